Source: an optimization exercise on an open RTL-to-GDS flow (aim: small area, a short achievable clock period and few clock cycles per item). Production flows keep margins and buffers that such runs may drop. Function was checked by simulation only, so behaviour that the tests miss may differ from the original. Order is by start time. A run may have started before the one above it ended, and the first run may already hold edits. Not every run is shown, and edits may drop behaviour that the tests do not exercise. Power is estimated from default activity; no workload was simulated.

--- flow/design.v ---
module symcode_cw_decoder (
    input  wire [31:0] syn,        
    output wire [35:0] fix,        
    output wire [7:0]  s0,
    output wire [1:0]  status      
);
    function [7:0] gf_mul;
        input [7:0] a;
        input [7:0] b;
        reg   [7:0] acc;
        reg   [7:0] x;
        integer     i;
        begin
            acc = 8'h00;
            x   = a;
            for (i = 0; i < 8; i = i + 1) begin
                if (b[i])
                    acc = acc ^ x;
                x = x[7] ? ({x[6:0], 1'b0} ^ 8'h1D) : {x[6:0], 1'b0};
            end
            gf_mul = acc;
        end
    endfunction
    function [7:0] alpha_pow;
        input integer n;
        reg   [7:0] x;
        integer     i;
        begin
            x = 8'h01;
            for (i = 0; i < n; i = i + 1)
                x = x[7] ? ({x[6:0], 1'b0} ^ 8'h1D) : {x[6:0], 1'b0};
            alpha_pow = x;
        end
    endfunction
    wire [7:0] s1 = syn[15:8];
    wire [7:0] s2 = syn[23:16];
    wire [7:0] s3 = syn[31:24];
    assign s0 = syn[7:0];
    wire [35:0] match;
    genvar p;
    generate
        for (p = 0; p < 36; p = p + 1) begin : g_match
            localparam [7:0] AP = alpha_pow(p);
            assign match[p] = (gf_mul(s0, AP) == s1) &&
                              (gf_mul(s1, AP) == s2) &&
                              (gf_mul(s2, AP) == s3);
        end
    endgenerate
    wire nz    = (s0 != 8'h00);
    wire clean = !nz && (s1 == 8'h00) && (s2 == 8'h00) && (s3 == 8'h00);
    wire corr  = nz && (match != 36'd0);
    assign fix    = nz ? match : 36'd0;
    assign status = clean ? 2'b00 : (corr ? 2'b01 : 2'b10);
endmodule
module symcode_decoder (
    input  wire        clk,
    input  wire        rst,
    input  wire        in_valid,
    output wire        in_ready,
    input  wire [71:0] in_beat,
    output wire        out_valid,
    input  wire        out_ready,
    output wire [63:0] out_data,
    output wire [3:0]  out_status
);
    function [7:0] gf_mul;
        input [7:0] a;
        input [7:0] b;
        reg   [7:0] acc;
        reg   [7:0] x;
        integer     i;
        begin
            acc = 8'h00;
            x   = a;
            for (i = 0; i < 8; i = i + 1) begin
                if (b[i])
                    acc = acc ^ x;
                x = x[7] ? ({x[6:0], 1'b0} ^ 8'h1D) : {x[6:0], 1'b0};
            end
            gf_mul = acc;
        end
    endfunction
    function [7:0] alpha_pow;
        input integer n;
        reg   [7:0] x;
        integer     i;
        begin
            x = 8'h01;
            for (i = 0; i < n; i = i + 1)
                x = x[7] ? ({x[6:0], 1'b0} ^ 8'h1D) : {x[6:0], 1'b0};
            alpha_pow = x;
        end
    endfunction
    reg [63:0] buf_q [0:7];
    reg [2:0]  in_idx, out_idx;
    reg        busy;                     
    reg [31:0] acc_d [0:1];              
    reg [31:0] acc_c [0:1];              
    reg [31:0] syn_q [0:1];              
    wire in_c    = in_idx[0];
    wire in_last = (in_idx == 3'd7);
    wire first_g = (in_idx[2:1] == 2'd0);
    wire [31:0] beat_d;
    wire [31:0] nxt_d, nxt_c;
    wire [31:0] fin0, fin1;
    genvar i, l;
    generate
        for (i = 0; i < 4; i = i + 1) begin : g_i
            wire [7:0] t [0:7];
            for (l = 0; l < 8; l = l + 1) begin : g_l
                localparam [7:0] AP = alpha_pow(i * (7 - l));
                assign t[l] = gf_mul(in_beat[8*l +: 8], AP);
            end
            assign beat_d[8*i +: 8] = t[0] ^ t[1] ^ t[2] ^ t[3] ^ t[4] ^ t[5] ^ t[6] ^ t[7];
            localparam [7:0] A8 = alpha_pow(8 * i);
            localparam [7:0] A1 = alpha_pow(i);
            localparam [7:0] A4 = alpha_pow(4 * i);
            assign nxt_d[8*i +: 8] = (first_g ? 8'h00 : gf_mul(acc_d[in_c][8*i +: 8], A8)) ^ beat_d[8*i +: 8];
            assign nxt_c[8*i +: 8] = (first_g ? 8'h00 : gf_mul(acc_c[in_c][8*i +: 8], A1)) ^ in_beat[71:64];
            assign fin0[8*i +: 8]  = gf_mul(acc_d[0][8*i +: 8], A4) ^ acc_c[0][8*i +: 8];
            assign fin1[8*i +: 8]  = gf_mul(nxt_d[8*i +: 8], A4) ^ nxt_c[8*i +: 8];
        end
    endgenerate
    wire [35:0] fix0, fix1;
    wire [7:0]  e0, e1;
    wire [1:0]  st0, st1;
    symcode_cw_decoder u_d0 (.syn(syn_q[0]), .fix(fix0), .s0(e0), .status(st0));
    symcode_cw_decoder u_d1 (.syn(syn_q[1]), .fix(fix1), .s0(e1), .status(st1));
    wire        out_c = out_idx[0];
    wire [1:0]  out_g = out_idx[2:1];
    wire [35:0] fix   = out_c ? fix1 : fix0;
    wire [7:0]  e     = out_c ? e1 : e0;
    wire [63:0] mask;
    generate
        for (l = 0; l < 8; l = l + 1) begin : g_mask
            assign mask[8*l +: 8] = fix[35 - l - 8 * out_g] ? e : 8'h00;
        end
    endgenerate
    assign out_valid  = busy;
    assign out_data   = buf_q[out_idx] ^ mask;
    assign out_status = {st1, st0};
    wire out_fire = busy && out_ready;
    assign in_ready = !busy;
    wire in_fire = in_valid && !busy;
    always @(posedge clk) begin
        if (in_fire)
            buf_q[in_idx] <= in_beat[63:0];
        if (in_fire) begin
            acc_d[in_c] <= nxt_d;
            acc_c[in_c] <= nxt_c;
        end
        if (in_fire && in_last) begin
            syn_q[0] <= fin0;
            syn_q[1] <= fin1;
        end
        if (rst) begin
            in_idx  <= 3'd0;
            out_idx <= 3'd0;
            busy    <= 1'b0;
        end else begin
            if (in_fire)
                in_idx <= in_idx + 3'd1;
            if (in_fire && in_last) begin
                busy    <= 1'b1;
                out_idx <= 3'd0;
            end else if (out_fire) begin
                out_idx <= out_idx + 3'd1;
                if (out_idx == 3'd7)
                    busy <= 1'b0;
            end
        end
    end
endmodule
--- flow/run.sh ---
#!/bin/bash
# synth_recipe.tcl (not shown) runs the flow's synth.tcl, then flattens the netlist and writes it again
# the make line also repeats each setting of config.mk as NAME=value (left out here)
make -C /OpenROAD-flow-scripts/flow DESIGN_CONFIG=/design/flow/config.mk WORK_HOME=/design/flow/orfs CLKGATE_MAP_FILE= SYNTH_SCRIPT=/design/flow/synth_recipe.tcl finish
--- flow/config.mk ---
export PLATFORM = sky130hd
export DESIGN_NAME = symcode_decoder
export DESIGN_NICKNAME = symcode_decoder
export VERILOG_FILES = /design/flow/design.v
export SDC_FILE = /design/flow/constraint.sdc
export NUM_CORES = 4
export LEC_CHECK = 0
export CAP_MARGIN = 20
export CORE_MARGIN = 2
export CORE_UTILIZATION = 40
export SETUP_SLACK_MARGIN = 0.4
export SLEW_MARGIN = 20
--- flow/constraint.sdc ---
create_clock -name core_clock -period 10.0 [get_ports {clk}]
set_input_delay 2.0000 -clock core_clock [delete_from_list [all_inputs] [get_ports {clk}]]
set_output_delay 2.0000 -clock core_clock [all_outputs]
set_load 0.01 [all_outputs]
==> flow_summary.json, run 1 <==
{
  "status": "finished clean",
  "pin_count": 146,
  "yosysWarningCount": 4,
  "p_leak_nw": 25.08,
  "ant_nets": 0,
  "grt_overflow": 0,
  "hold_path.class": "reg -> reg",
  "synth-simple-area-share": 0.1108,
  "syn-num-nets": 6051,
  "cts.htree.levels": 3,
  "power_mw": 11.26,
  "port-buffer-count": 145,
  "drive_gt1_frac": 0.1354,
  "synth_seq_cells": 715,
  "worstMarginPinSlew_ps": 1339,
  "cp.required_ps": 8000,
  "syn2layout_area_growth_pct": 12.12,
  "grtUsageMet1": 0.5701,
  "min_period_ps": 8995,
  "ys_types": 92,
  "post_cts_buffers": 0,
  "grt_first_pass_wirelength_um": 479900,
  "coreArea_um2": 164600,
  "synth_comb_area_leader": "XOR/XNOR gates",
  "synth-main-ff-cell": "edfxtp_1",
  "skew_ps": 27.52,
  "grt_pass1_vias": 49501,
  "antenna_found_initial": 30,
  "syn_area_per_cell_um2": 11.13,
  "routed_via_density": 6.333,
  "path_class": "reg -> out",
  "cts.path.max_buffers": 3,
  "cts_made_buffers": 68,
  "ctsHoldBuffers": 0,
  "setup_viol": 0,
  "routedWlPerCell_um": 43.95,
  "hold_depth": 2,
  "critical_path.max_fanout": 11,
  "max-slew-margin-rel": 0.1046,
  "synthArstFlopShare": 0,
  "end_kind": "primary output",
  "ys_seq_area_frac": 0.3226,
  "die-area_um2": 168800,
  "gp_congestion": 1.129,
  "initial_core_util": 0.4022,
  "grt_usage": 0.4261,
  "cts_num_sinks": 715,
  "cts_resized": 0,
  "period_share": 0.8995,
  "synth.mux.area_fraction": 0.07103,
  "r2r_cells": 9,
  "syn_inst": 5950,
  "drtIter0Drc": 9057,
  "r2r_slack_ps": 5570,
  "met3_usage": 0.1601,
  "p_per_area_nw_per_um2": 151.7,
  "mappedNetlistArea_um2": 66210,
  "hpwl_um": 282800,
  "synth_compound_area_frac": 0.03938,
  "maxSlewViolCount": 0,
  "worstPathArrival_ps": 7000,
  "n_fill_cell": 15337,
  "top_usage_layer": "met2",
  "fin_nets": 6220,
  "hold_violations": 0,
  "synth_fa_ha_area_frac": 0.004724,
  "ir_drop_v": 0.0005199,
  "max_freq_mhz": 111.2,
  "cts_root_buf": "clkbuf_16",
  "gr-usage-met2": 0.5978,
  "crit_path_top_delay_cell": "edfxtp_1",
  "cp-start-kind": "flip-flop",
  "clk_latency_ps": 620,
  "clk_pin_slew_ps": 60,
  "fin_setup_tns_ps": 0,
  "drc": 0,
  "num_vias": 52998,
  "grt_max_degree": 70,
  "core.rowCount": 149,
  "synth-xor-area-share": 0.4140,
  "wirelength_um": 367700,
  "die_h_um": 410.9,
  "path_cells": "inv_1 -> ha_1 -> xnor2_1 -> nand4_1 -> nor4b_2 -> nand4_1 -> or4_1 -> o2111a_1 -> nor3_2 -> a41oi_2 -> nor2_1 -> xnor2_1 -> clkdlybuf4s50_1",
  "first_pass_iters": 8,
  "stdcell_count": 8368,
  "cpPeakStageDelay_ps": 960,
  "dpl.cell_count": 8237,
  "rsz0062_at_grt": "false",
  "cts_tree": "done",
  "synth-edff-count": 704,
  "die_w_um": 410.9,
  "max-cap-violations": 0
}
==> worst max-delay path, delay by kind of cell (launching register included) <==
kind,cells,cell delay [ps]
flops,1,960
xor+xnor,2,890
buf+inv,2,1220
simple gates,6,1950
compound gates,2,700
fa+ha+maj,1,630
==> area by class of cell <==
class / count / area [um^2] / area share
repair buffers: 517 / 4476 / 0.06029
inverters: 56 / 210.2 / 0.002832
diodes: 11 / 27.53 / 0.0003708
multi-input cells: 4761 / 43190 / 0.5818
well taps: 2189 / 2739 / 0.03689
clock inverters: 38 / 436.7 / 0.005882
clock buffers: 81 / 1782 / 0.02400
flip-flops and latches: 715 / 21380 / 0.2879
==> power breakdown <==
group          internal, mW  switching [mW]  total (mW)  leakage, nW
Clock                  1.49            1.14        2.63         1.08
Sequential             3.85           0.138        3.99         6.52
Combinational          1.74            2.90        4.64         17.5
==> synth_stat cells (52+ instances only) <==
master | n | area share
buf_4 | 65 | 0.0074
or3_1 | 109 | 0.010
nor2_1 | 237 | 0.013
buf_2 | 146 | 0.011
buf_1 | 52 | 0.0029
xnor2_1 | 1761 | 0.23
nand2_1 | 194 | 0.011
nand4_1 | 137 | 0.013
and3_1 | 81 | 0.0077
clkbuf_1 | 119 | 0.0067
xnor2_2 | 55 | 0.014
nor4_1 | 106 | 0.010
mux4_2 | 130 | 0.044
xnor3_1 | 172 | 0.059
mux2i_1 | 167 | 0.025
xor2_1 | 639 | 0.085
nor3_1 | 162 | 0.012
edfxtp_1 | 704 | 0.32
nand3_1 | 180 | 0.014
==> cells by family (layout without fill, tap and decap cells) <==
logic type,after synthesis,count (layout)
fa+ha+maj,25,25
xor+xnor,2699,2699
compound gates,346,346
mux,306,306
buf+inv,474,692
other cells,0,11
simple gates,1385,1385
flops,715,715
==> layer usage <==
layer	wire, um	part of all wire	up-vias
li1	-	-	21329
met1	147400	0.40	26967
met2	148100	0.40	3826
met3	48420	0.13	844
met4	23630	0.064	32
met5	202	0.00055	-
==> registers in the layout, summed over array words and instances, names as in the netlist, named ones only <==
register  cells
out_idx       3
busy          1
buf_q       512
acc_c        64
in_idx        3
acc_d        64
syn_q        64
==> through the flow <==
step	instance area [um^2]	hold WS, ps	worst slack [ps]	utilization
final	74230	563.3	1005	0.4510
after global routing	74210	585.1	949.9	0.4508
after CTS	74150	560.0	1236	0.4504
after detailed placement	71930	549.4	1910	0.4370
after global placement	71750	546.3	941.0	0.4358
after floorplan	66210	489.8	3717	-
==> cell usage in the layout (no fill, tap or decap), drive strengths merged, types with 11 or more instances in the layout <==
master,Yosys,final
xor3,34,34
or3,109,109
a211oi,26,26
nand2b,33,33
nor2,237,237
o22ai,31,31
a22oi,21,21
clkinv,11,32
or4,34,34
ha,25,25
xor2,663,663
o211ai,24,24
clkdlybuf4s50,0,145
nor3,163,163
mux4,130,130
nand3,180,180
edfxtp,704,704
o2111ai,20,20
nand2,194,194
o221ai,12,12
nor2b,11,11
clkbuf,119,81
inv,45,51
a31oi,11,11
diode,0,11
buf,299,371
dfxtp,11,11
o21ai,36,36
a21oi,44,44
a2111oi,36,36
and2,36,36
nand4,137,137
xnor2,1828,1828
and3,81,81
nor4,106,106
xnor3,174,174
mux2i,168,168
==> path summary, 6_finish.rpt <==
kind | to | startpoint
hold / removal | in_idx[0] | in_idx[0]
setup reg to reg | syn_q[1][18] | flip-flop
hold reg to reg | in_idx[0] | in_idx[0]
setup / recovery | out_data[20] | syn_q[0][22]
Testbench counts, summed over its fixed seeds: cycles 25,600, bursts 1,600.
==> inputs of run 2 (changes only) <==
==> flow/design.v (replaced) <==
module symcode_cw_decoder (
    input  wire [31:0] syn,        
    output wire [7:0]  e,          
    output wire        fx,         
    output wire [4:0]  j,          
    output wire [1:0]  status      
);
    function [7:0] gf_mul;
        input [7:0] a;
        input [7:0] b;
        reg   [7:0] acc;
        reg   [7:0] x;
        integer     i;
        begin
            acc = 8'h00;
            x   = a;
            for (i = 0; i < 8; i = i + 1) begin
                if (b[i])
                    acc = acc ^ x;
                x = x[7] ? ({x[6:0], 1'b0} ^ 8'h1D) : {x[6:0], 1'b0};
            end
            gf_mul = acc;
        end
    endfunction
    function [7:0] gf_sq;
        input [7:0] a;
        begin
            gf_sq = gf_mul(a, a);
        end
    endfunction
    function [7:0] alpha_pow;
        input integer n;
        reg   [7:0] x;
        integer     i;
        begin
            x = 8'h01;
            for (i = 0; i < n; i = i + 1)
                x = x[7] ? ({x[6:0], 1'b0} ^ 8'h1D) : {x[6:0], 1'b0};
            alpha_pow = x;
        end
    endfunction
    wire [7:0] t0 = syn[7:0];
    wire [7:0] t1 = syn[15:8];
    wire [7:0] t2 = syn[23:16];
    wire [7:0] t3 = syn[31:24];
    wire [35:0] m;
    genvar p;
    generate
        for (p = 0; p < 36; p = p + 1) begin : g_m
            localparam [7:0] AP = alpha_pow((p + 251) % 255);
            assign m[p] = (gf_mul(t0, AP) == t1);
        end
    endgenerate
    wire nz    = (t0 != 8'h00);
    wire clean = !nz && (t1 == 8'h00) && (t2 == 8'h00) && (t3 == 8'h00);
    wire geo   = (gf_mul(t0, t2) == gf_sq(t1)) && (gf_mul(t1, t3) == gf_sq(t2));
    wire corr  = nz && geo && (m != 36'd0);
    reg [4:0] jj;
    integer k;
    always @(*) begin
        jj = 5'd0;
        for (k = 4; k < 36; k = k + 1)
            if (m[k])
                jj = jj | (35 - k);
    end
    assign e      = t0;
    assign fx     = corr && (m[35:4] != 32'd0);
    assign j      = jj;
    assign status = clean ? 2'b00 : (corr ? 2'b01 : 2'b10);
endmodule
module symcode_decoder (
    input  wire        clk,
    input  wire        rst,
    input  wire        in_valid,
    output wire        in_ready,
    input  wire [71:0] in_beat,
    output wire        out_valid,
    input  wire        out_ready,
    output wire [63:0] out_data,
    output wire [3:0]  out_status
);
    localparam integer L = 11;
    function [7:0] gf_mul;
        input [7:0] a;
        input [7:0] b;
        reg   [7:0] acc;
        reg   [7:0] x;
        integer     i;
        begin
            acc = 8'h00;
            x   = a;
            for (i = 0; i < 8; i = i + 1) begin
                if (b[i])
                    acc = acc ^ x;
                x = x[7] ? ({x[6:0], 1'b0} ^ 8'h1D) : {x[6:0], 1'b0};
            end
            gf_mul = acc;
        end
    endfunction
    function [7:0] alpha_pow;
        input integer n;
        reg   [7:0] x;
        integer     i;
        begin
            x = 8'h01;
            for (i = 0; i < n; i = i + 1)
                x = x[7] ? ({x[6:0], 1'b0} ^ 8'h1D) : {x[6:0], 1'b0};
            alpha_pow = x;
        end
    endfunction
    reg  [63:0] ring [0:L-1];
    reg  [L-1:0] v;                  
    reg         in_rdy_q;
    reg  [3:0]  w;                   
    reg  [3:0]  bc;                  
    reg         nb;                  
    reg  [2:0]  in_idx, nb_idx;
    reg  [7:0]  cb_q;
    wire in_fire = in_valid && in_rdy_q;
    assign in_ready = in_rdy_q;
    always @(posedge clk) begin
        ring[0] <= in_rdy_q ? in_beat[63:0] : ring[L-1];
        cb_q    <= in_beat[71:64];
        nb_idx  <= in_idx;
    end
    genvar s;
    generate
        for (s = 1; s < L; s = s + 1) begin : g_ring
            always @(posedge clk) ring[s] <= ring[s-1];
        end
    endgenerate
    reg  [31:0] acc0, acc1;
    wire        nb_c = nb_idx[0];
    wire [1:0]  nb_g = nb_idx[2:1];
    wire [31:0] acc_sel = nb_c ? acc1 : acc0;
    wire [31:0] acc_nxt;
    genvar i, l;
    generate
        for (i = 0; i < 4; i = i + 1) begin : g_syn
            wire [7:0] t [0:7];
            for (l = 0; l < 8; l = l + 1) begin : g_l
                localparam [7:0] AP = alpha_pow(i * (7 - l));
                assign t[l] = gf_mul(ring[0][8*l +: 8], AP);
            end
            localparam [7:0] W0 = alpha_pow((i * (255 - 25)) % 255);
            localparam [7:0] W1 = alpha_pow((i * (255 - 18)) % 255);
            localparam [7:0] W2 = alpha_pow((i * (255 - 11)) % 255);
            localparam [7:0] W3 = alpha_pow((i * (255 - 4)) % 255);
            wire [7:0] cw = (nb_g == 2'd0) ? gf_mul(cb_q, W0) :
                            (nb_g == 2'd1) ? gf_mul(cb_q, W1) :
                            (nb_g == 2'd2) ? gf_mul(cb_q, W2) : gf_mul(cb_q, W3);
            localparam [7:0] A8 = alpha_pow((8 * i) % 255);
            wire [7:0] fb = (nb_g == 2'd0) ? 8'h00 : gf_mul(acc_sel[8*i +: 8], A8);
            assign acc_nxt[8*i +: 8] = fb ^ cw ^ t[0] ^ t[1] ^ t[2] ^ t[3] ^ t[4] ^ t[5] ^ t[6] ^ t[7];
        end
    endgenerate
    always @(posedge clk) begin
        if (nb && !nb_c) acc0 <= acc_nxt;
        if (nb &&  nb_c) acc1 <= acc_nxt;
    end
    reg        dec0, dec1;
    wire [7:0] d_e;
    wire       d_fx;
    wire [4:0] d_j;
    wire [1:0] d_st;
    symcode_cw_decoder u_dec (.syn(dec1 ? acc1 : acc0), .e(d_e), .fx(d_fx), .j(d_j), .status(d_st));
    reg  [7:0] res_e0, res_e1;
    reg        res_fx0, res_fx1;
    reg  [4:0] res_j0, res_j1;
    reg  [1:0] res_st0, res_st1;
    reg        res_v;                
    always @(posedge clk) begin
        if (dec0) begin
            res_e0 <= d_e; res_fx0 <= d_fx; res_j0 <= d_j; res_st0 <= d_st;
        end
        if (dec1) begin
            res_e1 <= d_e; res_fx1 <= d_fx; res_j1 <= d_j; res_st1 <= d_st;
        end
    end
    reg  [63:0] out_q;
    reg  [3:0]  out_st;
    reg         out_v;
    reg  [2:0]  out_idx;
    reg  [7:0]  o_e0, o_e1;
    reg         o_fx0, o_fx1;
    reg  [4:0]  o_j0, o_j1;
    wire first   = (out_idx == 3'd0);
    wire at_exit = v[L-2] && (bc == 4'd0);
    wire room    = !out_v || out_ready;
    wire deliver = at_exit && room && (!first || res_v);
    wire miss    = at_exit && !deliver;
    wire [7:0] m_e  = first ? res_e0  : (out_idx[0] ? o_e1  : o_e0);
    wire       m_fx = first ? res_fx0 : (out_idx[0] ? o_fx1 : o_fx0);
    wire [4:0] m_j  = first ? res_j0  : (out_idx[0] ? o_j1  : o_j0);
    wire [63:0] mask;
    generate
        for (l = 0; l < 8; l = l + 1) begin : g_mask
            assign mask[8*l +: 8] = (m_fx && m_j == {out_idx[2:1], l[2:0]}) ? m_e : 8'h00;
        end
    endgenerate
    always @(posedge clk) begin
        if (deliver) begin
            out_q <= ring[L-2] ^ mask;
            if (first) begin
                out_st <= {res_st1, res_st0};
                o_e0 <= res_e0; o_fx0 <= res_fx0; o_j0 <= res_j0;
                o_e1 <= res_e1; o_fx1 <= res_fx1; o_j1 <= res_j1;
            end
        end
    end
    assign out_valid  = out_v;
    assign out_data   = out_q;
    assign out_status = out_st;
    wire [L-1:0] v_nxt;
    assign v_nxt[0] = in_fire || (v[L-1] && !in_rdy_q);
    generate
        for (s = 1; s < L; s = s + 1) begin : g_v
            if (s == L - 1)
                assign v_nxt[s] = v[s-1] && !deliver;
            else
                assign v_nxt[s] = v[s-1];
        end
    endgenerate
    wire [3:0] w_nxt = in_fire ? 4'd0 : (w == 4'd0 ? L - 1 : w - 4'd1);
    always @(posedge clk) begin
        if (rst) begin
            v        <= {L{1'b0}};
            in_rdy_q <= 1'b1;
            w        <= 4'd0;
            bc       <= 4'd0;
            nb       <= 1'b0;
            in_idx   <= 3'd0;
            dec0     <= 1'b0;
            dec1     <= 1'b0;
            res_v    <= 1'b0;
            out_v    <= 1'b0;
            out_idx  <= 3'd0;
        end else begin
            v        <= v_nxt;
            in_rdy_q <= !v_nxt[L-1] && (w_nxt == 4'd0 || v_nxt == {L{1'b0}});
            w        <= w_nxt;
            bc       <= miss ? L - 1 : (bc != 4'd0 ? bc - 4'd1 : 4'd0);
            nb       <= in_fire;
            if (in_fire)
                in_idx <= in_idx + 3'd1;
            dec0     <= nb && (nb_idx == 3'd6);
            dec1     <= nb && (nb_idx == 3'd7);
            if (dec1)
                res_v <= 1'b1;
            else if (deliver && first)
                res_v <= 1'b0;
            out_v    <= deliver || (out_v && !out_ready);
            if (deliver)
                out_idx <= out_idx + 3'd1;
        end
    end
endmodule
==> flow_summary.json, run 2 <==
{
  "status": "finished clean",
  "ys_types": 83,
  "die_w_um": 334.6,
  "regMostFlops": "ring",
  "drive_gt1_frac": 0.09883,
  "grt_max_degree": 65,
  "yosysMostFrequentCell": "xnor2_1",
  "ant_nets": 0,
  "routed_via_density": 5.163,
  "min_period_ps": 6001,
  "antenna_found_initial": 2,
  "synthArstFlopShare": 0,
  "path_delay_family": "buffers and inverters",
  "syn-num-nets": 3942,
  "wirelength_um": 137900,
  "synth-main-ff-cell": "dfxtp_1",
  "clk_latency_ps": 670,
  "crit_path_top_delay_cell": "buf_4",
  "max-slew-margin-rel": 0.2547,
  "clk_pin_slew_ps": 80,
  "crit_path_frequent_cell": "xnor3_1",
  "cts.htree.levels": 3,
  "pin_count": 146,
  "port-buffer-count": 145,
  "cp.buffers_inverters": 3,
  "grt_usage": 0.2428,
  "path_class": "reg -> reg",
  "n_fill_cell": 9993,
  "multiInputGateArea_um2": 21820,
  "die-area_um2": 111900,
  "gp_congestion": 1.010,
  "ctsHoldBuffers": 0,
  "critical_path.max_fanout": 64,
  "reg_top3": "ring: 704 flops, out_q: 64 flops",
  "end_kind": "flip-flop",
  "die_h_um": 334.6,
  "cp.required_ps": 10500,
  "grt_overflow": 0,
  "worstMarginPinSlew_ps": 1108,
  "skew_ps": 62.27,
  "cp-start-kind": "flip-flop",
  "hold_path.class": "reg -> reg",
  "path_cells": "buf_4 -> buf_4 -> mux2i_2 -> inv_1 -> ha_1 -> xnor2_1 -> o22ai_1 -> xor2_1 -> xnor3_1 -> xnor3_1 -> xnor3_1 -> xnor2_1 -> nand3_1 -> or4b_1 -> a41oi_1",
  "syn_area_per_cell_um2": 11.34,
  "final_cell_mix": "xnor2_1 (865), dfxtp_1 (743), xor2_1 (404), nor2_1 (256), edfxtp_1 (192)",
  "cpPeakStageDelay_ps": 700,
  "yosys-top-cells-count": "xnor2_1 (865), dfxtp_1 (746), xor2_1 (404)",
  "post_cts_buffers": 0,
  "largest_reg_flops": 704,
  "drtIter0Drc": 2567,
  "antennaDiodeCount": 0,
  "ys_top_cells_by_area": "dfxtp_1 (34%), xnor2_1 (17%), edfxtp_1 (13%)",
  "netlist.top_cell.by_area": "dfxtp_1",
  "fin_nets": 4034,
  "max_freq_mhz": 166.7,
  "hpwl_um": 100400,
  "cts_resized": 0,
  "syn_inst": 3854,
  "maxSlewViolCount": 0,
  "cts_made_buffers": 86,
  "cts_tree": "done",
  "final_common_cell": "xnor2_1",
  "num_vias": 28040,
  "drc": 0,
  "synth_top_area_frac": 0.3416,
  "syn2layout_area_growth_pct": 13.70,
  "synth-edff-count": 192,
  "synth_seq_cells": 938,
  "fin_setup_tns_ps": 0,
  "initial_core_util": 0.4022,
  "timing.hold.ws_ps": 272.2,
  "period_share": 0.6001,
  "first_pass_iters": 7,
  "seq_area_um2": 20710,
  "grt_pass1_vias": 27467,
  "ys_seq_area_frac": 0.4735,
  "yosysWarningCount": 3,
  "coreArea_um2": 108700,
  "worstPathArrival_ps": 6500,
  "cts_num_sinks": 938,
  "setup_viol": 0,
  "rsz0062_at_grt": "false",
  "max-cap-violations": 0,
  "mappedNetlistArea_um2": 43710,
  "grt_first_pass_wirelength_um": 197600,
  "hold_violations": 0,
  "cts_root_buf": "clkbuf_16",
  "routedWlPerCell_um": 25.39,
  "core.rowCount": 121,
  "cts.path.max_buffers": 3
}
==> run 2: layout make-up <==
cell class | count | area share
Tap cell | 1414 | 0.03559
Sequential cell | 938 | 0.4166
Timing Repair Buffer | 248 | 0.04476
Multi-Input combinational cell | 2642 | 0.4391
Clock inverter | 38 | 0.009616
Clock buffer | 121 | 0.05196
Inverter | 30 | 0.002366
==> run 2: metal layers <==
| metal | up-vias | global-route usage | routed length, um |
|---|---|---|---|
| met5 | - | 0 | 0 |
| met4 | 0 | 0.09093 | 5535 |
| met2 | 986 | 0.3874 | 62650 |
| li1 | 13029 | - | - |
| met1 | 13793 | 0.3349 | 61510 |
| met3 | 232 | 0.03360 | 8206 |
==> run 2: path summary, 6_finish.rpt <==
kind         cells past startpoint  startpoint         end  slack, ps
max                             15        dec1     res_fx0       4000
min                              0  ring[5][2]  ring[6][2]        270
max reg2reg                     15        dec1     res_fx0       4000
min reg2reg                      0  ring[5][2]  ring[6][2]        270
==> run 2: metrics by stage <==
stage | cell area, um^2 | worst slack, ps | utilization | std cells
floorplan | 43710 | 4859 | - | 3854
CTS | 49710 | 4122 | 0.4573 | 5431
global route | 49710 | 3761 | 0.4573 | 5431
global placement | 46640 | 4181 | 0.4291 | 5272
finish | 49710 | 3999 | 0.4573 | 5431
detailed placement | 46640 | 4074 | 0.4291 | 5272
==> run 2: cell families (layout without fill, tap and decap cells) <==
| group | Yosys count | in the layout | synth area share |
|---|---|---|---|
| compound gates | 340 | 340 | 0.05149 |
| xor+xnor | 1376 | 1376 | 0.3083 |
| fa+ha+maj | 12 | 12 | 0.003435 |
| buf+inv | 274 | 437 | 0.02834 |
| flops | 938 | 938 | 0.4735 |
| mux | 250 | 250 | 0.06386 |
| simple gates | 664 | 664 | 0.07107 |
Testbench counts for the RTL of run 2, summed over its fixed seeds: cycles 12,888, bursts 1,600.
Power of run 2 is left out: the tool's default activity adds up to more than one toggle a clock period on the data nets, which glitch-free logic cannot reach.
==> inputs of run 3 (changes only) <==
--- a/flow/design.v
+++ b/flow/design.v
@@ -81,3 +81,3 @@
 );
-    localparam integer L = 11;
+    localparam integer L = 10;
     function [7:0] gf_mul;
@@ -131,6 +131,5 @@
     endgenerate
-    reg  [31:0] acc0, acc1;
-    wire        nb_c = nb_idx[0];
+    reg  [31:0] acc_a, acc_b;
     wire [1:0]  nb_g = nb_idx[2:1];
-    wire [31:0] acc_sel = nb_c ? acc1 : acc0;
+    wire [31:0] acc_sel = acc_a;
     wire [31:0] acc_nxt;
@@ -139,7 +138,12 @@
         for (i = 0; i < 4; i = i + 1) begin : g_syn
-            wire [7:0] t [0:7];
-            for (l = 0; l < 8; l = l + 1) begin : g_l
-                localparam [7:0] AP = alpha_pow(i * (7 - l));
-                assign t[l] = gf_mul(ring[0][8*l +: 8], AP);
-            end
+            localparam [7:0] A1 = alpha_pow(i);
+            localparam [7:0] A2 = alpha_pow(2 * i);
+            localparam [7:0] A4 = alpha_pow(4 * i);
+            wire [7:0] pr [0:3];
+            for (l = 0; l < 4; l = l + 1) begin : g_p
+                assign pr[l] = gf_mul(ring[0][16*l +: 8], A1) ^ ring[0][16*l+8 +: 8];
+            end
+            wire [7:0] q0 = gf_mul(pr[0], A2) ^ pr[1];
+            wire [7:0] q1 = gf_mul(pr[2], A2) ^ pr[3];
+            wire [7:0] td = gf_mul(q0, A4) ^ q1;
             localparam [7:0] W0 = alpha_pow((i * (255 - 25)) % 255);
@@ -153,8 +157,12 @@
             wire [7:0] fb = (nb_g == 2'd0) ? 8'h00 : gf_mul(acc_sel[8*i +: 8], A8);
-            assign acc_nxt[8*i +: 8] = fb ^ cw ^ t[0] ^ t[1] ^ t[2] ^ t[3] ^ t[4] ^ t[5] ^ t[6] ^ t[7];
-        end
-    endgenerate
-    always @(posedge clk) begin
-        if (nb && !nb_c) acc0 <= acc_nxt;
-        if (nb &&  nb_c) acc1 <= acc_nxt;
+            assign acc_nxt[8*i +: 8] = fb ^ cw ^ td;
+        end
+    endgenerate
+    reg  [31:0] dsyn;                
+    always @(posedge clk) begin
+        if (nb) begin
+            acc_a <= acc_b;
+            acc_b <= acc_nxt;
+        end
+        dsyn <= acc_nxt;
     end
@@ -165,3 +173,3 @@
     wire [1:0] d_st;
-    symcode_cw_decoder u_dec (.syn(dec1 ? acc1 : acc0), .e(d_e), .fx(d_fx), .j(d_j), .status(d_st));
+    symcode_cw_decoder u_dec (.syn(dsyn), .e(d_e), .fx(d_fx), .j(d_j), .status(d_st));
     reg  [7:0] res_e0, res_e1;
@@ -170,3 +178,3 @@
     reg  [1:0] res_st0, res_st1;
-    reg        res_v;                
+    reg        res_v0, res_v1;       
     always @(posedge clk) begin
@@ -189,3 +197,3 @@
     wire room    = !out_v || out_ready;
-    wire deliver = at_exit && room && (!first || res_v);
+    wire deliver = at_exit && room && (!first || (res_v0 && (res_v1 || dec1)));
     wire miss    = at_exit && !deliver;
@@ -204,5 +212,9 @@
             if (first) begin
-                out_st <= {res_st1, res_st0};
+                out_st <= {dec1 ? d_st : res_st1, res_st0};
                 o_e0 <= res_e0; o_fx0 <= res_fx0; o_j0 <= res_j0;
-                o_e1 <= res_e1; o_fx1 <= res_fx1; o_j1 <= res_j1;
+                if (dec1) begin
+                    o_e1 <= d_e; o_fx1 <= d_fx; o_j1 <= d_j;
+                end else begin
+                    o_e1 <= res_e1; o_fx1 <= res_fx1; o_j1 <= res_j1;
+                end
             end
@@ -234,3 +246,4 @@
             dec1     <= 1'b0;
-            res_v    <= 1'b0;
+            res_v0   <= 1'b0;
+            res_v1   <= 1'b0;
             out_v    <= 1'b0;
@@ -247,6 +260,9 @@
             dec1     <= nb && (nb_idx == 3'd7);
-            if (dec1)
-                res_v <= 1'b1;
-            else if (deliver && first)
-                res_v <= 1'b0;
+            if (deliver && first) begin
+                res_v0 <= 1'b0;
+                res_v1 <= 1'b0;
+            end else begin
+                if (dec0) res_v0 <= 1'b1;
+                if (dec1) res_v1 <= 1'b1;
+            end
             out_v    <= deliver || (out_v && !out_ready);
--- a/flow/config.mk
+++ b/flow/config.mk
@@ -10,3 +10,3 @@
 export CORE_UTILIZATION = 40
-export SETUP_SLACK_MARGIN = 0.4
+export SETUP_SLACK_MARGIN = 5
 export SLEW_MARGIN = 20
==> flow_summary.json, run 3 <==
{
  "status": "finished clean",
  "worstMarginPinSlew_ps": 1178,
  "initial_core_util": 0.4041,
  "antenna_found_initial": 3,
  "grt_max_degree": 67,
  "routed_via_density": 4.817,
  "yosys-top-cells-count": "dfxtp_1 (730), xnor2_1 (710), xor2_1 (337)",
  "reg_top3": "ring: 640 flops, out_q: 64 flops",
  "clk_latency_ps": 650,
  "core.rowCount": 112,
  "dp_slack_ps": 5491,
  "die_w_um": 311.1,
  "grt_usage": 0.2085,
  "syn-num-nets": 3317,
  "ctsHoldBuffers": 0,
  "post_cts_buffers": 0,
  "cts_made_buffers": 82,
  "mappedNetlistArea_um2": 37710,
  "utilization": 0.4633,
  "cts.htree.levels": 3,
  "synth-edff-count": 176,
  "synth_seq_cells": 906,
  "ys_types": 84,
  "worst_slack_ps": 5379,
  "die_h_um": 311.1,
  "stdcell_count": 4672,
  "hold_depth": 0,
  "hold_violations": 0,
  "final_cell_mix": "dfxtp_1 (716), xnor2_1 (710), xor2_1 (337), nand2_1 (217), nor2_1 (192)",
  "syn_area_per_cell_um2": 11.68,
  "syn2layout_area_growth_pct": 14.66,
  "yosysMostFrequentCell": "dfxtp_1",
  "synthArstFlopShare": 0,
  "final_common_cell": "dfxtp_1",
  "coreArea_um2": 93330,
  "maxSlewViolCount": 0,
  "pin_count": 146,
  "max_freq_mhz": 216.4,
  "cp-start-kind": "flip-flop",
  "fin_setup_tns_ps": 0,
  "drive_gt1_frac": 0.09980,
  "fin_nets": 3437,
  "ys_seq_area_frac": 0.5277,
  "critical_path.max_fanout": 39,
  "grt_overflow": 0,
  "hpwl_um": 72200,
  "regMostFlops": "ring",
  "wirelength_um": 102000,
  "synth_top_area_frac": 0.3875,
  "max-cap-violations": 0,
  "first_pass_iters": 5,
  "yosysWarningCount": 3,
  "period_share": 0.4621,
  "port-buffer-count": 145,
  "num_vias": 22507,
  "cp.required_ps": 10370,
  "dpl.cell_count": 4518,
  "min_period_ps": 4621,
  "cts.path.max_buffers": 3,
  "worstPathArrival_ps": 4990,
  "synth-main-ff-cell": "dfxtp_1",
  "gp_congestion": 0.9736,
  "r2r_cells": 12,
  "hold_path.class": "reg -> reg",
  "largest_reg_flops": 640,
  "drc": 0,
  "ys_top_cells_by_area": "dfxtp_1 (39%), xnor2_1 (16%), edfxtp_1 (14%)",
  "clk_pin_slew_ps": 60,
  "ant_nets": 0,
  "die-area_um2": 96750,
  "syn_inst": 3228,
  "cts_root_buf": "clkbuf_16",
  "cts_tree": "done",
  "drtIter0Drc": 1754,
  "grt_first_pass_wirelength_um": 150700,
  "grt_pass1_vias": 22360,
  "max-slew-margin-rel": 0.2087,
  "cts_num_sinks": 906,
  "netlist.top_cell.by_area": "dfxtp_1",
  "cts_resized": 0,
  "skew_ps": 30.51,
  "end_kind": "flip-flop",
  "rsz0062_at_grt": "false",
  "setup_viol": 0,
  "routedWlPerCell_um": 21.84,
  "path_class": "reg -> reg"
}
[run 3: per-stage QoR]
step / cell area [um^2] / hold WS [ps]
2_1_floorplan: 37710 / 309.6
3_3_place_gp: 40350 / 309.8
3_5_place_dp: 40350 / 312.1
4_1_cts: 43240 / 309.3
5_1_grt: 43240 / 323.3
6_report: 43240 / 315.0
[run 3: cell type report]
type | instances | area, um^2
fill | 8664 | 50090
inverter | 27 | 101.3
clock buffer | 117 | 2460
multi-input combinational | 2128 | 16870
tap | 1254 | 1569
clock inverter | 36 | 430.4
antenna | 1 | 2.502
sequential | 906 | 19920
timing repair buffer | 203 | 1887
[run 3: kinds of logic (layout without fill, tap and decap cells)]
logic type	Yosys count	in the layout	share of synthesized area
simple gates	647	647	0.07976
other cells	0	1	0
xor+xnor	1134	1134	0.2922
mux	122	122	0.03520
fa+ha+maj	13	13	0.004313
buf+inv	194	383	0.02525
compound gates	212	212	0.03563
flops	906	906	0.5277
[run 3: routing by layer]
layer / vias up / share of wire / track usage
met2: 557 / 0.46 / 0.3372
met5: - / 0 / 0
met3: 126 / 0.043 / 0.02613
met4: 0 / 0.025 / 0.05852
li1: 10824 / - / -
met1: 11000 / 0.47 / 0.2930
[run 3: worst paths after layout]
kind	slack, ps	to	from
worst max-delay path	5380	out_st[3]	dsyn[5]
worst min-delay path	310	ring[7][41]	ring[6][41]
worst max register to register	5380	out_st[3]	dsyn[5]
worst min register to register	310	ring[7][41]	ring[6][41]
[run 3: critical path: stages (launching register included)]
cell and delay [ps]:
dfxtp_2 310, buf_4 580, xnor2_4 340, xor2_1 740, buf_4 290, nand2_1 70
xnor2_1 200, xnor2_1 170, xnor2_1 80, or4_1 450, nand4bb_1 500, nor3_2 420
o22ai_1 160
Testbench counts for the RTL of run 3, summed over its fixed seeds: cycles 12,880, bursts 1,600.
Power of run 3 is left out for the same reason.
==> inputs of run 4 (changes only) <==
==> flow/flow/run.sh (new file) <==
#!/bin/bash
set -uo pipefail
MARGIN=${MARGIN:-7}
sed "s/SETUP_SLACK_MARGIN=[0-9.]*/SETUP_SLACK_MARGIN=$MARGIN/" standard.sh > standard_margin.sh
grep -q "SETUP_SLACK_MARGIN=$MARGIN" standard_margin.sh || sed -i "s/make -C/make SETUP_SLACK_MARGIN=$MARGIN -C/" standard_margin.sh
bash standard_margin.sh > standard.log 2>&1
==> flow/standard.sh (new file) <==
#!/bin/bash
# synth_recipe.tcl (not shown) runs the flow's synth.tcl, then flattens the netlist and writes it again
# the make line also repeats each setting of config.mk as NAME=value (left out here)
make -C /OpenROAD-flow-scripts/flow DESIGN_CONFIG=/design/flow/config.mk WORK_HOME=/design/flow/orfs CLKGATE_MAP_FILE= SYNTH_SCRIPT=/design/flow/synth_recipe.tcl "${@:-finish}"
removed: flow/run.sh
==> flow_summary.json, run 4 <==
{
  "status": "finished clean",
  "synthArstFlopShare": 0,
  "hold_violations": 0,
  "drive_gt1_frac": 0.2262,
  "initial_core_util": 0.4041,
  "multiInputGateArea_um2": 18670,
  "die_h_um": 311.1,
  "timing.hold.ws_ps": 317.7,
  "fin_setup_tns_ps": 0,
  "hpwl_um": 71960,
  "grt_first_pass_wirelength_um": 164200,
  "clk_pin_slew_ps": 60,
  "syn-num-nets": 3317,
  "gp_congestion": 0.9654,
  "largest_reg_flops": 640,
  "port-buffer-count": 145,
  "grt_overflow": 0,
  "final_cell_mix": "dfxtp_1 (683), xnor2_1 (643), xor2_1 (301), nand2_1 (209), nor2_1 (191)",
  "drtIter0Drc": 2001,
  "yosysWarningCount": 3,
  "ys_seq_area_frac": 0.5277,
  "max_freq_mhz": 295.1,
  "cts.path.max_buffers": 3,
  "grt_pass1_vias": 23751,
  "coreArea_um2": 93330,
  "cts_made_buffers": 82,
  "min_period_ps": 3389,
  "drc": 0,
  "cts_num_sinks": 906,
  "cp.required_ps": 10360,
  "die-area_um2": 96750,
  "max-slew-margin-rel": 0.3066,
  "rsz0062_at_grt": "true",
  "regMostFlops": "ring",
  "worstMarginPinSlew_ps": 1032,
  "hold_depth": 0,
  "cp-start-kind": "flip-flop",
  "synth-main-ff-cell": "dfxtp_1",
  "synth_top_area_frac": 0.3875,
  "routedWlPerCell_um": 23.35,
  "max-cap-violations": 0,
  "n_fill_cell": 8201,
  "reg_top3": "ring: 640 flops, out_q: 64 flops",
  "yosysMostFrequentCell": "dfxtp_1",
  "path_class": "reg -> reg",
  "syn2layout_area_growth_pct": 26.24,
  "die_w_um": 311.1,
  "critical_path.max_fanout": 5,
  "syn_area_per_cell_um2": 11.68,
  "ant_nets": 0,
  "period_share": 0.3389,
  "grt_usage": 0.2303,
  "synth_seq_cells": 906,
  "cts_tree": "done",
  "r2r_cells": 14,
  "pin_count": 146,
  "setup_viol": 0,
  "seq_area_um2": 20010,
  "synth-edff-count": 176,
  "fin_nets": 3636,
  "clk_latency_ps": 650,
  "netlist.top_cell.by_area": "dfxtp_1",
  "core.rowCount": 112,
  "yosys-top-cells-count": "dfxtp_1 (730), xnor2_1 (710), xor2_1 (337)",
  "grt_max_degree": 67,
  "wirelength_um": 113700,
  "maxSlewViolCount": 0,
  "mappedNetlistArea_um2": 37710,
  "ys_types": 84,
  "cts.htree.levels": 3,
  "worstPathArrival_ps": 3750,
  "final_common_cell": "dfxtp_1",
  "first_pass_iters": 7,
  "antenna_found_initial": 3,
  "ys_top_cells_by_area": "dfxtp_1 (39%), xnor2_1 (16%), edfxtp_1 (14%)",
  "routed_via_density": 4.980,
  "num_vias": 24256,
  "hold_path.class": "reg -> reg",
  "end_kind": "flip-flop",
  "syn_inst": 3228,
  "cts_root_buf": "clkbuf_16",
  "skew_ps": 25.64
}
-- run 4: through the flow --
stage	std cells	worst slack (ps)	cell area (um^2)	util
after floorplan	3228	6647	37960	-
after global placement	4520	5710	40500	0.4339
after detailed placement	4520	5645	40510	0.4341
after CTS	4850	6658	46970	0.5033
after global routing	4871	6577	47610	0.5101
final	4871	6611	47610	0.5101
-- run 4: final cells by class --
type	instances	area share
inverter	27	0.002760
clock inverter	41	0.009251
sequential	906	0.4203
antenna	1	0.00005256
timing repair buffer	400	0.09306
tap	1254	0.03296
multi-input combinational	2130	0.3921
clock buffer	112	0.04954
-- run 4: final timing paths --
path / startpoint / end / slack [ps]
min reg2reg: ring[5][61] / ring[6][61] / 320
max: dsyn[6] / out_st[3] / 6610
max reg2reg: dsyn[6] / out_st[3] / 6610
min: ring[5][61] / ring[6][61] / 320
-- run 4: what timing repair did --
item / CTS / global route
pin swaps: 60 / 20
setup endpoints to repair: 271 / 157
gates resized for setup: 597 / 74
setup buffers: 144 / 19
hold buffers: 0 / 0
cloned: 33 / 1
-- run 4: worst max-delay path, cell delays in order (launching register included) --
cell and delay (ps):
dfxtp_4 370, buf_12 170, xnor2_4 230, buf_6 170, xor2_1 190, buf_6 170, buf_4 150, nand2_1 70
xnor2_1 160, xnor2_1 310, xnor2_1 180, nand4_1 130, nand4bb_4 380, nor3_4 320, o22ai_2 100
-- run 4: layer usage --
layer / vias to the layer above / global-route usage / share of wire
li1: 11231 / - / -
met1: 11758 / 0.3142 / 0.44
met2: 984 / 0.3630 / 0.45
met3: 283 / 0.04019 / 0.070
met4: 0 / 0.09168 / 0.042
met5: - / 0 / 0
-- run 4: cells by family (layout without fill, tap and decap cells) --
family | count (synthesis) | after routing | share of synthesized area
other cells | 0 | 1 | 0
xor+xnor | 1134 | 1134 | 0.2922
fa+ha+maj | 13 | 13 | 0.004313
buf+inv | 194 | 580 | 0.02525
mux | 122 | 122 | 0.03520
compound gates | 212 | 212 | 0.03563
simple gates | 647 | 649 | 0.07976
flops | 906 | 906 | 0.5277
Power of run 4 is left out for the same reason.
==> inputs of run 5 (changes only) <==
--- a/flow/design.v
+++ b/flow/design.v
@@ -1,2 +1,3 @@
 module symcode_cw_decoder (
+    input  wire        clk,
     input  wire [31:0] syn,        
@@ -7,34 +8,59 @@
 );
-    function [7:0] gf_mul;
-        input [7:0] a;
-        input [7:0] b;
-        reg   [7:0] acc;
-        reg   [7:0] x;
+    localparam [3:0] LAM = 4'd10;
+    function [3:0] m4;             
+        input [3:0] a;
+        input [3:0] b;
+        reg   [3:0] acc;
+        reg   [3:0] x;
         integer     i;
         begin
-            acc = 8'h00;
+            acc = 4'h0;
             x   = a;
-            for (i = 0; i < 8; i = i + 1) begin
+            for (i = 0; i < 4; i = i + 1) begin
                 if (b[i])
                     acc = acc ^ x;
-                x = x[7] ? ({x[6:0], 1'b0} ^ 8'h1D) : {x[6:0], 1'b0};
+                x = x[3] ? ({x[2:0], 1'b0} ^ 4'h3) : {x[2:0], 1'b0};
             end
-            gf_mul = acc;
+            m4 = acc;
         end
     endfunction
-    function [7:0] gf_sq;
+    function [3:0] i4;             
+        input [3:0] a;
+        begin
+            case (a)
+                4'd0: i4 = 4'd0;
+                4'd1: i4 = 4'd1;
+                4'd2: i4 = 4'd9;
+                4'd3: i4 = 4'd14;
+                4'd4: i4 = 4'd13;
+                4'd5: i4 = 4'd11;
+                4'd6: i4 = 4'd7;
+                4'd7: i4 = 4'd6;
+                4'd8: i4 = 4'd15;
+                4'd9: i4 = 4'd2;
+                4'd10: i4 = 4'd12;
+                4'd11: i4 = 4'd5;
+                4'd12: i4 = 4'd10;
+                4'd13: i4 = 4'd4;
+                4'd14: i4 = 4'd3;
+                4'd15: i4 = 4'd8;
+                default: i4 = 4'd0;
+            endcase
+        end
+    endfunction
+    function [7:0] m8;             
         input [7:0] a;
+        input [7:0] b;
+        reg   [3:0] h, l, k;
         begin
-            gf_sq = gf_mul(a, a);
+            h  = m4(a[7:4], b[7:4]);
+            l  = m4(a[3:0], b[3:0]);
+            k  = m4(a[7:4] ^ a[3:0], b[7:4] ^ b[3:0]);
+            m8 = {k ^ l, m4(h, LAM) ^ l};
         end
     endfunction
-    function [7:0] alpha_pow;
-        input integer n;
-        reg   [7:0] x;
-        integer     i;
+    function [7:0] s8;             
+        input [7:0] a;
         begin
-            x = 8'h01;
-            for (i = 0; i < n; i = i + 1)
-                x = x[7] ? ({x[6:0], 1'b0} ^ 8'h1D) : {x[6:0], 1'b0};
-            alpha_pow = x;
+            s8 = m8(a, a);
         end
@@ -45,14 +71,90 @@
     wire [7:0] t3 = syn[31:24];
-    wire [35:0] m;
-    genvar p;
-    generate
-        for (p = 0; p < 36; p = p + 1) begin : g_m
-            localparam [7:0] AP = alpha_pow((p + 251) % 255);
-            assign m[p] = (gf_mul(t0, AP) == t1);
-        end
-    endgenerate
-    wire nz    = (t0 != 8'h00);
-    wire clean = !nz && (t1 == 8'h00) && (t2 == 8'h00) && (t3 == 8'h00);
-    wire geo   = (gf_mul(t0, t2) == gf_sq(t1)) && (gf_mul(t1, t3) == gf_sq(t2));
-    wire corr  = nz && geo && (m != 36'd0);
+    wire [7:0] u0, u1, u2, u3;
+    assign u0[7] = t0[5];
+    assign u0[6] = t0[2] ^ t0[5] ^ t0[6];
+    assign u0[5] = t0[1] ^ t0[3] ^ t0[4];
+    assign u0[4] = t0[4] ^ t0[7];
+    assign u0[3] = t0[2] ^ t0[3] ^ t0[7];
+    assign u0[2] = t0[1] ^ t0[2] ^ t0[3] ^ t0[5] ^ t0[6];
+    assign u0[1] = t0[3] ^ t0[4];
+    assign u0[0] = t0[0] ^ t0[2] ^ t0[4] ^ t0[5] ^ t0[6];
+    assign u1[7] = t1[5];
+    assign u1[6] = t1[2] ^ t1[5] ^ t1[6];
+    assign u1[5] = t1[1] ^ t1[3] ^ t1[4];
+    assign u1[4] = t1[4] ^ t1[7];
+    assign u1[3] = t1[2] ^ t1[3] ^ t1[7];
+    assign u1[2] = t1[1] ^ t1[2] ^ t1[3] ^ t1[5] ^ t1[6];
+    assign u1[1] = t1[3] ^ t1[4];
+    assign u1[0] = t1[0] ^ t1[2] ^ t1[4] ^ t1[5] ^ t1[6];
+    assign u2[7] = t2[5];
+    assign u2[6] = t2[2] ^ t2[5] ^ t2[6];
+    assign u2[5] = t2[1] ^ t2[3] ^ t2[4];
+    assign u2[4] = t2[4] ^ t2[7];
+    assign u2[3] = t2[2] ^ t2[3] ^ t2[7];
+    assign u2[2] = t2[1] ^ t2[2] ^ t2[3] ^ t2[5] ^ t2[6];
+    assign u2[1] = t2[3] ^ t2[4];
+    assign u2[0] = t2[0] ^ t2[2] ^ t2[4] ^ t2[5] ^ t2[6];
+    assign u3[7] = t3[5];
+    assign u3[6] = t3[2] ^ t3[5] ^ t3[6];
+    assign u3[5] = t3[1] ^ t3[3] ^ t3[4];
+    assign u3[4] = t3[4] ^ t3[7];
+    assign u3[3] = t3[2] ^ t3[3] ^ t3[7];
+    assign u3[2] = t3[1] ^ t3[2] ^ t3[3] ^ t3[5] ^ t3[6];
+    assign u3[1] = t3[3] ^ t3[4];
+    assign u3[0] = t3[0] ^ t3[2] ^ t3[4] ^ t3[5] ^ t3[6];
+    wire [7:0] cj  = {u0[7:4], u0[3:0] ^ u0[7:4]};                       
+    wire [3:0] nrm = m4(m4(u0[7:4], u0[7:4]), LAM) ^ m4(u0[7:4], u0[3:0]) ^ m4(u0[3:0], u0[3:0]);
+    wire       geo = (m8(u0, u2) == s8(u1)) && (m8(u1, u3) == s8(u2));
+    reg  [7:0] p_q;                
+    reg  [3:0] ni_q;               
+    reg  [7:0] e_q;
+    reg        nz_q, clean_q, geo_q;
+    always @(posedge clk) begin
+        p_q     <= m8(u1, cj);
+        ni_q    <= i4(nrm);
+        e_q     <= t0;
+        nz_q    <= (t0 != 8'h00);
+        clean_q <= (syn == 32'd0);
+        geo_q   <= geo;
+    end
+    wire [7:0] q = {m4(p_q[7:4], ni_q), m4(p_q[3:0], ni_q)};
+    reg  [35:0] m;
+    always @(*) begin
+        m[0] = (q == 8'h40);    
+        m[1] = (q == 8'hbf);    
+        m[2] = (q == 8'h2d);    
+        m[3] = (q == 8'h5f);    
+        m[4] = (q == 8'h01);    
+        m[5] = (q == 8'h24);    
+        m[6] = (q == 8'h4d);    
+        m[7] = (q == 8'h2e);    
+        m[8] = (q == 8'h33);    
+        m[9] = (q == 8'hc5);    
+        m[10] = (q == 8'h45);    
+        m[11] = (q == 8'h18);    
+        m[12] = (q == 8'h51);    
+        m[13] = (q == 8'hfc);    
+        m[14] = (q == 8'hfe);    
+        m[15] = (q == 8'hb6);    
+        m[16] = (q == 8'h3f);    
+        m[17] = (q == 8'h70);    
+        m[18] = (q == 8'h16);    
+        m[19] = (q == 8'hac);    
+        m[20] = (q == 8'h26);    
+        m[21] = (q == 8'h05);    
+        m[22] = (q == 8'ha7);    
+        m[23] = (q == 8'h7c);    
+        m[24] = (q == 8'ha3);    
+        m[25] = (q == 8'hff);    
+        m[26] = (q == 8'h92);    
+        m[27] = (q == 8'h72);    
+        m[28] = (q == 8'h5e);    
+        m[29] = (q == 8'h25);    
+        m[30] = (q == 8'h69);    
+        m[31] = (q == 8'h63);    
+        m[32] = (q == 8'h1d);    
+        m[33] = (q == 8'hf6);    
+        m[34] = (q == 8'h80);    
+        m[35] = (q == 8'h5d);    
+    end
     reg [4:0] jj;
@@ -65,6 +167,7 @@
     end
-    assign e      = t0;
+    wire corr = nz_q && geo_q && (m != 36'd0);
+    assign e      = e_q;
     assign fx     = corr && (m[35:4] != 32'd0);
     assign j      = jj;
-    assign status = clean ? 2'b00 : (corr ? 2'b01 : 2'b10);
+    assign status = clean_q ? 2'b00 : (corr ? 2'b01 : 2'b10);
 endmodule
@@ -81,3 +184,3 @@
 );
-    localparam integer L = 10;
+    localparam integer L = 11;
     function [7:0] gf_mul;
@@ -168,3 +271,4 @@
     end
-    reg        dec0, dec1;
+    reg        in0, in1;             
+    reg        dec0, dec1;           
     wire [7:0] d_e;
@@ -173,3 +277,3 @@
     wire [1:0] d_st;
-    symcode_cw_decoder u_dec (.syn(dsyn), .e(d_e), .fx(d_fx), .j(d_j), .status(d_st));
+    symcode_cw_decoder u_dec (.clk(clk), .syn(dsyn), .e(d_e), .fx(d_fx), .j(d_j), .status(d_st));
     reg  [7:0] res_e0, res_e1;
@@ -244,2 +348,4 @@
             in_idx   <= 3'd0;
+            in0      <= 1'b0;
+            in1      <= 1'b0;
             dec0     <= 1'b0;
@@ -258,4 +364,6 @@
                 in_idx <= in_idx + 3'd1;
-            dec0     <= nb && (nb_idx == 3'd6);
-            dec1     <= nb && (nb_idx == 3'd7);
+            in0      <= nb && (nb_idx == 3'd6);
+            in1      <= nb && (nb_idx == 3'd7);
+            dec0     <= in0;
+            dec1     <= in1;
             if (deliver && first) begin
==> flow_summary.json, run 5 <==
{
  "drc": 0,
  "largest_reg_flops": 704,
  "netlist.top_cell.by_area": "dfxtp_1",
  "ys_types": 79,
  "antenna_found_initial": 4,
  "max_freq_mhz": 294.0,
  "startpoint": "dsyn[13]",
  "final_common_cell": "dfxtp_1",
  "dp_slack_ps": 4991,
  "path_class": "reg -> reg",
  "drtIter0Drc": 1445,
  "syn_area_per_cell_um2": 11.94,
  "period_share": 0.3402,
  "cts.htree.levels": 3,
  "min-delay-start": "ring[3][41]",
  "die_h_um": 306.0,
  "cts_root_buf": "clkbuf_16",
  "cts_made_buffers": 93,
  "end_kind": "flip-flop",
  "reg_top3": "ring: 704 flops, out_q: 64 flops",
  "synthArstFlopShare": 0,
  "cp.required_ps": 10570,
  "grt_overflow": 0,
  "cts.path.max_buffers": 3,
  "critical_path.max_fanout": 6,
  "num_vias": 21545,
  "initial_core_util": 0.4047,
  "ctsHoldBuffers": 0,
  "hold_violations": 0,
  "mappedNetlistArea_um2": 36480,
  "timing.hold.ws_ps": 282.1,
  "setup_viol": 0,
  "pin_count": 146,
  "ys_top_cells_by_area": "dfxtp_1 (45%), xnor2_1 (15%), edfxtp_1 (14%)",
  "regMostFlops": "ring",
  "synth-main-ff-cell": "dfxtp_1",
  "die-area_um2": 93640,
  "worst_slack_ps": 6598,
  "grtUsageMet1": 0.2622,
  "clk_pin_slew_ps": 70,
  "syn_inst": 3056,
  "core.rowCount": 110,
  "coreArea_um2": 90150,
  "status": "finished clean",
  "reg2reg_from": "dsyn[13]",
  "gr-usage-met2": 0.2981,
  "n_fill_cell": 7836,
  "routedWlPerCell_um": 18.98,
  "grt_pass1_vias": 20805,
  "synth-edff-count": 176,
  "cts_num_sinks": 996,
  "rsz0062_at_grt": "true",
  "fin_setup_tns_ps": 0,
  "max-cap-violations": 0,
  "wirelength_um": 87050,
  "ant_nets": 0,
  "worstPathArrival_ps": 3970,
  "first_pass_iters": 7,
  "utilization": 0.4987,
  "skew_ps": 63.44,
  "yosysMostFrequentCell": "dfxtp_1",
  "r2r_cells": 16,
  "grt_first_pass_wirelength_um": 130200,
  "min_period_ps": 3402,
  "hold_depth": 0,
  "max-slew-margin-rel": 0.3784,
  "synth_top_area_frac": 0.4499,
  "cts_tree": "done",
  "grt_max_degree": 65,
  "yosysWarningCount": 3,
  "port-buffer-count": 145,
  "gp_congestion": 0.8586,
  "routed_via_density": 4.698,
  "hold_path.class": "reg -> reg",
  "synth_seq_cells": 996,
  "yosys-top-cells-count": "dfxtp_1 (820), xnor2_1 (625), nor2_1 (241)",
  "ys_seq_area_frac": 0.5948,
  "final_cell_mix": "dfxtp_1 (773), xnor2_1 (564), nor2_1 (233), xor2_1 (211), edfxtp_1 (176)",
  "syn-num-nets": 3160,
  "hpwl_um": 60600,
  "grt_usage": 0.1845,
  "clk_latency_ps": 670,
  "met3_usage": 0.02378,
  "fin_nets": 3432,
  "top_usage_layer": "met2",
  "maxSlewViolCount": 0,
  "syn2layout_area_growth_pct": 23.23,
  "drive_gt1_frac": 0.2183,
  "die_w_um": 306.0,
  "cp-start-kind": "flip-flop",
  "worstMarginPinSlew_ps": 932.4
}
run 5: changes by cell type after synthesis, moves of 37 or more:
cell / delta
xor2_1: -98
nand2_1: -37
dfxtp_1: +90
nor2_1: +49
xnor2_1: -85
xnor3_1: -41
run 5: layer usage:
layer  up-vias  wire [um]
met2       455      40340
met3       100       3805
li1      10555          -
met5         -          0
met4         0       1657
met1     10435      41250
run 5: area by class of cell:
class,count,area [um^2],share of cell area
inverters,35,170.2,0.003785
multi-input cells,1913,15830,0.3521
repair buffers,289,2426,0.05396
well taps,1176,1471,0.03273
clock buffers,132,2761,0.06142
flip-flops and latches,996,21820,0.4854
clock inverters,43,474.2,0.01055
diodes,2,5.005,0.0001113
run 5: what timing repair did:
| action | 4_1_cts | 5_1_grt |
|---|---|---|
| setup endpoints to repair | 304 | 173 |
| gates cloned | 8 | 0 |
| gates resized for setup | 471 | 107 |
| pin swaps | 55 | 47 |
| setup buffers | 81 | 25 |
| endpoints found under the hold margin | 0 | 0 |
run 5: cell families (layout without fill, tap and decap cells):
| kind of cell | Yosys count | in the layout | synth area share |
|---|---|---|---|
| flops | 996 | 996 | 0.5948 |
| simple gates | 584 | 588 | 0.07044 |
| compound gates | 278 | 278 | 0.04674 |
| buf+inv | 152 | 499 | 0.01732 |
| xor+xnor | 900 | 901 | 0.2256 |
| fa+ha+maj | 28 | 28 | 0.009603 |
| other cells | 0 | 2 | 0 |
| mux | 118 | 118 | 0.03546 |
run 5: path summary, 6_finish.rpt:
| check | to | slack, ps |
|---|---|---|
| setup reg to reg | u_dec.geo_q | 6600 |
| setup / recovery | u_dec.geo_q | 6600 |
| hold / removal | ring[4][41] | 280 |
| hold reg to reg | ring[4][41] | 280 |
run 5: metrics by stage:
| stage | std cells | instance area [um^2] |
|---|---|---|
| after floorplan | 3056 | 36990 |
| after global routing | 4584 | 44950 |
| after detailed placement | 4295 | 39580 |
| after CTS | 4559 | 44150 |
| after global placement | 4295 | 39580 |
| final | 4586 | 44960 |
run 5: worst max-delay path, stage by stage (launching register included):
cell and delay, ps:
dfxtp_2 330, buf_12 120, xor3_4 530, xnor2_4 260, ha_4 270, xnor2_4 170, xnor2_2 150, nor2_1 120
a21oi_1 50, mux2_4 310, xnor2_4 140, xnor2_2 160, xnor2_2 160, buf_4 150, nor3_4 110, o22ai_2 90
nor4_2 200
Testbench counts for the RTL of run 5, summed over its fixed seeds: cycles 12,888, bursts 1,600.
Power of run 5 is left out for the same reason.
==> inputs of run 6 (changes only) <==
--- a/flow/design.v
+++ b/flow/design.v
@@ -184,3 +184,3 @@
 );
-    localparam integer L = 11;
+    localparam integer L = 10;
     function [7:0] gf_mul;
@@ -218,5 +218,3 @@
     reg  [3:0]  bc;                  
-    reg         nb;                  
-    reg  [2:0]  in_idx, nb_idx;
-    reg  [7:0]  cb_q;
+    reg  [2:0]  in_idx;
     wire in_fire = in_valid && in_rdy_q;
@@ -225,4 +223,2 @@
         ring[0] <= in_rdy_q ? in_beat[63:0] : ring[L-1];
-        cb_q    <= in_beat[71:64];
-        nb_idx  <= in_idx;
     end
@@ -235,3 +231,3 @@
     reg  [31:0] acc_a, acc_b;
-    wire [1:0]  nb_g = nb_idx[2:1];
+    wire [1:0]  nb_g = in_idx[2:1];
     wire [31:0] acc_sel = acc_a;
@@ -246,3 +242,3 @@
             for (l = 0; l < 4; l = l + 1) begin : g_p
-                assign pr[l] = gf_mul(ring[0][16*l +: 8], A1) ^ ring[0][16*l+8 +: 8];
+                assign pr[l] = gf_mul(in_beat[16*l +: 8], A1) ^ in_beat[16*l+8 +: 8];
             end
@@ -255,5 +251,5 @@
             localparam [7:0] W3 = alpha_pow((i * (255 - 4)) % 255);
-            wire [7:0] cw = (nb_g == 2'd0) ? gf_mul(cb_q, W0) :
-                            (nb_g == 2'd1) ? gf_mul(cb_q, W1) :
-                            (nb_g == 2'd2) ? gf_mul(cb_q, W2) : gf_mul(cb_q, W3);
+            wire [7:0] cw = (nb_g == 2'd0) ? gf_mul(in_beat[71:64], W0) :
+                            (nb_g == 2'd1) ? gf_mul(in_beat[71:64], W1) :
+                            (nb_g == 2'd2) ? gf_mul(in_beat[71:64], W2) : gf_mul(in_beat[71:64], W3);
             localparam [7:0] A8 = alpha_pow((8 * i) % 255);
@@ -265,3 +261,3 @@
     always @(posedge clk) begin
-        if (nb) begin
+        if (in_fire) begin
             acc_a <= acc_b;
@@ -346,3 +342,2 @@
             bc       <= 4'd0;
-            nb       <= 1'b0;
             in_idx   <= 3'd0;
@@ -361,7 +356,6 @@
             bc       <= miss ? L - 1 : (bc != 4'd0 ? bc - 4'd1 : 4'd0);
-            nb       <= in_fire;
             if (in_fire)
                 in_idx <= in_idx + 3'd1;
-            in0      <= nb && (nb_idx == 3'd6);
-            in1      <= nb && (nb_idx == 3'd7);
+            in0      <= in_fire && (in_idx == 3'd6);
+            in1      <= in_fire && (in_idx == 3'd7);
             dec0     <= in0;
==> flow_summary.json, run 6 <==
{
  "mappedNetlistArea_um2": 35170,
  "regMostFlops": "ring",
  "worstMarginPinSlew_ps": 1146,
  "die_w_um": 300.5,
  "ant_nets": 0,
  "synthArstFlopShare": 0,
  "core.rowCount": 108,
  "syn_inst": 3025,
  "pin_count": 146,
  "ys_top_cells_by_area": "dfxtp_1 (42%), xnor2_1 (16%), edfxtp_1 (15%)",
  "final_common_cell": "dfxtp_1",
  "hold_violations": 0,
  "syn_area_per_cell_um2": 11.63,
  "synth-edff-count": 176,
  "cp.required_ps": 10350,
  "worst_slack_ps": 6373,
  "yosys-top-cells-count": "dfxtp_1 (743), xnor2_1 (637), xor2_1 (244)",
  "max-slew-margin-rel": 0.2308,
  "cpPeakStageDelay_ps": 310,
  "fin_area_um2": 47720,
  "first_pass_iters": 5,
  "path_cells": "buf_6 -> buf_6 -> xor2_4 -> xor2_2 -> xnor2_2 -> xnor2_2 -> xor2_2 -> xor2_2 -> xnor2_1 -> xnor2_1 -> xnor2_1",
  "setup_viol": 0,
  "clk_latency_ps": 660,
  "die_h_um": 300.5,
  "cts_made_buffers": 90,
  "min-delay-start": "ring[3][56]",
  "startpoint": "in_beat[23]",
  "grt_first_pass_wirelength_um": 143700,
  "max_freq_mhz": 275.7,
  "status": "finished clean",
  "grt_overflow": 0,
  "netlist.top_cell.by_area": "dfxtp_1",
  "coreArea_um2": 86890,
  "routed_via_density": 4.860,
  "yosysWarningCount": 3,
  "drive_gt1_frac": 0.3403,
  "fin_setup_tns_ps": 0,
  "maxSlewViolCount": 0,
  "largest_reg_flops": 640,
  "hold_depth": 0,
  "ys_seq_area_frac": 0.5732,
  "ys_types": 83,
  "yosysMostFrequentCell": "dfxtp_1",
  "grt_usage": 0.2114,
  "worstPathArrival_ps": 3980,
  "max-cap-violations": 0,
  "cts.htree.levels": 3,
  "min_period_ps": 3627,
  "rsz0062_at_grt": "true",
  "top_layer_used": "met5",
  "critical_path.max_fanout": 3,
  "initial_core_util": 0.4048,
  "route.met3.wl_um": 4442,
  "cts.path.max_buffers": 3,
  "die-area_um2": 90310,
  "cp-start-kind": "primary input",
  "wirelength_um": 97650,
  "path_class": "in -> reg",
  "ctsHoldBuffers": 0,
  "crit_path_top_delay_cell": "xor2_2",
  "num_vias": 22608,
  "dp_slack_ps": 4358,
  "gp_congestion": 0.8768,
  "grt_max_degree": 72,
  "reg_top3": "ring: 640 flops, out_q: 64 flops",
  "syn-num-nets": 3131,
  "end_kind": "flip-flop",
  "syn2layout_area_growth_pct": 35.67,
  "hpwl_um": 64630,
  "antennaDiodeCount": 0,
  "final_cell_mix": "dfxtp_1 (710), xnor2_1 (388), nor2_1 (233), buf_4 (226), xnor2_2 (188)",
  "dpl-instance-area_um2": 38620,
  "hold_path.class": "reg -> reg",
  "port-buffer-count": 145,
  "drtIter0Drc": 1589,
  "cts_tree": "done",
  "r2r_cells": 15,
  "drc": 0,
  "grt_pass1_vias": 22876,
  "reg2reg_from": "dsyn[22]",
  "skew_ps": 57.18,
  "cts_num_sinks": 919,
  "synth_top_area_frac": 0.4229,
  "wl_met1_um": 41350,
  "synth-main-ff-cell": "dfxtp_1",
  "clk_pin_slew_ps": 60,
  "synth_seq_cells": 919,
  "period_share": 0.3627,
  "fin_nets": 3528,
  "routedWlPerCell_um": 20.99,
  "timing.hold.ws_ps": 301.6,
  "wl_met2_um": 48770,
  "cts_root_buf": "clkbuf_16",
  "antenna_found_initial": 9
}
-- run 6: cell types whose count changed in the layout (fill, tap and decap cells not counted), moves of 25 or more --
| cell | before | now |
|---|---|---|
| buf_6 | 18 | 77 |
| clkdlybuf4s50_1 | 74 | 2 |
| buf_12 | 6 | 31 |
| xnor2_4 | 17 | 69 |
| xnor2_2 | 64 | 188 |
| buf_4 | 119 | 226 |
| a21oi_1 | 92 | 66 |
| dfxtp_1 | 773 | 710 |
| xnor2_1 | 564 | 388 |
| xor2_1 | 211 | 184 |
-- run 6: worst paths after layout --
check | to | slack, ps
max | acc_b[19] | 6370
max reg2reg | u_dec.geo_q | 6440
min reg2reg | ring[4][56] | 300
min | ring[4][56] | 300
-- run 6: what timing repair did --
action,in CTS,in global routing
setup buffers,207,55
cloned,8,2
gates resized for setup,1120,195
pin swaps,240,142
setup endpoints to repair,305,275
-- run 6: logic make-up (layout without fill, tap and decap cells) --
group,Yosys count,after routing,share of synthesized area
simple gates,581,584,0.07115
mux,121,121,0.03821
compound gates,280,281,0.05023
flops,919,919,0.5732
buf+inv,184,652,0.02145
fa+ha+maj,31,31,0.01096
xor+xnor,909,909,0.2348
-- run 6: area by class of cell --
cell class / instances / area [um^2]
timing repair buffer: 444 / 4053
clock buffer: 127 / 2594
multi-input combinational: 1926 / 18720
sequential: 919 / 20240
tap: 1155 / 1445
timing repair inverter: 1 / 8.758
fill: 7141 / 39170
clock inverter: 40 / 445.4
inverter: 40 / 206.4
-- run 6: worst max-delay path, delay by kind of cell --
| family | cells | cell delay, ps |
|---|---|---|
| buffers and inverters | 2 | 210 |
| XOR/XNOR | 9 | 1750 |
-- run 6: metrics by stage --
step	std cells	utilization
2_1_floorplan	3025	-
3_3_place_gp	4213	0.4445
3_5_place_dp	4213	0.4445
4_1_cts	4595	0.5306
5_1_grt	4652	0.5492
6_report	4652	0.5492
-- run 6: per-layer routing --
| layer | vias to the layer above | GRT usage |
|---|---|---|
| met4 | 14 | 0.06310 |
| met5 | - | 0 |
| met3 | 175 | 0.03377 |
| li1 | 10714 | - |
| met1 | 11104 | 0.2734 |
| met2 | 601 | 0.3637 |
Testbench counts for the RTL of run 6, summed over its fixed seeds: cycles 12,880, bursts 1,600.
Power of run 6 is left out for the same reason.
==> inputs of run 7 (changes only) <==
--- a/flow/design.v
+++ b/flow/design.v
@@ -259,3 +259,2 @@
     endgenerate
-    reg  [31:0] dsyn;                
     always @(posedge clk) begin
@@ -265,3 +264,2 @@
         end
-        dsyn <= acc_nxt;
     end
@@ -273,3 +271,3 @@
     wire [1:0] d_st;
-    symcode_cw_decoder u_dec (.clk(clk), .syn(dsyn), .e(d_e), .fx(d_fx), .j(d_j), .status(d_st));
+    symcode_cw_decoder u_dec (.clk(clk), .syn(acc_b), .e(d_e), .fx(d_fx), .j(d_j), .status(d_st));
     reg  [7:0] res_e0, res_e1;
--- a/flow/config.mk
+++ b/flow/config.mk
@@ -9,3 +9,3 @@
 export CORE_MARGIN = 2
-export CORE_UTILIZATION = 40
+export CORE_UTILIZATION = 55
 export SETUP_SLACK_MARGIN = 5
==> flow_summary.json, run 7 <==
{
  "skew_ps": 31.61,
  "cpPeakStageDelay_ps": 610,
  "cts_tree": "done",
  "synth-edff-count": 176,
  "synth_top_area_frac": 0.4116,
  "routed_via_density": 5.273,
  "critical_path.max_fanout": 5,
  "largest_reg_flops": 640,
  "setup_viol": 0,
  "path_cells": "xnor3_4 -> xnor2_4 -> inv_4 -> ha_4 -> xor3_1 -> and2_4 -> mux2i_1 -> xnor2_1 -> xnor2_1 -> xnor2_1 -> xnor2_1 -> or2_1 -> o221ai_1 -> o21ai_1 -> nor4_2",
  "syn-num-nets": 3102,
  "fin_nets": 3478,
  "antenna_found_initial": 2,
  "ys_types": 81,
  "initial_core_util": 0.5583,
  "antennaDiodeCount": 0,
  "min_period_ps": 3799,
  "synthArstFlopShare": 0,
  "crit_path_top_delay_cell": "xnor3_4",
  "drtIter0Drc": 1595,
  "gp_congestion": 0.9367,
  "regMostFlops": "ring",
  "worst_slack_ps": 6201,
  "max-cap-violations": 0,
  "route.met3.wl_um": 4743,
  "coreArea_um2": 61940,
  "grt_max_degree": 72,
  "dp_slack_ps": 4656,
  "seq_area_um2": 19560,
  "fin_area_um2": 46020,
  "hold_violations": 0,
  "grt_pass1_vias": 22736,
  "ant_nets": 0,
  "dpl-instance-area_um2": 37550,
  "pin_count": 146,
  "die_w_um": 254.7,
  "cp.required_ps": 10530,
  "syn2layout_area_growth_pct": 33.09,
  "port-buffer-count": 145,
  "synth_seq_cells": 887,
  "clk_pin_slew_ps": 60,
  "final_common_cell": "dfxtp_1",
  "drc": 0,
  "top_layer_used": "met5",
  "final_cell_mix": "dfxtp_1 (696), xnor2_1 (419), nor2_1 (250), buf_4 (236), edfxtp_1 (176)",
  "timing.hold.ws_ps": 299.5,
  "n_fill_cell": 4106,
  "grt_overflow": 0,
  "die_h_um": 254.7,
  "worstPathArrival_ps": 4320,
  "multiInputGateArea_um2": 18460,
  "yosysWarningCount": 3,
  "syn_inst": 2996,
  "cts.path.max_buffers": 3,
  "hpwl_um": 62110,
  "ys_seq_area_frac": 0.5644,
  "fin_setup_tns_ps": 0,
  "cts_made_buffers": 83,
  "cts_num_sinks": 887,
  "end_kind": "flip-flop",
  "cts.htree.levels": 3,
  "path_class": "reg -> reg",
  "r2r_slack_ps": 6200,
  "drive_gt1_frac": 0.3244,
  "max_freq_mhz": 263.2,
  "cts_root_buf": "clkbuf_16",
  "netlist.top_cell.by_area": "dfxtp_1",
  "grt_first_pass_wirelength_um": 139900,
  "yosysMostFrequentCell": "dfxtp_1",
  "worstMarginPinSlew_ps": 1087,
  "clk_latency_ps": 640,
  "core.rowCount": 91,
  "wl_met2_um": 48050,
  "rsz0062_at_grt": "true",
  "wl_met1_um": 39530,
  "num_vias": 22569,
  "syn_area_per_cell_um2": 11.54,
  "period_share": 0.3799,
  "max-slew-margin-rel": 0.2750,
  "yosys-top-cells-count": "dfxtp_1 (711), xnor2_1 (634), nor2_1 (261)",
  "crit_path_frequent_cell": "xnor2_1",
  "die-area_um2": 64900,
  "wirelength_um": 96150,
  "first_pass_iters": 8,
  "grt_usage": 0.2902,
  "routedWlPerCell_um": 22.47,
  "reg_top3": "ring: 640 flops, out_q: 64 flops",
  "synth-main-ff-cell": "dfxtp_1",
  "mappedNetlistArea_um2": 34580,
  "maxSlewViolCount": 0,
  "status": "finished clean",
  "cp-start-kind": "flip-flop",
  "ys_top_cells_by_area": "dfxtp_1 (41%), xnor2_1 (16%), edfxtp_1 (15%)",
  "hold_path.class": "reg -> reg"
}
==> run 7: cell count changes in the layout (fill, tap and decap cells not counted), sizes merged, moves of 11 or more <==
cell and delta:
nand2 -17, nor2 +17, xor2 -17, dfxtp -32, nor3 -11, buf -14
==> run 7: kinds of logic after synthesis <==
family	synth area share
AND/OR/NAND/NOR	0.07718
adder cells (fa/ha/maj)	0.01143
buffers and inverters	0.02236
AO/OA/AOI/OAI	0.04791
XOR/XNOR	0.2382
multiplexers	0.03850
flip-flops	0.5644
==> run 7: area by class of cell <==
cell class	count	share of cell area
tap	837	0.02275
sequential	887	0.4250
clock inverter	40	0.01232
inverter	42	0.004622
multi-input combinational	1922	0.4011
timing repair buffer	436	0.08131
clock buffer	116	0.05293
==> run 7: worst max-delay path: cells and delay by family, from the launching register on <==
kind / cells / cell delay, ps
adders and majority gates: 1 / 280
DFF: 1 / 440
xor gates and xnor gates: 7 / 1730
and+or+nand+nor: 3 / 710
muxes: 1 / 160
buffers and inverters: 1 / 80
AOI/OAI and AO/OA: 2 / 280
==> run 7: worst paths after layout <==
check	startpoint	end	depth (start not counted)
max	acc_b[22]	u_dec.geo_q	15
min	ring[6][51]	ring[7][51]	0
max reg2reg	acc_b[22]	u_dec.geo_q	15
min reg2reg	ring[6][51]	ring[7][51]	0
==> run 7: metal layers <==
metal / track usage / up-vias
li1: - / 10568
met1: 0.3718 / 11126
met2: 0.4938 / 673
met3: 0.04052 / 198
met4: 0.1223 / 4
met5: 0 / -
==> run 7: timing repair <==
| action | in CTS | in global routing |
|---|---|---|
| pin swaps | 197 | 163 |
| setup endpoints to repair | 299 | 261 |
| gates resized for setup | 1016 | 198 |
| cloned | 1 | 4 |
| hold buffers | 0 | 0 |
| setup buffers | 167 | 97 |
==> run 7: stage by stage <==
| step | instances | utilization |
|---|---|---|
| after CTS | 4179 | 0.7113 |
| final | 4280 | 0.7430 |
| after global placement | 3855 | 0.6063 |
| after global routing | 4280 | 0.7430 |
| after floorplan | 2996 | - |
| after detailed placement | 3855 | 0.6063 |
Testbench counts for the RTL of run 7, summed over its fixed seeds: cycles 12,880, bursts 1,600.
Power of run 7 is left out for the same reason.
==> inputs of run 8 (changes only) <==
--- a/flow/design.v
+++ b/flow/design.v
@@ -64,3 +64,3 @@
         begin
-            s8 = m8(a, a);
+            s8 = {a[7], a[5] ^ a[7], a[6], a[4] ^ a[6], a[3] ^ a[4] ^ a[5] ^ a[6], a[1] ^ a[3] ^ a[5] ^ a[6], a[2] ^ a[4] ^ a[5], a[0] ^ a[2] ^ a[6] ^ a[7]};
         end
@@ -184,3 +184,3 @@
 );
-    localparam integer L = 10;
+    localparam integer L = 11;
     function [7:0] gf_mul;
@@ -218,3 +218,5 @@
     reg  [3:0]  bc;                  
-    reg  [2:0]  in_idx;
+    reg         nb;                  
+    reg  [2:0]  in_idx, nb_idx;
+    reg  [7:0]  cb_q;
     wire in_fire = in_valid && in_rdy_q;
@@ -223,2 +225,4 @@
         ring[0] <= in_rdy_q ? in_beat[63:0] : ring[L-1];
+        cb_q    <= in_beat[71:64];
+        nb_idx  <= in_idx;
     end
@@ -231,5 +235,132 @@
     reg  [31:0] acc_a, acc_b;
-    wire [1:0]  nb_g = in_idx[2:1];
+    wire [1:0]  nb_g = nb_idx[2:1];
     wire [31:0] acc_sel = acc_a;
     wire [31:0] acc_nxt;
+    wire [63:0] ring0 = ring[0];
+    wire [31:0] lin_d;
+    wire lx64 = ring0[14] ^ ring0[46];
+    wire lx65 = ring0[10] ^ ring0[55];
+    wire lx66 = ring0[13] ^ ring0[23];
+    wire lx67 = ring0[19] ^ ring0[28];
+    wire lx68 = ring0[38] ^ ring0[47];
+    wire lx69 = ring0[1] ^ ring0[12];
+    wire lx70 = ring0[3] ^ ring0[30];
+    wire lx71 = ring0[5] ^ ring0[15];
+    wire lx72 = ring0[11] ^ ring0[21];
+    wire lx73 = ring0[20] ^ ring0[29];
+    wire lx74 = ring0[2] ^ ring0[22];
+    wire lx75 = ring0[4] ^ ring0[31];
+    wire lx76 = ring0[6] ^ lx64;
+    wire lx77 = ring0[8] ^ ring0[24];
+    wire lx78 = ring0[25] ^ ring0[35];
+    wire lx79 = ring0[39] ^ lx67;
+    wire lx80 = ring0[0] ^ ring0[44];
+    wire lx81 = ring0[9] ^ ring0[18];
+    wire lx82 = ring0[16] ^ ring0[36];
+    wire lx83 = ring0[34] ^ ring0[45];
+    wire lx84 = ring0[37] ^ lx68;
+    wire lx85 = ring0[7] ^ ring0[26];
+    wire lx86 = ring0[17] ^ ring0[27];
+    wire lx87 = ring0[54] ^ lx81;
+    wire lx88 = lx65 ^ lx72;
+    wire lx89 = lx66 ^ lx83;
+    wire lx90 = ring0[7] ^ lx73;
+    wire lx91 = ring0[32] ^ ring0[43];
+    wire lx92 = ring0[33] ^ lx80;
+    wire lx93 = ring0[42] ^ ring0[53];
+    wire lx94 = lx69 ^ lx79;
+    wire lx95 = lx82 ^ lx85;
+    wire lx96 = ring0[1] ^ ring0[41];
+    wire lx97 = ring0[2] ^ lx90;
+    wire lx98 = ring0[3] ^ lx84;
+    wire lx99 = ring0[4] ^ lx77;
+    wire lx100 = ring0[9] ^ ring0[57];
+    wire lx101 = ring0[11] ^ lx74;
+    wire lx102 = ring0[12] ^ ring0[28];
+    wire lx103 = ring0[14] ^ lx71;
+    wire lx104 = ring0[17] ^ ring0[35];
+    wire lx105 = ring0[22] ^ lx88;
+    wire lx106 = ring0[24] ^ ring0[46];
+    wire lx107 = ring0[30] ^ ring0[38];
+    wire lx108 = ring0[31] ^ ring0[39];
+    wire lx109 = ring0[37] ^ lx76;
+    wire lx110 = ring0[47] ^ lx78;
+    wire lx111 = ring0[48] ^ lx77;
+    wire lx112 = lx65 ^ lx71;
+    wire lx113 = lx66 ^ lx75;
+    wire lx114 = lx70 ^ lx93;
+    wire lx115 = lx72 ^ lx75;
+    wire lx116 = lx92 ^ lx105;
+    wire lx117 = ring0[0] ^ ring0[19];
+    wire lx118 = ring0[2] ^ ring0[10];
+    wire lx119 = ring0[5] ^ ring0[21];
+    wire lx120 = ring0[6] ^ ring0[63];
+    wire lx121 = ring0[7] ^ ring0[23];
+    wire lx122 = ring0[8] ^ ring0[53];
+    wire lx123 = ring0[12] ^ ring0[39];
+    wire lx124 = ring0[13] ^ ring0[37];
+    wire lx125 = ring0[16] ^ ring0[61];
+    wire lx126 = ring0[18] ^ ring0[42];
+    wire lx127 = ring0[18] ^ lx89;
+    wire lx128 = ring0[19] ^ ring0[27];
+    wire lx129 = ring0[20] ^ ring0[40];
+    wire lx130 = ring0[22] ^ ring0[62];
+    wire lx131 = ring0[23] ^ ring0[54];
+    wire lx132 = ring0[25] ^ lx100;
+    wire lx133 = ring0[27] ^ lx103;
+    wire lx134 = ring0[31] ^ lx87;
+    wire lx135 = ring0[32] ^ lx84;
+    wire lx136 = ring0[34] ^ ring0[58];
+    wire lx137 = ring0[36] ^ ring0[52];
+    wire lx138 = ring0[44] ^ lx74;
+    wire lx139 = ring0[45] ^ ring0[61];
+    wire lx140 = ring0[51] ^ ring0[55];
+    wire lx141 = ring0[52] ^ lx74;
+    wire lx142 = ring0[54] ^ lx78;
+    wire lx143 = ring0[56] ^ lx99;
+    wire lx144 = ring0[60] ^ lx70;
+    wire lx145 = lx64 ^ lx101;
+    wire lx146 = lx69 ^ lx91;
+    wire lx147 = lx70 ^ lx123;
+    wire lx148 = lx76 ^ lx94;
+    wire lx149 = lx79 ^ lx86;
+    wire lx150 = lx86 ^ lx95;
+    wire lx151 = lx89 ^ lx104;
+    wire lx152 = lx91 ^ lx134;
+    wire lx153 = lx106 ^ lx129;
+    wire lx154 = lx109 ^ lx112;
+    wire lx155 = lx111 ^ lx148;
+    wire lx156 = lx131 ^ lx146;
+    assign lin_d[0] = ring0[0] ^ ring0[16] ^ ring0[32] ^ ring0[40] ^ ring0[56] ^ lx111;
+    assign lin_d[1] = ring0[17] ^ ring0[33] ^ ring0[49] ^ lx96 ^ lx132;
+    assign lin_d[2] = ring0[26] ^ ring0[50] ^ lx118 ^ lx126 ^ lx136;
+    assign lin_d[3] = ring0[3] ^ ring0[11] ^ ring0[35] ^ ring0[43] ^ ring0[51] ^ ring0[59] ^ lx128;
+    assign lin_d[4] = ring0[4] ^ ring0[20] ^ ring0[44] ^ ring0[60] ^ lx102 ^ lx137;
+    assign lin_d[5] = ring0[29] ^ ring0[53] ^ lx119 ^ lx124 ^ lx139;
+    assign lin_d[6] = ring0[54] ^ lx76 ^ lx107 ^ lx130;
+    assign lin_d[7] = ring0[15] ^ ring0[47] ^ ring0[55] ^ ring0[63] ^ lx108 ^ lx121;
+    assign lin_d[8] = ring0[1] ^ ring0[56] ^ lx67 ^ lx121 ^ lx154;
+    assign lin_d[9] = ring0[6] ^ ring0[11] ^ ring0[15] ^ ring0[48] ^ ring0[57] ^ lx68 ^ lx97;
+    assign lin_d[10] = ring0[21] ^ ring0[23] ^ ring0[40] ^ ring0[49] ^ ring0[58] ^ lx70 ^ lx94 ^ lx154;
+    assign lin_d[11] = ring0[5] ^ ring0[50] ^ ring0[59] ^ lx65 ^ lx67 ^ lx73 ^ lx96 ^ lx113 ^ lx135 ^ lx145;
+    assign lin_d[12] = ring0[33] ^ ring0[42] ^ ring0[51] ^ lx84 ^ lx88 ^ lx94 ^ lx97 ^ lx106 ^ lx144;
+    assign lin_d[13] = ring0[13] ^ ring0[25] ^ ring0[34] ^ ring0[43] ^ lx68 ^ lx73 ^ lx115 ^ lx125 ^ lx141 ^ lx147;
+    assign lin_d[14] = ring0[14] ^ ring0[26] ^ ring0[44] ^ lx104 ^ lx113 ^ lx119 ^ lx122 ^ lx130 ^ lx147;
+    assign lin_d[15] = ring0[0] ^ ring0[22] ^ ring0[36] ^ ring0[45] ^ lx87 ^ lx113 ^ lx120 ^ lx133;
+    assign lin_d[16] = ring0[10] ^ ring0[14] ^ ring0[34] ^ lx79 ^ lx80 ^ lx87 ^ lx90 ^ lx107 ^ lx143;
+    assign lin_d[17] = ring0[1] ^ ring0[30] ^ ring0[45] ^ lx71 ^ lx73 ^ lx78 ^ lx88 ^ lx100 ^ lx108 ^ lx117;
+    assign lin_d[18] = ring0[29] ^ ring0[38] ^ lx87 ^ lx95 ^ lx115 ^ lx136 ^ lx138 ^ lx155;
+    assign lin_d[19] = ring0[49] ^ ring0[55] ^ ring0[59] ^ lx86 ^ lx98 ^ lx99 ^ lx102 ^ lx103 ^ lx127 ^ lx138 ^ lx142;
+    assign lin_d[20] = ring0[6] ^ ring0[50] ^ lx80 ^ lx89 ^ lx95 ^ lx112 ^ lx142 ^ lx144 ^ lx153;
+    assign lin_d[21] = lx96 ^ lx109 ^ lx110 ^ lx115 ^ lx139 ^ lx140 ^ lx150;
+    assign lin_d[22] = ring0[8] ^ ring0[46] ^ ring0[62] ^ lx71 ^ lx102 ^ lx126 ^ lx135 ^ lx141 ^ lx150;
+    assign lin_d[23] = ring0[29] ^ ring0[33] ^ ring0[43] ^ lx66 ^ lx81 ^ lx98 ^ lx120 ^ lx122 ^ lx149;
+    assign lin_d[24] = ring0[15] ^ ring0[26] ^ ring0[36] ^ lx110 ^ lx114 ^ lx117 ^ lx124 ^ lx143 ^ lx145;
+    assign lin_d[25] = ring0[20] ^ ring0[26] ^ lx75 ^ lx82 ^ lx98 ^ lx132 ^ lx133 ^ lx156;
+    assign lin_d[26] = ring0[5] ^ ring0[58] ^ lx68 ^ lx76 ^ lx77 ^ lx78 ^ lx82 ^ lx114 ^ lx116 ^ lx149;
+    assign lin_d[27] = ring0[59] ^ lx97 ^ lx114 ^ lx151 ^ lx152 ^ lx155;
+    assign lin_d[28] = ring0[37] ^ ring0[49] ^ ring0[60] ^ lx73 ^ lx85 ^ lx93 ^ lx116 ^ lx152;
+    assign lin_d[29] = ring0[8] ^ ring0[50] ^ lx83 ^ lx107 ^ lx116 ^ lx125 ^ lx128 ^ lx156;
+    assign lin_d[30] = ring0[9] ^ ring0[28] ^ ring0[62] ^ lx69 ^ lx92 ^ lx101 ^ lx108 ^ lx140 ^ lx151 ^ lx153;
+    assign lin_d[31] = ring0[3] ^ ring0[21] ^ ring0[24] ^ ring0[29] ^ ring0[41] ^ ring0[63] ^ lx64 ^ lx69 ^ lx110 ^ lx118 ^ lx127 ^ lx137;
     genvar i, l;
@@ -237,12 +368,3 @@
         for (i = 0; i < 4; i = i + 1) begin : g_syn
-            localparam [7:0] A1 = alpha_pow(i);
-            localparam [7:0] A2 = alpha_pow(2 * i);
-            localparam [7:0] A4 = alpha_pow(4 * i);
-            wire [7:0] pr [0:3];
-            for (l = 0; l < 4; l = l + 1) begin : g_p
-                assign pr[l] = gf_mul(in_beat[16*l +: 8], A1) ^ in_beat[16*l+8 +: 8];
-            end
-            wire [7:0] q0 = gf_mul(pr[0], A2) ^ pr[1];
-            wire [7:0] q1 = gf_mul(pr[2], A2) ^ pr[3];
-            wire [7:0] td = gf_mul(q0, A4) ^ q1;
+            wire [7:0] td = lin_d[8*i +: 8];
             localparam [7:0] W0 = alpha_pow((i * (255 - 25)) % 255);
@@ -251,5 +373,5 @@
             localparam [7:0] W3 = alpha_pow((i * (255 - 4)) % 255);
-            wire [7:0] cw = (nb_g == 2'd0) ? gf_mul(in_beat[71:64], W0) :
-                            (nb_g == 2'd1) ? gf_mul(in_beat[71:64], W1) :
-                            (nb_g == 2'd2) ? gf_mul(in_beat[71:64], W2) : gf_mul(in_beat[71:64], W3);
+            wire [7:0] cw = (nb_g == 2'd0) ? gf_mul(cb_q, W0) :
+                            (nb_g == 2'd1) ? gf_mul(cb_q, W1) :
+                            (nb_g == 2'd2) ? gf_mul(cb_q, W2) : gf_mul(cb_q, W3);
             localparam [7:0] A8 = alpha_pow((8 * i) % 255);
@@ -260,3 +382,3 @@
     always @(posedge clk) begin
-        if (in_fire) begin
+        if (nb) begin
             acc_a <= acc_b;
@@ -340,2 +462,3 @@
             bc       <= 4'd0;
+            nb       <= 1'b0;
             in_idx   <= 3'd0;
@@ -354,6 +477,7 @@
             bc       <= miss ? L - 1 : (bc != 4'd0 ? bc - 4'd1 : 4'd0);
+            nb       <= in_fire;
             if (in_fire)
                 in_idx <= in_idx + 3'd1;
-            in0      <= in_fire && (in_idx == 3'd6);
-            in1      <= in_fire && (in_idx == 3'd7);
+            in0      <= nb && (nb_idx == 3'd6);
+            in1      <= nb && (nb_idx == 3'd7);
             dec0     <= in0;
--- a/flow/config.mk
+++ b/flow/config.mk
@@ -9,3 +9,3 @@
 export CORE_MARGIN = 2
-export CORE_UTILIZATION = 55
+export CORE_UTILIZATION = 40
 export SETUP_SLACK_MARGIN = 5
==> flow_summary.json, run 8 <==
{
  "port-buffer-count": 145,
  "drc": 0,
  "path_class": "reg -> reg",
  "cts_made_buffers": 90,
  "cts.htree.levels": 3,
  "ys_types": 89,
  "crit_path_top_delay_cell": "edfxtp_1",
  "final_cell_mix": "dfxtp_1 (764), xnor2_1 (527), xor2_1 (224), nor2_1 (223), buf_4 (180)",
  "max-cap-violations": 0,
  "ys_top_cells_by_area": "dfxtp_1 (44%), edfxtp_1 (15%), xnor2_1 (14%)",
  "utilization": 0.5060,
  "max-slew-margin-rel": 0.3026,
  "path_cells": "inv_2 -> ha_4 -> xnor2_4 -> xnor2_4 -> xnor2_1 -> nor3_1 -> a21o_1 -> a22oi_1 -> xnor2_1 -> xnor2_1 -> and3_1 -> o221ai_1 -> a2111oi_2",
  "synth_top_area_frac": 0.4444,
  "grt_max_degree": 66,
  "first_pass_iters": 5,
  "yosysMostFrequentCell": "dfxtp_1",
  "end_kind": "flip-flop",
  "yosysWarningCount": 3,
  "grt_overflow": 0,
  "pin_count": 146,
  "drive_gt1_frac": 0.2408,
  "initial_core_util": 0.4029,
  "hold_path.class": "reg -> reg",
  "clk_pin_slew_ps": 70,
  "max_freq_mhz": 297.6,
  "fin_area_um2": 44580,
  "hpwl_um": 63930,
  "coreArea_um2": 88100,
  "setup_viol": 0,
  "regMostFlops": "ring",
  "antenna_found_initial": 4,
  "cp-start-kind": "flip-flop",
  "cts.path.max_buffers": 3,
  "maxSlewViolCount": 0,
  "hold_violations": 0,
  "yosys-top-cells-count": "dfxtp_1 (788), xnor2_1 (581), xor2_1 (245)",
  "cp.buffers_inverters": 1,
  "worstMarginPinSlew_ps": 1046,
  "path_delay_family": "XOR/XNOR gates",
  "ys_seq_area_frac": 0.5933,
  "dpl-instance-area_um2": 38450,
  "cts_tree": "done",
  "largest_reg_flops": 704,
  "stdcell_count": 4552,
  "die-area_um2": 91140,
  "die_w_um": 301.9,
  "synthArstFlopShare": 0,
  "dpl.cell_count": 4192,
  "skew_ps": 53.51,
  "final_common_cell": "dfxtp_1",
  "ant_nets": 0,
  "reg_top3": "ring: 704 flops, out_q: 64 flops",
  "synth-main-ff-cell": "dfxtp_1",
  "grt_pass1_vias": 22119,
  "mappedNetlistArea_um2": 35500,
  "synth_seq_cells": 964,
  "rsz0062_at_grt": "true",
  "syn2layout_area_growth_pct": 25.58,
  "cts_root_buf": "clkbuf_16",
  "gp_congestion": 0.9114,
  "status": "finished clean",
  "synth-edff-count": 176,
  "num_vias": 21920,
  "syn_area_per_cell_um2": 12.00,
  "drtIter0Drc": 1621,
  "grt_first_pass_wirelength_um": 140600,
  "clk_latency_ps": 670,
  "critical_path.max_fanout": 11,
  "worstPathArrival_ps": 3930,
  "core.rowCount": 109,
  "fin_setup_tns_ps": 0,
  "die_h_um": 301.9,
  "routedWlPerCell_um": 20.99,
  "min_period_ps": 3360,
  "crit_path_frequent_cell": "xnor2_1",
  "grt_usage": 0.2067,
  "cp.required_ps": 10570,
  "syn-num-nets": 3054,
  "period_share": 0.3360,
  "routed_via_density": 4.815,
  "netlist.top_cell.by_area": "dfxtp_1",
  "cts_num_sinks": 964,
  "syn_inst": 2957,
  "cpPeakStageDelay_ps": 440,
  "fin_nets": 3408,
  "wirelength_um": 95540
}
## run 8: cell types whose count changed in the layout (fill, tap and decap cells not counted), moves of 13 or more
cell             before  now
nor2_1              250  223
clkdlybuf4s50_1       2   74
buf_12               22    9
xnor2_1             419  527
buf_4               236  180
xor2_1              168  224
clkdlybuf4s15_2      16    0
buf_6                58   29
xnor2_4              76   18
buf_2                82   65
xor2_2               34   21
dfxtp_1             696  764
xor2_4               32   12
xnor2_2             151   53
## run 8: cells by family after synthesis
kind of cell / count (synthesis) / share of synthesized area
muxes: 124 / 0.03849
xor gates and xnor gates: 865 / 0.2247
adders and majority gates: 22 / 0.007684
AOI/OAI and AO/OA: 279 / 0.04850
DFF: 964 / 0.5933
and+or+nand+nor: 563 / 0.07018
buffers and inverters: 140 / 0.01713
## run 8: path summary, 6_finish.rpt
path                                  start          end  slack (ps)  cells past startpoint
worst max-delay path              acc_b[11]  u_dec.geo_q        6640                     13
worst min-delay path            ring[3][19]  ring[4][19]         300                      0
worst max register to register    acc_b[11]  u_dec.geo_q        6640                     13
worst min register to register  ring[3][19]  ring[4][19]         300                      0
## run 8: cell type report
type	count	area [um^2]
Sequential cell	964	21120
Tap cell	1165	1458
Timing Repair Buffer	365	3092
Antenna cell	2	5.005
Inverter	31	158.9
Clock buffer	125	2636
Multi-Input combinational cell	1859	15630
Fill cell	7683	43530
Clock inverter	41	476.7
## run 8: routing by layer
metal / vias up / global-route usage / share of wire / routed length (um)
li1: 10465 / - / - / -
met1: 10785 / 0.2869 / 0.46 / 44160
met2: 537 / 0.3452 / 0.48 / 45630
met3: 133 / 0.02801 / 0.041 / 3905
met4: 0 / 0.04326 / 0.019 / 1842
met5: - / 0 / 0 / 0
## run 8: timing repair
| item | CTS | global route |
|---|---|---|
| gates resized for setup | 527 | 109 |
| setup endpoints to repair | 282 | 239 |
| pin swaps | 88 | 54 |
| setup buffers | 129 | 54 |
| hold buffers | 0 | 0 |
| cloned | 6 | 3 |
## run 8: per-stage QoR
stage | setup slack, ps | hold WS, ps
2_1_floorplan | 5989 | 309.6
3_3_place_gp | 5050 | 309.6
3_5_place_dp | 5002 | 312.1
4_1_cts | 6505 | 306.9
5_1_grt | 6491 | 302.4
6_report | 6640 | 303.1
Testbench counts for the RTL of run 8, summed over its fixed seeds: cycles 12,888, bursts 1,600.
Power of run 8 is left out for the same reason.
==> inputs of run 9 (changes only) <==
--- a/flow/design.v
+++ b/flow/design.v
@@ -106,3 +106,2 @@
     wire [3:0] nrm = m4(m4(u0[7:4], u0[7:4]), LAM) ^ m4(u0[7:4], u0[3:0]) ^ m4(u0[3:0], u0[3:0]);
-    wire       geo = (m8(u0, u2) == s8(u1)) && (m8(u1, u3) == s8(u2));
     reg  [7:0] p_q;                
@@ -110,3 +109,4 @@
     reg  [7:0] e_q;
-    reg        nz_q, clean_q, geo_q;
+    reg  [7:0] g1_q, g2_q;         
+    reg        nz_q, clean_q;
     always @(posedge clk) begin
@@ -117,3 +117,4 @@
         clean_q <= (syn == 32'd0);
-        geo_q   <= geo;
+        g1_q    <= m8(u0, u2) ^ s8(u1);
+        g2_q    <= m8(u1, u3) ^ s8(u2);
     end
@@ -167,3 +168,4 @@
     end
-    wire corr = nz_q && geo_q && (m != 36'd0);
+    wire geo  = (g1_q == 8'h00) && (g2_q == 8'h00);
+    wire corr = nz_q && geo && (m != 36'd0);
     assign e      = e_q;
--- a/flow/config.mk
+++ b/flow/config.mk
@@ -9,3 +9,3 @@
 export CORE_MARGIN = 2
-export CORE_UTILIZATION = 40
+export CORE_UTILIZATION = 55
 export SETUP_SLACK_MARGIN = 5
==> flow_summary.json, run 9 <==
{
  "r2r_slack_ps": 6500,
  "yosys-top-cells-count": "dfxtp_1 (803), xnor2_1 (622), xor2_1 (263)",
  "routed_via_density": 5.266,
  "rsz0062_at_grt": "true",
  "synth.mux.area_fraction": 0.03654,
  "cp.required_ps": 10370,
  "regMostFlops": "ring",
  "synth-main-ff-cell": "dfxtp_1",
  "multiInputGateArea_um2": 15610,
  "end_kind": "flip-flop",
  "max-cap-violations": 0,
  "core.rowCount": 93,
  "max_freq_mhz": 285.3,
  "initial_core_util": 0.5567,
  "seq_area_um2": 21420,
  "synth-simple-area-share": 0.07629,
  "grt_usage": 0.2752,
  "cts_tree": "done",
  "syn_inst": 3034,
  "syn_area_per_cell_um2": 11.85,
  "skew_ps": 39.04,
  "path_cells": "buf_12 -> buf_4 -> nand3b_4 -> o211ai_4 -> buf_6 -> mux2i_2 -> or4_4 -> o22ai_4 -> buf_6 -> a211oi_2 -> a21oi_2 -> nand2_1 -> or4_4 -> mux2_4",
  "coreArea_um2": 64580,
  "netlist.top_cell.by_area": "dfxtp_1",
  "synthArstFlopShare": 0,
  "cts.htree.levels": 3,
  "gp_congestion": 0.9090,
  "antenna_found_initial": 5,
  "ys_top_cells_by_area": "dfxtp_1 (45%), xnor2_1 (15%), edfxtp_1 (15%)",
  "synth_comb_area_leader": "XOR/XNOR gates",
  "synth_compound_area_frac": 0.05095,
  "status": "finished clean",
  "hold_violations": 0,
  "hpwl_um": 63030,
  "synth_seq_cells": 979,
  "largest_reg_flops": 704,
  "ys_types": 87,
  "synth_fa_ha_area_frac": 0.006961,
  "cts_num_sinks": 979,
  "synth_top_area_frac": 0.4472,
  "drive_gt1_frac": 0.2094,
  "critical_path.max_fanout": 8,
  "drtIter0Drc": 1546,
  "mappedNetlistArea_um2": 35950,
  "num_vias": 22516,
  "path_delay_family": "simple AND/OR/NAND/NOR gates",
  "die_h_um": 259.7,
  "yosysWarningCount": 3,
  "period_share": 0.3505,
  "die_w_um": 259.7,
  "max-slew-margin-rel": 0.3081,
  "clk_latency_ps": 660,
  "synth-edff-count": 176,
  "setup_viol": 0,
  "syn2layout_area_growth_pct": 22.80,
  "worstPathArrival_ps": 3880,
  "hold_path.class": "reg -> reg",
  "cpPeakStageDelay_ps": 590,
  "path_class": "reg -> reg",
  "drc": 0,
  "min_period_ps": 3505,
  "syn-num-nets": 3130,
  "maxSlewViolCount": 0,
  "grt_overflow": 0,
  "cts.path.max_buffers": 3,
  "first_pass_iters": 6,
  "pin_count": 146,
  "crit_path_top_delay_cell": "or4_4",
  "worstMarginPinSlew_ps": 1038,
  "reg_top3": "ring: 704 flops, out_q: 64 flops",
  "fin_setup_tns_ps": 0,
  "routedWlPerCell_um": 21.93,
  "cts_root_buf": "clkbuf_16",
  "final_cell_mix": "dfxtp_1 (781), xnor2_1 (571), xor2_1 (232), nor2_1 (231), edfxtp_1 (176)",
  "cp-start-kind": "flip-flop",
  "clk_pin_slew_ps": 60,
  "cp.buffers_inverters": 4,
  "fin_nets": 3442,
  "die-area_um2": 67420,
  "yosysMostFrequentCell": "dfxtp_1",
  "final_common_cell": "dfxtp_1",
  "synth-xor-area-share": 0.2184,
  "n_fill_cell": 4682,
  "ys_seq_area_frac": 0.5942,
  "grt_pass1_vias": 22594,
  "wirelength_um": 93750,
  "ant_nets": 0,
  "grt_max_degree": 66,
  "grt_first_pass_wirelength_um": 138500,
  "port-buffer-count": 145,
  "cts_made_buffers": 90
}
-- run 9: per-layer routing --
metal	part of all wire	GRT usage
met3	0.052	0.03704
met4	0.024	0.07280
met2	0.49	0.4651
met5	0	0
met1	0.44	0.3730
-- run 9: worst register-to-register path, cell delays in order, from the launching register on --
cell and delay (ps):
dfxtp_4 380, buf_12 140, buf_4 130, nand3b_4 70
o211ai_4 90, buf_6 140, mux2i_2 150, or4_4 590
o22ai_4 230, buf_6 200, a211oi_2 50, a21oi_2 160
nand2_1 90, or4_4 540, mux2_4 280
-- run 9: layout make-up --
type	count	area share
multi-input combinational	1913	0.3535
sequential	979	0.4851
timing repair buffer	325	0.06419
tap	855	0.02423
clock inverter	36	0.01054
antenna	1	0.00005668
inverter	37	0.003628
clock buffer	130	0.05878
-- run 9: kinds of logic after synthesis --
logic type,Yosys count
DFF,979
xor gates and xnor gates,890
and+or+nand+nor,606
AOI/OAI and AO/OA,276
buffers and inverters,144
muxes,119
adders and majority gates,20
-- run 9: path summary, 6_finish.rpt --
kind,end,cells after the start,from
max,o_j1[2],14,u_dec.ni_q[3]
min,ring[9][55],0,ring[8][55]
min reg2reg,ring[9][55],0,ring[8][55]
max reg2reg,o_j1[2],14,u_dec.ni_q[3]
-- run 9: repair_timing --
item / 4_1_cts / 5_1_grt
gates resized for setup: 464 / 106
endpoints found under the setup margin: 303 / 224
hold buffers: 0 / 0
pin swaps: 54 / 57
setup buffers: 98 / 44
gates cloned: 4 / 1
-- run 9: metrics by stage --
| stage | util | area, um^2 | hold slack, ps | worst slack (ps) | cells |
|---|---|---|---|---|---|
| 2_1_floorplan | - | 36200 | 309.6 | 5989 | 3034 |
| 3_3_place_gp | 0.5962 | 38510 | 309.5 | 5668 | 3962 |
| 3_5_place_dp | 0.5962 | 38510 | 312.1 | 5489 | 3962 |
| 4_1_cts | 0.6693 | 43220 | 303.6 | 6568 | 4230 |
| 5_1_grt | 0.6836 | 44140 | 311.2 | 6316 | 4275 |
| 6_report | 0.6836 | 44150 | 311.3 | 6495 | 4276 |
Testbench counts for the RTL of run 9, summed over its fixed seeds: cycles 12,888, bursts 1,600.
Power of run 9 is left out for the same reason.
==> inputs of run 10 (changes only) <==
--- a/flow/design.v
+++ b/flow/design.v
@@ -106,2 +106,3 @@
     wire [3:0] nrm = m4(m4(u0[7:4], u0[7:4]), LAM) ^ m4(u0[7:4], u0[3:0]) ^ m4(u0[3:0], u0[3:0]);
+    wire       geo = (m8(u0, u2) == s8(u1)) && (m8(u1, u3) == s8(u2));
     reg  [7:0] p_q;                
@@ -109,4 +110,3 @@
     reg  [7:0] e_q;
-    reg  [7:0] g1_q, g2_q;         
-    reg        nz_q, clean_q;
+    reg        nz_q, clean_q, geo_q;
     always @(posedge clk) begin
@@ -117,4 +117,3 @@
         clean_q <= (syn == 32'd0);
-        g1_q    <= m8(u0, u2) ^ s8(u1);
-        g2_q    <= m8(u1, u3) ^ s8(u2);
+        geo_q   <= geo;
     end
@@ -168,4 +167,3 @@
     end
-    wire geo  = (g1_q == 8'h00) && (g2_q == 8'h00);
-    wire corr = nz_q && geo && (m != 36'd0);
+    wire corr = nz_q && geo_q && (m != 36'd0);
     assign e      = e_q;
--- a/flow/flow/run.sh
+++ b/flow/flow/run.sh
@@ -2,3 +2,3 @@
 set -uo pipefail
-MARGIN=${MARGIN:-7}
+MARGIN=${MARGIN:-6.3}
 sed "s/SETUP_SLACK_MARGIN=[0-9.]*/SETUP_SLACK_MARGIN=$MARGIN/" standard.sh > standard_margin.sh
--- a/flow/config.mk
+++ b/flow/config.mk
@@ -9,3 +9,3 @@
 export CORE_MARGIN = 2
-export CORE_UTILIZATION = 55
+export CORE_UTILIZATION = 40
 export SETUP_SLACK_MARGIN = 5
==> flow_summary.json, run 10 <==
{
  "synth_comb_area_leader": "XOR/XNOR gates",
  "setup_viol": 0,
  "multiInputGateArea_um2": 14390,
  "hpwl_um": 63530,
  "port-buffer-count": 145,
  "reg_top3": "ring: 704 flops, out_q: 64 flops",
  "grt_pass1_vias": 20924,
  "gp_congestion": 0.9221,
  "crit_path_top_delay_cell": "clkdlybuf4s50_1",
  "min-delay-start": "ring[6][19]",
  "timing.rr.end": "u_dec.ni_q[3]",
  "r2r_cells": 17,
  "cts_tree": "done",
  "cts_made_buffers": 88,
  "cts_num_sinks": 964,
  "max-cap-violations": 0,
  "yosys-top-cells-count": "dfxtp_1 (788), xnor2_1 (581), xor2_1 (245)",
  "status": "finished clean",
  "pin_count": 146,
  "end_kind": "primary output",
  "core.rowCount": 109,
  "synth_fa_ha_area_frac": 0.007684,
  "synth-xor-area-share": 0.2247,
  "initial_core_util": 0.4029,
  "worstMarginPinSlew_ps": 1086,
  "first_pass_iters": 6,
  "path_class": "reg -> out",
  "largest_reg_flops": 704,
  "coreArea_um2": 88100,
  "path_delay_family": "buffers and inverters",
  "synth_top_area_frac": 0.4444,
  "syn-num-nets": 3054,
  "die_w_um": 301.9,
  "skew_ps": 30.43,
  "clk_pin_slew_ps": 60,
  "synth.mux.area_fraction": 0.03849,
  "antennaDiodeCount": 0,
  "num_vias": 21106,
  "fin_nets": 3254,
  "mappedNetlistArea_um2": 35500,
  "die_h_um": 301.9,
  "drive_gt1_frac": 0.1324,
  "path_cells": "clkdlybuf4s50_1",
  "cp.required_ps": 8000,
  "grt_max_degree": 66,
  "routedWlPerCell_um": 20.28,
  "ys_top_cells_by_area": "dfxtp_1 (44%), edfxtp_1 (15%), xnor2_1 (14%)",
  "drc": 0,
  "yosysWarningCount": 3,
  "syn_area_per_cell_um2": 12.00,
  "critical_path.max_fanout": 1,
  "cts.path.max_buffers": 3,
  "cts.htree.levels": 3,
  "synth_compound_area_frac": 0.04850,
  "hold_violations": 0,
  "max-slew-margin-rel": 0.2758,
  "min_period_ps": 3608,
  "final_cell_mix": "dfxtp_1 (778), xnor2_1 (561), xor2_1 (237), nor2_1 (233), edfxtp_1 (176)",
  "ys_seq_area_frac": 0.5933,
  "die-area_um2": 91140,
  "period_share": 0.3608,
  "clk_latency_ps": 640,
  "synth-simple-area-share": 0.07018,
  "ctsHoldBuffers": 0,
  "antenna_found_initial": 5,
  "max_freq_mhz": 277.1,
  "grt_overflow": 0,
  "holdPathEnd": "ring[7][19]",
  "worstPathArrival_ps": 1610,
  "cpPeakStageDelay_ps": 560,
  "ys_types": 89,
  "seq_area_um2": 21080,
  "ant_nets": 0,
  "n_fill_cell": 7909,
  "final_common_cell": "dfxtp_1",
  "cp-start-kind": "flip-flop",
  "hold_depth": 0,
  "reg2reg_from": "acc_b[3]",
  "fin_setup_tns_ps": 0,
  "grt_usage": 0.1947,
  "rsz0062_at_grt": "true",
  "wirelength_um": 89170,
  "syn2layout_area_growth_pct": 19.04,
  "routed_via_density": 4.800,
  "synth_seq_cells": 964,
  "synthArstFlopShare": 0,
  "cp.buffers_inverters": 1,
  "grt_first_pass_wirelength_um": 132800,
  "hold_path.class": "reg -> reg",
  "regMostFlops": "ring",
  "maxSlewViolCount": 0,
  "yosysMostFrequentCell": "dfxtp_1",
  "synth-edff-count": 176,
  "synth-main-ff-cell": "dfxtp_1",
  "drtIter0Drc": 1516,
  "netlist.top_cell.by_area": "dfxtp_1",
  "cts_root_buf": "clkbuf_16",
  "syn_inst": 2957,
  "r2r_slack_ps": 6400
}
[run 10: changes by cell type after synthesis, moves of 13 or more]
cell     before  now
xnor2_2       2   15
xnor2_1     622  581
dfxtp_1     803  788
xor2_1      263  245
[run 10: cell type report]
cell class | count | area share
sequential | 964 | 0.4989
tap | 1165 | 0.03450
clock buffer | 123 | 0.06103
multi-input combinational | 1853 | 0.3406
inverter | 31 | 0.003435
clock inverter | 42 | 0.01235
timing repair buffer | 219 | 0.04915
[run 10: how the worst max path moves through the flow]
stage | from | endpoint | slack [ps] | cells after the start
2_1_floorplan | out_ready | o_e0[0] | 5990 | 5
3_3_place_gp | out_ready | out_q[27] | 5660 | 6
3_5_place_dp | acc_b[2] | u_dec.ni_q[0] | 5520 | 14
4_1_cts | out_st[2] | out_status[2] | 6300 | 1
5_1_grt | acc_b[3] | u_dec.ni_q[0] | 6260 | 17
6_report | out_st[2] | out_status[2] | 6390 | 1
[run 10: per-layer routing]
metal / up-vias / part of all wire / track usage
li1: 10149 / - / -
met1: 10324 / 0.47 / 0.2806
met2: 537 / 0.47 / 0.3126
met3: 96 / 0.043 / 0.02571
met4: 0 / 0.017 / 0.04220
met5: - / 0 / 0
[run 10: cell families after synthesis]
family          count (synthesis)
buf+inv                       140
compound gates                279
simple gates                  563
xor+xnor                      865
mux                           124
fa+ha+maj                      22
flops                         964
[run 10: timing repair]
item,4_1_cts,5_1_grt
gates resized for setup,33,60
endpoints found under the setup margin,102,72
setup buffers,19,26
pin swaps,7,11
[run 10: metrics by stage]
stage                       util  setup WS, ps  hold slack [ps]  area, um^2  std cells
final                     0.4796          6392            306.1       42250       4397
after global routing      0.4796          6259            318.8       42250       4397
after CTS                 0.4730          6305            298.5       41670       4371
after detailed placement  0.4340          5518            312.1       38230       4187
after global placement    0.4339          5662            309.9       38230       4187
after floorplan                -          5989            309.6       35570       2957
Testbench counts for the RTL of run 10, summed over its fixed seeds: cycles 12,888, bursts 1,600.
Power of run 10 is left out for the same reason.
==> inputs of run 11 (changes only) <==
--- a/flow/flow/run.sh
+++ b/flow/flow/run.sh
@@ -2,3 +2,3 @@
 set -uo pipefail
-MARGIN=${MARGIN:-6.3}
+MARGIN=${MARGIN:-6.7}
 sed "s/SETUP_SLACK_MARGIN=[0-9.]*/SETUP_SLACK_MARGIN=$MARGIN/" standard.sh > standard_margin.sh
==> flow_summary.json, run 11 <==
{
  "hpwl_um": 63690,
  "first_pass_iters": 6,
  "antenna_found_initial": 7,
  "fin_setup_tns_ps": 0,
  "die_w_um": 301.9,
  "dpl-instance-area_um2": 38320,
  "fin_nets": 3350,
  "worstPathArrival_ps": 4060,
  "syn_area_per_cell_um2": 12.00,
  "dpl.cell_count": 4187,
  "status": "finished clean",
  "grt_max_degree": 66,
  "antennaDiodeCount": 0,
  "setup_viol": 0,
  "yosysMostFrequentCell": "dfxtp_1",
  "worst_slack_ps": 6517,
  "worstMarginPinSlew_ps": 1218,
  "synth_top_area_frac": 0.4444,
  "core.rowCount": 109,
  "initial_core_util": 0.4029,
  "stdcell_count": 4496,
  "clk_latency_ps": 650,
  "yosysWarningCount": 3,
  "cts_tree": "done",
  "max-slew-margin-rel": 0.1882,
  "cp.required_ps": 10580,
  "wirelength_um": 91690,
  "final_cell_mix": "dfxtp_1 (770), xnor2_1 (540), xor2_1 (229), nor2_1 (227), edfxtp_1 (176)",
  "cp-start-kind": "flip-flop",
  "synth-edff-count": 176,
  "rsz0062_at_grt": "true",
  "min_period_ps": 3483,
  "grt_usage": 0.1979,
  "grt_pass1_vias": 21205,
  "largest_reg_flops": 704,
  "final_common_cell": "dfxtp_1",
  "port-buffer-count": 145,
  "coreArea_um2": 88100,
  "hold_violations": 0,
  "drc": 0,
  "netlist.top_cell.by_area": "dfxtp_1",
  "crit_path_frequent_cell": "xnor2_1",
  "routedWlPerCell_um": 20.39,
  "num_vias": 21574,
  "n_fill_cell": 7760,
  "ys_types": 89,
  "clk_pin_slew_ps": 60,
  "maxSlewViolCount": 0,
  "synthArstFlopShare": 0,
  "period_share": 0.3483,
  "cts.htree.levels": 3,
  "path_class": "reg -> reg",
  "synth-main-ff-cell": "dfxtp_1",
  "routed_via_density": 4.798,
  "synth_seq_cells": 964,
  "cts_root_buf": "clkbuf_16",
  "cpPeakStageDelay_ps": 570,
  "pin_count": 146,
  "fin_area_um2": 43440,
  "syn_inst": 2957,
  "grt_overflow": 0,
  "regMostFlops": "ring",
  "skew_ps": 44.43,
  "grt_first_pass_wirelength_um": 134000,
  "max_freq_mhz": 287.1,
  "yosys-top-cells-count": "dfxtp_1 (788), xnor2_1 (581), xor2_1 (245)",
  "max-cap-violations": 0,
  "path_cells": "xnor3_4 -> buf_12 -> xnor2_4 -> ha_4 -> xor2_1 -> xnor2_1 -> nand2_1 -> xnor2_2 -> xnor2_1 -> xnor2_1 -> xnor2_2 -> inv_2 -> buf_6 -> ha_4 -> mux2i_2 -> nand2_1 -> o21ai_1",
  "dp_slack_ps": 5410,
  "hold_path.class": "reg -> reg",
  "ant_nets": 0,
  "critical_path.max_fanout": 5,
  "mappedNetlistArea_um2": 35500,
  "drtIter0Drc": 1577,
  "ys_seq_area_frac": 0.5933,
  "die_h_um": 301.9,
  "crit_path_top_delay_cell": "xnor3_4",
  "drive_gt1_frac": 0.2038,
  "cts.path.max_buffers": 3,
  "syn-num-nets": 3054,
  "die-area_um2": 91140,
  "cts_made_buffers": 90,
  "end_kind": "flip-flop",
  "cts_num_sinks": 964,
  "ys_top_cells_by_area": "dfxtp_1 (44%), edfxtp_1 (15%), xnor2_1 (14%)",
  "syn2layout_area_growth_pct": 22.39,
  "cp.buffers_inverters": 3,
  "gp_congestion": 0.9148,
  "ctsHoldBuffers": 0,
  "reg_top3": "ring: 704 flops, out_q: 64 flops",
  "path_delay_family": "XOR/XNOR gates"
}
[run 11: layout make-up]
cell class | instances | area [um^2] | area share
Clock inverter | 37 | 386.6 | 0.008900
Sequential cell | 964 | 21100 | 0.4857
Timing Repair Buffer | 310 | 2532 | 0.05829
Clock buffer | 133 | 2679 | 0.06166
Inverter | 31 | 146.4 | 0.003370
Multi-Input combinational cell | 1856 | 15140 | 0.3485
Tap cell | 1165 | 1458 | 0.03355
[run 11: through the flow]
stage	utilization	hold slack, ps
after floorplan	-	309.6
after global placement	0.4349	309.7
after detailed placement	0.4349	312.1
after CTS	0.4853	297.4
after global routing	0.4931	311.5
final	0.4931	301.2
[run 11: repair_timing]
item	CTS	global route
endpoints found under the setup margin	272	100
gates resized for setup	343	119
cloned	1	2
pin swaps	43	43
setup buffers	93	43
[run 11: path summary, 6_finish.rpt]
path / from / end / slack, ps / depth (start not counted)
min: ring[7][60] / ring[8][60] / 300 / 0
min reg2reg: ring[7][60] / ring[8][60] / 300 / 0
max: acc_b[6] / u_dec.ni_q[1] / 6520 / 17
max reg2reg: acc_b[6] / u_dec.ni_q[1] / 6520 / 17
[run 11: kinds of logic after synthesis]
family                   count (synthesis)  synth area share
multiplexers                           124           0.03849
XOR/XNOR                               865            0.2247
adder cells (fa/ha/maj)                 22          0.007684
AND/OR/NAND/NOR                        563           0.07018
AO/OA/AOI/OAI                          279           0.04850
buffers and inverters                  140           0.01713
flip-flops                             964            0.5933
[run 11: layer usage]
| layer | vias to the layer above | wire length [um] | GRT usage |
|---|---|---|---|
| met4 | 0 | 1888 | 0.05198 |
| met2 | 597 | 42600 | 0.3195 |
| met5 | - | 0 | 0 |
| li1 | 10327 | - | - |
| met3 | 109 | 5107 | 0.03412 |
| met1 | 10541 | 42090 | 0.2752 |
Power of run 11 is left out for the same reason.
==> inputs of run 12 (changes only) <==
--- a/flow/flow/run.sh
+++ b/flow/flow/run.sh
@@ -2,3 +2,3 @@
 set -uo pipefail
-MARGIN=${MARGIN:-6.7}
+MARGIN=${MARGIN:-7}
 sed "s/SETUP_SLACK_MARGIN=[0-9.]*/SETUP_SLACK_MARGIN=$MARGIN/" standard.sh > standard_margin.sh
--- a/flow/config.mk
+++ b/flow/config.mk
@@ -7,2 +7,3 @@
 export LEC_CHECK = 0
+export ABC_AREA = 1
 export CAP_MARGIN = 20
==> flow_summary.json, run 12 <==
{
  "status": "finished clean",
  "cts_root_buf": "clkbuf_16",
  "max_freq_mhz": 305.0,
  "min-delay-start": "ring[3][61]",
  "max-cap-violations": 0,
  "cp-start-kind": "flip-flop",
  "synthArstFlopShare": 0,
  "drc": 0,
  "path_cells": "buf_2",
  "startpoint": "out_q[33]",
  "syn-num-nets": 3847,
  "reg2reg_from": "acc_b[9]",
  "ys_seq_area_frac": 0.5802,
  "fin_nets": 4105,
  "cts_made_buffers": 90,
  "n_fill_cell": 8340,
  "cts_tree": "done",
  "multiInputGateArea_um2": 14610,
  "pin_count": 146,
  "skew_ps": 19.23,
  "fin_area_um2": 43160,
  "largest_reg_flops": 704,
  "final_cell_mix": "nand2_1 (1,038), dfxtp_1 (773), xor2_1 (351), xnor2_1 (328), nor2_1 (217)",
  "crit_path_top_delay_cell": "edfxtp_1",
  "final_common_cell": "nand2_1",
  "mappedNetlistArea_um2": 36300,
  "yosysWarningCount": 3,
  "end_kind": "primary output",
  "rsz0062_at_grt": "true",
  "cts.path.max_buffers": 3,
  "die-area_um2": 93180,
  "dpl-instance-area_um2": 39100,
  "grt_overflow": 0,
  "critical_path.max_fanout": 1,
  "hold_path.class": "reg -> reg",
  "synth_seq_cells": 964,
  "fin_setup_tns_ps": 0,
  "synth-main-ff-cell": "dfxtp_1",
  "min_period_ps": 3279,
  "ctsHoldBuffers": 0,
  "synth-edff-count": 176,
  "wirelength_um": 93420,
  "grt_first_pass_wirelength_um": 138500,
  "grt_pass1_vias": 22893,
  "port-buffer-count": 145,
  "cpPeakStageDelay_ps": 460,
  "synth_top_area_frac": 0.4346,
  "syn2layout_area_growth_pct": 18.89,
  "syn_area_per_cell_um2": 9.680,
  "antenna_found_initial": 5,
  "dpl.cell_count": 5017,
  "drtIter0Drc": 1969,
  "num_vias": 24644,
  "yosys-top-cells-count": "nand2_1 (1,060), dfxtp_1 (788), xor2_1 (362)",
  "cts_num_sinks": 964,
  "clk_pin_slew_ps": 70,
  "die_w_um": 305.3,
  "initial_core_util": 0.4033,
  "stdcell_count": 5261,
  "ys_types": 52,
  "clk_latency_ps": 650,
  "gp_congestion": 0.9438,
  "grt_max_degree": 67,
  "grt_usage": 0.1957,
  "worstMarginPinSlew_ps": 914.1,
  "netlist.top_cell.by_area": "dfxtp_1",
  "regMostFlops": "ring",
  "drive_gt1_frac": 0.1186,
  "routedWlPerCell_um": 17.76,
  "cts.htree.levels": 3,
  "path_class": "reg -> out",
  "routed_via_density": 4.684,
  "path_delay_family": "flip-flops",
  "period_share": 0.3279,
  "timing.hold.ws_ps": 315.0,
  "setup_viol": 0,
  "maxSlewViolCount": 0,
  "ys_top_cells_by_area": "dfxtp_1 (43%), edfxtp_1 (15%), nand2_1 (11%)",
  "die_h_um": 305.3,
  "cp.required_ps": 8000,
  "hold_violations": 0,
  "ant_nets": 0,
  "core.rowCount": 110,
  "cp.buffers_inverters": 1,
  "syn_inst": 3750,
  "max-slew-margin-rel": 0.3906,
  "coreArea_um2": 90010,
  "worstPathArrival_ps": 1280,
  "hpwl_um": 67570,
  "first_pass_iters": 6,
  "yosysMostFrequentCell": "nand2_1",
  "seq_area_um2": 21100,
  "reg_top3": "ring: 704 flops, out_q: 64 flops"
}
run 12: worst paths after layout:
kind	end	slack [ps]	depth (start not counted)
setup reg to reg	u_dec.geo_q	6950	22
hold / removal	ring[4][61]	320	0
hold reg to reg	ring[4][61]	320	0
setup / recovery	out_data[33]	6720	1
run 12: metrics by stage:
stage,util,worst slack [ps]
6_report,0.4795,6721
4_1_cts,0.4733,6649
2_1_floorplan,-,6486
3_5_place_dp,0.4344,5634
3_3_place_gp,0.4343,5665
5_1_grt,0.4794,6654
run 12: layer usage:
metal / wire length, um / up-vias / global-route usage
met5: 0 / - / 0
met4: 1373 / 0 / 0.04101
met3: 4792 / 97 / 0.02600
met2: 43260 / 613 / 0.3196
met1: 43990 / 11666 / 0.2775
li1: - / 12268 / -
run 12: cells by family (layout without fill, tap and decap cells):
family,after synthesis,count (layout),share of synthesized area
and+or+nand+nor,1554,1554,0.1741
DFF,964,964,0.5802
xor gates and xnor gates,715,715,0.1766
buffers and inverters,317,649,0.03481
AOI/OAI and AO/OA,178,178,0.02685
adders and majority gates,21,21,0.007238
muxes,1,1,0.0002757
other,0,3,0
run 12: layout make-up:
type                            count  area share
Sequential cell                   964      0.4888
Multi-Input combinational cell   2469      0.3385
Clock buffer                      129     0.05981
Timing Repair Buffer              239     0.04650
Tap cell                         1176     0.03409
Inverter                          244     0.02255
Clock inverter                     37    0.009596
Antenna cell                        3   0.0001739
run 12: timing repair:
item,CTS,global route
gates resized for setup,370,92
gates cloned,1,0
setup buffers,49,25
setup endpoints to repair,268,166
pin swaps,22,27
Power of run 12 is left out for the same reason.
==> inputs of run 13 (changes only) <==
--- a/flow/config.mk
+++ b/flow/config.mk
@@ -7,6 +7,5 @@
 export LEC_CHECK = 0
-export ABC_AREA = 1
 export CAP_MARGIN = 20
 export CORE_MARGIN = 2
-export CORE_UTILIZATION = 40
+export CORE_UTILIZATION = 60
 export SETUP_SLACK_MARGIN = 5
==> flow_summary.json, run 13 <==
{
  "synth-main-ff-cell": "dfxtp_1",
  "synth_seq_cells": 964,
  "synth_top_area_frac": 0.4444,
  "hold_path.class": "reg -> reg",
  "grt_max_degree": 66,
  "end_kind": "flip-flop",
  "min_period_ps": 3471,
  "mappedNetlistArea_um2": 35500,
  "clk_latency_ps": 650,
  "dp_slack_ps": 5410,
  "setup_viol": 0,
  "grt_overflow": 0,
  "path_delay_family": "XOR/XNOR gates",
  "num_vias": 22218,
  "first_pass_iters": 5,
  "worstMarginPinSlew_ps": 979.9,
  "period_share": 0.3471,
  "routedWlPerCell_um": 22.64,
  "cp-start-kind": "flip-flop",
  "r2r_cells": 14,
  "hold_depth": 0,
  "worstPathArrival_ps": 3970,
  "drive_gt1_frac": 0.2141,
  "grt_usage": 0.3037,
  "yosysWarningCount": 3,
  "top_layer_used": "met4",
  "clk_pin_slew_ps": 60,
  "yosysMostFrequentCell": "dfxtp_1",
  "timing.rr.end": "u_dec.ni_q[3]",
  "hpwl_um": 61830,
  "port-buffer-count": 145,
  "syn-num-nets": 3054,
  "gp_congestion": 0.9332,
  "cp.required_ps": 10500,
  "ant_nets": 0,
  "cp.buffers_inverters": 1,
  "syn2layout_area_growth_pct": 21.81,
  "grt_first_pass_wirelength_um": 137900,
  "reg2reg_from": "acc_b[6]",
  "drtIter0Drc": 1593,
  "fin_setup_tns_ps": 0,
  "wl_met1_um": 40460,
  "hold_violations": 0,
  "cts_tree": "done",
  "netlist.top_cell.by_area": "dfxtp_1",
  "syn_area_per_cell_um2": 12.00,
  "coreArea_um2": 58800,
  "fin_nets": 3380,
  "largest_reg_flops": 704,
  "synthArstFlopShare": 0,
  "final_cell_mix": "dfxtp_1 (771), xnor2_1 (533), nor2_1 (228), xor2_1 (223)",
  "status": "finished clean",
  "die_h_um": 247.2,
  "die_w_um": 247.2,
  "critical_path.max_fanout": 4,
  "cts_root_buf": "clkbuf_16",
  "initial_core_util": 0.6037,
  "max-slew-margin-rel": 0.3467,
  "path_class": "reg -> reg",
  "r2r_slack_ps": 6530,
  "cts.path.max_buffers": 3,
  "n_fill_cell": 3797,
  "cts.htree.levels": 3,
  "pin_count": 146,
  "ys_seq_area_frac": 0.5933,
  "reg_top3": "ring: 704 flops, out_q: 64 flops",
  "cts_made_buffers": 87,
  "regMostFlops": "ring",
  "ctsHoldBuffers": 0,
  "core.rowCount": 89,
  "wirelength_um": 93520,
  "skew_ps": 50.01,
  "routed_via_density": 5.380,
  "rsz0062_at_grt": "true",
  "antenna_found_initial": 6,
  "route.met3.wl_um": 4553,
  "crit_path_frequent_cell": "xnor2_1",
  "syn_inst": 2957,
  "ys_top_cells_by_area": "dfxtp_1 (44%), edfxtp_1 (15%), xnor2_1 (14%)",
  "cpPeakStageDelay_ps": 630,
  "wl_met2_um": 46240,
  "ys_types": 89,
  "worst_slack_ps": 6529,
  "holdPathEnd": "ring[5][33]",
  "crit_path_top_delay_cell": "xnor3_4",
  "min-delay-start": "ring[4][33]",
  "die-area_um2": 61120,
  "path_cells": "xnor3_4 -> xnor2_4 -> ha_4 -> xor2_2 -> xnor2_1 -> nand2_1 -> xnor2_2 -> xnor2_1 -> xnor2_1 -> xnor2_2 -> buf_4 -> ha_4 -> o31ai_4 -> mux2i_1",
  "grt_pass1_vias": 22393,
  "yosys-top-cells-count": "dfxtp_1 (788), xnor2_1 (581), xor2_1 (245)",
  "maxSlewViolCount": 0,
  "cts_num_sinks": 964,
  "max_freq_mhz": 288.1,
  "max-cap-violations": 0,
  "final_common_cell": "dfxtp_1",
  "drc": 0,
  "synth-edff-count": 176
}
[run 13: changes by cell type in the layout (fill, tap and decap cells not counted), sizes merged, moves of 18 or more]
cell,before,now
mux2i,1,39
mux2,0,84
xor2,371,257
a21oi,49,90
nand2,1087,172
buf,163,268
nor2b,0,19
inv,241,31
xnor2,343,598
nand3b,25,7
nand3,162,28
nor3,11,32
a211oi,0,18
[run 13: cells by family (layout without fill, tap and decap cells)]
group	count (synthesis)	after routing	synth area share
buf+inv	140	535	0.01713
xor+xnor	865	865	0.2247
other cells	0	3	0
mux	124	124	0.03849
simple gates	563	565	0.07018
fa+ha+maj	22	22	0.007684
flops	964	964	0.5933
compound gates	279	279	0.04850
[run 13: layer usage]
layer,vias up,global-route usage
li1,10407,-
met1,11006,0.4001
met2,663,0.5220
met3,142,0.04450
met4,0,0.08507
met5,-,0
[run 13: layout make-up]
class,instances,area (um^2),share of cell area
Sequential cell,964,21100,0.4879
Multi-Input combinational cell,1855,15240,0.3525
Timing Repair Buffer,344,2833,0.06552
Clock buffer,125,2566,0.05935
Tap cell,773,967.2,0.02237
Clock inverter,35,369.1,0.008537
Inverter,31,153.9,0.003560
Antenna cell,3,7.507,0.0001736
[run 13: worst max path at each step]
| stage | depth (start not counted) | end | slack [ps] | from |
|---|---|---|---|---|
| after floorplan | 5 | o_e0[0] | 5990 | out_ready |
| after global placement | 14 | u_dec.ni_q[0] | 5660 | acc_b[5] |
| after detailed placement | 14 | u_dec.ni_q[0] | 5410 | acc_b[5] |
| after CTS | 14 | u_dec.ni_q[3] | 6510 | acc_b[2] |
| after global routing | 14 | u_dec.ni_q[0] | 6350 | acc_b[6] |
| final | 14 | u_dec.ni_q[3] | 6530 | acc_b[6] |
[run 13: worst register-to-register path: stages, from the launching register on]
cell	delay, ps
edfxtp_1	400
xnor3_4	630
xnor2_4	250
ha_4	250
xor2_2	170
xnor2_1	140
nand2_1	100
xnor2_2	170
xnor2_1	140
xnor2_1	260
xnor2_2	130
buf_4	180
ha_4	160
o31ai_4	240
mux2i_1	120
[run 13: through the flow]
| step | hold WS [ps] | cell area, um^2 | instances | utilization |
|---|---|---|---|---|
| global route | 295.6 | 43230 | 4128 | 0.7353 |
| global placement | 309.7 | 37920 | 3793 | 0.6449 |
| CTS | 287.8 | 42210 | 4067 | 0.7180 |
| detailed placement | 312.1 | 37940 | 3793 | 0.6452 |
| finish | 295.5 | 43240 | 4130 | 0.7353 |
| floorplan | 309.6 | 35800 | 2957 | - |
[run 13: repair_timing]
action | in CTS | in global routing
gates resized for setup | 416 | 96
pin swaps | 47 | 36
setup buffers | 112 | 58
cloned | 2 | 2
setup endpoints to repair | 296 | 196
Power of run 13 is left out for the same reason.
==> inputs of run 14 (changes only) <==
--- a/flow/design.v
+++ b/flow/design.v
@@ -228,2 +228,3 @@
     end
+    wire [63:0] cmask;               
     genvar s;
@@ -231,3 +232,6 @@
         for (s = 1; s < L; s = s + 1) begin : g_ring
-            always @(posedge clk) ring[s] <= ring[s-1];
+            if (s == L - 2)
+                always @(posedge clk) ring[s] <= ring[s-1] ^ cmask;
+            else
+                always @(posedge clk) ring[s] <= ring[s-1];
         end
@@ -407,2 +411,16 @@
     end
+    reg        a0, a1;               
+    reg  [2:0] c0, c1;               
+    wire       k0 = a0 && !c0[0];    
+    wire       k1 = a1 && !c1[0];
+    wire [7:0] x_e  = ({8{dec0 || dec1}} & d_e) | ({8{k0}} & res_e0) | ({8{k1}} & res_e1);
+    wire       x_fx = ((dec0 || dec1) && d_fx) || (k0 && res_fx0) || (k1 && res_fx1);
+    wire [4:0] x_j  = ({5{dec0 || dec1}} & d_j) | ({5{k0}} & res_j0) | ({5{k1}} & res_j1);
+    wire [1:0] x_g  = ({2{k0}} & c0[2:1]) | ({2{k1}} & c1[2:1]);
+    genvar l2;
+    generate
+        for (l2 = 0; l2 < 8; l2 = l2 + 1) begin : g_cmask
+            assign cmask[8*l2 +: 8] = (x_fx && x_j == {x_g, l2[2:0]}) ? x_e : 8'h00;
+        end
+    endgenerate
     reg  [63:0] out_q;
@@ -411,5 +429,2 @@
     reg  [2:0]  out_idx;
-    reg  [7:0]  o_e0, o_e1;
-    reg         o_fx0, o_fx1;
-    reg  [4:0]  o_j0, o_j1;
     wire first   = (out_idx == 3'd0);
@@ -419,23 +434,7 @@
     wire miss    = at_exit && !deliver;
-    wire [7:0] m_e  = first ? res_e0  : (out_idx[0] ? o_e1  : o_e0);
-    wire       m_fx = first ? res_fx0 : (out_idx[0] ? o_fx1 : o_fx0);
-    wire [4:0] m_j  = first ? res_j0  : (out_idx[0] ? o_j1  : o_j0);
-    wire [63:0] mask;
-    generate
-        for (l = 0; l < 8; l = l + 1) begin : g_mask
-            assign mask[8*l +: 8] = (m_fx && m_j == {out_idx[2:1], l[2:0]}) ? m_e : 8'h00;
-        end
-    endgenerate
     always @(posedge clk) begin
         if (deliver) begin
-            out_q <= ring[L-2] ^ mask;
-            if (first) begin
+            out_q <= ring[L-2];
+            if (first)
                 out_st <= {dec1 ? d_st : res_st1, res_st0};
-                o_e0 <= res_e0; o_fx0 <= res_fx0; o_j0 <= res_j0;
-                if (dec1) begin
-                    o_e1 <= d_e; o_fx1 <= d_fx; o_j1 <= d_j;
-                end else begin
-                    o_e1 <= res_e1; o_fx1 <= res_fx1; o_j1 <= res_j1;
-                end
-            end
         end
@@ -470,2 +469,4 @@
             res_v1   <= 1'b0;
+            a0       <= 1'b0;
+            a1       <= 1'b0;
             out_v    <= 1'b0;
@@ -491,2 +492,12 @@
             end
+            if (dec0) begin
+                a0 <= 1'b1; c0 <= 3'd1;
+            end else if (a0) begin
+                a0 <= (c0 != 3'd6); c0 <= c0 + 3'd1;
+            end
+            if (dec1) begin
+                a1 <= 1'b1; c1 <= 3'd1;
+            end else if (a1) begin
+                a1 <= (c1 != 3'd6); c1 <= c1 + 3'd1;
+            end
             out_v    <= deliver || (out_v && !out_ready);
--- a/flow/config.mk
+++ b/flow/config.mk
@@ -7,5 +7,6 @@
 export LEC_CHECK = 0
+export ABC_AREA = 1
 export CAP_MARGIN = 20
 export CORE_MARGIN = 2
-export CORE_UTILIZATION = 60
+export CORE_UTILIZATION = 40
 export SETUP_SLACK_MARGIN = 5
==> flow_summary.json, run 14 <==
{
  "cts.path.max_buffers": 3,
  "dpl.cell_count": 5031,
  "path_class": "reg -> out",
  "core.rowCount": 110,
  "grt_usage": 0.2010,
  "skew_ps": 35.80,
  "initial_core_util": 0.4020,
  "largest_reg_flops": 704,
  "grt_overflow": 0,
  "final_cell_mix": "nand2_1 (916), dfxtp_1 (747), xor2_1 (352), xnor2_1 (248), inv_1 (235)",
  "wirelength_um": 96030,
  "drtIter0Drc": 2087,
  "cts_tree": "done",
  "critical_path.max_fanout": 1,
  "mappedNetlistArea_um2": 36070,
  "cp-start-kind": "flip-flop",
  "grt_first_pass_wirelength_um": 142000,
  "setup_viol": 0,
  "maxSlewViolCount": 0,
  "netlist.top_cell.by_area": "dfxtp_1",
  "fin_nets": 4200,
  "num_vias": 25395,
  "first_pass_iters": 5,
  "pin_count": 146,
  "cpPeakStageDelay_ps": 420,
  "grt_max_degree": 66,
  "clk_latency_ps": 670,
  "syn_area_per_cell_um2": 9.546,
  "clk_pin_slew_ps": 70,
  "regMostFlops": "ring",
  "min_period_ps": 3256,
  "max-cap-violations": 0,
  "yosysWarningCount": 3,
  "yosysMostFrequentCell": "nand2_1",
  "synth_top_area_frac": 0.4306,
  "routedWlPerCell_um": 17.96,
  "coreArea_um2": 89740,
  "path_cells": "buf_2",
  "drive_gt1_frac": 0.1884,
  "reg_top3": "ring: 704 flops, out_q: 64 flops",
  "syn2layout_area_growth_pct": 25.13,
  "end_kind": "primary output",
  "die_h_um": 304.3,
  "cp.buffers_inverters": 1,
  "cts_num_sinks": 944,
  "synth-main-ff-cell": "dfxtp_1",
  "syn_inst": 3779,
  "period_share": 0.3256,
  "cts_made_buffers": 88,
  "synth_seq_cells": 944,
  "cts.htree.levels": 3,
  "max-slew-margin-rel": 0.2700,
  "max_freq_mhz": 307.1,
  "synthArstFlopShare": 0,
  "crit_path_top_delay_cell": "edfxtp_1",
  "yosys-top-cells-count": "nand2_1 (1,032), dfxtp_1 (776), xor2_1 (392)",
  "path_delay_family": "flip-flops",
  "antennaDiodeCount": 0,
  "ys_types": 53,
  "ant_nets": 0,
  "syn-num-nets": 3879,
  "hold_path.class": "reg -> reg",
  "port-buffer-count": 145,
  "rsz0062_at_grt": "true",
  "die-area_um2": 92600,
  "hpwl_um": 66230,
  "final_common_cell": "nand2_1",
  "fin_setup_tns_ps": 0,
  "hold_violations": 0,
  "cts_root_buf": "clkbuf_16",
  "drc": 0,
  "grt_pass1_vias": 24059,
  "worstPathArrival_ps": 1260,
  "ys_top_cells_by_area": "dfxtp_1 (43%), edfxtp_1 (14%), nand2_1 (11%)",
  "synth-edff-count": 168,
  "antenna_found_initial": 7,
  "r2r_slack_ps": 6780,
  "ys_seq_area_frac": 0.5705,
  "cp.required_ps": 8000,
  "gp_congestion": 0.9141,
  "status": "finished clean",
  "stdcell_count": 5348,
  "routed_via_density": 4.749,
  "worstMarginPinSlew_ps": 1092,
  "die_w_um": 304.3
}
[run 14: cell count changes in the layout (fill, tap and decap cells not counted), moves of 31 or more]
| cell | before | now |
|---|---|---|
| inv_1 | 22 | 235 |
| xor2_1 | 223 | 352 |
| nand2_1 | 163 | 916 |
| mux2i_1 | 33 | 0 |
| nand3_1 | 27 | 103 |
| mux2_2 | 84 | 0 |
| nand2_4 | 2 | 60 |
| nor2_1 | 228 | 197 |
| xnor2_1 | 533 | 248 |
| nand3b_1 | 7 | 72 |
| nand2_2 | 7 | 67 |
| buf_4 | 176 | 131 |
[run 14: per-stage QoR]
stage	cell area [um^2]	util	hold WS, ps	worst slack [ps]
2_1_floorplan	36210	-	309.6	6496
3_3_place_gp	38850	0.4329	309.6	5727
3_5_place_dp	38850	0.4329	312.1	5724
4_1_cts	43770	0.4877	293.5	6687
5_1_grt	45140	0.5030	292.3	6639
6_report	45140	0.5030	302.0	6744
[run 14: routing by layer]
metal,share of wire,GRT usage,up-vias
met5,0,0,-
met4,0.020,0.04858,0
met3,0.057,0.02821,126
met2,0.46,0.3240,687
met1,0.46,0.2851,12105
li1,-,-,12477
[run 14: final cells by class]
cell class / instances / area (um^2)
flip-flops and latches: 944 / 20660
well taps: 1176 / 1471
multi-input cells: 2467 / 16020
clock inverters: 52 / 628.1
clock buffers: 110 / 2471
inverters: 282 / 1109
repair buffers: 317 / 2785
fillers: 8154 / 44600
[run 14: kinds of logic after synthesis]
family,after synthesis,share of synthesized area
XOR/XNOR,668,0.1636
AND/OR/NAND/NOR,1575,0.1860
buffers and inverters,368,0.04075
adder cells (fa/ha/maj),24,0.008324
flip-flops,944,0.5705
AO/OA/AOI/OAI,200,0.03087
[run 14: path summary, 6_finish.rpt]
path | startpoint | to | cells past startpoint
max | out_q[2] | out_data[2] | 1
min | ring[1][43] | ring[2][43] | 0
max reg2reg | u_dec.ni_q[0] | ring[9][57] | 28
min reg2reg | ring[1][43] | ring[2][43] | 0
[run 14: timing repair]
| action | CTS | global route |
|---|---|---|
| gates resized for setup | 577 | 204 |
| setup buffers | 91 | 60 |
| endpoints found under the setup margin | 222 | 164 |
| gates cloned | 3 | 1 |
| hold buffers | 0 | 0 |
| pin swaps | 82 | 124 |
Testbench counts for the RTL of run 14, summed over its fixed seeds: cycles 12,888, bursts 1,600.
Power of run 14 is left out for the same reason.
==> inputs of run 15 (changes only) <==
==> flow/design.v: back to that of run 8 <==
--- a/flow/flow/run.sh
+++ b/flow/flow/run.sh
@@ -2,3 +2,3 @@
 set -uo pipefail
-MARGIN=${MARGIN:-7}
+MARGIN=${MARGIN:-6.7}
 sed "s/SETUP_SLACK_MARGIN=[0-9.]*/SETUP_SLACK_MARGIN=$MARGIN/" standard.sh > standard_margin.sh
==> flow_summary.json, run 15 <==
{
  "r2r_cells": 9,
  "syn_area_per_cell_um2": 9.680,
  "hold_depth": 0,
  "netlist.top_cell.by_area": "dfxtp_1",
  "hold_violations": 0,
  "final_cell_mix": "nand2_1 (1,048), dfxtp_1 (778), xor2_1 (358), xnor2_1 (333), nor2_1 (223)",
  "ys_types": 52,
  "yosys-top-cells-count": "nand2_1 (1,060), dfxtp_1 (788), xor2_1 (362)",
  "initial_core_util": 0.4033,
  "cts_tree": "done",
  "drive_gt1_frac": 0.1031,
  "first_pass_iters": 6,
  "reg_top3": "ring: 704 flops, out_q: 64 flops",
  "yosysMostFrequentCell": "nand2_1",
  "setup_viol": 0,
  "end_kind": "primary output",
  "die_h_um": 305.3,
  "cpPeakStageDelay_ps": 450,
  "synth_top_area_frac": 0.4346,
  "cts_root_buf": "clkbuf_16",
  "routed_via_density": 4.650,
  "pin_count": 146,
  "die-area_um2": 93180,
  "synth-main-ff-cell": "dfxtp_1",
  "num_vias": 24383,
  "min-delay-start": "ring[4][58]",
  "routedWlPerCell_um": 18.00,
  "path_class": "reg -> out",
  "cp-start-kind": "flip-flop",
  "syn-num-nets": 3847,
  "skew_ps": 47.40,
  "grt_usage": 0.2000,
  "rsz0062_at_grt": "true",
  "regMostFlops": "ring",
  "port-buffer-count": 145,
  "cts_num_sinks": 964,
  "max_freq_mhz": 305.4,
  "cp.buffers_inverters": 1,
  "ys_top_cells_by_area": "dfxtp_1 (43%), edfxtp_1 (15%), nand2_1 (11%)",
  "status": "finished clean",
  "final_common_cell": "nand2_1",
  "core.rowCount": 110,
  "timing.rr.end": "acc_b[17]",
  "mappedNetlistArea_um2": 36300,
  "fin_setup_tns_ps": 0,
  "yosysWarningCount": 3,
  "cp.required_ps": 8000,
  "path_cells": "buf_6",
  "drc": 0,
  "fin_nets": 4086,
  "grt_pass1_vias": 23269,
  "max-cap-violations": 0,
  "n_fill_cell": 8407,
  "reg2reg_from": "nb_idx[2]",
  "ant_nets": 0,
  "hold_path.class": "reg -> reg",
  "clk_latency_ps": 680,
  "cts.htree.levels": 3,
  "coreArea_um2": 90010,
  "drtIter0Drc": 2020,
  "syn2layout_area_growth_pct": 17.94,
  "grt_overflow": 0,
  "largest_reg_flops": 704,
  "crit_path_top_delay_cell": "edfxtp_1",
  "period_share": 0.3275,
  "path_delay_family": "flip-flops",
  "critical_path.max_fanout": 1,
  "maxSlewViolCount": 0,
  "synth_seq_cells": 964,
  "antenna_found_initial": 5,
  "holdPathEnd": "ring[5][58]",
  "die_w_um": 305.3,
  "seq_area_um2": 21080,
  "worstMarginPinSlew_ps": 1134,
  "cts_made_buffers": 93,
  "synth-edff-count": 176,
  "syn_inst": 3750,
  "multiInputGateArea_um2": 14290,
  "cts.path.max_buffers": 3,
  "gp_congestion": 0.9473,
  "grt_first_pass_wirelength_um": 140800,
  "wirelength_um": 94380,
  "worstPathArrival_ps": 1270,
  "clk_pin_slew_ps": 60,
  "max-slew-margin-rel": 0.2414,
  "r2r_slack_ps": 6830,
  "hpwl_um": 67780,
  "min_period_ps": 3275,
  "synthArstFlopShare": 0,
  "grt_max_degree": 67,
  "ys_seq_area_frac": 0.5802
}
==> run 15: changes by cell type after synthesis, sizes merged, moves of 10 or more <==
cell	previous run	this run
nand4	32	16
xnor2	271	343
dfxtp	776	788
xor2	395	371
inv	276	241
nand2	1045	1087
a21oi	59	49
nor2	250	235
nand3	141	162
nand3b	73	25
==> run 15: cells by family after synthesis <==
| family | count (synthesis) | synth area share |
|---|---|---|
| buffers and inverters | 317 | 0.03481 |
| AND/OR/NAND/NOR | 1554 | 0.1741 |
| adder cells (fa/ha/maj) | 21 | 0.007238 |
| AO/OA/AOI/OAI | 178 | 0.02685 |
| flip-flops | 964 | 0.5802 |
| multiplexers | 1 | 0.0002757 |
| XOR/XNOR | 715 | 0.1766 |
==> run 15: how the worst max path moves through the flow <==
stage / from / end / slack [ps] / cells past startpoint
floorplan: out_ready / out_q[0] / 6490 / 4
global placement: out_ready / out_idx[2] / 5690 / 9
detailed placement: out_ready / out_idx[2] / 5690 / 9
CTS: in_rdy_q / in_ready / 6600 / 2
global route: acc_b[11] / u_dec.geo_q / 6570 / 22
finish: out_q[55] / out_data[55] / 6730 / 1
==> run 15: final cells by class <==
cell class,instances,share of cell area
Clock buffer,140,0.06564
Multi-Input combinational cell,2470,0.3339
Antenna cell,3,0.0001754
Sequential cell,964,0.4923
Inverter,244,0.02224
Tap cell,1176,0.03437
Clock inverter,31,0.01008
Timing Repair Buffer,216,0.04130
==> run 15: metal layers <==
layer  GRT usage  part of all wire
met2      0.3228              0.46
met1      0.2807              0.47
met5           0                 0
met3     0.03064             0.052
met4     0.05098             0.020
==> run 15: stage by stage <==
stage / hold WS, ps / instances / util / setup WS, ps / area [um^2]
after CTS: 292.9 / 5203 / 0.4708 / 6599 / 42380
after global routing: 298.9 / 5241 / 0.4755 / 6575 / 42800
after global placement: 309.6 / 5014 / 0.4339 / 5692 / 39060
after floorplan: 309.6 / 3750 / - / 6486 / 36340
after detailed placement: 312.1 / 5015 / 0.4340 / 5685 / 39070
final: 300.4 / 5244 / 0.4756 / 6725 / 42810
==> run 15: timing repair <==
action | in CTS | in global routing
hold buffers | 0 | 0
setup buffers | 15 | 37
setup endpoints to repair | 251 | 124
gates cloned | 2 | 1
pin swaps | 3 | 11
resized for setup | 304 | 52
Testbench counts for the RTL of run 15, summed over its fixed seeds: cycles 12,888, bursts 1,600.
Power of run 15 is left out for the same reason.
==> inputs of run 16 (changes only) <==
--- a/flow/design.v
+++ b/flow/design.v
@@ -370,8 +370,7 @@
             localparam [7:0] W0 = alpha_pow((i * (255 - 25)) % 255);
-            localparam [7:0] W1 = alpha_pow((i * (255 - 18)) % 255);
-            localparam [7:0] W2 = alpha_pow((i * (255 - 11)) % 255);
-            localparam [7:0] W3 = alpha_pow((i * (255 - 4)) % 255);
-            wire [7:0] cw = (nb_g == 2'd0) ? gf_mul(cb_q, W0) :
-                            (nb_g == 2'd1) ? gf_mul(cb_q, W1) :
-                            (nb_g == 2'd2) ? gf_mul(cb_q, W2) : gf_mul(cb_q, W3);
+            localparam [7:0] B1 = alpha_pow((i * 7) % 255);
+            localparam [7:0] B2 = alpha_pow((i * 14) % 255);
+            wire [7:0] y0 = gf_mul(cb_q, W0);
+            wire [7:0] y1 = nb_g[0] ? gf_mul(y0, B1) : y0;
+            wire [7:0] cw = nb_g[1] ? gf_mul(y1, B2) : y1;
             localparam [7:0] A8 = alpha_pow((8 * i) % 255);
==> flow_summary.json, run 16 <==
{
  "status": "finished clean",
  "dp_slack_ps": 5648,
  "hold_violations": 0,
  "ctsHoldBuffers": 0,
  "num_vias": 23426,
  "path_delay_family": "flip-flops",
  "hold_path.class": "reg -> reg",
  "drtIter0Drc": 1421,
  "ys_seq_area_frac": 0.5797,
  "grt_pass1_vias": 22511,
  "cts.htree.levels": 3,
  "die_w_um": 305.4,
  "max-slew-margin-rel": 0.2691,
  "netlist.top_cell.by_area": "dfxtp_1",
  "cp.required_ps": 8000,
  "crit_path_top_delay_cell": "edfxtp_1",
  "skew_ps": 67.32,
  "dpl-instance-area_um2": 39160,
  "worstPathArrival_ps": 1400,
  "coreArea_um2": 90010,
  "clk_pin_slew_ps": 60,
  "fin_nets": 3967,
  "path_cells": "buf_2",
  "cp-start-kind": "flip-flop",
  "critical_path.max_fanout": 1,
  "ys_types": 50,
  "grt_first_pass_wirelength_um": 133600,
  "reg_top3": "ring: 704 flops, out_q: 64 flops",
  "largest_reg_flops": 704,
  "min-delay-start": "ring[6][33]",
  "gp_congestion": 0.9180,
  "syn-num-nets": 3710,
  "min_period_ps": 3396,
  "pin_count": 146,
  "cts_root_buf": "clkbuf_16",
  "fin_setup_tns_ps": 0,
  "die_h_um": 305.4,
  "cts.path.max_buffers": 3,
  "setup_viol": 0,
  "worstMarginPinSlew_ps": 1093,
  "path_class": "reg -> out",
  "final_common_cell": "nand2_1",
  "max_freq_mhz": 294.5,
  "worst_slack_ps": 6604,
  "ys_top_cells_by_area": "dfxtp_1 (43%), edfxtp_1 (15%), xor2_1 (10%)",
  "synthArstFlopShare": 0,
  "clk_latency_ps": 680,
  "synth_top_area_frac": 0.4342,
  "period_share": 0.3396,
  "port-buffer-count": 145,
  "syn_area_per_cell_um2": 10.05,
  "mappedNetlistArea_um2": 36330,
  "core.rowCount": 110,
  "cts_tree": "done",
  "first_pass_iters": 7,
  "reg2reg_from": "acc_b[7]",
  "drc": 0,
  "grt_usage": 0.1882,
  "cp.buffers_inverters": 1,
  "fin_area_um2": 43180,
  "die-area_um2": 93240,
  "timing.hold.ws_ps": 275.6,
  "grt_max_degree": 67,
  "syn_inst": 3613,
  "cpPeakStageDelay_ps": 520,
  "cts_made_buffers": 91,
  "syn2layout_area_growth_pct": 18.86,
  "hpwl_um": 63520,
  "max-cap-violations": 0,
  "synth-edff-count": 176,
  "initial_core_util": 0.4036,
  "maxSlewViolCount": 0,
  "regMostFlops": "ring",
  "wirelength_um": 88360,
  "routedWlPerCell_um": 17.23,
  "end_kind": "primary output",
  "drive_gt1_frac": 0.1362,
  "final_cell_mix": "nand2_1 (917), dfxtp_1 (776), xor2_1 (406), xnor2_1 (343), inv_1 (205)",
  "rsz0062_at_grt": "true",
  "synth-main-ff-cell": "dfxtp_1",
  "routed_via_density": 4.568,
  "synth_seq_cells": 964,
  "ant_nets": 0,
  "yosysWarningCount": 3,
  "yosysMostFrequentCell": "nand2_1",
  "yosys-top-cells-count": "nand2_1 (935), dfxtp_1 (788), xor2_1 (422)",
  "antenna_found_initial": 6,
  "startpoint": "out_q[35]",
  "cts_num_sinks": 964,
  "grt_overflow": 0
}
## run 16: changes by cell type in the layout (fill, tap and decap cells not counted), sizes merged, moves of 15 or more
cell   before  now
a21oi      49   33
buf       133  148
nand2    1088  978
nand3     162  126
nor2      235  207
o21ai      95   70
xnor2     343  359
xor2      371  439
## run 16: worst paths after layout
kind / slack [ps] / to / cells after the start
worst max register to register: 6700 / u_dec.ni_q[3] / 18
worst min register to register: 280 / ring[7][33] / 0
worst max-delay path: 6600 / out_data[35] / 1
worst min-delay path: 280 / ring[7][33] / 0
## run 16: layout make-up
class                   instances  area, um^2
clock buffers                 127        2720
fillers                      8320       46830
inverters                     245       963.4
clock inverters                45       580.6
diodes                          3       7.507
repair buffers                230        1795
flip-flops and latches        964       21100
repair inverters                1       5.005
well taps                    1176        1471
multi-input cells            2337       14540
## run 16: cells by family after synthesis
kind of cell,count (synthesis),share of synthesized area
AND/OR/NAND/NOR,1389,0.1591
flip-flops,964,0.5797
XOR/XNOR,801,0.2002
buffers and inverters,312,0.03451
AO/OA/AOI/OAI,125,0.01898
adder cells (fa/ha/maj),21,0.007233
multiplexers,1,0.0002756
## run 16: worst reg2reg max path: cells and delay by family (launching register included)
kind | cells | cell delay, ps
xor gates and xnor gates | 6 | 1300
DFF | 1 | 480
and+or+nand+nor | 6 | 580
buffers and inverters | 3 | 280
AOI/OAI and AO/OA | 1 | 50
adders and majority gates | 2 | 480
## run 16: metrics by stage
stage,instances,utilization
global route,5125,0.4796
CTS,5081,0.4726
floorplan,3613,-
finish,5128,0.4797
detailed placement,4885,0.4351
global placement,4885,0.4351
## run 16: layer usage
metal  up-vias  track usage  share of wire  wire length (um)
li1      11730            -              -                 -
met1     11020       0.2631           0.47             41640
met2       542       0.3064           0.46             40520
met3       134      0.02669          0.047              4138
met4         0      0.04731          0.023              2057
met5         -            0              0                 0
## run 16: timing repair
action,4_1_cts,5_1_grt
cloned,0,1
setup buffers,24,43
resized for setup,308,86
hold endpoints to repair,0,0
pin swaps,12,31
setup endpoints to repair,229,121
Testbench counts for the RTL of run 16, summed over its fixed seeds: cycles 12,888, bursts 1,600.
Power of run 16 is left out for the same reason.
==> inputs of run 17 (changes only) <==
--- a/flow/design.v
+++ b/flow/design.v
@@ -370,7 +370,8 @@
             localparam [7:0] W0 = alpha_pow((i * (255 - 25)) % 255);
-            localparam [7:0] B1 = alpha_pow((i * 7) % 255);
-            localparam [7:0] B2 = alpha_pow((i * 14) % 255);
-            wire [7:0] y0 = gf_mul(cb_q, W0);
-            wire [7:0] y1 = nb_g[0] ? gf_mul(y0, B1) : y0;
-            wire [7:0] cw = nb_g[1] ? gf_mul(y1, B2) : y1;
+            localparam [7:0] W1 = alpha_pow((i * (255 - 18)) % 255);
+            localparam [7:0] W2 = alpha_pow((i * (255 - 11)) % 255);
+            localparam [7:0] W3 = alpha_pow((i * (255 - 4)) % 255);
+            wire [7:0] cw = (nb_g == 2'd0) ? gf_mul(cb_q, W0) :
+                            (nb_g == 2'd1) ? gf_mul(cb_q, W1) :
+                            (nb_g == 2'd2) ? gf_mul(cb_q, W2) : gf_mul(cb_q, W3);
             localparam [7:0] A8 = alpha_pow((8 * i) % 255);
--- a/flow/config.mk
+++ b/flow/config.mk
@@ -11,2 +11,3 @@
 export CORE_UTILIZATION = 40
+export CTS_BUF_LIST = sky130_fd_sc_hd__clkbuf_8
 export SETUP_SLACK_MARGIN = 5
==> flow_summary.json, run 17 <==
{
  "cp.buffers_inverters": 1,
  "utilization": 0.4739,
  "first_pass_iters": 7,
  "hpwl_um": 67780,
  "mappedNetlistArea_um2": 36300,
  "worstMarginPinSlew_ps": 1188,
  "final_common_cell": "nand2_1",
  "die-area_um2": 93180,
  "syn_inst": 3750,
  "wirelength_um": 94570,
  "hold_violations": 0,
  "path_delay_family": "flip-flops",
  "synth-main-ff-cell": "dfxtp_1",
  "period_share": 0.3390,
  "status": "finished clean",
  "reg_top3": "ring: 704 flops, out_q: 64 flops",
  "yosysMostFrequentCell": "nand2_1",
  "cts_num_sinks": 964,
  "initial_core_util": 0.4033,
  "antenna_found_initial": 4,
  "max-cap-violations": 0,
  "port-buffer-count": 145,
  "max_freq_mhz": 295.0,
  "cpPeakStageDelay_ps": 440,
  "cp.required_ps": 8000,
  "yosysWarningCount": 3,
  "synth-edff-count": 176,
  "cts_root_buf": "clkbuf_8",
  "grt_max_degree": 67,
  "min_period_ps": 3390,
  "rsz0062_at_grt": "true",
  "min-delay-start": "ring[3][51]",
  "die_w_um": 305.3,
  "reg2reg_from": "cb_q[0]",
  "cts_made_buffers": 146,
  "grt_pass1_vias": 23604,
  "ys_seq_area_frac": 0.5802,
  "n_fill_cell": 8481,
  "cts_tree": "done",
  "num_vias": 24661,
  "largest_reg_flops": 704,
  "syn-num-nets": 3847,
  "clk_pin_slew_ps": 60,
  "synth_seq_cells": 964,
  "skew_ps": 45.91,
  "grt_overflow": 0,
  "drc": 0,
  "drive_gt1_frac": 0.1184,
  "hold_path.class": "reg -> reg",
  "cts.htree.levels": 4,
  "end_kind": "primary output",
  "path_class": "reg -> out",
  "grt_first_pass_wirelength_um": 141500,
  "regMostFlops": "ring",
  "critical_path.max_fanout": 1,
  "core.rowCount": 110,
  "synth_top_area_frac": 0.4346,
  "max-slew-margin-rel": 0.2058,
  "worstPathArrival_ps": 1390,
  "fin_setup_tns_ps": 0,
  "ys_types": 52,
  "grt_usage": 0.2013,
  "routed_via_density": 4.618,
  "syn2layout_area_growth_pct": 17.50,
  "cp-start-kind": "flip-flop",
  "coreArea_um2": 90010,
  "clk_latency_ps": 780,
  "fin_nets": 4132,
  "yosys-top-cells-count": "nand2_1 (1,060), dfxtp_1 (788), xor2_1 (362)",
  "ctsHoldBuffers": 0,
  "synthArstFlopShare": 0,
  "die_h_um": 305.3,
  "routedWlPerCell_um": 17.71,
  "gp_congestion": 0.9473,
  "netlist.top_cell.by_area": "dfxtp_1",
  "syn_area_per_cell_um2": 9.680,
  "crit_path_top_delay_cell": "edfxtp_1",
  "final_cell_mix": "nand2_1 (1,048), dfxtp_1 (778), xor2_1 (357), xnor2_1 (334), inv_1 (256)",
  "pin_count": 146,
  "setup_viol": 0,
  "maxSlewViolCount": 0,
  "cts.path.max_buffers": 3,
  "startpoint": "out_q[32]",
  "path_cells": "buf_2",
  "drtIter0Drc": 1939,
  "ant_nets": 0,
  "ys_top_cells_by_area": "dfxtp_1 (43%), edfxtp_1 (15%), nand2_1 (11%)"
}
## run 17: changes by cell type after synthesis, moves of 14 or more
| cell | before | now |
|---|---|---|
| o21ai_0 | 58 | 79 |
| nor2_1 | 203 | 233 |
| a21oi_1 | 32 | 49 |
| nand3_1 | 118 | 160 |
| nand2_1 | 935 | 1060 |
| xor2_1 | 422 | 362 |
| nand3b_1 | 11 | 25 |
## run 17: what timing repair did
action / in CTS / in global routing
gates resized for setup: 328 / 47
setup buffers: 15 / 30
setup endpoints to repair: 221 / 151
pin swaps: 3 / 10
gates cloned: 2 / 1
## run 17: logic make-up (layout without fill, tap and decap cells)
| kind of cell | count (synthesis) | in the layout | synth area share |
|---|---|---|---|
| adder cells (fa/ha/maj) | 21 | 21 | 0.007238 |
| XOR/XNOR | 715 | 715 | 0.1766 |
| AND/OR/NAND/NOR | 1554 | 1555 | 0.1741 |
| AO/OA/AOI/OAI | 178 | 178 | 0.02685 |
| other | 0 | 9 | 0 |
| flip-flops | 964 | 964 | 0.5802 |
| multiplexers | 1 | 1 | 0.0002757 |
| buffers and inverters | 317 | 721 | 0.03481 |
## run 17: final timing paths
path | to | slack [ps] | depth (start not counted)
worst min register to register | ring[4][51] | 320 | 0
worst max-delay path | out_data[32] | 6610 | 1
worst max register to register | acc_b[20] | 6820 | 11
worst min-delay path | ring[4][51] | 320 | 0
## run 17: area by class of cell
class / instances / area (um^2) / area share
inverter: 244 / 952.2 / 0.02232
clock buffer: 185 / 2546 / 0.05969
sequential: 964 / 21080 / 0.4941
clock inverter: 83 / 558.0 / 0.01308
multi-input combinational: 2470 / 14290 / 0.3351
timing repair buffer: 209 / 1733 / 0.04063
antenna: 9 / 22.52 / 0.0005280
tap: 1176 / 1471 / 0.03450
## run 17: layer usage
| metal | GRT usage | vias up | wire, um |
|---|---|---|---|
| met5 | 0 | - | 0 |
| met4 | 0.05682 | 0 | 1743 |
| met3 | 0.03716 | 111 | 4866 |
| met2 | 0.3205 | 631 | 43170 |
| met1 | 0.2800 | 11559 | 44790 |
| li1 | - | 12360 | - |
## run 17: stage by stage
step,instances,instance area (um^2),worst slack [ps],hold slack (ps)
5_1_grt,5336,42640,6535,314.3
3_3_place_gp,5014,39060,5692,309.6
6_report,5340,42650,6610,317.0
2_1_floorplan,3750,36340,6486,309.6
3_5_place_dp,5015,39070,5685,312.1
4_1_cts,5300,42190,6503,313.0
Testbench counts for the RTL of run 17, summed over its fixed seeds: cycles 12,888, bursts 1,600.
Power of run 17 is left out for the same reason.
==> inputs of run 18 (changes only) <==
--- a/flow/config.mk
+++ b/flow/config.mk
@@ -10,4 +10,3 @@
 export CORE_MARGIN = 2
-export CORE_UTILIZATION = 40
-export CTS_BUF_LIST = sky130_fd_sc_hd__clkbuf_8
+export CORE_UTILIZATION = 55
 export SETUP_SLACK_MARGIN = 5
==> flow_summary.json, run 18 <==
{
  "first_pass_iters": 6,
  "largest_reg_flops": 704,
  "min-delay-start": "ring[6][60]",
  "cp-start-kind": "flip-flop",
  "critical_path.max_fanout": 1,
  "port-buffer-count": 145,
  "grt_overflow": 0,
  "syn-num-nets": 3847,
  "syn2layout_area_growth_pct": 15.76,
  "rsz0062_at_grt": "true",
  "syn_inst": 3750,
  "reg_top3": "ring: 704 flops, out_q: 64 flops",
  "antennaDiodeCount": 0,
  "ys_types": 52,
  "coreArea_um2": 65510,
  "yosysMostFrequentCell": "nand2_1",
  "cts.path.max_buffers": 3,
  "ys_top_cells_by_area": "dfxtp_1 (43%), edfxtp_1 (15%), nand2_1 (11%)",
  "worstPathArrival_ps": 1260,
  "synth-main-ff-cell": "dfxtp_1",
  "cts_tree": "done",
  "fin_setup_tns_ps": 0,
  "antenna_found_initial": 3,
  "grt_first_pass_wirelength_um": 147400,
  "path_cells": "buf_2",
  "core.rowCount": 94,
  "num_vias": 25191,
  "min_period_ps": 3264,
  "die_w_um": 260.9,
  "worstMarginPinSlew_ps": 1129,
  "synth_seq_cells": 964,
  "ant_nets": 0,
  "cts_root_buf": "clkbuf_16",
  "yosysWarningCount": 3,
  "netlist.top_cell.by_area": "dfxtp_1",
  "wirelength_um": 99270,
  "maxSlewViolCount": 0,
  "final_common_cell": "nand2_1",
  "grt_pass1_vias": 24509,
  "setup_viol": 0,
  "cp.buffers_inverters": 1,
  "clk_pin_slew_ps": 60,
  "max-cap-violations": 0,
  "cts.htree.levels": 3,
  "period_share": 0.3264,
  "synth_top_area_frac": 0.4346,
  "reg2reg_from": "acc_b[4]",
  "hold_path.class": "reg -> reg",
  "grt_usage": 0.2907,
  "die_h_um": 260.9,
  "cts_num_sinks": 964,
  "cts_made_buffers": 88,
  "end_kind": "primary output",
  "yosys-top-cells-count": "nand2_1 (1,060), dfxtp_1 (788), xor2_1 (362)",
  "mappedNetlistArea_um2": 36300,
  "drtIter0Drc": 2008,
  "timing.rr.end": "u_dec.ni_q[0]",
  "hold_depth": 0,
  "drive_gt1_frac": 0.09554,
  "holdPathEnd": "ring[7][60]",
  "max_freq_mhz": 306.4,
  "path_delay_family": "flip-flops",
  "routed_via_density": 5.137,
  "die-area_um2": 68070,
  "crit_path_top_delay_cell": "edfxtp_1",
  "r2r_cells": 15,
  "r2r_slack_ps": 6850,
  "fin_area_um2": 42020,
  "skew_ps": 37.71,
  "syn_area_per_cell_um2": 9.680,
  "grt_max_degree": 67,
  "ys_seq_area_frac": 0.5802,
  "hold_violations": 0,
  "synth-edff-count": 176,
  "regMostFlops": "ring",
  "fin_nets": 4063,
  "drc": 0,
  "gp_congestion": 0.9549,
  "path_class": "reg -> out",
  "ctsHoldBuffers": 0,
  "pin_count": 146,
  "hpwl_um": 71550,
  "max-slew-margin-rel": 0.2449,
  "cp.required_ps": 8000,
  "dpl-instance-area_um2": 38700,
  "synthArstFlopShare": 0,
  "clk_latency_ps": 650,
  "final_cell_mix": "nand2_1 (1,047), dfxtp_1 (778), xor2_1 (358), xnor2_1 (333), nor2_1 (221)",
  "cpPeakStageDelay_ps": 460,
  "status": "finished clean",
  "routedWlPerCell_um": 20.24,
  "initial_core_util": 0.5541
}
==> run 18: cell counts after synthesis <==
No cell type changed its count.
==> run 18: logic make-up (layout without fill, tap and decap cells) <==
group,after synthesis,in the layout,synth area share
buffers and inverters,317,607,0.03481
XOR/XNOR,715,715,0.1766
flip-flops,964,964,0.5802
adder cells (fa/ha/maj),21,21,0.007238
AO/OA/AOI/OAI,178,178,0.02685
multiplexers,1,1,0.0002757
AND/OR/NAND/NOR,1554,1554,0.1741
==> run 18: through the flow <==
stage                     std cells  worst slack [ps]  hold slack (ps)    util
final                          4904              6736            314.4  0.6415
after global routing           4904              6574            322.4  0.6415
after CTS                      4885              6698            313.6  0.6379
after detailed placement       4703              5775            312.1  0.5907
after global placement         4703              5740            309.6  0.5906
after floorplan                3750              6486            309.6       -
==> run 18: timing repair <==
item	CTS	global route
pin swaps	2	12
setup buffers	16	19
resized for setup	263	67
hold endpoints to repair	0	0
endpoints found under the setup margin	227	104
cloned	2	0
==> run 18: routing by layer <==
metal,GRT usage,wire length [um],vias up
li1,-,-,12158
met1,0.4029,44620,12076
met2,0.4850,47180,820
met3,0.03710,5498,135
met4,0.07079,1960,2
met5,0,12,-
==> run 18: final cells by class <==
cell class / count / area, um^2
clock inverters: 33 / 341.6
inverters: 244 / 957.2
repair buffers: 199 / 1660
multi-input cells: 2469 / 14330
flip-flops and latches: 964 / 21080
clock buffers: 131 / 2577
well taps: 864 / 1081
fillers: 5128 / 23490
==> run 18: how the worst max path moves through the flow <==
| stage | cells past startpoint | start | end |
|---|---|---|---|
| 2_1_floorplan | 4 | out_ready | out_q[0] |
| 3_3_place_gp | 9 | out_ready | out_idx[2] |
| 3_5_place_dp | 10 | out_idx[0] | out_q[47] |
| 4_1_cts | 1 | out_q[54] | out_data[54] |
| 5_1_grt | 19 | acc_b[5] | u_dec.ni_q[0] |
| 6_report | 1 | out_q[54] | out_data[54] |
Power of run 18 is left out for the same reason.
==> inputs of run 19 (changes only) <==
--- a/flow/config.mk
+++ b/flow/config.mk
@@ -10,3 +10,3 @@
 export CORE_MARGIN = 2
-export CORE_UTILIZATION = 55
+export CORE_UTILIZATION = 72
 export SETUP_SLACK_MARGIN = 5
==> flow_summary.json, run 19 <==
{
  "cts.htree.levels": 3,
  "status": "aborted with a tool error",
  "syn_inst": 3750,
  "die_w_um": 228.5,
  "grt_overflow": 59,
  "synthArstFlopShare": 0,
  "synth_top_area_frac": 0.4346,
  "syn-num-nets": 3847,
  "yosysWarningCount": 3,
  "yosys-top-cells-count": "nand2_1 (1,060), dfxtp_1 (788), xor2_1 (362)",
  "grt_max_degree": 67,
  "ctsHoldBuffers": 0,
  "lastStage": "global routing (5_1_grt)",
  "pin_count": 146,
  "mappedNetlistArea_um2": 36300,
  "gp_congestion": 1.015,
  "dp_slack_ps": 5459,
  "grt_usage": 0.6752,
  "cts_made_buffers": 84,
  "syn_area_per_cell_um2": 9.680,
  "synth_seq_cells": 964,
  "initial_core_util": 0.7265,
  "cts_root_buf": "clkbuf_16",
  "error": "[ERROR GRT-0232] Routing congestion too high. Check the congestion heatmap in the GUI.",
  "synth-edff-count": 176,
  "postGrtWorstEndpoint": "out_data[61]",
  "port-buffer-count": 145,
  "synth-main-ff-cell": "dfxtp_1",
  "ys_seq_area_frac": 0.5802,
  "yosysMostFrequentCell": "nand2_1",
  "core.rowCount": 82,
  "worstEpCategory": "output port",
  "hpwl_um": 79610,
  "cts.path.max_buffers": 3,
  "die_h_um": 228.5,
  "netlist.top_cell.by_area": "dfxtp_1",
  "cts_num_sinks": 964,
  "dpl-instance-area_um2": 38420,
  "ys_types": 52,
  "ys_top_cells_by_area": "dfxtp_1 (43%), edfxtp_1 (15%), nand2_1 (11%)"
}
run 19: repair_timing:
| item | in CTS |
|---|---|
| endpoints found under the hold margin | 0 |
| pin swaps | 11 |
| endpoints found under the setup margin | 251 |
| setup buffers | 24 |
| gates resized for setup | 312 |
run 19: metrics by stage:
stage / utilization / instances / hold WS (ps)
after floorplan: - / 3750 / 309.6
after global placement: 0.7689 / 4506 / 309.6
after detailed placement: 0.7689 / 4506 / 312.1
after CTS: 0.8344 / 4685 / 298.2
run 19: worst min path at each step:
stage / startpoint / to / slack [ps] / depth (start not counted)
detailed placement: ring[1][28] / ring[2][28] / 310 / 0
CTS: ring[1][54] / ring[2][54] / 300 / 0
global placement: ring[6][32] / ring[7][32] / 310 / 0
floorplan: ring[1][0] / ring[2][0] / 310 / 0
run 19: kinds of logic after synthesis:
kind of cell               Yosys count  share of synthesized area
muxes                                1                  0.0002757
AOI/OAI and AO/OA                  178                    0.02685
DFF                                964                     0.5802
and+or+nand+nor                   1554                     0.1741
adders and majority gates           21                   0.007238
buffers and inverters              317                    0.03481
xor gates and xnor gates           715                     0.1766
run 19: routing by layer:
layer / overflow / GRT usage
met3: 4 / 0.5077
met5: 0 / 0.2555
met2: 29 / 0.8658
met4: 25 / 0.6209
met1: 1 / 0.6799
==> inputs of run 20 (changes only) <==
--- a/flow/config.mk
+++ b/flow/config.mk
@@ -10,3 +10,3 @@
 export CORE_MARGIN = 2
-export CORE_UTILIZATION = 72
+export CORE_UTILIZATION = 60
 export SETUP_SLACK_MARGIN = 5
==> flow_summary.json, run 20 <==
{
  "routed_via_density": 5.461,
  "min-delay-start": "ring[5][16]",
  "drive_gt1_frac": 0.09373,
  "netlist.top_cell.by_area": "dfxtp_1",
  "cts.path.max_buffers": 3,
  "pin_count": 146,
  "syn2layout_area_growth_pct": 15.81,
  "max-slew-margin-rel": 0.2044,
  "worstMarginPinSlew_ps": 1190,
  "ant_nets": 0,
  "reg_top3": "ring: 704 flops, out_q: 64 flops",
  "min_period_ps": 3332,
  "cp.required_ps": 8000,
  "cp_num_cells": 1,
  "synth-main-ff-cell": "dfxtp_1",
  "ys_types": 52,
  "synth_seq_cells": 964,
  "syn_inst": 3750,
  "reg2reg_from": "out_idx[0]",
  "skew_ps": 36.40,
  "setup_viol": 0,
  "num_vias": 26299,
  "mappedNetlistArea_um2": 36300,
  "yosys-top-cells-count": "nand2_1 (1,060), dfxtp_1 (788), xor2_1 (362)",
  "hold_depth": 0,
  "die-area_um2": 62490,
  "crit_path_top_delay_cell": "edfxtp_1",
  "critical_path.max_fanout": 1,
  "syn_area_per_cell_um2": 9.680,
  "worstPathArrival_ps": 1330,
  "max-cap-violations": 0,
  "port-buffer-count": 145,
  "max_freq_mhz": 300.1,
  "largest_reg_flops": 704,
  "cts_made_buffers": 87,
  "maxSlewViolCount": 0,
  "synth-edff-count": 176,
  "cts_num_sinks": 964,
  "hold_path.class": "reg -> reg",
  "cpPeakStageDelay_ps": 500,
  "die_w_um": 250.0,
  "hpwl_um": 71880,
  "grt_max_degree": 67,
  "coreArea_um2": 60130,
  "yosysWarningCount": 3,
  "status": "finished clean",
  "cts.htree.levels": 3,
  "final_common_cell": "nand2_1",
  "grt_usage": 0.3307,
  "n_fill_cell": 4215,
  "seq_area_um2": 21080,
  "drtIter0Drc": 2622,
  "regMostFlops": "ring",
  "final_cell_mix": "nand2_1 (1,047), dfxtp_1 (778), xor2_1 (356), xnor2_1 (334), nor2_1 (221)",
  "synthArstFlopShare": 0,
  "rsz0062_at_grt": "true",
  "core.rowCount": 90,
  "period_share": 0.3332,
  "path_cells": "buf_2",
  "yosysMostFrequentCell": "nand2_1",
  "clk_latency_ps": 640,
  "grt_pass1_vias": 26046,
  "r2r_cells": 10,
  "die_h_um": 250.0,
  "gp_congestion": 1.023,
  "cts_tree": "done",
  "ys_top_cells_by_area": "dfxtp_1 (43%), edfxtp_1 (15%), nand2_1 (11%)",
  "grt_first_pass_wirelength_um": 156300,
  "path_delay_family": "flip-flops",
  "synth_top_area_frac": 0.4346,
  "hold_violations": 0,
  "startpoint": "out_q[32]",
  "ys_seq_area_frac": 0.5802,
  "cp.buffers_inverters": 1,
  "syn-num-nets": 3847,
  "multiInputGateArea_um2": 14390,
  "clk_pin_slew_ps": 70,
  "fin_setup_tns_ps": 0,
  "end_kind": "primary output",
  "wirelength_um": 104900,
  "first_pass_iters": 8,
  "routedWlPerCell_um": 21.78,
  "cp-start-kind": "flip-flop",
  "drc": 0,
  "fin_nets": 4060,
  "initial_core_util": 0.6037,
  "cts_root_buf": "clkbuf_16",
  "grt_overflow": 0,
  "antenna_found_initial": 5,
  "path_class": "reg -> out"
}
-- run 20: cell counts after synthesis --
No cell type changed its count.
-- run 20: path summary, 6_finish.rpt --
kind | to | slack (ps)
setup / recovery | out_data[32] | 6670
hold / removal | ring[6][16] | 310
setup reg to reg | out_q[15] | 6680
hold reg to reg | ring[6][16] | 310
-- run 20: cell type report --
type | count | share of cell area
Clock inverter | 34 | 0.009673
Sequential cell | 964 | 0.5014
Timing Repair Buffer | 197 | 0.03970
Multi-Input combinational cell | 2469 | 0.3423
Antenna cell | 1 | 0.00005953
Inverter | 244 | 0.02256
Clock buffer | 125 | 0.06104
Tap cell | 782 | 0.02327
-- run 20: cell families after synthesis --
| family | count (synthesis) | share of synthesized area |
|---|---|---|
| simple gates | 1554 | 0.1741 |
| flops | 964 | 0.5802 |
| xor+xnor | 715 | 0.1766 |
| buf+inv | 317 | 0.03481 |
| compound gates | 178 | 0.02685 |
| fa+ha+maj | 21 | 0.007238 |
| mux | 1 | 0.0002757 |
-- run 20: stage by stage --
| stage | setup WS, ps | hold slack (ps) | cell area, um^2 | instances | util |
|---|---|---|---|---|---|
| global route | 6597 | 317.4 | 42040 | 4815 | 0.6991 |
| floorplan | 6486 | 309.6 | 36340 | 3750 | - |
| global placement | 5908 | 309.5 | 38580 | 4619 | 0.6416 |
| finish | 6668 | 314.2 | 42040 | 4816 | 0.6991 |
| detailed placement | 5754 | 312.1 | 38580 | 4619 | 0.6416 |
| CTS | 6665 | 318.8 | 41690 | 4795 | 0.6933 |
-- run 20: repair_timing --
action	4_1_cts	5_1_grt
setup endpoints to repair	227	99
setup buffers	17	20
hold buffers	0	0
gates resized for setup	246	64
pin swaps	3	10
-- run 20: routing by layer --
metal | up-vias | track usage | wire length, um
li1 | 12164 | - | -
met1 | 12684 | 0.4382 | 43360
met2 | 1191 | 0.5631 | 50560
met3 | 260 | 0.04151 | 7196
met4 | 0 | 0.1109 | 3792
met5 | - | 0 | 0
Power of run 20 is left out for the same reason.
==> inputs of run 21 (changes only) <==
--- a/flow/config.mk
+++ b/flow/config.mk
@@ -10,4 +10,5 @@
 export CORE_MARGIN = 2
-export CORE_UTILIZATION = 60
+export CORE_UTILIZATION = 55
 export SETUP_SLACK_MARGIN = 5
 export SLEW_MARGIN = 20
+export TNS_END_PERCENT = 0
==> flow_summary.json, run 21 <==
{
  "final_common_cell": "nand2_1",
  "yosysMostFrequentCell": "nand2_1",
  "syn_inst": 3750,
  "multiInputGateArea_um2": 14250,
  "setup_viol": 0,
  "fin_nets": 4051,
  "worstMarginPinSlew_ps": 1175,
  "ys_seq_area_frac": 0.5802,
  "cts.htree.levels": 3,
  "cp.required_ps": 8000,
  "fin_setup_tns_ps": 0,
  "grt_max_degree": 67,
  "netlist.top_cell.by_area": "dfxtp_1",
  "die-area_um2": 68070,
  "core.rowCount": 94,
  "pin_count": 146,
  "gp_congestion": 0.9861,
  "clk_pin_slew_ps": 70,
  "hpwl_um": 71540,
  "grt_first_pass_wirelength_um": 149300,
  "n_fill_cell": 5138,
  "regMostFlops": "ring",
  "path_delay_family": "flip-flops",
  "max-cap-violations": 0,
  "grt_usage": 0.2949,
  "dpl.cell_count": 4702,
  "yosysWarningCount": 3,
  "timing.hold.ws_ps": 310.5,
  "die_h_um": 260.9,
  "cpPeakStageDelay_ps": 440,
  "cts_num_sinks": 964,
  "reg_top3": "ring: 704 flops, out_q: 64 flops",
  "initial_core_util": 0.5541,
  "critical_path.max_fanout": 1,
  "hold_path.class": "reg -> reg",
  "ys_types": 52,
  "syn_area_per_cell_um2": 9.680,
  "coreArea_um2": 65510,
  "min_period_ps": 3406,
  "drc": 0,
  "status": "finished clean",
  "cts.path.max_buffers": 3,
  "yosys-top-cells-count": "nand2_1 (1,060), dfxtp_1 (788), xor2_1 (362)",
  "routedWlPerCell_um": 20.52,
  "port-buffer-count": 145,
  "synthArstFlopShare": 0,
  "antennaDiodeCount": 0,
  "cp.buffers_inverters": 1,
  "drtIter0Drc": 2374,
  "path_class": "reg -> out",
  "path_cells": "dlygate4sd2_1",
  "cts_made_buffers": 89,
  "grt_pass1_vias": 25062,
  "max-slew-margin-rel": 0.2139,
  "first_pass_iters": 6,
  "ant_nets": 0,
  "largest_reg_flops": 704,
  "synth-edff-count": 176,
  "ys_top_cells_by_area": "dfxtp_1 (43%), edfxtp_1 (15%), nand2_1 (11%)",
  "seq_area_um2": 21070,
  "routed_via_density": 5.187,
  "r2r_slack_ps": 6700,
  "final_cell_mix": "nand2_1 (1,050), dfxtp_1 (781), xor2_1 (360), xnor2_1 (335), nor2_1 (223)",
  "grt_overflow": 0,
  "drive_gt1_frac": 0.07627,
  "synth_top_area_frac": 0.4346,
  "period_share": 0.3406,
  "max_freq_mhz": 293.6,
  "hold_violations": 0,
  "cp-start-kind": "flip-flop",
  "worstPathArrival_ps": 1410,
  "maxSlewViolCount": 0,
  "ctsHoldBuffers": 0,
  "skew_ps": 34.34,
  "num_vias": 25360,
  "rsz0062_at_grt": "true",
  "syn2layout_area_growth_pct": 16.00,
  "crit_path_top_delay_cell": "edfxtp_1",
  "clk_latency_ps": 640,
  "die_w_um": 260.9,
  "cts_tree": "done",
  "synth_seq_cells": 964,
  "mappedNetlistArea_um2": 36300,
  "syn-num-nets": 3847,
  "antenna_found_initial": 8,
  "synth-main-ff-cell": "dfxtp_1",
  "stdcell_count": 4889,
  "wirelength_um": 100300,
  "cts_root_buf": "clkbuf_16",
  "end_kind": "primary output"
}
-- run 21: repair_timing --
| item | CTS | global route |
|---|---|---|
| resized for setup | 96 | 38 |
| setup endpoints to repair | 217 | 233 |
| setup buffers | 11 | 12 |
| cloned | 2 | 0 |
| pin swaps | 0 | 5 |
-- run 21: kinds of logic (layout without fill, tap and decap cells) --
family,count (synthesis),count (layout),synth area share
multiplexers,1,1,0.0002757
buffers and inverters,317,592,0.03481
AND/OR/NAND/NOR,1554,1554,0.1741
AO/OA/AOI/OAI,178,178,0.02685
XOR/XNOR,715,715,0.1766
adder cells (fa/ha/maj),21,21,0.007238
flip-flops,964,964,0.5802
-- run 21: worst paths after layout --
kind,cells past startpoint,start,endpoint
worst max register to register,11,cb_q[0],acc_b[20]
worst min-delay path,0,ring[5][61],ring[6][61]
worst min register to register,0,ring[5][61],ring[6][61]
worst max-delay path,1,out_q[36],out_data[36]
-- run 21: final cells by class --
type / count / area share
sequential: 964 / 0.5004
inverter: 244 / 0.02255
timing repair buffer: 186 / 0.04127
multi-input combinational: 2469 / 0.3385
clock buffer: 117 / 0.05880
clock inverter: 45 / 0.01275
tap: 864 / 0.02567
-- run 21: layer usage --
metal  vias up  track usage  part of all wire
li1      12137            -                 -
met1     12257       0.3995              0.44
met2       813       0.4973              0.48
met3       149      0.04011             0.059
met4         4      0.07984             0.024
met5         -            0           0.00030
-- run 21: metrics by stage --
stage	area (um^2)	utilization	worst slack (ps)
2_1_floorplan	36340	-	6486
3_3_place_gp	38690	0.5906	5873
3_5_place_dp	38690	0.5906	5770
4_1_cts	41850	0.6389	6508
5_1_grt	42110	0.6428	6540
6_report	42110	0.6428	6594
Power of run 21 is left out for the same reason.
==> inputs of run 22 (changes only) <==
--- a/flow/flow/run.sh
+++ b/flow/flow/run.sh
@@ -2,3 +2,3 @@
 set -uo pipefail
-MARGIN=${MARGIN:-6.7}
+MARGIN=${MARGIN:-6.5}
 sed "s/SETUP_SLACK_MARGIN=[0-9.]*/SETUP_SLACK_MARGIN=$MARGIN/" standard.sh > standard_margin.sh
--- a/flow/config.mk
+++ b/flow/config.mk
@@ -13,2 +13 @@
 export SLEW_MARGIN = 20
-export TNS_END_PERCENT = 0
==> flow_summary.json, run 22 <==
{
  "cts_num_sinks": 964,
  "drtIter0Drc": 2346,
  "met3_usage": 0.04002,
  "coreArea_um2": 65510,
  "grt_usage": 0.2949,
  "antennaDiodeCount": 0,
  "startpoint": "out_q[36]",
  "grt_pass1_vias": 25019,
  "clk_latency_ps": 640,
  "core.rowCount": 94,
  "setup_viol": 0,
  "syn-num-nets": 3847,
  "gr-usage-met2": 0.4971,
  "n_fill_cell": 5142,
  "syn_inst": 3750,
  "cpPeakStageDelay_ps": 440,
  "end_kind": "primary output",
  "synth_seq_cells": 964,
  "initial_core_util": 0.5541,
  "mappedNetlistArea_um2": 36300,
  "antenna_found_initial": 9,
  "netlist.top_cell.by_area": "dfxtp_1",
  "fin_setup_tns_ps": 0,
  "final_common_cell": "nand2_1",
  "max_freq_mhz": 293.8,
  "fin_nets": 4054,
  "status": "finished clean",
  "synthArstFlopShare": 0,
  "port-buffer-count": 145,
  "ys_types": 52,
  "cts_tree": "done",
  "r2r_slack_ps": 6660,
  "routedWlPerCell_um": 20.47,
  "synth-main-ff-cell": "dfxtp_1",
  "ys_seq_area_frac": 0.5802,
  "worstMarginPinSlew_ps": 1142,
  "grt_first_pass_wirelength_um": 149200,
  "r2r_cells": 21,
  "crit_path_top_delay_cell": "edfxtp_1",
  "hold_violations": 0,
  "first_pass_iters": 6,
  "grt_max_degree": 67,
  "cp.required_ps": 8000,
  "worstPathArrival_ps": 1400,
  "pin_count": 146,
  "syn_area_per_cell_um2": 9.680,
  "drive_gt1_frac": 0.07498,
  "maxSlewViolCount": 0,
  "gp_congestion": 0.9861,
  "num_vias": 25295,
  "reg2reg_from": "acc_b[5]",
  "synth-edff-count": 176,
  "min_period_ps": 3403,
  "final_cell_mix": "nand2_1 (1,054), dfxtp_1 (781), xor2_1 (360), xnor2_1 (336), nor2_1 (223)",
  "drc": 0,
  "path_delay_family": "flip-flops",
  "rsz0062_at_grt": "false",
  "syn2layout_area_growth_pct": 15.89,
  "cp.buffers_inverters": 1,
  "hpwl_um": 71540,
  "cts.htree.levels": 3,
  "wirelength_um": 100100,
  "cts.path.max_buffers": 3,
  "die_h_um": 260.9,
  "skew_ps": 33.52,
  "yosys-top-cells-count": "nand2_1 (1,060), dfxtp_1 (788), xor2_1 (362)",
  "critical_path.max_fanout": 1,
  "die_w_um": 260.9,
  "cts_root_buf": "clkbuf_16",
  "cts_made_buffers": 89,
  "path_cells": "dlygate4sd2_1",
  "synth_top_area_frac": 0.4346,
  "reg_top3": "ring: 704 flops, out_q: 64 flops",
  "largest_reg_flops": 704,
  "path_class": "reg -> out",
  "yosysWarningCount": 3,
  "routed_via_density": 5.171,
  "endpoint": "out_data[36]",
  "top_usage_layer": "met2",
  "timing.rr.end": "u_dec.ni_q[0]",
  "grtUsageMet1": 0.3999,
  "regMostFlops": "ring",
  "max-slew-margin-rel": 0.2364,
  "cp-start-kind": "flip-flop",
  "ctsHoldBuffers": 0,
  "max-cap-violations": 0,
  "hold_path.class": "reg -> reg",
  "ys_top_cells_by_area": "dfxtp_1 (43%), edfxtp_1 (15%), nand2_1 (11%)",
  "clk_pin_slew_ps": 70,
  "ant_nets": 0,
  "die-area_um2": 68070,
  "cp_num_cells": 1,
  "period_share": 0.3403,
  "grt_overflow": 0,
  "yosysMostFrequentCell": "nand2_1"
}
[run 22: layout make-up]
cell class                 count  area (um^2)  area share
sequential                   964        21070      0.5009
tap                          864         1081     0.02570
timing repair buffer         189         1760     0.04185
clock buffer                 117         2476     0.05886
multi-input combinational   2469        14190      0.3374
clock inverter                45        536.8     0.01276
inverter                     244        949.7     0.02257
[run 22: cells by family after synthesis]
group	count (synthesis)	share of synthesized area
xor gates and xnor gates	715	0.1766
buffers and inverters	317	0.03481
DFF	964	0.5802
muxes	1	0.0002757
adders and majority gates	21	0.007238
and+or+nand+nor	1554	0.1741
AOI/OAI and AO/OA	178	0.02685
[run 22: through the flow]
| step | instances | utilization | hold slack [ps] | setup WS (ps) | area (um^2) |
|---|---|---|---|---|---|
| final | 4892 | 0.6422 | 311.1 | 6597 | 42070 |
| after global placement | 4702 | 0.5906 | 309.5 | 5873 | 38690 |
| after floorplan | 3750 | - | 309.6 | 6486 | 36340 |
| after CTS | 4877 | 0.6383 | 309.5 | 6464 | 41820 |
| after detailed placement | 4702 | 0.5906 | 312.1 | 5770 | 38690 |
| after global routing | 4892 | 0.6422 | 316.0 | 6474 | 42070 |
[run 22: how the worst min path moves through the flow]
stage,startpoint,cells after the start,to
2_1_floorplan,ring[1][0],0,ring[2][0]
3_3_place_gp,ring[4][8],0,ring[5][8]
3_5_place_dp,ring[1][33],0,ring[2][33]
4_1_cts,ring[5][61],0,ring[6][61]
5_1_grt,ring[2][52],0,ring[3][52]
6_report,ring[5][61],0,ring[6][61]
[run 22: timing repair]
action / in CTS / in global routing
endpoints found under the setup margin: 148 / 143
setup buffers: 11 / 15
resized for setup: 89 / 32
cloned: 2 / 0
pin swaps: 0 / 6
[run 22: metal layers]
layer  part of all wire  up-vias  wire length (um)
li1                   -    12142                 -
met1               0.44    12176             43940
met2               0.48      822             47660
met3              0.059      151              5949
met4              0.025        4              2542
met5            0.00031        -                31
Power of run 22 is left out for the same reason.
==> inputs of run 23 (changes only) <==
--- a/flow/flow/run.sh
+++ b/flow/flow/run.sh
@@ -2,3 +2,3 @@
 set -uo pipefail
-MARGIN=${MARGIN:-6.5}
+MARGIN=${MARGIN:-6.9}
 sed "s/SETUP_SLACK_MARGIN=[0-9.]*/SETUP_SLACK_MARGIN=$MARGIN/" standard.sh > standard_margin.sh
==> flow_summary.json, run 23 <==
{
  "setup_viol": 0,
  "die-area_um2": 68070,
  "path_cells": "buf_2",
  "cp.buffers_inverters": 1,
  "status": "finished clean",
  "gr-usage-met2": 0.4792,
  "period_share": 0.3248,
  "grt_max_degree": 67,
  "syn-num-nets": 3847,
  "first_pass_iters": 8,
  "min-delay-start": "ring[6][59]",
  "grtUsageMet1": 0.3992,
  "reg2reg_from": "acc_b[2]",
  "netlist.top_cell.by_area": "dfxtp_1",
  "synth-edff-count": 176,
  "final_common_cell": "nand2_1",
  "initial_core_util": 0.5541,
  "critical_path.max_fanout": 1,
  "dp_slack_ps": 5675,
  "worst_slack_ps": 6752,
  "clk_pin_slew_ps": 70,
  "path_class": "reg -> out",
  "dpl-instance-area_um2": 38690,
  "cts_num_sinks": 964,
  "cts_root_buf": "clkbuf_16",
  "syn_inst": 3750,
  "drtIter0Drc": 2144,
  "ctsHoldBuffers": 0,
  "core.rowCount": 94,
  "max-cap-violations": 0,
  "hold_depth": 0,
  "min_period_ps": 3248,
  "grt_usage": 0.2910,
  "die_w_um": 260.9,
  "syn_area_per_cell_um2": 9.680,
  "max-slew-margin-rel": 0.2554,
  "coreArea_um2": 65510,
  "drc": 0,
  "fin_nets": 4109,
  "grt_first_pass_wirelength_um": 147800,
  "ys_types": 52,
  "syn2layout_area_growth_pct": 18.35,
  "regMostFlops": "ring",
  "synth_seq_cells": 964,
  "routed_via_density": 5.151,
  "reg_top3": "ring: 704 flops, out_q: 64 flops",
  "synthArstFlopShare": 0,
  "cp.required_ps": 8000,
  "end_kind": "primary output",
  "grt_pass1_vias": 24723,
  "cpPeakStageDelay_ps": 430,
  "maxSlewViolCount": 0,
  "num_vias": 25501,
  "largest_reg_flops": 704,
  "hold_violations": 0,
  "yosysWarningCount": 3,
  "holdPathEnd": "ring[7][59]",
  "synth-main-ff-cell": "dfxtp_1",
  "met3_usage": 0.03691,
  "cts.htree.levels": 3,
  "yosys-top-cells-count": "nand2_1 (1,060), dfxtp_1 (788), xor2_1 (362)",
  "cts.path.max_buffers": 3,
  "max_freq_mhz": 307.9,
  "gp_congestion": 0.9709,
  "ant_nets": 0,
  "wirelength_um": 99880,
  "ys_seq_area_frac": 0.5802,
  "hpwl_um": 71720,
  "dpl.cell_count": 4702,
  "timing.rr.end": "u_dec.ni_q[3]",
  "yosysMostFrequentCell": "nand2_1",
  "skew_ps": 43.72,
  "worstMarginPinSlew_ps": 1113,
  "path_delay_family": "flip-flops",
  "drive_gt1_frac": 0.1265,
  "crit_path_top_delay_cell": "edfxtp_1",
  "r2r_slack_ps": 6900,
  "rsz0062_at_grt": "true",
  "cts_made_buffers": 88,
  "cts_tree": "done",
  "r2r_cells": 21,
  "worstPathArrival_ps": 1250,
  "fin_area_um2": 42960,
  "routedWlPerCell_um": 20.17,
  "pin_count": 146,
  "final_cell_mix": "nand2_1 (1,032), dfxtp_1 (775), xor2_1 (351), xnor2_1 (331), nor2_1 (211)",
  "clk_latency_ps": 650,
  "n_fill_cell": 5002,
  "port-buffer-count": 145,
  "top_usage_layer": "met2",
  "grt_overflow": 0,
  "antenna_found_initial": 9,
  "stdcell_count": 4951,
  "die_h_um": 260.9,
  "mappedNetlistArea_um2": 36300,
  "ys_top_cells_by_area": "dfxtp_1 (43%), edfxtp_1 (15%), nand2_1 (11%)",
  "cp-start-kind": "flip-flop",
  "hold_path.class": "reg -> reg",
  "synth_top_area_frac": 0.4346,
  "fin_setup_tns_ps": 0
}
==> run 23: layout make-up <==
cell class                 count  area, um^2  share of cell area
clock inverter                37       447.9             0.01043
inverter                     244       977.2             0.02275
multi-input combinational   2470       14710              0.3424
tap                          864        1081             0.02516
clock buffer                 127        2635             0.06134
sequential                   964       21090              0.4908
antenna                        1       2.502          0.00005825
timing repair buffer         244        2023             0.04709
==> run 23: per-layer routing <==
layer,part of all wire,up-vias
li1,-,12256
met2,0.47,916
met5,0.00013,-
met1,0.44,12125
met4,0.031,2
met3,0.062,202
==> run 23: cells by family (layout without fill, tap and decap cells) <==
kind of cell	count (synthesis)	after routing	share of synthesized area
mux	1	1	0.0002757
flops	964	964	0.5802
compound gates	178	178	0.02685
fa+ha+maj	21	21	0.007238
simple gates	1554	1555	0.1741
buf+inv	317	652	0.03481
xor+xnor	715	715	0.1766
other cells	0	1	0
==> run 23: worst max-delay path by stage <==
stage,depth (start not counted),start,endpoint
2_1_floorplan,4,out_ready,out_q[0]
3_3_place_gp,9,out_ready,out_idx[2]
3_5_place_dp,9,out_ready,out_idx[2]
4_1_cts,1,out_q[38],out_data[38]
5_1_grt,25,acc_b[2],u_dec.geo_q
6_report,1,out_q[38],out_data[38]
==> run 23: stage by stage <==
step                      hold slack (ps)    util
final                               298.7  0.6558
after global routing                307.2  0.6558
after CTS                           291.2  0.6408
after detailed placement            312.1  0.5906
after global placement              309.6  0.5906
after floorplan                     309.6       -
==> run 23: timing repair <==
action / CTS / global route
pin swaps: 6 / 47
endpoints found under the hold margin: 0 / 0
setup endpoints to repair: 267 / 182
gates resized for setup: 354 / 126
setup buffers: 26 / 56
gates cloned: 1 / 1
Power of run 23 is left out for the same reason.
==> inputs of run 24 (changes only) <==
==> flow/design.v: back to that of run 14 <==
--- a/flow/flow/run.sh
+++ b/flow/flow/run.sh
@@ -2,3 +2,3 @@
 set -uo pipefail
-MARGIN=${MARGIN:-6.9}
+MARGIN=${MARGIN:-6.7}
 sed "s/SETUP_SLACK_MARGIN=[0-9.]*/SETUP_SLACK_MARGIN=$MARGIN/" standard.sh > standard_margin.sh
==> flow_summary.json, run 24 <==
{
  "r2r_slack_ps": 6750,
  "end_kind": "primary output",
  "cp.required_ps": 8000,
  "final_common_cell": "nand2_1",
  "synthArstFlopShare": 0,
  "syn_inst": 3779,
  "largest_reg_flops": 704,
  "syn-num-nets": 3879,
  "initial_core_util": 0.5576,
  "syn_area_per_cell_um2": 9.546,
  "min_period_ps": 3270,
  "n_fill_cell": 4860,
  "synth_fa_ha_area_frac": 0.008324,
  "cts_root_buf": "clkbuf_16",
  "final_cell_mix": "nand2_1 (971), dfxtp_1 (752), xor2_1 (367), xnor2_1 (261), inv_1 (240)",
  "cts.htree.levels": 3,
  "num_vias": 25827,
  "syn2layout_area_growth_pct": 20.11,
  "hold_path.class": "reg -> reg",
  "cts_num_sinks": 944,
  "grt_first_pass_wirelength_um": 147900,
  "cts_made_buffers": 87,
  "routedWlPerCell_um": 20.44,
  "fin_nets": 4132,
  "dpl.cell_count": 4706,
  "wirelength_um": 101400,
  "yosysMostFrequentCell": "nand2_1",
  "ant_nets": 0,
  "antenna_found_initial": 3,
  "hold_depth": 0,
  "first_pass_iters": 5,
  "pin_count": 146,
  "synth-xor-area-share": 0.1636,
  "synth_comb_area_leader": "simple AND/OR/NAND/NOR gates",
  "grt_max_degree": 66,
  "path_class": "reg -> out",
  "synth-edff-count": 168,
  "die_h_um": 260.1,
  "holdPathEnd": "ring[6][47]",
  "ys_seq_area_frac": 0.5705,
  "path_cells": "clkdlybuf4s15_1",
  "fin_setup_tns_ps": 0,
  "cts.path.max_buffers": 3,
  "synth.mux.area_fraction": 0,
  "skew_ps": 43.85,
  "synth_seq_cells": 944,
  "r2r_cells": 25,
  "die_w_um": 260.1,
  "routed_via_density": 5.207,
  "grt_pass1_vias": 25329,
  "status": "finished clean",
  "grt_usage": 0.2903,
  "netlist.top_cell.by_area": "dfxtp_1",
  "timing.hold.ws_ps": 291.0,
  "yosysWarningCount": 3,
  "die-area_um2": 67650,
  "ys_top_cells_by_area": "dfxtp_1 (43%), edfxtp_1 (14%), nand2_1 (11%)",
  "synth_top_area_frac": 0.4306,
  "mappedNetlistArea_um2": 36070,
  "max-cap-violations": 0,
  "coreArea_um2": 64700,
  "clk_pin_slew_ps": 70,
  "synth-simple-area-share": 0.1860,
  "reg2reg_from": "u_dec.p_q[3]",
  "worstPathArrival_ps": 1270,
  "min-delay-start": "ring[5][47]",
  "drtIter0Drc": 1850,
  "critical_path.max_fanout": 1,
  "period_share": 0.3270,
  "yosys-top-cells-count": "nand2_1 (1,032), dfxtp_1 (776), xor2_1 (392)",
  "core.rowCount": 93,
  "drive_gt1_frac": 0.1350,
  "synth_compound_area_frac": 0.03087,
  "reg_top3": "ring: 704 flops, out_q: 64 flops",
  "stdcell_count": 4960,
  "port-buffer-count": 145,
  "cpPeakStageDelay_ps": 380,
  "cp-start-kind": "flip-flop",
  "cts_tree": "done",
  "path_delay_family": "flip-flops",
  "synth-main-ff-cell": "dfxtp_1",
  "gp_congestion": 0.9403,
  "utilization": 0.6697,
  "crit_path_top_delay_cell": "edfxtp_1",
  "hpwl_um": 69720,
  "drc": 0,
  "clk_latency_ps": 650,
  "max_freq_mhz": 305.8,
  "ys_types": 53,
  "maxSlewViolCount": 0,
  "hold_violations": 0,
  "timing.rr.end": "ring[9][31]",
  "cp.buffers_inverters": 1,
  "setup_viol": 0,
  "max-slew-margin-rel": 0.2028,
  "regMostFlops": "ring",
  "rsz0062_at_grt": "true",
  "grt_overflow": 0,
  "worstMarginPinSlew_ps": 1192
}
run 24: cell types whose count changed after synthesis, moves of 9 or more:
cell and change:
nand4_1 +12, inv_1 +33, nand2_1 -28, xor2_1 +30, o21ai_0 +18, xnor2_1 -66, nand3_1 -26, o21ai_1 -11
dfxtp_1 -12, a21oi_1 +9, nand3b_1 +47, nand2_2 -14, clkbuf_1 +9
run 24: what timing repair did:
action,in CTS,in global routing
setup endpoints to repair,221,178
hold buffers,0,0
pin swaps,12,57
gates resized for setup,224,278
setup buffers,38,49
gates cloned,2,2
run 24: worst max path at each step:
stage	cells past startpoint	endpoint	startpoint	slack, ps
floorplan	4	out_q[0]	out_ready	6500
global placement	6	out_q[55]	out_ready	5910
detailed placement	6	out_q[53]	out_ready	5860
CTS	2	in_ready	in_rdy_q	6590
global route	22	u_dec.geo_q	acc_b[9]	6570
finish	1	out_data[53]	out_q[53]	6730
run 24: logic make-up after synthesis:
logic type                 Yosys count
DFF                                944
xor gates and xnor gates           668
and+or+nand+nor                   1575
adders and majority gates           24
buffers and inverters              368
AOI/OAI and AO/OA                  200
run 24: area by class of cell:
type | instances | area, um^2 | area share
multi-input combinational | 2467 | 15160 | 0.3499
antenna | 1 | 2.502 | 0.00005775
clock buffer | 130 | 2638 | 0.06087
tap | 855 | 1070 | 0.02469
clock inverter | 31 | 404.1 | 0.009327
inverter | 282 | 1111 | 0.02564
sequential | 944 | 20630 | 0.4762
timing repair buffer | 250 | 2310 | 0.05330
run 24: worst reg2reg max path: stages (launching register included):
cell,delay (ps)
dfxtp_4,360
buf_4,140
nand2_1,70
nand3_1,110
nand3b_1,280
nand2_4,200
nand2_8,90
nor2_4,170
nand2_1,90
nand2_2,110
nor2_4,60
nand2_2,70
inv_2,50
nand2_4,80
nand2_4,60
nand2_2,110
nand2_1,70
nand2_2,150
nand3_4,110
buf_12,150
nor2_4,140
buf_12,130
clkbuf_16,140
nand2_1,50
nand2_1,90
nand2_1,60
run 24: through the flow:
step	area, um^2	setup slack, ps
3_5_place_dp	38320	5859
5_1_grt	43330	6570
3_3_place_gp	38320	5914
4_1_cts	42000	6591
2_1_floorplan	36110	6496
6_report	43330	6730
run 24: per-layer routing:
metal | GRT usage | part of all wire | up-vias
li1 | - | - | 12335
met1 | 0.3871 | 0.44 | 12473
met2 | 0.4935 | 0.48 | 830
met3 | 0.04025 | 0.052 | 187
met4 | 0.08302 | 0.028 | 2
met5 | 0 | 0.00013 | -
Testbench counts for the RTL of run 24, summed over its fixed seeds: cycles 12,888, bursts 1,600.
Power of run 24 is left out for the same reason.
==> inputs of run 25 (changes only) <==
--- a/flow/design.v
+++ b/flow/design.v
@@ -374,8 +374,7 @@
             localparam [7:0] W0 = alpha_pow((i * (255 - 25)) % 255);
-            localparam [7:0] W1 = alpha_pow((i * (255 - 18)) % 255);
-            localparam [7:0] W2 = alpha_pow((i * (255 - 11)) % 255);
-            localparam [7:0] W3 = alpha_pow((i * (255 - 4)) % 255);
-            wire [7:0] cw = (nb_g == 2'd0) ? gf_mul(cb_q, W0) :
-                            (nb_g == 2'd1) ? gf_mul(cb_q, W1) :
-                            (nb_g == 2'd2) ? gf_mul(cb_q, W2) : gf_mul(cb_q, W3);
+            localparam [7:0] B1 = alpha_pow((i * 7) % 255);
+            localparam [7:0] B2 = alpha_pow((i * 14) % 255);
+            wire [7:0] y0 = gf_mul(cb_q, W0);
+            wire [7:0] y1 = nb_g[0] ? gf_mul(y0, B1) : y0;
+            wire [7:0] cw = nb_g[1] ? gf_mul(y1, B2) : y1;
             localparam [7:0] A8 = alpha_pow((8 * i) % 255);
==> flow_summary.json, run 25 <==
{
  "worstPathArrival_ps": 1260,
  "antenna_found_initial": 6,
  "period_share": 0.3261,
  "synth_seq_cells": 944,
  "drc": 0,
  "hpwl_um": 67030,
  "final_cell_mix": "nand2_1 (1,194), dfxtp_1 (752), xor2_1 (375), inv_1 (314), xnor2_1 (259)",
  "reg2reg_from": "ring[0][55]",
  "netlist.top_cell.by_area": "dfxtp_1",
  "path_class": "reg -> out",
  "synth-main-ff-cell": "dfxtp_1",
  "ant_nets": 0,
  "worstMarginPinSlew_ps": 1102,
  "cts.htree.levels": 3,
  "cts_made_buffers": 87,
  "min-delay-start": "ring[3][38]",
  "die_w_um": 264.0,
  "setup_viol": 0,
  "timing.rr.end": "acc_b[28]",
  "routed_via_density": 4.942,
  "path_cells": "clkdlybuf4s15_1",
  "multiInputGateArea_um2": 15920,
  "synthArstFlopShare": 0,
  "clk_latency_ps": 640,
  "syn_inst": 4077,
  "yosysMostFrequentCell": "nand2_1",
  "coreArea_um2": 67040,
  "num_vias": 26229,
  "drtIter0Drc": 1782,
  "grt_first_pass_wirelength_um": 138700,
  "hold_depth": 0,
  "final_common_cell": "nand2_1",
  "cpPeakStageDelay_ps": 390,
  "hold_path.class": "reg -> reg",
  "die_h_um": 264.0,
  "cp.required_ps": 8000,
  "port-buffer-count": 145,
  "holdPathEnd": "ring[4][38]",
  "grt_max_degree": 66,
  "largest_reg_flops": 704,
  "timing.hold.ws_ps": 311.2,
  "syn_area_per_cell_um2": 9.119,
  "clk_pin_slew_ps": 60,
  "cts.path.max_buffers": 3,
  "synth-edff-count": 168,
  "first_pass_iters": 5,
  "cts_num_sinks": 944,
  "dp_slack_ps": 5836,
  "r2r_slack_ps": 6790,
  "ys_seq_area_frac": 0.5535,
  "regMostFlops": "ring",
  "mappedNetlistArea_um2": 37180,
  "max-slew-margin-rel": 0.2632,
  "max_freq_mhz": 306.6,
  "critical_path.max_fanout": 1,
  "seq_area_um2": 20650,
  "rsz0062_at_grt": "true",
  "grt_overflow": 0,
  "ys_top_cells_by_area": "dfxtp_1 (42%), edfxtp_1 (14%), nand2_1 (13%)",
  "maxSlewViolCount": 0,
  "grt_pass1_vias": 24257,
  "yosys-top-cells-count": "nand2_1 (1,256), dfxtp_1 (776), xor2_1 (404)",
  "grt_usage": 0.2618,
  "cp.buffers_inverters": 1,
  "die-area_um2": 69690,
  "n_fill_cell": 5507,
  "initial_core_util": 0.5546,
  "status": "finished clean",
  "syn-num-nets": 4178,
  "r2r_cells": 10,
  "end_kind": "primary output",
  "cts_tree": "done",
  "fin_nets": 4458,
  "crit_path_top_delay_cell": "edfxtp_1",
  "max-cap-violations": 0,
  "gp_congestion": 0.9453,
  "synth_top_area_frac": 0.4178,
  "min_period_ps": 3261,
  "drive_gt1_frac": 0.1311,
  "path_delay_family": "flip-flops",
  "worst_slack_ps": 6739,
  "syn2layout_area_growth_pct": 20.52,
  "fin_setup_tns_ps": 0,
  "cp-start-kind": "flip-flop",
  "cts_root_buf": "clkbuf_16",
  "yosysWarningCount": 3,
  "reg_top3": "ring: 704 flops, out_q: 64 flops",
  "hold_violations": 0,
  "skew_ps": 34.92,
  "pin_count": 146,
  "core.rowCount": 95,
  "ys_types": 46,
  "routedWlPerCell_um": 17.78,
  "wirelength_um": 94380
}
-- run 25: cell count changes after synthesis, sizes merged, moves of 13 or more --
cell    change
nand2     +233
nand3     +132
inv        +76
nand3b     -58
o21ai      -40
a21oi      -26
xor2       +13
-- run 25: metal layers --
layer	GRT usage	vias up	part of all wire
met4	0.07340	0	0.024
met3	0.03868	139	0.058
met2	0.4282	712	0.46
li1	-	13172	-
met1	0.3625	12206	0.45
met5	0	-	0
-- run 25: area by class of cell --
type | instances | area share
Antenna cell | 3 | 0.0001675
Clock buffer | 138 | 0.06219
Clock inverter | 25 | 0.007539
Inverter | 354 | 0.03097
Multi-Input combinational cell | 2692 | 0.3554
Sequential cell | 944 | 0.4609
Tap cell | 873 | 0.02438
Timing Repair Buffer | 276 | 0.05833
Timing Repair inverter | 2 | 0.0002234
-- run 25: worst max-delay path by stage --
stage	start	end	slack [ps]	cells past startpoint
floorplan	out_ready	out_q[0]	6500	4
global route	acc_b[4]	u_dec.ni_q[0]	6620	19
finish	out_q[14]	out_data[14]	6740	1
global placement	out_ready	out_q[59]	5860	6
CTS	in_rdy_q	in_ready	6540	2
detailed placement	out_ready	out_q[59]	5840	6
-- run 25: cells by family (layout without fill, tap and decap cells) --
| logic type | after synthesis | after routing | share of synthesized area |
|---|---|---|---|
| other | 0 | 3 | 0 |
| XOR/XNOR | 686 | 686 | 0.1640 |
| flip-flops | 944 | 944 | 0.5535 |
| AND/OR/NAND/NOR | 1866 | 1867 | 0.2091 |
| buffers and inverters | 442 | 795 | 0.04789 |
| adder cells (fa/ha/maj) | 25 | 25 | 0.008413 |
| AO/OA/AOI/OAI | 114 | 114 | 0.01710 |
-- run 25: timing repair --
| action | 4_1_cts | 5_1_grt |
|---|---|---|
| gates resized for setup | 207 | 234 |
| pin swaps | 11 | 59 |
| gates cloned | 2 | 5 |
| setup endpoints to repair | 227 | 174 |
| setup buffers | 27 | 83 |
| hold buffers | 0 | 0 |
-- run 25: per-stage QoR --
step | cells | instance area (um^2) | utilization
after floorplan | 4077 | 37280 | -
after global placement | 5023 | 39480 | 0.5889
after detailed placement | 5023 | 39490 | 0.5890
after CTS | 5215 | 43160 | 0.6438
after global routing | 5304 | 44800 | 0.6683
final | 5307 | 44810 | 0.6684
Testbench counts for the RTL of run 25, summed over its fixed seeds: cycles 12,888, bursts 1,600.
Power of run 25 is left out for the same reason.

separate check: timing with driven ports:
The flow's constraints put no driver on any port. The routed layouts listed below were extracted and timed again, unchanged, in two steps.
Step 1 (the two cells are an assumption about what drives the block):
set clk [get_ports {clk}]
set_driving_cell -lib_cell sky130_fd_sc_hd__clkbuf_16 $clk
set_driving_cell -lib_cell sky130_fd_sc_hd__buf_2 [delete_from_list [all_inputs] $clk]
Step 2 moves the port delays by t, midway between the first and last clock arrival at a register: inputs arrive t later, outputs are due t later. That takes back most of the time a late clock gives input paths.
Three values: no drivers, after step 1, after step 2; two values: the first two.
run	shift t [ns]	setup slack, ns	worst setup path after step 2	clock arrival spread, ns	worst register clock-pin slew, ns
run 1	0.674	1.005 / 0.942 / 1.616	register to output	0.028 / 0.028	0.08 / 0.08
run 2	0.708	3.999 / 3.999 / 3.999	register to register	0.065 / 0.064	0.08 / 0.08
run 3	0.708	5.379 / 5.379 / 5.379	register to register	0.031 / 0.031	0.07 / 0.07
run 4	0.696	6.611 / 6.611 / 6.440	input to register	0.027 / 0.028	0.07 / 0.07
run 5	0.704	6.598 / 6.596 / 6.402	input to register	0.068 / 0.067	0.07 / 0.07
run 6	0.699	6.373 / 6.378 / 5.680	input to register	0.061 / 0.061	0.07 / 0.07
run 7	0.689	6.201 / 6.201 / 5.600	input to register	0.034 / 0.034	0.07 / 0.07
run 8	0.708	6.640 / 6.640 / 6.405	input to register	0.058 / 0.059	0.08 / 0.08
run 9	0.703	6.495 / 6.495 / 6.286	input to register	0.043 / 0.043	0.07 / 0.07
run 10	0.693	6.392 / 6.326 / 5.800	input to register	0.035 / 0.034	0.07 / 0.07
run 11	0.691	6.517 / 6.517 / 6.078	input to register	0.045 / 0.045	0.07 / 0.07
run 12	0.710	6.721 / 6.653 / 6.439	input to register	0.024 / 0.024	0.07 / 0.07
run 13	0.694	6.529 / 6.529 / 6.453	input to register	0.051 / 0.051	0.07 / 0.07
run 14	0.714	6.744 / 6.679 / 6.463	input to register	0.041 / 0.042	0.07 / 0.07
run 15	0.720	6.725 / 6.659 / 6.147	input to register	0.050 / 0.049	0.07 / 0.07
run 16	0.719	6.604 / 6.533 / 6.130	input to register	0.073 / 0.074	0.07 / 0.07
run 17	0.827	6.610 / 6.541 / 6.044	input to register	0.046 / 0.046	0.08 / 0.08
run 18	0.704	6.736 / 6.665 / 6.220	input to register	0.039 / 0.039	0.07 / 0.07
run 20	0.693	6.668 / 6.598 / 6.126	input to register	0.041 / 0.041	0.07 / 0.07
run 21	0.696	6.594 / 6.525 / 5.996	input to register	0.037 / 0.036	0.07 / 0.07
run 22	0.695	6.597 / 6.528 / 5.979	input to register	0.036 / 0.036	0.07 / 0.07
run 23	0.695	6.752 / 6.683 / 6.457	input to register	0.044 / 0.045	0.07 / 0.07
run 24	0.699	6.730 / 6.660 / 6.124	input to register	0.046 / 0.046	0.07 / 0.07
run 25	0.692	6.739 / 6.669 / 6.221	input to register	0.040 / 0.040	0.07 / 0.07
After both steps every run listed still meets setup and hold. For run 6, which loses most, drivers alone change the setup slack by +0.005 ns; drivers and shift together by -0.693 ns.
